Background: an optimization exercise with open tools, aiming at small area, a short achievable clock period and few clock cycles. Do not read the settings as production practice.
RTL that was checked went through simulation tests only; none was proved equivalent to the original.
Runs are listed by start time; runs that overlapped did not see each other's results, and the first one shown may already differ from the original design.
Some runs may be left out. An edit can pass the tests and still lose a function that they never use.
Only the layout flow was run in runs 2 and 3; the RTL was not checked for function there.

$ cat design/flow/run.sh
#!/bin/bash
# synth_recipe.tcl (not shown) runs the flow's synth.tcl, then flattens the netlist and writes it again
# the make line also repeats each setting of config.mk as NAME=value (left out here)
make -C /OpenROAD-flow-scripts/flow DESIGN_CONFIG=/design/flow/config.mk WORK_HOME=/design/flow/orfs CLKGATE_MAP_FILE= SYNTH_SCRIPT=/design/flow/synth_recipe.tcl finish
$ cat design/flow/constraint.sdc
create_clock -name core_clock -period 10.0 [get_ports {clk}]
set_input_delay 2.0000 -clock core_clock [delete_from_list [all_inputs] [get_ports {clk}]]
set_output_delay 2.0000 -clock core_clock [all_outputs]
set_load 0.01 [all_outputs]
$ cat design/flow/design.v
module gcm_sbox (
    input  wire [7:0] a,
    output reg  [7:0] y
);
    always @(*) begin
        case (a)
            8'h00: y = 8'h63;
            8'h01: y = 8'h7c;
            8'h02: y = 8'h77;
            8'h03: y = 8'h7b;
            8'h04: y = 8'hf2;
            8'h05: y = 8'h6b;
            8'h06: y = 8'h6f;
            8'h07: y = 8'hc5;
            8'h08: y = 8'h30;
            8'h09: y = 8'h01;
            8'h0a: y = 8'h67;
            8'h0b: y = 8'h2b;
            8'h0c: y = 8'hfe;
            8'h0d: y = 8'hd7;
            8'h0e: y = 8'hab;
            8'h0f: y = 8'h76;
            8'h10: y = 8'hca;
            8'h11: y = 8'h82;
            8'h12: y = 8'hc9;
            8'h13: y = 8'h7d;
            8'h14: y = 8'hfa;
            8'h15: y = 8'h59;
            8'h16: y = 8'h47;
            8'h17: y = 8'hf0;
            8'h18: y = 8'had;
            8'h19: y = 8'hd4;
            8'h1a: y = 8'ha2;
            8'h1b: y = 8'haf;
            8'h1c: y = 8'h9c;
            8'h1d: y = 8'ha4;
            8'h1e: y = 8'h72;
            8'h1f: y = 8'hc0;
            8'h20: y = 8'hb7;
            8'h21: y = 8'hfd;
            8'h22: y = 8'h93;
            8'h23: y = 8'h26;
            8'h24: y = 8'h36;
            8'h25: y = 8'h3f;
            8'h26: y = 8'hf7;
            8'h27: y = 8'hcc;
            8'h28: y = 8'h34;
            8'h29: y = 8'ha5;
            8'h2a: y = 8'he5;
            8'h2b: y = 8'hf1;
            8'h2c: y = 8'h71;
            8'h2d: y = 8'hd8;
            8'h2e: y = 8'h31;
            8'h2f: y = 8'h15;
            8'h30: y = 8'h04;
            8'h31: y = 8'hc7;
            8'h32: y = 8'h23;
            8'h33: y = 8'hc3;
            8'h34: y = 8'h18;
            8'h35: y = 8'h96;
            8'h36: y = 8'h05;
            8'h37: y = 8'h9a;
            8'h38: y = 8'h07;
            8'h39: y = 8'h12;
            8'h3a: y = 8'h80;
            8'h3b: y = 8'he2;
            8'h3c: y = 8'heb;
            8'h3d: y = 8'h27;
            8'h3e: y = 8'hb2;
            8'h3f: y = 8'h75;
            8'h40: y = 8'h09;
            8'h41: y = 8'h83;
            8'h42: y = 8'h2c;
            8'h43: y = 8'h1a;
            8'h44: y = 8'h1b;
            8'h45: y = 8'h6e;
            8'h46: y = 8'h5a;
            8'h47: y = 8'ha0;
            8'h48: y = 8'h52;
            8'h49: y = 8'h3b;
            8'h4a: y = 8'hd6;
            8'h4b: y = 8'hb3;
            8'h4c: y = 8'h29;
            8'h4d: y = 8'he3;
            8'h4e: y = 8'h2f;
            8'h4f: y = 8'h84;
            8'h50: y = 8'h53;
            8'h51: y = 8'hd1;
            8'h52: y = 8'h00;
            8'h53: y = 8'hed;
            8'h54: y = 8'h20;
            8'h55: y = 8'hfc;
            8'h56: y = 8'hb1;
            8'h57: y = 8'h5b;
            8'h58: y = 8'h6a;
            8'h59: y = 8'hcb;
            8'h5a: y = 8'hbe;
            8'h5b: y = 8'h39;
            8'h5c: y = 8'h4a;
            8'h5d: y = 8'h4c;
            8'h5e: y = 8'h58;
            8'h5f: y = 8'hcf;
            8'h60: y = 8'hd0;
            8'h61: y = 8'hef;
            8'h62: y = 8'haa;
            8'h63: y = 8'hfb;
            8'h64: y = 8'h43;
            8'h65: y = 8'h4d;
            8'h66: y = 8'h33;
            8'h67: y = 8'h85;
            8'h68: y = 8'h45;
            8'h69: y = 8'hf9;
            8'h6a: y = 8'h02;
            8'h6b: y = 8'h7f;
            8'h6c: y = 8'h50;
            8'h6d: y = 8'h3c;
            8'h6e: y = 8'h9f;
            8'h6f: y = 8'ha8;
            8'h70: y = 8'h51;
            8'h71: y = 8'ha3;
            8'h72: y = 8'h40;
            8'h73: y = 8'h8f;
            8'h74: y = 8'h92;
            8'h75: y = 8'h9d;
            8'h76: y = 8'h38;
            8'h77: y = 8'hf5;
            8'h78: y = 8'hbc;
            8'h79: y = 8'hb6;
            8'h7a: y = 8'hda;
            8'h7b: y = 8'h21;
            8'h7c: y = 8'h10;
            8'h7d: y = 8'hff;
            8'h7e: y = 8'hf3;
            8'h7f: y = 8'hd2;
            8'h80: y = 8'hcd;
            8'h81: y = 8'h0c;
            8'h82: y = 8'h13;
            8'h83: y = 8'hec;
            8'h84: y = 8'h5f;
            8'h85: y = 8'h97;
            8'h86: y = 8'h44;
            8'h87: y = 8'h17;
            8'h88: y = 8'hc4;
            8'h89: y = 8'ha7;
            8'h8a: y = 8'h7e;
            8'h8b: y = 8'h3d;
            8'h8c: y = 8'h64;
            8'h8d: y = 8'h5d;
            8'h8e: y = 8'h19;
            8'h8f: y = 8'h73;
            8'h90: y = 8'h60;
            8'h91: y = 8'h81;
            8'h92: y = 8'h4f;
            8'h93: y = 8'hdc;
            8'h94: y = 8'h22;
            8'h95: y = 8'h2a;
            8'h96: y = 8'h90;
            8'h97: y = 8'h88;
            8'h98: y = 8'h46;
            8'h99: y = 8'hee;
            8'h9a: y = 8'hb8;
            8'h9b: y = 8'h14;
            8'h9c: y = 8'hde;
            8'h9d: y = 8'h5e;
            8'h9e: y = 8'h0b;
            8'h9f: y = 8'hdb;
            8'ha0: y = 8'he0;
            8'ha1: y = 8'h32;
            8'ha2: y = 8'h3a;
            8'ha3: y = 8'h0a;
            8'ha4: y = 8'h49;
            8'ha5: y = 8'h06;
            8'ha6: y = 8'h24;
            8'ha7: y = 8'h5c;
            8'ha8: y = 8'hc2;
            8'ha9: y = 8'hd3;
            8'haa: y = 8'hac;
            8'hab: y = 8'h62;
            8'hac: y = 8'h91;
            8'had: y = 8'h95;
            8'hae: y = 8'he4;
            8'haf: y = 8'h79;
            8'hb0: y = 8'he7;
            8'hb1: y = 8'hc8;
            8'hb2: y = 8'h37;
            8'hb3: y = 8'h6d;
            8'hb4: y = 8'h8d;
            8'hb5: y = 8'hd5;
            8'hb6: y = 8'h4e;
            8'hb7: y = 8'ha9;
            8'hb8: y = 8'h6c;
            8'hb9: y = 8'h56;
            8'hba: y = 8'hf4;
            8'hbb: y = 8'hea;
            8'hbc: y = 8'h65;
            8'hbd: y = 8'h7a;
            8'hbe: y = 8'hae;
            8'hbf: y = 8'h08;
            8'hc0: y = 8'hba;
            8'hc1: y = 8'h78;
            8'hc2: y = 8'h25;
            8'hc3: y = 8'h2e;
            8'hc4: y = 8'h1c;
            8'hc5: y = 8'ha6;
            8'hc6: y = 8'hb4;
            8'hc7: y = 8'hc6;
            8'hc8: y = 8'he8;
            8'hc9: y = 8'hdd;
            8'hca: y = 8'h74;
            8'hcb: y = 8'h1f;
            8'hcc: y = 8'h4b;
            8'hcd: y = 8'hbd;
            8'hce: y = 8'h8b;
            8'hcf: y = 8'h8a;
            8'hd0: y = 8'h70;
            8'hd1: y = 8'h3e;
            8'hd2: y = 8'hb5;
            8'hd3: y = 8'h66;
            8'hd4: y = 8'h48;
            8'hd5: y = 8'h03;
            8'hd6: y = 8'hf6;
            8'hd7: y = 8'h0e;
            8'hd8: y = 8'h61;
            8'hd9: y = 8'h35;
            8'hda: y = 8'h57;
            8'hdb: y = 8'hb9;
            8'hdc: y = 8'h86;
            8'hdd: y = 8'hc1;
            8'hde: y = 8'h1d;
            8'hdf: y = 8'h9e;
            8'he0: y = 8'he1;
            8'he1: y = 8'hf8;
            8'he2: y = 8'h98;
            8'he3: y = 8'h11;
            8'he4: y = 8'h69;
            8'he5: y = 8'hd9;
            8'he6: y = 8'h8e;
            8'he7: y = 8'h94;
            8'he8: y = 8'h9b;
            8'he9: y = 8'h1e;
            8'hea: y = 8'h87;
            8'heb: y = 8'he9;
            8'hec: y = 8'hce;
            8'hed: y = 8'h55;
            8'hee: y = 8'h28;
            8'hef: y = 8'hdf;
            8'hf0: y = 8'h8c;
            8'hf1: y = 8'ha1;
            8'hf2: y = 8'h89;
            8'hf3: y = 8'h0d;
            8'hf4: y = 8'hbf;
            8'hf5: y = 8'he6;
            8'hf6: y = 8'h42;
            8'hf7: y = 8'h68;
            8'hf8: y = 8'h41;
            8'hf9: y = 8'h99;
            8'hfa: y = 8'h2d;
            8'hfb: y = 8'h0f;
            8'hfc: y = 8'hb0;
            8'hfd: y = 8'h54;
            8'hfe: y = 8'hbb;
            8'hff: y = 8'h16;
            default: y = 8'h00;
        endcase
    end
endmodule
module gcm_lane (
    input  wire         clk,
    input  wire         rst,
    input  wire         start_valid,
    output wire         start_ready,
    input  wire [127:0] start_key,
    input  wire [95:0]  start_iv,
    input  wire         start_decrypt,
    input  wire         in_valid,
    output wire         in_ready,
    input  wire [127:0] in_data,
    input  wire [4:0]   in_bytes,
    input  wire         in_aad,
    input  wire         in_last,
    output reg          out_valid,
    output reg  [127:0] out_data,
    output reg          tag_valid,
    output reg  [127:0] tag
);
    localparam [2:0] S_IDLE  = 3'd0,
                     S_AES   = 3'd1,
                     S_WAIT  = 3'd2,
                     S_GHASH = 3'd3,
                     S_TAG   = 3'd4;
    localparam [1:0] JOB_H   = 2'd0,
                     JOB_J0  = 2'd1,
                     JOB_CTR = 2'd2;
    reg [2:0]   state;
    reg [1:0]   job;
    reg [127:0] key_r;
    reg [95:0]  iv_r;
    reg         dec_r;
    reg [31:0]  ctr;
    reg [127:0] h_r;
    reg [127:0] ekj0;
    reg [15:0]  aad_len;
    reg [15:0]  txt_len;
    reg [127:0] blk;
    reg [4:0]   blk_bytes;
    reg         blk_last;
    reg         len_done;
    reg [127:0] st;
    reg [127:0] rk;
    reg [7:0]   rcon;
    reg [3:0]   round;
    reg [127:0] y;
    reg [127:0] xs;
    reg [3:0]   gcnt;
    assign start_ready = (state == S_IDLE);
    assign in_ready    = (state == S_WAIT);
    function [127:0] byte_mask;
        input [4:0] n;
        integer b;
        begin
            for (b = 0; b < 16; b = b + 1)
                byte_mask[127 - 8*b -: 8] = (b < n) ? 8'hff : 8'h00;
        end
    endfunction
    function [7:0] xtime;
        input [7:0] b;
        begin
            xtime = {b[6:0], 1'b0} ^ (b[7] ? 8'h1b : 8'h00);
        end
    endfunction
    function [31:0] mix_col;
        input [31:0] c;
        reg [7:0] a0, a1, a2, a3;
        begin
            a0 = c[31:24]; a1 = c[23:16]; a2 = c[15:8]; a3 = c[7:0];
            mix_col[31:24] = xtime(a0) ^ (xtime(a1) ^ a1) ^ a2 ^ a3;
            mix_col[23:16] = a0 ^ xtime(a1) ^ (xtime(a2) ^ a2) ^ a3;
            mix_col[15:8]  = a0 ^ a1 ^ xtime(a2) ^ (xtime(a3) ^ a3);
            mix_col[7:0]   = (xtime(a0) ^ a0) ^ a1 ^ a2 ^ xtime(a3);
        end
    endfunction
    function [127:0] mul_alpha;
        input [127:0] v;
        begin
            mul_alpha = {1'b0, v[127:1]} ^ (v[0] ? {8'he1, 120'd0} : 128'd0);
        end
    endfunction
    wire [127:0] sb;
    genvar gi;
    generate
        for (gi = 0; gi < 16; gi = gi + 1) begin : g_sub
            gcm_sbox u_sbox (.a(st[127 - 8*gi -: 8]), .y(sb[127 - 8*gi -: 8]));
        end
    endgenerate
    reg [127:0] sr;
    integer r, c;
    always @(*) begin
        for (c = 0; c < 4; c = c + 1)
            for (r = 0; r < 4; r = r + 1)
                sr[127 - 8*(4*c + r) -: 8] = sb[127 - 8*(4*((c + r) % 4) + r) -: 8];
    end
    wire [127:0] mc = {mix_col(sr[127:96]), mix_col(sr[95:64]),
                       mix_col(sr[63:32]),  mix_col(sr[31:0])};
    wire [31:0] kw3 = rk[31:0];
    wire [31:0] ksub;
    gcm_sbox u_ks0 (.a(kw3[23:16]), .y(ksub[31:24]));
    gcm_sbox u_ks1 (.a(kw3[15:8]),  .y(ksub[23:16]));
    gcm_sbox u_ks2 (.a(kw3[7:0]),   .y(ksub[15:8]));
    gcm_sbox u_ks3 (.a(kw3[31:24]), .y(ksub[7:0]));
    wire [31:0] nk0 = rk[127:96] ^ ksub ^ {rcon, 24'd0};
    wire [31:0] nk1 = rk[95:64] ^ nk0;
    wire [31:0] nk2 = rk[63:32] ^ nk1;
    wire [31:0] nk3 = rk[31:0]  ^ nk2;
    wire [127:0] rk_next = {nk0, nk1, nk2, nk3};
    wire [127:0] round_out = ((round == 4'd10) ? sr : mc) ^ rk_next;
    reg [127:0] hp [0:7];
    reg [127:0] gsum;
    reg [127:0] y8;
    integer j;
    always @(*) begin
        hp[0] = h_r;
        for (j = 1; j < 8; j = j + 1)
            hp[j] = mul_alpha(hp[j-1]);
        gsum = 128'd0;
        for (j = 0; j < 8; j = j + 1)
            if (xs[7 - j])
                gsum = gsum ^ hp[j];
        y8 = y;
        for (j = 0; j < 8; j = j + 1)
            y8 = mul_alpha(y8);
    end
    wire [127:0] in_masked  = in_data & byte_mask(in_bytes);
    wire [127:0] ctr_text   = (blk ^ round_out) & byte_mask(blk_bytes);
    wire [127:0] len_block  = {45'd0, aad_len, 3'd0, 45'd0, txt_len, 3'd0};
    always @(posedge clk) begin
        out_valid <= 1'b0;
        tag_valid <= 1'b0;
        if (rst) begin
            state <= S_IDLE;
        end else begin
            case (state)
            S_IDLE: begin
                if (start_valid) begin
                    key_r    <= start_key;
                    iv_r     <= start_iv;
                    dec_r    <= start_decrypt;
                    aad_len  <= 16'd0;
                    txt_len  <= 16'd0;
                    len_done <= 1'b0;
                    y        <= 128'd0;
                    st    <= start_key;
                    rk    <= start_key;
                    rcon  <= 8'h01;
                    round <= 4'd1;
                    job   <= JOB_H;
                    state <= S_AES;
                end
            end
            S_AES: begin
                st    <= round_out;
                rk    <= rk_next;
                rcon  <= xtime(rcon);
                round <= round + 4'd1;
                if (round == 4'd10) begin
                    case (job)
                    JOB_H: begin
                        h_r   <= round_out;
                        st    <= {iv_r, 32'd1} ^ key_r;
                        rk    <= key_r;
                        rcon  <= 8'h01;
                        round <= 4'd1;
                        job   <= JOB_J0;
                    end
                    JOB_J0: begin
                        ekj0  <= round_out;
                        ctr   <= 32'd2;
                        state <= S_WAIT;
                    end
                    default: begin
                        out_valid <= 1'b1;
                        out_data  <= ctr_text;
                        xs    <= y ^ (dec_r ? blk : ctr_text);
                        y     <= 128'd0;
                        gcnt  <= 4'd0;
                        state <= S_GHASH;
                    end
                    endcase
                end
            end
            S_WAIT: begin
                if (in_valid) begin
                    blk       <= in_masked;
                    blk_bytes <= in_bytes;
                    blk_last  <= in_last;
                    if (in_aad) begin
                        aad_len <= aad_len + {11'd0, in_bytes};
                        xs      <= y ^ in_masked;
                        y       <= 128'd0;
                        gcnt    <= 4'd0;
                        state   <= S_GHASH;
                    end else begin
                        txt_len <= txt_len + {11'd0, in_bytes};
                        st      <= {iv_r, ctr} ^ key_r;
                        rk      <= key_r;
                        rcon    <= 8'h01;
                        round   <= 4'd1;
                        ctr     <= ctr + 32'd1;
                        job     <= JOB_CTR;
                        state   <= S_AES;
                    end
                end
            end
            S_GHASH: begin
                y    <= y8 ^ gsum;
                xs   <= {8'd0, xs[127:8]};
                gcnt <= gcnt + 4'd1;
                if (gcnt == 4'd15) begin
                    if (len_done) begin
                        state <= S_TAG;
                    end else if (blk_last) begin
                        xs       <= (y8 ^ gsum) ^ len_block;
                        y        <= 128'd0;
                        len_done <= 1'b1;
                    end else begin
                        state <= S_WAIT;
                    end
                end
            end
            S_TAG: begin
                tag_valid <= 1'b1;
                tag       <= ekj0 ^ y;
                state     <= S_IDLE;
            end
            default: state <= S_IDLE;
            endcase
        end
    end
endmodule
$ cat design/flow/config.mk
export PLATFORM = sky130hd
export DESIGN_NAME = gcm_lane
export DESIGN_NICKNAME = gcm_lane
export VERILOG_FILES = /design/flow/design.v
export SDC_FILE = /design/flow/constraint.sdc
export NUM_CORES = 8
export LEC_CHECK = 0
export CAP_MARGIN = 20
export CORE_MARGIN = 2
export CORE_UTILIZATION = 40
export SLEW_MARGIN = 20
==> results of run 1 <==
-- final cells by class --
class	count	area share, %
Clock inverter	120	0.707
Clock buffer	255	3.08
Multi-Input combinational cell	16400	58.4
Sequential cell	1631	26.7
Timing Repair Buffer	1340	6.74
Antenna cell	123	0.174
Inverter	219	0.477
Tap cell	5242	3.70
-- worst min-delay path by stage --
stage,start,endpoint,slack [ps],cells past startpoint
after floorplan,blk_last$_DFFE_PP_,len_done$_SDFFCE_PN0P_,520,2
after CTS,ekj0[33]$_DFFE_PP_,tag[33]$_DFFE_PP_,550,1
final,ekj0[28]$_DFFE_PP_,tag[28]$_DFFE_PP_,560,1
after detailed placement,ekj0[3]$_DFFE_PP_,tag[3]$_DFFE_PP_,550,1
after global placement,ekj0[70]$_DFFE_PP_,tag[70]$_DFFE_PP_,550,1
after global routing,ekj0[3]$_DFFE_PP_,tag[3]$_DFFE_PP_,560,1
-- routing by layer --
| layer | routed length, microns | GRT usage [%] | share of wire (%) |
|---|---|---|---|
| met1 | 349000 | 56.6 | 37 |
| met2 | 387000 | 64.8 | 41 |
| met3 | 120000 | 12.6 | 13 |
| met4 | 79600 | 30.8 | 8.5 |
| met5 | 763 | 0 | 0.082 |
-- state kept, by name, indices dropped and copies added (netlist names), 96 cells and up --
register        flops
blk               128
ekj0              128
g_sub.u_sbox.y    128
h_r               128
iv_r               96
key_r             128
out_data          128
rk                128
st                128
tag               128
xs                128
y                 128
-- cell usage after synthesis (207+ instances only) --
| master | n | share of area (%) |
|---|---|---|
| a211oi_1 | 436 | 2.1 |
| a31oi_1 | 394 | 1.6 |
| nor3_1 | 593 | 1.9 |
| xor2_1 | 716 | 4.0 |
| a311oi_1 | 207 | 1.1 |
| and2_1 | 228 | 0.90 |
| edfxtp_1 | 1466 | 28 |
| a21oi_1 | 1783 | 5.6 |
| nand3_1 | 521 | 1.6 |
| nand2_1 | 2913 | 6.9 |
| buf_1 | 220 | 0.52 |
| o211ai_1 | 361 | 1.7 |
| buf_2 | 572 | 1.8 |
| clkbuf_1 | 1146 | 2.7 |
| o21ai_0 | 1563 | 4.9 |
| xnor2_1 | 1498 | 8.3 |
| ha_1 | 263 | 2.1 |
| nor2_1 | 1959 | 4.6 |
-- worst reg2reg max path: cells and delay by family (launching register included) --
family                   cells  cell delay (ps)
multiplexers                 2              590
flip-flops                   1              950
AO/OA/AOI/OAI                7             2760
buffers and inverters        3             1250
AND/OR/NAND/NOR              2              990
adder cells (fa/ha/maj)      1              730
-- cells by family after synthesis --
logic type | Yosys count
buffers and inverters | 2217
flip-flops | 1631
AND/OR/NAND/NOR | 6879
multiplexers | 191
AO/OA/AOI/OAI | 6594
XOR/XNOR | 2432
adder cells (fa/ha/maj) | 265
-- stage by stage --
step / cells / worst slack [ps] / hold WS, ps / area [sq um] / utilization, %
after detailed placement: 24800 / 1790 / 549 / 170000 / 43.0
after global placement: 24800 / 1710 / 545 / 170000 / 43.0
after CTS: 25200 / 2720 / 553 / 177000 / 44.7
final: 25300 / 2480 / 555 / 177000 / 44.8
after floorplan: 20200 / 208 / 524 / 158000 / -
after global routing: 25200 / 2260 / 564 / 177000 / 44.8
==> impl_metrics.tcl, run 1 <==
set metrics [dict create \
    r2r-start "job[1]$_DFFE_PP_" \
    dp.final_hpwl_microns 685000 \
    worstPathRequired_ps 10810 \
    synth_cell_types 109 \
    fin_tns_setup_ps 0 \
    cts_setup_buffers 0 \
    vias_per_cell 6.92 \
    finalCriticalPeriod_ps 7520 \
    netlist_instances 20200 \
    num_vias 175000 \
    ys_seq_area_share_pct 29.9 \
    grt_max_degree 130 \
    path_max_fanout 70 \
    grt-ovfl-total 0 \
    cp.arrival_ps 8330 \
    synthSimpleGateAreaFrac_pct 18.7 \
    skew_ps 55.5 \
    layout_commonest_cell "nand2_1" \
    worstMarginPinSlew_ps 1370 \
    synth_comb_area_leader "compound AO/OA/AOI/OAI gates" \
    rows 231 \
    antenna_found_initial 167 \
    status "complete, no violations" \
    fill_cells 39700 \
    worstSetupPathType "in2reg" \
    avgSynthCellArea_sq_um 7.84 \
    syn_to_final_growth_pct 11.7 \
    critPathBufInv 5 \
    io_buffers 623 \
    dieArea_sq_um 401000 \
    wl_microns 936000 \
    multiInputGateArea_sq_um 103000 \
    startpoint "in_valid" \
    drt_iter0_markers 30900 \
    coreArea_sq_um 395000 \
    rsz0062_at_grt "false" \
    max_cap_viol_count 0 \
    final-max-slew-violation-count 0 \
    ff2ff_path_depth 15 \
    first_global_vias 159000 \
    holdBufCountCts 0 \
    async_reset_ff_share_pct 0 \
    ios 624 \
    cp.depth 17 \
    critPathMaxStageDelay_ps 790 \
    start_util_pct 40.1 \
    start_kind "input port" \
    first_pass_iters 10 \
    drtAntennaViolNets 0 \
    final_hold_viol_count 0 \
    drive_above_1_share_pct 7.24 \
    die_h_microns 633 \
    numCtsBuffers 206 \
    synth_nets 20800 \
    fin_crit_sh_pct 75.2 \
    setup_viol 0 \
    synth.area.mux_share_pct 1.26 \
    cts_sinks 1631 \
    cts.clk_slew.worst_paths_ps 60 \
    relSlewSlack_pct 8.64 \
    grt_pass1_wl_microns 1290000 \
    post-route-drc-count 0 \
    crit_slowest_cell "clkdlybuf4s50_1" \
    htreeDepth 4 \
    r2r-end "g_sub[1].u_sbox.y[7]$_DFF_P_" \
    num-nets-final 20400 \
    wire_per_inst_microns 37.0 \
    fmax_mhz 133 \
    yosysWarnings 3 \
    endpoint_kind "flop" \
    synthAdderAreaFrac_pct 2.10 \
    ys_seq_elements 1631 \
    r2r_setup_slack_ps 2580 \
    synth_edf_count 1466 \
    cts_tree "done" \
    netlist_area_sq_um 158000 \
    grt.total_usage_pct 44.5 \
    yosys.area_share.xor_xnor_pct 15.4 \
    cts_root_buffer "clkbuf_16" \
    clock_path_buffers 4 \
    hold_class "reg2reg" \
    die_w_microns 633 \
    path_cells "clkdlybuf4s50_1 -> or3b_1 -> a2111o_2 -> inv_16 -> buf_4 -> buf_4 -> a21o_1 -> clkinv_1 -> ha_1 -> nand2_1 -> a21boi_0 -> o21ai_0 -> a21oi_1 -> nor2_1 -> a211oi_1 -> a32oi_1 -> a21o_1" \
    cts_resized 0 \
    synth-compound-area-share_pct 26.8 \
    seq_area_sq_um 47300 \
    globalplace.congestion 1.09 \
    insertion_delay_ps 970 \
    crit_path_end "g_sub[2].u_sbox.y[6]$_DFF_P_" \
    critPathTopFamily "buffers and inverters" \
    mostFrequentLayoutCells "nand2_1, nor2_1, a21oi_1, o21ai_0, edfxtp_1" \
    ys.flop_type "edfxtp_1" \
]
Testbench counts, summed over its fixed seeds: cycles 170,594.
Power of run 1 is not shown: default switching activity piles up to over one toggle a cycle in this logic, so the estimate is an artifact.
==> inputs of run 2 (changes only) <==
==> design/flow/design.v (replaced) <==
module gcm_sbox (
    input  wire [7:0] a,
    output wire [7:0] y
);
    wire U0, U1, U2, U3, U4, U5, U6, U7;
    assign {U0, U1, U2, U3, U4, U5, U6, U7} = a;
    wire T1, T2, T3, T4, T5, T6, T7, T8, T9, T10, T11, T12, T13, T14, T15, T16, T17, T18, T19, T20, T21, T22, T23, T24, T25, T26, T27, M1, M2, M3, M4, M5, M6, M7, M8, M9, M10, M11, M12, M13, M14, M15, M16, M17, M18, M19, M20, M21, M22, M23, M24, M25, M26, M27, M28, M29, M30, M31, M32, M33, M34, M35, M36, M37, M38, M39, M40, M41, M42, M43, M44, M45, M46, M47, M48, M49, M50, M51, M52, M53, M54, M55, M56, M57, M58, M59, M60, M61, M62, M63, L0, L1, L2, L3, L4, L5, L6, L7, L8, L9, L10, L11, L12, L13, L14, L15, L16, L17, L18, L19, L20, L21, L22, L23, L24, L25, L26, L27, L28, L29, S0, S1, S2, S3, S4, S5, S6, S7;
    assign T1 = U0 ^ U3;
    assign T2 = U0 ^ U5;
    assign T3 = U0 ^ U6;
    assign T4 = U3 ^ U5;
    assign T5 = U4 ^ U6;
    assign T6 = T1 ^ T5;
    assign T7 = U1 ^ U2;
    assign T8 = U7 ^ T6;
    assign T9 = U7 ^ T7;
    assign T10 = T6 ^ T7;
    assign T11 = U1 ^ U5;
    assign T12 = U2 ^ U5;
    assign T13 = T3 ^ T4;
    assign T14 = T6 ^ T11;
    assign T15 = T5 ^ T11;
    assign T16 = T5 ^ T12;
    assign T17 = T9 ^ T16;
    assign T18 = U3 ^ U7;
    assign T19 = T7 ^ T18;
    assign T20 = T1 ^ T19;
    assign T21 = U6 ^ U7;
    assign T22 = T7 ^ T21;
    assign T23 = T2 ^ T22;
    assign T24 = T2 ^ T10;
    assign T25 = T20 ^ T17;
    assign T26 = T3 ^ T16;
    assign T27 = T1 ^ T12;
    assign M1 = T13 & T6;
    assign M2 = T23 & T8;
    assign M3 = T14 ^ M1;
    assign M4 = T19 & U7;
    assign M5 = M4 ^ M1;
    assign M6 = T3 & T16;
    assign M7 = T22 & T9;
    assign M8 = T26 ^ M6;
    assign M9 = T20 & T17;
    assign M10 = M9 ^ M6;
    assign M11 = T1 & T15;
    assign M12 = T4 & T27;
    assign M13 = M12 ^ M11;
    assign M14 = T2 & T10;
    assign M15 = M14 ^ M11;
    assign M16 = M3 ^ M2;
    assign M17 = M5 ^ T24;
    assign M18 = M8 ^ M7;
    assign M19 = M10 ^ M15;
    assign M20 = M16 ^ M13;
    assign M21 = M17 ^ M15;
    assign M22 = M18 ^ M13;
    assign M23 = M19 ^ T25;
    assign M24 = M22 ^ M23;
    assign M25 = M22 & M20;
    assign M26 = M21 ^ M25;
    assign M27 = M20 ^ M21;
    assign M28 = M23 ^ M25;
    assign M29 = M28 & M27;
    assign M30 = M26 & M24;
    assign M31 = M20 & M23;
    assign M32 = M27 & M31;
    assign M33 = M27 ^ M25;
    assign M34 = M21 & M22;
    assign M35 = M24 & M34;
    assign M36 = M24 ^ M25;
    assign M37 = M21 ^ M29;
    assign M38 = M32 ^ M33;
    assign M39 = M23 ^ M30;
    assign M40 = M35 ^ M36;
    assign M41 = M38 ^ M40;
    assign M42 = M37 ^ M39;
    assign M43 = M37 ^ M38;
    assign M44 = M39 ^ M40;
    assign M45 = M42 ^ M41;
    assign M46 = M44 & T6;
    assign M47 = M40 & T8;
    assign M48 = M39 & U7;
    assign M49 = M43 & T16;
    assign M50 = M38 & T9;
    assign M51 = M37 & T17;
    assign M52 = M42 & T15;
    assign M53 = M45 & T27;
    assign M54 = M41 & T10;
    assign M55 = M44 & T13;
    assign M56 = M40 & T23;
    assign M57 = M39 & T19;
    assign M58 = M43 & T3;
    assign M59 = M38 & T22;
    assign M60 = M37 & T20;
    assign M61 = M42 & T1;
    assign M62 = M45 & T4;
    assign M63 = M41 & T2;
    assign L0 = M61 ^ M62;
    assign L1 = M50 ^ M56;
    assign L2 = M46 ^ M48;
    assign L3 = M47 ^ M55;
    assign L4 = M54 ^ M58;
    assign L5 = M49 ^ M61;
    assign L6 = M62 ^ L5;
    assign L7 = M46 ^ L3;
    assign L8 = M51 ^ M59;
    assign L9 = M52 ^ M53;
    assign L10 = M53 ^ L4;
    assign L11 = M60 ^ L2;
    assign L12 = M48 ^ M51;
    assign L13 = M50 ^ L0;
    assign L14 = M52 ^ M61;
    assign L15 = M55 ^ L1;
    assign L16 = M56 ^ L0;
    assign L17 = M57 ^ L1;
    assign L18 = M58 ^ L8;
    assign L19 = M63 ^ L4;
    assign L20 = L0 ^ L1;
    assign L21 = L1 ^ L7;
    assign L22 = L3 ^ L12;
    assign L23 = L18 ^ L2;
    assign L24 = L15 ^ L9;
    assign L25 = L6 ^ L10;
    assign L26 = L7 ^ L9;
    assign L27 = L8 ^ L10;
    assign L28 = L11 ^ L14;
    assign L29 = L11 ^ L17;
    assign S0 = L6 ^ L24;
    assign S1 = ~(L16 ^ L26);
    assign S2 = ~(L19 ^ L28);
    assign S3 = L6 ^ L21;
    assign S4 = L20 ^ L22;
    assign S5 = L25 ^ L29;
    assign S6 = ~(L13 ^ L27);
    assign S7 = ~(L6 ^ L23);
    assign y = {S0, S1, S2, S3, S4, S5, S6, S7};
endmodule
module gcm_lane (
    input  wire         clk,
    input  wire         rst,
    input  wire         start_valid,
    output wire         start_ready,
    input  wire [127:0] start_key,
    input  wire [95:0]  start_iv,
    input  wire         start_decrypt,
    input  wire         in_valid,
    output wire         in_ready,
    input  wire [127:0] in_data,
    input  wire [4:0]   in_bytes,
    input  wire         in_aad,
    input  wire         in_last,
    output reg          out_valid,
    output reg  [127:0] out_data,
    output reg          tag_valid,
    output reg  [127:0] tag
);
    localparam integer GD     = 26;                     
    localparam integer GSTEPS = (128 + GD - 1) / GD;    
    localparam integer XW     = GSTEPS * GD;            
    localparam integer PAD    = XW - 128;
    localparam [1:0] JOB_P1 = 2'd0,     
                     JOB_P2 = 2'd1,     
                     JOB_PN = 2'd2;     
    function [127:0] byte_mask;
        input [4:0] n;
        integer b;
        begin
            for (b = 0; b < 16; b = b + 1)
                byte_mask[127 - 8*b -: 8] = (b < n) ? 8'hff : 8'h00;
        end
    endfunction
    function [7:0] xtime;
        input [7:0] b;
        begin
            xtime = {b[6:0], 1'b0} ^ (b[7] ? 8'h1b : 8'h00);
        end
    endfunction
    function [31:0] mix_col;
        input [31:0] c;
        reg [7:0] a0, a1, a2, a3;
        begin
            a0 = c[31:24]; a1 = c[23:16]; a2 = c[15:8]; a3 = c[7:0];
            mix_col[31:24] = xtime(a0 ^ a1) ^ a1 ^ a2 ^ a3;
            mix_col[23:16] = xtime(a1 ^ a2) ^ a2 ^ a3 ^ a0;
            mix_col[15:8]  = xtime(a2 ^ a3) ^ a3 ^ a0 ^ a1;
            mix_col[7:0]   = xtime(a3 ^ a0) ^ a0 ^ a1 ^ a2;
        end
    endfunction
    function [127:0] shift_rows;
        input [127:0] s;
        integer r, c;
        begin
            for (c = 0; c < 4; c = c + 1)
                for (r = 0; r < 4; r = r + 1)
                    shift_rows[127 - 8*(4*c + r) -: 8] = s[127 - 8*(4*((c + r) % 4) + r) -: 8];
        end
    endfunction
    function [127:0] mix_columns;
        input [127:0] s;
        begin
            mix_columns = {mix_col(s[127:96]), mix_col(s[95:64]),
                           mix_col(s[63:32]),  mix_col(s[31:0])};
        end
    endfunction
    function [127:0] mul_alpha;
        input [127:0] v;
        begin
            mul_alpha = {1'b0, v[127:1]} ^ (v[0] ? {8'he1, 120'd0} : 128'd0);
        end
    endfunction
    function [7:0] rcon_of;
        input [3:0] r;
        begin
            case (r)
                4'd1:  rcon_of = 8'h01;
                4'd2:  rcon_of = 8'h02;
                4'd3:  rcon_of = 8'h04;
                4'd4:  rcon_of = 8'h08;
                4'd5:  rcon_of = 8'h10;
                4'd6:  rcon_of = 8'h20;
                4'd7:  rcon_of = 8'h40;
                4'd8:  rcon_of = 8'h80;
                4'd9:  rcon_of = 8'h1b;
                4'd10: rcon_of = 8'h36;
                default: rcon_of = 8'h00;
            endcase
        end
    endfunction
    reg [127:0] key_r;
    reg [95:0]  iv_r;
    reg         dec_r;
    reg [12:0]  cnt;           
    reg         msg_act;       
    reg [127:0] sa, sb, rk;    
    reg [3:0]   round;         
    reg [1:0]   job;
    reg         a_run;
    reg [127:0] ksa, ksb;      
    reg         kva, kvb;
    reg [127:0] h_r;
    reg         h_valid;       
    reg         j0v;           
    reg [127:0] y;             
    reg [XW-1:0] xs;           
    reg [2:0]   gcnt;
    reg         gh_busy;
    reg         gh_lastbeat;   
    reg         gh_len;        
    reg [15:0]  aad_len;
    reg [15:0]  txt_len;
    wire [127:0] sub_a, sub_b;
    genvar gi;
    generate
        for (gi = 0; gi < 16; gi = gi + 1) begin : g_sub
            gcm_sbox u_sa (.a(sa[127 - 8*gi -: 8]), .y(sub_a[127 - 8*gi -: 8]));
            gcm_sbox u_sb (.a(sb[127 - 8*gi -: 8]), .y(sub_b[127 - 8*gi -: 8]));
        end
    endgenerate
    wire [31:0] kw3 = rk[31:0];
    wire [31:0] ksub;
    gcm_sbox u_ks0 (.a(kw3[23:16]), .y(ksub[31:24]));
    gcm_sbox u_ks1 (.a(kw3[15:8]),  .y(ksub[23:16]));
    gcm_sbox u_ks2 (.a(kw3[7:0]),   .y(ksub[15:8]));
    gcm_sbox u_ks3 (.a(kw3[31:24]), .y(ksub[7:0]));
    wire [31:0] kt  = ksub ^ {rcon_of(round), 24'd0};
    wire [31:0] r0  = rk[127:96];
    wire [31:0] r01 = rk[127:96] ^ rk[95:64];
    wire [31:0] r02 = r01 ^ rk[63:32];
    wire [31:0] r03 = r02 ^ rk[31:0];
    wire [127:0] rk_next = {r0 ^ kt, r01 ^ kt, r02 ^ kt, r03 ^ kt};
    wire last = (round == 4'd10);
    wire [127:0] sr_a = shift_rows(sub_a);
    wire [127:0] sr_b = shift_rows(sub_b);
    wire [127:0] ra = (last ? sr_a : mix_columns(sr_a)) ^ rk_next;
    wire [127:0] rb = (last ? sr_b : mix_columns(sr_b)) ^ rk_next;
    wire gh_step_last = (gcnt == GSTEPS - 1);
    assign start_ready = !msg_act;
    assign in_ready    = msg_act && h_valid && (kva || kvb) && (!gh_busy || (gh_step_last && !gh_len && !gh_lastbeat));
    wire start_take = start_valid && !msg_act;
    wire take       = in_valid && in_ready;
    wire [127:0] mask      = byte_mask(in_bytes);
    wire [127:0] ks_cur    = kva ? ksa : ksb;
    wire [127:0] in_masked = in_data & mask;
    wire [127:0] text_out  = (in_data ^ ks_cur) & mask;
    wire [127:0] gdata     = (in_aad || dec_r) ? in_masked : text_out;
    reg [127:0] hp [0:GD-1];
    reg [127:0] gsum;
    reg [127:0] yd;
    integer j;
    always @(*) begin
        hp[0] = h_r;
        for (j = 1; j < GD; j = j + 1)
            hp[j] = mul_alpha(hp[j-1]);
        gsum = 128'd0;
        for (j = 0; j < GD; j = j + 1)
            if (xs[GD - 1 - j])
                gsum = gsum ^ hp[j];
        yd = y;
        for (j = 0; j < GD; j = j + 1)
            yd = mul_alpha(yd);
    end
    wire [127:0] ynext     = yd ^ gsum;
    wire [127:0] len_block = {45'd0, aad_len, 3'd0, 45'd0, txt_len, 3'd0};
    wire [127:0] yin       = gh_busy ? ynext : y;
    reg wr_ok;
    always @(*) begin
        case (job)
            JOB_P1:  wr_ok = !h_valid && !gh_busy;
            JOB_P2:  wr_ok = !kvb;
            default: wr_ok = !kva && !kvb;
        endcase
    end
    wire a_adv  = a_run && (!last || wr_ok);
    wire a_done = a_run && last && wr_ok;
    wire [31:0]  ctr_a = (job == JOB_P1) ? 32'd1 : {19'd0, cnt};
    wire [12:0]  cnt1  = cnt + 13'd1;
    wire [31:0]  ctr_b = (job == JOB_P1) ? {19'd0, cnt} : {19'd0, cnt1};
    wire [127:0] ld_a  = {iv_r, ctr_a} ^ key_r;
    wire [127:0] ld_b  = {iv_r, ctr_b} ^ key_r;
    always @(posedge clk) begin
        out_valid <= 1'b0;
        tag_valid <= 1'b0;
        out_data  <= text_out;
        if (start_take) begin
            key_r <= start_key;
            iv_r  <= start_iv;
            dec_r <= start_decrypt;
            sa    <= start_key;
            sb    <= {start_iv, 32'd2} ^ start_key;
            rk    <= start_key;
            round <= 4'd1;
            job   <= JOB_P1;
            cnt   <= 13'd3;
            a_run <= 1'b1;
        end else if (a_adv) begin
            if (last) begin
                sa    <= ld_a;
                sb    <= ld_b;
                rk    <= key_r;
                round <= 4'd1;
                job   <= JOB_PN;
                cnt   <= (job == JOB_P1) ? cnt1 : cnt + 13'd2;
            end else begin
                sa    <= ra;
                sb    <= rb;
                rk    <= rk_next;
                round <= round + 4'd1;
            end
        end
        if (job == JOB_P1 && last && a_run && !start_take) begin
            if (wr_ok) begin
                job <= JOB_P2;
                h_r <= ra;
            end
        end
        if (take && !in_aad) begin
            if (kva) kva <= 1'b0;
            else     kvb <= 1'b0;
        end
        if (a_done && !start_take) begin
            if (job == JOB_PN) begin
                ksa <= ra;
                kva <= 1'b1;
            end
            ksb <= rb;
            kvb <= 1'b1;
        end
        if (a_run && last && job == JOB_P2 && !j0v && !start_take) begin
            tag <= ra;
            j0v <= 1'b1;
        end
        if (gh_busy) begin
            y    <= ynext;
            xs   <= xs >> GD;
            gcnt <= gcnt + 3'd1;
            if (gh_step_last) begin
                if (gh_lastbeat) begin
                    xs          <= {ynext ^ len_block, {PAD{1'b0}}};
                    y           <= 128'd0;
                    gcnt        <= 3'd0;
                    gh_lastbeat <= 1'b0;
                    gh_len      <= 1'b1;
                end else if (gh_len) begin
                    if (j0v) begin
                        tag       <= tag ^ ynext;
                        tag_valid <= 1'b1;
                        y         <= 128'd0;
                        gh_busy   <= 1'b0;
                        gh_len    <= 1'b0;
                        h_valid   <= 1'b0;
                        j0v       <= 1'b0;
                        aad_len   <= 16'd0;
                        txt_len   <= 16'd0;
                    end else begin
                        y    <= y;
                        xs   <= xs;
                        gcnt <= gcnt;
                    end
                end else begin
                    gh_busy <= 1'b0;
                end
            end
        end
        if (a_done && job == JOB_P1 && !start_take)
            h_valid <= 1'b1;
        if (take) begin
            xs          <= {yin ^ gdata, {PAD{1'b0}}};
            y           <= 128'd0;
            gcnt        <= 3'd0;
            gh_busy     <= 1'b1;
            gh_lastbeat <= in_last;
            out_valid   <= !in_aad;
            if (in_aad) aad_len <= aad_len + {11'd0, in_bytes};
            else        txt_len <= txt_len + {11'd0, in_bytes};
            if (in_last) msg_act <= 1'b0;
        end
        if (start_take) begin
            msg_act <= 1'b1;
            kva     <= 1'b0;
            kvb     <= 1'b0;
        end
        if (rst) begin
            msg_act     <= 1'b0;
            a_run       <= 1'b0;
            kva         <= 1'b0;
            kvb         <= 1'b0;
            h_valid     <= 1'b0;
            j0v         <= 1'b0;
            gh_busy     <= 1'b0;
            gh_len      <= 1'b0;
            gh_lastbeat <= 1'b0;
            y           <= 128'd0;
            aad_len     <= 16'd0;
            txt_len     <= 16'd0;
            out_valid   <= 1'b0;
            tag_valid   <= 1'b0;
            job         <= JOB_P1;
        end
    end
endmodule
==> design/flow/flow/run.sh (new file) <==
#!/bin/bash
# Own flow: the standard layout, except that synthesis maps the logic with the ABC
# script in flow/abc_speed.script (an XOR-friendly mapping) instead of ORFS's default.
# Everything else (register mapping, flattening, renaming, floorplan .. finish) is the
# standard flow, run through standard.sh.
set -euo pipefail
W=$PWD
rm -rf "$W/scripts_abc"
cp -r "$FLOW_HOME/scripts" "$W/scripts_abc"
cp "$W/flow/abc_speed.script" "$W/scripts_abc/abc_speed.script"
bash "$W/standard.sh" SCRIPTS_DIR="$W/scripts_abc" synth > "$W/run_synth.log" 2>&1
bash "$W/standard.sh" > "$W/run_layout.log" 2>&1
==> design/flow/flow/abc_speed.script (new file) <==
strash
&get -n
&fraig -x
&put
scorr
dc2
strash
&get -n
&dch -f
&nf
&put
buffer -c
topo
stime -c
upsize -c
dnsize -c
==> design/flow/standard.sh (new file) <==
#!/bin/bash
# synth_recipe.tcl (not shown) runs the flow's synth.tcl, then flattens the netlist and writes it again
# the make line also repeats each setting of config.mk as NAME=value (left out here)
make -C /OpenROAD-flow-scripts/flow DESIGN_CONFIG=/design/flow/config.mk WORK_HOME=/design/flow/orfs CLKGATE_MAP_FILE= SYNTH_SCRIPT=/design/flow/synth_recipe.tcl "${@:-finish}"
--- a/design/flow/config.mk
+++ b/design/flow/config.mk
@@ -9,3 +9,4 @@
 export CORE_MARGIN = 2
 export CORE_UTILIZATION = 40
+export SETUP_SLACK_MARGIN = 3
 export SLEW_MARGIN = 20
removed: design/flow/run.sh
==> run 2 against run 1 <==
Against the previous run: first-iteration DRC count down 32%; global-route usage down 8.4 points; die area up 7.1%; highest routed layer unchanged.
==> impl_metrics.tcl, run 2 <==
set metrics [dict create \
    met2_usage_pct 53.2 \
    synth_cell_types 116 \
    r2r_setup_slack_ps 3030 \
    grt_util_met3_pct 7.76 \
    yosysTopAreaCellShare_pct 24.9 \
    drive_above_1_share_pct 9.22 \
    top_usage_layer "met2" \
    worstPathRequired_ps 10710 \
    yosysMostFrequentCell "xnor2_1" \
    fin_tns_setup_ps 0 \
    num_vias 153000 \
    async_reset_ff_share_pct 0 \
    layout_commonest_cell "xnor2_1" \
    fin_crit_sh_pct 69.7 \
    cts_root_buffer "clkbuf_16" \
    worstMarginPinSlew_ps 1430 \
    rows 239 \
    ys_seq_elements 1580 \
    grt_max_degree 161 \
    grt.total_usage_pct 36.0 \
    clock_path_buffers 4 \
    rsz0062_at_grt "true" \
    post-route-drc-count 0 \
    final-max-slew-violation-count 0 \
    start_kind "flop" \
    avgSynthCellArea_sq_um 8.27 \
    cts_tree "done" \
    fill_cells 40500 \
    worstSetupPathType "reg2reg" \
    netlist_instances 20500 \
    ys.flop_type "edfxtp_1" \
    crit_path_end "sb[2]$_DFFE_PP_" \
    first_global_vias 138000 \
    largest_reg_flops 130 \
    regMostFlops "xs" \
    ios 624 \
    dp.final_hpwl_microns 604000 \
    hold_class "reg2reg" \
    ys_top_cells_by_count "xnor2_1, nand2_1, xor2_1" \
    drt_iter0_markers 21000 \
    start_util_pct 40.1 \
    startpoint "rk[25]$_DFFE_PP_" \
    wire_per_inst_microns 30.4 \
    syn_to_final_growth_pct 15.4 \
    first_pass_iters 10 \
    numCtsBuffers 182 \
    globalplace.congestion 1.07 \
    coreArea_sq_um 423000 \
    dpl_cell_area_sq_um 183000 \
    ys_seq_area_share_pct 25.2 \
    netlist_area_sq_um 170000 \
    critPathMaxStageDelay_ps 570 \
    cts_sinks 1580 \
    finalCriticalPeriod_ps 6970 \
    cts.clk_slew.worst_paths_ps 70 \
    max_cap_viol_count 0 \
    grt-ovfl-total 0 \
    wl_microns 807000 \
    io_buffers 623 \
    die_h_microns 655 \
    antenna_found_initial 127 \
    dieArea_sq_um 430000 \
    ys_top_cells_by_area "xnor2_1, edfxtp_1, xor2_1, nand2_1, dfxtp_1" \
    worst_path_most_repeated_cell "xnor2_4" \
    htreeDepth 4 \
    crit_slowest_cell "xnor3_1" \
    path_max_fanout 10 \
    grt_pass1_wl_microns 1100000 \
    synth_nets 21000 \
    r2r-start "rk[25]$_DFFE_PP_" \
    ff2ff_path_depth 20 \
    drtAntennaViolNets 0 \
    setup_viol 0 \
    yosysWarnings 2 \
    worstHoldStart "gcnt[1]$_SDFFE_PP0P_" \
    yosysTopAreaCell "xnor2_1" \
    num-nets-final 21100 \
    holdBufCountCts 0 \
    path_cells "xor2_4 -> xnor2_2 -> xnor2_1 -> ha_1 -> xnor2_1 -> xnor3_1 -> a211oi_1 -> o22ai_1 -> mux2i_1 -> nand2_1 -> xor2_2 -> xnor2_2 -> xnor3_1 -> xnor2_4 -> xnor2_4 -> xnor2_4 -> xor2_2 -> xor2_1 -> a21oi_1 -> o21ai_1" \
    insertion_delay_ps 1020 \
    mostFrequentLayoutCells "xnor2_1, nand2_1, xor2_1, nor2_1, edfxtp_1" \
    relSlewSlack_pct 4.98 \
    vias_per_cell 5.77 \
    synth_edf_count 1121 \
    skew_ps 113 \
    endpoint_kind "flop" \
    final_hold_viol_count 0 \
    fmax_mhz 143 \
    grtUsageMet1_pct 44.9 \
    cp.arrival_ps 7680 \
    die_w_microns 655 \
    stdcell_area_sq_um 196000 \
    r2r-end "sb[2]$_DFFE_PP_" \
    status "complete, no violations" \
]
run 2: changes by cell type in the layout (fill, tap and decap cells not counted), moves of 256 or more:
cell / before / now
nor3_1: 587 / 197
dfxtp_1: 161 / 455
a31oi_1: 383 / 49
o21ai_0: 1556 / 1055
xnor2_1: 1458 / 4559
xor2_1: 697 / 1948
nand2_1: 2909 / 4349
a21oi_1: 1768 / 1018
edfxtp_1: 1466 / 1121
nand3_1: 521 / 87
a211oi_1: 435 / 133
nor2_1: 1946 / 1164
o211ai_1: 361 / 105
run 2: routing by layer:
metal	vias up	wire, microns
met5	-	476
met4	52	80900
met3	1915	86700
met2	9302	341000
met1	74300	298000
li1	67600	-
run 2: worst max-delay path: cells and delay by family, from the launching register on:
family,cells,cell delay (ps)
adders and majority gates,1,230
muxes,1,270
DFF,1,560
AOI/OAI and AO/OA,4,1110
and+or+nand+nor,1,160
xor gates and xnor gates,13,4410
run 2: stage by stage:
step	std cells	hold WS, ps	util, %	setup WS, ps
2_1_floorplan	20500	448	-	2980
3_3_place_gp	26000	466	43.1	1320
3_5_place_dp	26000	489	43.2	1790
4_1_cts	26300	498	45.2	2940
5_1_grt	26500	517	46.3	2760
6_report	26600	498	46.3	3030
run 2: timing repair:
action / 4_1_cts / 5_1_grt
gates resized for setup: 297 / 422
setup endpoints to repair: 380 / 488
setup buffers: 24 / 147
pin swaps: 16 / 85
run 2: area by class of cell:
cell class / count / area (sq um) / area share [%]
antenna: 76 / 190 / 0.0971
clock buffer: 240 / 5080 / 2.60
clock inverter: 98 / 1010 / 0.516
inverter: 96 / 377 / 0.192
multi-input combinational: 17500 / 127000 / 65.1
sequential: 1580 / 42900 / 21.9
tap: 5663 / 7090 / 3.62
timing repair buffer: 1259 / 11800 / 6.03
run 2: how the worst min path moves through the flow:
stage,endpoint,slack (ps),cells past startpoint
floorplan,h_valid$_SDFFE_PP0P_,450,2
global placement,tag[80]$_DFF_P_,470,2
detailed placement,tag[80]$_DFF_P_,490,2
CTS,gcnt[1]$_SDFFE_PP0P_,500,2
global route,gcnt[1]$_SDFFE_PP0P_,520,2
finish,gcnt[1]$_SDFFE_PP0P_,500,2
run 2: cell families (layout without fill, tap and decap cells):
| group | count (synthesis) | in the layout | share of synthesized area (%) |
|---|---|---|---|
| DFF | 1580 | 1580 | 25.2 |
| AOI/OAI and AO/OA | 3259 | 3259 | 11.3 |
| buffers and inverters | 1403 | 1693 | 3.17 |
| xor gates and xnor gates | 7494 | 7494 | 42.6 |
| and+or+nand+nor | 6449 | 6449 | 15.5 |
| adders and majority gates | 94 | 94 | 0.702 |
| other | 0 | 76 | 0 |
| muxes | 244 | 244 | 1.49 |
Power of run 2 is left out for the same reason.
==> inputs of run 3 (changes only) <==
--- a/design/flow/design.v
+++ b/design/flow/design.v
@@ -159,7 +159,6 @@
     localparam integer XW     = GSTEPS * GD;            
     localparam integer PAD    = XW - 128;
-    localparam [1:0] JOB_P1 = 2'd0,     
-                     JOB_P2 = 2'd1,     
-                     JOB_PN = 2'd2;     
+    localparam JOB_P1 = 1'b0,     
+               JOB_PN = 1'b1;     
     function [127:0] byte_mask;
         input [4:0] n;
@@ -232,10 +231,16 @@
     reg [12:0]  cnt;           
     reg         msg_act;       
-    reg [127:0] sa, sb, rk;    
-    reg [3:0]   round;         
-    reg [1:0]   job;
+    reg [127:0] sa, sb;        
+    reg [127:0] pa, pb;        
+    reg [127:0] rk;            
+    reg [31:0]  ksub;          
+    reg [4:0]   cyc;           
     reg         a_run;
-    reg [127:0] ksa, ksb;      
-    reg         kva, kvb;
+    reg         fresh;         
+    reg         job;           
+    reg         ypend;         
+    reg [127:0] ks0, ks1, ks2, ks3;    
+    reg [3:0]   kv;
+    reg [1:0]   kptr;
     reg [127:0] h_r;
     reg         h_valid;       
@@ -257,28 +262,37 @@
         end
     endgenerate
-    wire [31:0] kw3 = rk[31:0];
-    wire [31:0] ksub;
-    gcm_sbox u_ks0 (.a(kw3[23:16]), .y(ksub[31:24]));
-    gcm_sbox u_ks1 (.a(kw3[15:8]),  .y(ksub[23:16]));
-    gcm_sbox u_ks2 (.a(kw3[7:0]),   .y(ksub[15:8]));
-    gcm_sbox u_ks3 (.a(kw3[31:24]), .y(ksub[7:0]));
-    wire [31:0] kt  = ksub ^ {rcon_of(round), 24'd0};
-    wire [31:0] r0  = rk[127:96];
-    wire [31:0] r01 = rk[127:96] ^ rk[95:64];
-    wire [31:0] r02 = r01 ^ rk[63:32];
-    wire [31:0] r03 = r02 ^ rk[31:0];
+    wire fin = (cyc == 5'd19) || (cyc == 5'd0);        
+    wire [127:0] oa = (fin ? pa : mix_columns(pa)) ^ rk;
+    wire [127:0] ob = (fin ? pb : mix_columns(pb)) ^ rk;
+    wire [127:0] kw   = (cyc == 5'd19 || cyc == 5'd0) ? key_r : rk;
+    wire [31:0]  ksw  = kw[31:0];
+    wire [31:0]  ksb_o;
+    gcm_sbox u_ks0 (.a(ksw[23:16]), .y(ksb_o[31:24]));
+    gcm_sbox u_ks1 (.a(ksw[15:8]),  .y(ksb_o[23:16]));
+    gcm_sbox u_ks2 (.a(ksw[7:0]),   .y(ksb_o[15:8]));
+    gcm_sbox u_ks3 (.a(ksw[31:24]), .y(ksb_o[7:0]));
+    wire [127:0] kb  = (cyc == 5'd0) ? key_r : rk;
+    wire [31:0]  kt  = ksub ^ {rcon_of({1'b0, cyc[4:1]} + 4'd1), 24'd0};
+    wire [31:0]  r0  = kb[127:96];
+    wire [31:0]  r01 = kb[127:96] ^ kb[95:64];
+    wire [31:0]  r02 = r01 ^ kb[63:32];
+    wire [31:0]  r03 = r02 ^ kb[31:0];
     wire [127:0] rk_next = {r0 ^ kt, r01 ^ kt, r02 ^ kt, r03 ^ kt};
-    wire last = (round == 4'd10);
-    wire [127:0] sr_a = shift_rows(sub_a);
-    wire [127:0] sr_b = shift_rows(sub_b);
-    wire [127:0] ra = (last ? sr_a : mix_columns(sr_a)) ^ rk_next;
-    wire [127:0] rb = (last ? sr_b : mix_columns(sr_b)) ^ rk_next;
     wire gh_step_last = (gcnt == GSTEPS - 1);
+    reg  kv_cur;
+    reg  [127:0] ks_cur;
+    always @(*) begin
+        case (kptr)
+            2'd0:    begin kv_cur = kv[0]; ks_cur = ks0; end
+            2'd1:    begin kv_cur = kv[1]; ks_cur = ks1; end
+            2'd2:    begin kv_cur = kv[2]; ks_cur = ks2; end
+            default: begin kv_cur = kv[3]; ks_cur = ks3; end
+        endcase
+    end
     assign start_ready = !msg_act;
-    assign in_ready    = msg_act && h_valid && (kva || kvb) && (!gh_busy || (gh_step_last && !gh_len && !gh_lastbeat));
+    assign in_ready    = msg_act && h_valid && kv_cur && (!gh_busy || (gh_step_last && !gh_len && !gh_lastbeat));
     wire start_take = start_valid && !msg_act;
     wire take       = in_valid && in_ready;
     wire [127:0] mask      = byte_mask(in_bytes);
-    wire [127:0] ks_cur    = kva ? ksa : ksb;
     wire [127:0] in_masked = in_data & mask;
     wire [127:0] text_out  = (in_data ^ ks_cur) & mask;
@@ -303,71 +317,78 @@
     wire [127:0] len_block = {45'd0, aad_len, 3'd0, 45'd0, txt_len, 3'd0};
     wire [127:0] yin       = gh_busy ? ynext : y;
-    reg wr_ok;
-    always @(*) begin
-        case (job)
-            JOB_P1:  wr_ok = !h_valid && !gh_busy;
-            JOB_P2:  wr_ok = !kvb;
-            default: wr_ok = !kva && !kvb;
-        endcase
-    end
-    wire a_adv  = a_run && (!last || wr_ok);
-    wire a_done = a_run && last && wr_ok;
-    wire [31:0]  ctr_a = (job == JOB_P1) ? 32'd1 : {19'd0, cnt};
+    wire xw_ok = fresh || ((job == JOB_P1) ? (!h_valid && !gh_busy) : (!kv[0] && !kv[1]));
+    wire yw_ok = !ypend || (!kv[2] && !kv[3]);
+    wire a_adv = a_run && !start_take && !((cyc == 5'd19) && !xw_ok) && !((cyc == 5'd0) && !yw_ok);
+    wire jn    = fresh ? JOB_P1 : JOB_PN;                  
     wire [12:0]  cnt1  = cnt + 13'd1;
-    wire [31:0]  ctr_b = (job == JOB_P1) ? {19'd0, cnt} : {19'd0, cnt1};
-    wire [127:0] ld_a  = {iv_r, ctr_a} ^ key_r;
-    wire [127:0] ld_b  = {iv_r, ctr_b} ^ key_r;
+    wire [127:0] ld_a  = {iv_r, 19'd0, cnt}  ^ key_r;
+    wire [127:0] ld_b  = {iv_r, 19'd0, cnt1} ^ key_r;
     always @(posedge clk) begin
         out_valid <= 1'b0;
         tag_valid <= 1'b0;
         out_data  <= text_out;
+        ksub      <= ksb_o;
+        if (take && !in_aad) begin
+            kv[kptr] <= 1'b0;
+            kptr     <= kptr + 2'd1;
+        end
         if (start_take) begin
             key_r <= start_key;
             iv_r  <= start_iv;
             dec_r <= start_decrypt;
-            sa    <= start_key;
-            sb    <= {start_iv, 32'd2} ^ start_key;
-            rk    <= start_key;
-            round <= 4'd1;
-            job   <= JOB_P1;
-            cnt   <= 13'd3;
+            cnt   <= 13'd2;
+            cyc   <= 5'd19;
+            fresh <= 1'b1;
+            ypend <= 1'b0;
             a_run <= 1'b1;
+            kv    <= 4'd0;
+            kptr  <= 2'd2;
         end else if (a_adv) begin
-            if (last) begin
+            pa   <= shift_rows(sub_a);
+            pb   <= shift_rows(sub_b);
+            if (!cyc[0])
+                rk <= rk_next;
+            cyc  <= (cyc == 5'd19) ? 5'd0 : cyc + 5'd1;
+            if (cyc == 5'd19) begin
+                if (!fresh) begin
+                    if (job == JOB_P1) begin
+                        h_r     <= oa;
+                        tag     <= ob;
+                        h_valid <= 1'b1;
+                        j0v     <= 1'b1;
+                    end else begin
+                        ks0   <= oa;
+                        ks1   <= ob;
+                        kv[0] <= 1'b1;
+                        kv[1] <= 1'b1;
+                    end
+                end
+                ypend <= !fresh;
+                job   <= jn;
+                fresh <= 1'b0;
+                if (jn == JOB_P1) begin
+                    sa <= key_r;
+                    sb <= {iv_r, 32'd1} ^ key_r;
+                end else begin
+                    sa  <= ld_a;
+                    sb  <= ld_b;
+                    cnt <= cnt + 13'd2;
+                end
+            end else if (cyc == 5'd0) begin
+                if (ypend) begin
+                    ks2   <= oa;
+                    ks3   <= ob;
+                    kv[2] <= 1'b1;
+                    kv[3] <= 1'b1;
+                end
+                ypend <= 1'b0;
                 sa    <= ld_a;
                 sb    <= ld_b;
-                rk    <= key_r;
-                round <= 4'd1;
-                job   <= JOB_PN;
-                cnt   <= (job == JOB_P1) ? cnt1 : cnt + 13'd2;
+                cnt   <= cnt + 13'd2;
             end else begin
-                sa    <= ra;
-                sb    <= rb;
-                rk    <= rk_next;
-                round <= round + 4'd1;
-            end
-        end
-        if (job == JOB_P1 && last && a_run && !start_take) begin
-            if (wr_ok) begin
-                job <= JOB_P2;
-                h_r <= ra;
+                sa <= oa;
+                sb <= ob;
             end
         end
-        if (take && !in_aad) begin
-            if (kva) kva <= 1'b0;
-            else     kvb <= 1'b0;
-        end
-        if (a_done && !start_take) begin
-            if (job == JOB_PN) begin
-                ksa <= ra;
-                kva <= 1'b1;
-            end
-            ksb <= rb;
-            kvb <= 1'b1;
-        end
-        if (a_run && last && job == JOB_P2 && !j0v && !start_take) begin
-            tag <= ra;
-            j0v <= 1'b1;
-        end
         if (gh_busy) begin
             y    <= ynext;
@@ -402,6 +423,4 @@
             end
         end
-        if (a_done && job == JOB_P1 && !start_take)
-            h_valid <= 1'b1;
         if (take) begin
             xs          <= {yin ^ gdata, {PAD{1'b0}}};
@@ -415,14 +434,10 @@
             if (in_last) msg_act <= 1'b0;
         end
-        if (start_take) begin
+        if (start_take)
             msg_act <= 1'b1;
-            kva     <= 1'b0;
-            kvb     <= 1'b0;
-        end
         if (rst) begin
             msg_act     <= 1'b0;
             a_run       <= 1'b0;
-            kva         <= 1'b0;
-            kvb         <= 1'b0;
+            kv          <= 4'd0;
             h_valid     <= 1'b0;
             j0v         <= 1'b0;
@@ -435,5 +450,4 @@
             out_valid   <= 1'b0;
             tag_valid   <= 1'b0;
-            job         <= JOB_P1;
         end
     end
==> run 3 against run 2 <==
Against the previous run: synthesized area is 4.0% higher; synthesized cell count rose by 0.70%; final cell count is 0.96% higher; critical path depth fell by 2; design area increased by 0.85%; utilization down 1.4 points; sequential share of layout area increased by 7.9 points; clock skew shrank 4.3 ps; flip-flop and latch count grew 541; global-route usage decreased by 2.2 points; register-to-register slack improved by 250 ps; count of clock-buffer cells in the layout rose by 24; largest cell class unchanged; highest routed layer unchanged.
==> impl_metrics.tcl, run 3 <==
set metrics [dict create \
    mostFrequentLayoutCells "xnor2_1, nand2_1, xor2_1, edfxtp_1, nor2_1" \
    skew_ps 109 \
    ys_top_cells_by_area "edfxtp_1, xnor2_1, xor2_1, nand2_1, dfxtp_1" \
    grt_max_degree 205 \
    dp.final_hpwl_microns 582000 \
    synth_nets 21100 \
    worst_path_most_repeated_cell "xnor3_1" \
    wl_microns 785000 \
    drtAntennaViolNets 0 \
    start_kind "flop" \
    wire_per_inst_microns 29.3 \
    ys_seq_area_share_pct 33.3 \
    cp.arrival_ps 7540 \
    yosysTopAreaCell "edfxtp_1" \
    insertion_delay_ps 1020 \
    rsz0062_at_grt "true" \
    ys_seq_elements 2121 \
    synth_edf_count 1634 \
    post-route-drc-count 0 \
    finalCriticalPeriod_ps 6730 \
    worstHoldStart "tag[100]$_DFF_P_" \
    r2r-start "cyc[1]$_SDFFE_PP1P_" \
    async_reset_ff_share_pct 0 \
    ys.flop_type "edfxtp_1" \
    worstMarginPinSlew_ps 1420 \
    num_vias 151000 \
    path_max_fanout 54 \
    die_h_microns 669 \
    antenna_found_initial 69 \
    fill_cells 42400 \
    yosysWarnings 2 \
    ys_top_cells_by_count "xnor2_1, nand2_1, xor2_1" \
    grt.total_usage_pct 33.9 \
    cts.clk_slew.worst_paths_ps 70 \
    syn_to_final_growth_pct 11.8 \
    relSlewSlack_pct 4.96 \
    worstHoldEndpoint "tag[100]$_DFF_P_" \
    vias_per_cell 5.64 \
    io_buffers 623 \
    synth_cell_types 102 \
    critPathMaxStageDelay_ps 770 \
    num-nets-final 21100 \
    r2r_setup_slack_ps 3270 \
    status "complete, no violations" \
    fin_crit_sh_pct 67.3 \
    htreeDepth 4 \
    dieArea_sq_um 447000 \
    worstPathRequired_ps 10810 \
    avgSynthCellArea_sq_um 8.55 \
    grt_pass1_wl_microns 1080000 \
    yosysMostFrequentCell "xnor2_1" \
    max_cap_viol_count 0 \
    drt_iter0_markers 21800 \
    cts_root_buffer "clkbuf_16" \
    ios 624 \
    fmax_mhz 149 \
    globalplace.congestion 1.04 \
    clock_path_buffers 4 \
    worstSetupPathType "reg2reg" \
    whs_ps 477 \
    netlist_area_sq_um 177000 \
    hold_class "reg2reg" \
    ff2ff_path_depth 18 \
    coreArea_sq_um 441000 \
    first_global_vias 138000 \
    final_hold_viol_count 0 \
    start_util_pct 40.1 \
    holdBufCountCts 0 \
    grt-ovfl-total 0 \
    first_pass_iters 9 \
    fin_tns_setup_ps 0 \
    regMostFlops "xs" \
    layout_commonest_cell "xnor2_1" \
    yosysTopAreaCellShare_pct 27.8 \
    hold_depth 2 \
    cts_sinks 2121 \
    endpoint_kind "flop" \
    final-max-slew-violation-count 0 \
    die_w_microns 669 \
    path_cells "inv_1 -> ha_1 -> or4b_4 -> nand2_4 -> mux2i_1 -> xnor3_2 -> xnor2_1 -> ha_1 -> xor2_1 -> xnor3_1 -> and2_4 -> a211oi_4 -> o221ai_2 -> xor2_1 -> xor2_1 -> xnor3_1 -> xnor3_1 -> xnor3_1" \
    rows 244 \
    numCtsBuffers 226 \
    largest_reg_flops 130 \
    setup_viol 0 \
    crit_slowest_cell "or4b_4" \
    cts_tree "done" \
    drive_above_1_share_pct 4.85 \
    r2r-end "ksub[10]$_DFF_P_" \
    netlist_instances 20700 \
]
## run 3: worst max path at each step
stage | startpoint | to | slack, ps | cells after the start
global route | cyc[1]$_SDFFE_PP1P_ | ksub[2]$_DFF_P_ | 2910 | 21
finish | cyc[1]$_SDFFE_PP1P_ | ksub[10]$_DFF_P_ | 3270 | 18
CTS | cyc[1]$_SDFFE_PP1P_ | ksub[10]$_DFF_P_ | 3250 | 18
floorplan | start_valid | ks0[0]$_DFFE_PP_ | 2080 | 6
global placement | cyc[1]$_SDFFE_PP1P_ | ksub[10]$_DFF_P_ | 3260 | 18
detailed placement | cyc[1]$_SDFFE_PP1P_ | ksub[10]$_DFF_P_ | 3320 | 18
## run 3: worst max-delay path, delay by kind of cell, from the launching register on
family | cells | cell delay (ps)
buf+inv | 1 | 140
simple gates | 3 | 1630
compound gates | 2 | 570
mux | 1 | 610
xor+xnor | 9 | 2790
flops | 1 | 380
fa+ha+maj | 2 | 450
## run 3: kinds of logic after synthesis
family / synth area share (%)
buf+inv: 3.16
compound gates: 9.40
simple gates: 14.3
mux: 1.35
xor+xnor: 37.8
flops: 33.3
fa+ha+maj: 0.689
## run 3: layer usage
metal / routed length, microns / GRT usage [%] / up-vias
met5: 62 / 0 / -
met4: 79800 / 27.7 / 10
met1: 292000 / 42.7 / 73000
met2: 331000 / 50.3 / 9168
li1: - / - / 67200
met3: 82600 / 6.46 / 1791
## run 3: what timing repair did
item,CTS,global route
resized for setup,0,1
setup buffers,0,0
endpoints found under the setup margin,0,5
## run 3: final cells by class
type | count | area, sq um | share of cell area (%)
Antenna cell | 53 | 133 | 0.0671
Clock buffer | 264 | 5960 | 3.02
Clock inverter | 158 | 1780 | 0.903
Inverter | 224 | 865 | 0.438
Multi-Input combinational cell | 17100 | 113000 | 57.2
Sequential cell | 2121 | 58800 | 29.8
Tap cell | 5904 | 7390 | 3.74
Timing Repair Buffer | 1012 | 9560 | 4.84
## run 3: stage by stage
stage                     area, sq um  instances  setup WS (ps)  utilization (%)
final                          198000      26800           3270             44.8
after global routing           198000      26800           2910             44.8
after CTS                      197000      26800           3250             44.8
after detailed placement       190000      26300           3320             43.0
after global placement         189000      26300           3260             43.0
after floorplan                177000      20700           2080                -
Power of run 3 is left out for the same reason.
==> inputs of run 4 (changes only) <==
--- a/design/flow/design.v
+++ b/design/flow/design.v
@@ -235,5 +235,9 @@
     reg [127:0] rk;            
     reg [31:0]  ksub;          
+    reg [31:0]  kw3;           
     reg [4:0]   cyc;           
+    reg         c_fin;         
+    reg         c_zero;        
+    reg [7:0]   rcon;          
     reg         a_run;
     reg         fresh;         
@@ -241,6 +245,11 @@
     reg         ypend;         
     reg [127:0] ks0, ks1, ks2, ks3;    
-    reg [3:0]   kv;
-    reg [1:0]   kptr;
+    reg [3:0]   kv;            
+    reg [3:0]   cv;            
+    reg [3:0]   cl;            
+    reg [1:0]   kptr;          
+    reg [1:0]   gptr;          
+    reg         seen_text;     
+    reg         hpend;         
     reg [127:0] h_r;
     reg         h_valid;       
@@ -262,9 +271,8 @@
         end
     endgenerate
-    wire fin = (cyc == 5'd19) || (cyc == 5'd0);        
+    wire fin = c_fin;                                   
     wire [127:0] oa = (fin ? pa : mix_columns(pa)) ^ rk;
     wire [127:0] ob = (fin ? pb : mix_columns(pb)) ^ rk;
-    wire [127:0] kw   = (cyc == 5'd19 || cyc == 5'd0) ? key_r : rk;
-    wire [31:0]  ksw  = kw[31:0];
+    wire [31:0]  ksw  = kw3;
     wire [31:0]  ksb_o;
     gcm_sbox u_ks0 (.a(ksw[23:16]), .y(ksb_o[31:24]));
@@ -272,6 +280,6 @@
     gcm_sbox u_ks2 (.a(ksw[7:0]),   .y(ksb_o[15:8]));
     gcm_sbox u_ks3 (.a(ksw[31:24]), .y(ksb_o[7:0]));
-    wire [127:0] kb  = (cyc == 5'd0) ? key_r : rk;
-    wire [31:0]  kt  = ksub ^ {rcon_of({1'b0, cyc[4:1]} + 4'd1), 24'd0};
+    wire [127:0] kb  = c_zero ? key_r : rk;
+    wire [31:0]  kt  = ksub ^ {rcon, 24'd0};
     wire [31:0]  r0  = kb[127:96];
     wire [31:0]  r01 = kb[127:96] ^ kb[95:64];
@@ -290,34 +298,35 @@
         endcase
     end
+    reg  cv_g, cl_g;
+    reg  [127:0] ct_g;
+    always @(*) begin
+        case (gptr)
+            2'd0:    begin cv_g = cv[0]; cl_g = cl[0]; ct_g = ks0; end
+            2'd1:    begin cv_g = cv[1]; cl_g = cl[1]; ct_g = ks1; end
+            2'd2:    begin cv_g = cv[2]; cl_g = cl[2]; ct_g = ks2; end
+            default: begin cv_g = cv[3]; cl_g = cl[3]; ct_g = ks3; end
+        endcase
+    end
+    wire gh_free = !gh_busy || (gh_step_last && !gh_len && !gh_lastbeat);
     assign start_ready = !msg_act;
-    assign in_ready    = msg_act && h_valid && kv_cur && (!gh_busy || (gh_step_last && !gh_len && !gh_lastbeat));
+    assign in_ready    = msg_act && h_valid && kv_cur && (seen_text || (gh_free && (cv == 4'd0)));
     wire start_take = start_valid && !msg_act;
     wire take       = in_valid && in_ready;
+    wire take_aad   = take && in_aad;
+    wire take_txt   = take && !in_aad;
+    wire gh_ring    = gh_free && cv_g && !take_aad;    
     wire [127:0] mask      = byte_mask(in_bytes);
     wire [127:0] in_masked = in_data & mask;
     wire [127:0] text_out  = (in_data ^ ks_cur) & mask;
-    wire [127:0] gdata     = (in_aad || dec_r) ? in_masked : text_out;
-    reg [127:0] hp [0:GD-1];
-    reg [127:0] gsum;
-    reg [127:0] yd;
-    integer j;
-    always @(*) begin
-        hp[0] = h_r;
-        for (j = 1; j < GD; j = j + 1)
-            hp[j] = mul_alpha(hp[j-1]);
-        gsum = 128'd0;
-        for (j = 0; j < GD; j = j + 1)
-            if (xs[GD - 1 - j])
-                gsum = gsum ^ hp[j];
-        yd = y;
-        for (j = 0; j < GD; j = j + 1)
-            yd = mul_alpha(yd);
-    end
-    wire [127:0] ynext     = yd ^ gsum;
+    wire [127:0] ct_in     = dec_r ? in_masked : text_out;    
+    wire [127:0] ynext;
+    gcm_ghash_step u_gstep (.h(h_r), .y(y), .d(xs[GD-1:0]), .ynext(ynext));
     wire [127:0] len_block = {45'd0, aad_len, 3'd0, 45'd0, txt_len, 3'd0};
     wire [127:0] yin       = gh_busy ? ynext : y;
-    wire xw_ok = fresh || ((job == JOB_P1) ? (!h_valid && !gh_busy) : (!kv[0] && !kv[1]));
-    wire yw_ok = !ypend || (!kv[2] && !kv[3]);
-    wire a_adv = a_run && !start_take && !((cyc == 5'd19) && !xw_ok) && !((cyc == 5'd0) && !yw_ok);
+    wire xw_ok = fresh || (!kv[0] && !kv[1] && !cv[0] && !cv[1] && !hpend);
+    wire h_move = hpend && !h_valid && !gh_busy;
+    wire yw_ok = !ypend || (!kv[2] && !kv[3] && !cv[2] && !cv[3]);
+    wire a_adv = a_run && !start_take && !(c_fin && !c_zero && !xw_ok) && !(c_zero && !yw_ok);
+    wire [4:0] cyc_n = (cyc == 5'd19) ? 5'd0 : cyc + 5'd1;
     wire jn    = fresh ? JOB_P1 : JOB_PN;                  
     wire [12:0]  cnt1  = cnt + 13'd1;
@@ -329,7 +338,20 @@
         out_data  <= text_out;
         ksub      <= ksb_o;
-        if (take && !in_aad) begin
+        if (gh_ring) begin
+            cv[gptr] <= 1'b0;
+            gptr     <= gptr + 2'd1;
+        end
+        if (take_txt) begin
             kv[kptr] <= 1'b0;
-            kptr     <= kptr + 2'd1;
+            cv[kptr] <= 1'b1;
+            cl[kptr] <= in_last;
+            case (kptr)
+                2'd0:    ks0 <= ct_in;
+                2'd1:    ks1 <= ct_in;
+                2'd2:    ks2 <= ct_in;
+                default: ks3 <= ct_in;
+            endcase
+            kptr      <= kptr + 2'd1;
+            seen_text <= 1'b1;
         end
         if (start_take) begin
@@ -339,4 +361,8 @@
             cnt   <= 13'd2;
             cyc   <= 5'd19;
+            kw3   <= start_key[31:0];
+            c_fin <= 1'b1;
+            c_zero <= 1'b0;
+            rcon  <= 8'h01;
             fresh <= 1'b1;
             ypend <= 1'b0;
@@ -344,20 +370,26 @@
             kv    <= 4'd0;
             kptr  <= 2'd2;
+            seen_text <= 1'b0;
         end else if (a_adv) begin
             pa   <= shift_rows(sub_a);
             pb   <= shift_rows(sub_b);
-            if (!cyc[0])
-                rk <= rk_next;
-            cyc  <= (cyc == 5'd19) ? 5'd0 : cyc + 5'd1;
-            if (cyc == 5'd19) begin
+            if (!cyc[0]) begin
+                rk  <= rk_next;
+                kw3 <= (cyc == 5'd18) ? key_r[31:0] : rk_next[31:0];
+            end
+            cyc    <= cyc_n;
+            c_fin  <= (cyc_n == 5'd19) || (cyc_n == 5'd0);
+            c_zero <= (cyc_n == 5'd0);
+            if (c_fin && !c_zero)
+                rcon <= 8'h01;
+            else if (!cyc[0])
+                rcon <= rcon_of(cyc_n[4:1] + 4'd2);
+            if (c_fin && !c_zero) begin
                 if (!fresh) begin
+                    ks0 <= oa;
+                    ks1 <= ob;
                     if (job == JOB_P1) begin
-                        h_r     <= oa;
-                        tag     <= ob;
-                        h_valid <= 1'b1;
-                        j0v     <= 1'b1;
+                        hpend <= 1'b1;
                     end else begin
-                        ks0   <= oa;
-                        ks1   <= ob;
                         kv[0] <= 1'b1;
                         kv[1] <= 1'b1;
@@ -375,5 +407,5 @@
                     cnt <= cnt + 13'd2;
                 end
-            end else if (cyc == 5'd0) begin
+            end else if (c_zero) begin
                 if (ypend) begin
                     ks2   <= oa;
@@ -391,4 +423,12 @@
             end
         end
+        if (h_move) begin
+            h_r     <= ks0;
+            tag     <= ks1;
+            h_valid <= 1'b1;
+            j0v     <= 1'b1;
+            hpend   <= 1'b0;
+            gptr    <= 2'd2;
+        end
         if (gh_busy) begin
             y    <= ynext;
@@ -423,10 +463,12 @@
             end
         end
-        if (take) begin
-            xs          <= {yin ^ gdata, {PAD{1'b0}}};
+        if (take_aad || gh_ring) begin
+            xs          <= {yin ^ (take_aad ? in_masked : ct_g), {PAD{1'b0}}};
             y           <= 128'd0;
             gcnt        <= 3'd0;
             gh_busy     <= 1'b1;
-            gh_lastbeat <= in_last;
+            gh_lastbeat <= take_aad ? in_last : cl_g;
+        end
+        if (take) begin
             out_valid   <= !in_aad;
             if (in_aad) aad_len <= aad_len + {11'd0, in_bytes};
@@ -440,4 +482,6 @@
             a_run       <= 1'b0;
             kv          <= 4'd0;
+            cv          <= 4'd0;
+            hpend       <= 1'b0;
             h_valid     <= 1'b0;
             j0v         <= 1'b0;
@@ -453,2 +497,33 @@
     end
 endmodule
+module gcm_ghash_step (
+    input  wire [127:0]  h,
+    input  wire [127:0]  y,
+    input  wire [25:0]   d,
+    output wire [127:0]  ynext
+);
+    localparam integer GD = 26;    
+    function [127:0] mul_alpha;
+        input [127:0] v;
+        begin
+            mul_alpha = {1'b0, v[127:1]} ^ (v[0] ? {8'he1, 120'd0} : 128'd0);
+        end
+    endfunction
+    reg [127:0] hp [0:GD-1];
+    reg [127:0] gsum;
+    reg [127:0] yd;
+    integer j;
+    always @(*) begin
+        hp[0] = h;
+        for (j = 1; j < GD; j = j + 1)
+            hp[j] = mul_alpha(hp[j-1]);
+        gsum = 128'd0;
+        for (j = 0; j < GD; j = j + 1)
+            if (d[GD - 1 - j])
+                gsum = gsum ^ hp[j];
+        yd = y;
+        for (j = 0; j < GD; j = j + 1)
+            yd = mul_alpha(yd);
+    end
+    assign ynext = yd ^ gsum;
+endmodule
==> design/flow/flow/run.sh (replaced) <==
#!/bin/bash
set -euo pipefail
REPAIR_MARGIN=${REPAIR_MARGIN:-}
W=$PWD
rm -rf "$W/scripts_abc"
cp -r "$FLOW_HOME/scripts" "$W/scripts_abc"
cp "$W/flow/abc_speed.script" "$W/scripts_abc/abc_speed.script"
python3 - "$W/scripts_abc/synth.tcl" <<'PY'
import sys
p = sys.argv[1]
s = open(p).read()
old = "  log_cmd abc {*}$abc_args\n"
assert s.count(old) == 1, "synth.tcl: abc call not found"
s = s.replace(old, """  # the GHASH step keeps ORFS's own mapping; the rest gets the XOR-friendly one
  set abc_args_std [lreplace $abc_args 1 1 $::env(FLOW_HOME)/scripts/abc_speed.script]
  log_cmd abc {*}$abc_args_std gcm_ghash_step
  log_cmd abc {*}$abc_args gcm_lane gcm_sbox
""")
open(p, "w").write(s)
PY
bash "$W/standard.sh" SCRIPTS_DIR="$W/scripts_abc" synth > "$W/run_synth.log" 2>&1
if [[ -n "$REPAIR_MARGIN" ]]; then
  bash "$W/standard.sh" SETUP_SLACK_MARGIN="$REPAIR_MARGIN" > "$W/run_layout.log" 2>&1
else
  bash "$W/standard.sh" > "$W/run_layout.log" 2>&1
fi
==> design/flow/flow/abc_speed.script (replaced) <==
strash
&get -n
&fraig -x
&put
scorr
dc2
strash
&get -n
&dch -f
&nf
&put
--- a/design/flow/config.mk
+++ b/design/flow/config.mk
@@ -6,7 +6,8 @@
 export NUM_CORES = 8
 export LEC_CHECK = 0
-export CAP_MARGIN = 20
+export CAP_MARGIN = 30
 export CORE_MARGIN = 2
 export CORE_UTILIZATION = 40
-export SETUP_SLACK_MARGIN = 3
-export SLEW_MARGIN = 20
+export SETUP_SLACK_MARGIN = 5
+export SLEW_MARGIN = 30
+export SYNTH_HIERARCHICAL = 1
==> run 4 against run 3 <==
Against the previous run: non-clock buffer count increased by 108; critical endpoint is now pa[122]$_DFFE_PP_; synthesized cell count increased by 8.4%; wire length increased by 15%; worst setup slack improved by 1800 ps; sequential share of layout area decreased by 4.4 points; hold slack got worse by 13 ps; first-iteration DRC count increased by 21%; design area increased by 10%; critical path depth decreased by 5; clock skew decreased by 26 ps; highest routed layer unchanged.
==> impl_metrics.tcl, run 4 <==
set metrics [dict create \
    grt_pass1_wl_microns 1240000 \
    yosysTopAreaCellShare_pct 23.6 \
    cts.clk_slew.worst_paths_ps 60 \
    first_global_vias 157000 \
    drtAntennaViolNets 0 \
    ys.flop_type "edfxtp_1" \
    crit_slowest_cell "xnor3_1" \
    place_ws_ps 3710 \
    io_buffers 623 \
    fin_crit_sh_pct 49.7 \
    coreArea_sq_um 472000 \
    finalCriticalPeriod_ps 4970 \
    grtUsageMet1_pct 44.8 \
    globalplace.congestion 1.03 \
    setup_viol 0 \
    async_reset_ff_share_pct 0 \
    syn_to_final_growth_pct 14.6 \
    final_hold_viol_count 0 \
    top_usage_layer "met2" \
    htreeDepth 5 \
    mostFrequentLayoutCells "nand2_1, xnor2_1, xor2_1, nor2_1, edfxtp_1" \
    wl_microns 907000 \
    ios 624 \
    endpoint_kind "flop" \
    ys_top_cells_by_count "xnor2_1, nand2_1, xor2_1" \
    post-route-drc-count 0 \
    grt.total_usage_pct 36.0 \
    die_w_microns 693 \
    cts_tree "done" \
    synth_edf_count 1158 \
    largest_reg_flops 130 \
    path_cells "xor2_2 -> xor2_2 -> xnor2_1 -> ha_1 -> xor2_1 -> xnor3_1 -> nand2_1 -> a2bb2oi_1 -> mux2i_1 -> nand2_1 -> xnor2_4 -> xor2_1 -> xor3_1" \
    hold_class "reg2reg" \
    yosysTopAreaCell "xnor2_1" \
    num_vias 174000 \
    fmax_mhz 201 \
    netlist_area_sq_um 190000 \
    skew_ps 83.5 \
    cts_root_buffer "clkbuf_16" \
    synth_cell_types 77 \
    cp.arrival_ps 5650 \
    worstMarginPinSlew_ps 1230 \
    first_pass_iters 12 \
    start_util_pct 40.2 \
    grt_util_met3_pct 12.0 \
    clock_path_buffers 4 \
    path_max_fanout 6 \
    yosysMostFrequentCell "xnor2_1" \
    drt_iter0_markers 26500 \
    crit_path_end "pa[122]$_DFFE_PP_" \
    met2_usage_pct 51.8 \
    dpl_cell_area_sq_um 204000 \
    rsz0062_at_grt "true" \
    cts_sinks 2175 \
    holdBufCountCts 0 \
    ys_top_cells_by_area "xnor2_1, edfxtp_1, dfxtp_1, xor2_1, nand2_1" \
    rows 252 \
    relSlewSlack_pct 17.8 \
    netlist_instances 22400 \
    critPathMaxStageDelay_ps 590 \
    vias_per_cell 5.93 \
    status "complete, no violations" \
    num-nets-final 23200 \
    dp.final_hpwl_microns 650000 \
    start_kind "flop" \
    setup_ws_ps 5030 \
    startpoint "sa[121]$_DFFE_PP_" \
    final-max-slew-violation-count 0 \
    worstPathRequired_ps 10680 \
    layout_commonest_cell "nand2_1" \
    max_cap_viol_count 0 \
    drive_above_1_share_pct 6.52 \
    ff2ff_path_depth 13 \
    dieArea_sq_um 480000 \
    r2r-start "sa[121]$_DFFE_PP_" \
    ys_seq_elements 2175 \
    antenna_found_initial 109 \
    grt-ovfl-total 0 \
    numCtsBuffers 280 \
    ys_seq_area_share_pct 29.1 \
    regMostFlops "xs" \
    stdcell_area_sq_um 217000 \
    yosysWarnings 9 \
    wire_per_inst_microns 31.0 \
    insertion_delay_ps 1010 \
    worstSetupPathType "reg2reg" \
    r2r_setup_slack_ps 5030 \
    die_h_microns 693 \
    r2r-end "pa[122]$_DFFE_PP_" \
    avgSynthCellArea_sq_um 8.47 \
    synth_nets 22900 \
    grt_max_degree 235 \
]
-- run 4: critical path: cells and delay by family (launching register included) --
| family | cells | cell delay [ps] |
|---|---|---|
| simple gates | 2 | 400 |
| mux | 1 | 320 |
| xor+xnor | 8 | 2960 |
| flops | 1 | 490 |
| compound gates | 1 | 350 |
| fa+ha+maj | 1 | 180 |
-- run 4: final cells by class --
type                       instances  area [sq um]
tap                             6223          7790
inverter                         159           662
clock inverter                   152          1770
sequential                      2175         55200
multi-input combinational      19000        133000
fill                           45600        254000
clock buffer                     361          7720
antenna                           99           248
timing repair buffer            1120         10800
-- run 4: modules after synthesis, one instance, submodules excluded --
| module | times used | cells | area (sq um) | flops+latches |
|---|---|---|---|---|
| gcm_lane | 1 | 9942 | 104000 | 2175 |
| gcm_ghash_step | 1 | 7701 | 47400 | 0 |
| gcm_sbox | 36 | 132 | 1060 | 0 |
-- run 4: metal layers --
| layer | wire [microns] | part of all wire [%] |
|---|---|---|
| met5 | 381 | 0.042 |
| met4 | 82300 | 9.1 |
| met3 | 121000 | 13 |
| met2 | 371000 | 41 |
| met1 | 333000 | 37 |
-- run 4: worst min path at each step --
stage / startpoint / to / slack (ps) / cells after the start
2_1_floorplan: xs[1]$_SDFFE_PN0P_ / xs[1]$_SDFFE_PN0P_ / 440 / 1
3_3_place_gp: rcon[1]$_SDFFE_PP0P_ / rcon[1]$_SDFFE_PP0P_ / 450 / 2
3_5_place_dp: rcon[3]$_SDFFE_PP0P_ / rcon[3]$_SDFFE_PP0P_ / 460 / 2
4_1_cts: ks1[49]$_DFF_P_ / tag[49]$_DFF_P_ / 440 / 2
5_1_grt: ks1[52]$_DFF_P_ / tag[52]$_DFF_P_ / 480 / 2
6_report: ks1[49]$_DFF_P_ / tag[49]$_DFF_P_ / 460 / 2
-- run 4: repair_timing --
item / CTS / global route
gates cloned: 0 / 3
resized for setup: 122 / 260
setup buffers: 7 / 18
hold endpoints to repair: 0 / 0
endpoints found under the setup margin: 370 / 306
pin swaps: 2 / 6
-- run 4: cell families (layout without fill, tap and decap cells) --
kind of cell	Yosys count	after routing	synth area share (%)
AOI/OAI and AO/OA	3685	3685	12.2
xor gates and xnor gates	7669	7669	37.5
adders and majority gates	109	109	0.727
buffers and inverters	1213	1792	3.03
DFF	2175	2175	29.1
muxes	502	502	2.65
other	0	99	0
and+or+nand+nor	7042	7045	14.8
-- run 4: per-stage QoR --
stage	std cells	utilization, %	TNS (ps)	hold slack (ps)
after floorplan	22400	-	-69250	440
after global placement	28600	43.1	0	449
after detailed placement	28700	43.2	0	460
after CTS	29200	45.5	0	437
after global routing	29200	46.1	0	482
final	29300	46.1	0	464
Testbench counts for the RTL of run 4, summed over its fixed seeds: cycles 35,169.
Power of run 4 is left out for the same reason.
==> inputs of run 5 (changes only) <==
--- a/design/flow/flow/run.sh
+++ b/design/flow/flow/run.sh
@@ -1,5 +1,5 @@
 #!/bin/bash
 set -euo pipefail
-REPAIR_MARGIN=${REPAIR_MARGIN:-}
+REPAIR_MARGIN=5.5
 W=$PWD
 rm -rf "$W/scripts_abc"
==> run 5 against run 4 <==
Against the previous run: still clean on timing, DRC and antenna; clock skew increased by 8.3 ps; global-route usage increased by 0.34 points; design area increased by 3.9%; count of clock-buffer cells in the layout unchanged; critical path depth decreased by 2; sequential share of layout area decreased by 0.94 points; non-clock buffer count increased by 479; first-iteration DRC count increased by 3.5%; final cell count increased by 1.7%; die area unchanged; wire length increased by 1.6%; critical endpoint is now xs[58]$_DFFE_PP_.
==> impl_metrics.tcl, run 5 <==
set metrics [dict create \
    netlist_area_sq_um 190000 \
    grt_max_degree 164 \
    r2r-end "xs[58]$_DFFE_PP_" \
    worstHoldEndpoint "tag[49]$_DFF_P_" \
    synthAdderAreaFrac_pct 0.727 \
    fmax_mhz 217 \
    worstPathRequired_ps 10770 \
    wire_per_inst_microns 31.0 \
    avgSynthCellArea_sq_um 8.47 \
    num-nets-final 23700 \
    start_kind "flop" \
    synth_comb_area_leader "XOR/XNOR gates" \
    die_w_microns 693 \
    htreeDepth 5 \
    hold_class "reg2reg" \
    clock_path_buffers 4 \
    grt.total_usage_pct 36.3 \
    grt-ovfl-total 0 \
    r2r_setup_slack_ps 5380 \
    yosysTopAreaCell "xnor2_1" \
    netlist_instances 22400 \
    syn_to_final_growth_pct 19.1 \
    fill_cells 44800 \
    fin_crit_sh_pct 46.2 \
    final_hold_viol_count 0 \
    cts_root_buffer "clkbuf_16" \
    worstMarginPinSlew_ps 1280 \
    ys.flop_type "edfxtp_1" \
    yosys.area_share.xor_xnor_pct 37.5 \
    max_cap_viol_count 0 \
    drive_above_1_share_pct 10.7 \
    dp.final_hpwl_microns 650000 \
    finalCriticalPeriod_ps 4620 \
    ys_top_cells_by_area "xnor2_1, edfxtp_1, dfxtp_1, xor2_1, nand2_1" \
    rows 252 \
    status "complete, no violations" \
    wl_microns 922000 \
    synth-compound-area-share_pct 12.2 \
    cts.clk_slew.worst_paths_ps 60 \
    synth_edf_count 1158 \
    synth.area.mux_share_pct 2.65 \
    drt_iter0_markers 27400 \
    ios 624 \
    synthSimpleGateAreaFrac_pct 14.8 \
    postLayoutCoreUtil_pct 47.9 \
    worstSetupPathType "reg2reg" \
    globalplace.congestion 1.03 \
    ys_top_cells_by_count "xnor2_1, nand2_1, xor2_1" \
    yosysMostFrequentCell "xnor2_1" \
    io_buffers 623 \
    largest_reg_flops 130 \
    cts_sinks 2175 \
    ys_seq_elements 2175 \
    dieArea_sq_um 480000 \
    ff2ff_path_depth 11 \
    die_h_microns 693 \
    ys_seq_area_share_pct 29.1 \
    start_util_pct 40.2 \
    async_reset_ff_share_pct 0 \
    setup_viol 0 \
    insertion_delay_ps 1010 \
    grt_pass1_wl_microns 1250000 \
    worstHoldStart "ks1[49]$_DFF_P_" \
    skew_ps 91.8 \
    num_vias 177000 \
    first_pass_iters 14 \
    synth_cell_types 77 \
    post-route-drc-count 0 \
    coreArea_sq_um 472000 \
    path_max_fanout 80 \
    vias_per_cell 5.94 \
    rsz0062_at_grt "true" \
    antenna_found_initial 118 \
    yosysWarnings 9 \
    yosysTopAreaCellShare_pct 23.6 \
    mostFrequentLayoutCells "nand2_1, xnor2_1, xor2_1, nor2_1, edfxtp_1" \
    layout_commonest_cell "nand2_1" \
    cts_tree "done" \
    drtAntennaViolNets 0 \
    relSlewSlack_pct 14.9 \
    holdBufCountCts 0 \
    regMostFlops "xs" \
    first_global_vias 159000 \
    synth_nets 22900 \
    numCtsBuffers 280 \
    endpoint_kind "flop" \
    hold_depth 2 \
    cp.arrival_ps 5380 \
    final-max-slew-violation-count 0 \
    r2r-start "xs[24]$_DFFE_PP_" \
]
[run 5: logic make-up after synthesis]
group,count (synthesis)
buffers and inverters,1213
and+or+nand+nor,7042
xor gates and xnor gates,7669
adders and majority gates,109
DFF,2175
muxes,502
AOI/OAI and AO/OA,3685
[run 5: critical path, stage by stage, from the launching register on]
cell and delay (ps):
edfxtp_1 370, buf_12 420, buf_4 780, nand2_1 170, xnor2_1 250, xnor2_1 160, xnor2_1 160, xnor2_1 110
xnor2_1 830, mux2i_1 440, xor2_1 250, a211oi_1 270
[run 5: what timing repair did]
| item | in CTS | in global routing |
|---|---|---|
| pin swaps | 76 | 342 |
| resized for setup | 559 | 615 |
| endpoints found under the setup margin | 983 | 647 |
| cloned | 8 | 5 |
| setup buffers | 114 | 392 |
[run 5: worst max-delay path by stage]
stage	from	end	slack, ps
after floorplan	gh_busy$_SDFF_PP0_	y[101]$_SDFFE_PP0P_	-380
after global placement	in_aad	ks3[52]$_DFF_P_	3720
after detailed placement	in_aad	ks3[60]$_DFF_P_	3710
after CTS	cv[0]$_SDFF_PP0_	in_ready	5380
after global routing	sb[115]$_DFFE_PP_	pb[18]$_DFFE_PP_	5270
final	xs[24]$_DFFE_PP_	xs[58]$_DFFE_PP_	5380
[run 5: area by class of cell]
| cell class | count | area (sq um) | share of cell area, % |
|---|---|---|---|
| flip-flops and latches | 2175 | 55200 | 24.4 |
| diodes | 99 | 248 | 0.110 |
| multi-input cells | 19000 | 138000 | 61.0 |
| repair inverters | 3 | 36.3 | 0.0161 |
| inverters | 159 | 702 | 0.311 |
| clock buffers | 361 | 7720 | 3.42 |
| repair buffers | 1599 | 14700 | 6.49 |
| clock inverters | 152 | 1770 | 0.784 |
| well taps | 6223 | 7790 | 3.45 |
[run 5: metrics by stage]
step	setup TNS (ps)	hold WS (ps)	cell area [sq um]	instances	setup slack (ps)
detailed placement	0	460	204000	28700	3710
global route	0	481	226000	29700	5270
floorplan	-69250	440	190000	22400	-375
CTS	0	437	219000	29300	5380
finish	0	446	226000	29800	5380
global placement	0	449	203000	28600	3720
[run 5: modules after synthesis (local to each module, per instance)]
module,cell area [sq um],cells inside,flops+latches,times used
gcm_ghash_step,47400,7701,0,1
gcm_sbox,1060,132,0,36
gcm_lane,104000,9942,2175,1
[run 5: per-layer routing]
layer / vias to the layer above / global-route usage [%] / wire (microns)
met5: - / 0 / 354
met4: 52 / 26.3 / 85800
met3: 2655 / 12.1 / 124000
met2: 11900 / 52.5 / 377000
met1: 85500 / 45.0 / 335000
li1: 76800 / - / -
Power of run 5 is left out for the same reason.
==> inputs of run 6 (changes only) <==
--- a/design/flow/design.v
+++ b/design/flow/design.v
@@ -248,6 +248,6 @@
     reg [3:0]   cv;            
     reg [3:0]   cl;            
-    reg [1:0]   kptr;          
-    reg [1:0]   gptr;          
+    reg [3:0]   kpo;           
+    reg [3:0]   gpo;           
     reg         seen_text;     
     reg         hpend;         
@@ -258,4 +258,5 @@
     reg [XW-1:0] xs;           
     reg [2:0]   gcnt;
+    reg         g0;            
     reg         gh_busy;
     reg         gh_lastbeat;   
@@ -288,24 +289,11 @@
     wire [127:0] rk_next = {r0 ^ kt, r01 ^ kt, r02 ^ kt, r03 ^ kt};
     wire gh_step_last = (gcnt == GSTEPS - 1);
-    reg  kv_cur;
-    reg  [127:0] ks_cur;
-    always @(*) begin
-        case (kptr)
-            2'd0:    begin kv_cur = kv[0]; ks_cur = ks0; end
-            2'd1:    begin kv_cur = kv[1]; ks_cur = ks1; end
-            2'd2:    begin kv_cur = kv[2]; ks_cur = ks2; end
-            default: begin kv_cur = kv[3]; ks_cur = ks3; end
-        endcase
-    end
-    reg  cv_g, cl_g;
-    reg  [127:0] ct_g;
-    always @(*) begin
-        case (gptr)
-            2'd0:    begin cv_g = cv[0]; cl_g = cl[0]; ct_g = ks0; end
-            2'd1:    begin cv_g = cv[1]; cl_g = cl[1]; ct_g = ks1; end
-            2'd2:    begin cv_g = cv[2]; cl_g = cl[2]; ct_g = ks2; end
-            default: begin cv_g = cv[3]; cl_g = cl[3]; ct_g = ks3; end
-        endcase
-    end
+    wire         kv_cur = |(kv & kpo);
+    wire [127:0] ks_cur = ({128{kpo[0]}} & ks0) | ({128{kpo[1]}} & ks1) |
+                          ({128{kpo[2]}} & ks2) | ({128{kpo[3]}} & ks3);
+    wire         cv_g   = |(cv & gpo);
+    wire         cl_g   = |(cl & gpo);
+    wire [127:0] ct_g   = ({128{gpo[0]}} & ks0) | ({128{gpo[1]}} & ks1) |
+                          ({128{gpo[2]}} & ks2) | ({128{gpo[3]}} & ks3);
     wire gh_free = !gh_busy || (gh_step_last && !gh_len && !gh_lastbeat);
     assign start_ready = !msg_act;
@@ -321,7 +309,7 @@
     wire [127:0] ct_in     = dec_r ? in_masked : text_out;    
     wire [127:0] ynext;
-    gcm_ghash_step u_gstep (.h(h_r), .y(y), .d(xs[GD-1:0]), .ynext(ynext));
+    wire [XW-1:0] xs_eff   = g0 ? (xs ^ {y, {PAD{1'b0}}}) : xs;
+    gcm_ghash_step u_gstep (.h(h_r), .y(y & {128{!g0}}), .d(xs_eff[GD-1:0]), .ynext(ynext));
     wire [127:0] len_block = {45'd0, aad_len, 3'd0, 45'd0, txt_len, 3'd0};
-    wire [127:0] yin       = gh_busy ? ynext : y;
     wire xw_ok = fresh || (!kv[0] && !kv[1] && !cv[0] && !cv[1] && !hpend);
     wire h_move = hpend && !h_valid && !gh_busy;
@@ -339,18 +327,19 @@
         ksub      <= ksb_o;
         if (gh_ring) begin
-            cv[gptr] <= 1'b0;
-            gptr     <= gptr + 2'd1;
+            cv  <= cv & ~gpo;
+            gpo <= {gpo[2:0], gpo[3]};
         end
         if (take_txt) begin
-            kv[kptr] <= 1'b0;
-            cv[kptr] <= 1'b1;
-            cl[kptr] <= in_last;
-            case (kptr)
-                2'd0:    ks0 <= ct_in;
-                2'd1:    ks1 <= ct_in;
-                2'd2:    ks2 <= ct_in;
-                default: ks3 <= ct_in;
-            endcase
-            kptr      <= kptr + 2'd1;
+            kv <= kv & ~kpo;
+            cv <= (cv & ~(gh_ring ? gpo : 4'd0)) | kpo;
+            if (kpo[0]) cl[0] <= in_last;
+            if (kpo[1]) cl[1] <= in_last;
+            if (kpo[2]) cl[2] <= in_last;
+            if (kpo[3]) cl[3] <= in_last;
+            if (kpo[0]) ks0 <= ct_in;
+            if (kpo[1]) ks1 <= ct_in;
+            if (kpo[2]) ks2 <= ct_in;
+            if (kpo[3]) ks3 <= ct_in;
+            kpo       <= {kpo[2:0], kpo[3]};
             seen_text <= 1'b1;
         end
@@ -369,5 +358,5 @@
             a_run <= 1'b1;
             kv    <= 4'd0;
-            kptr  <= 2'd2;
+            kpo   <= 4'b0100;
             seen_text <= 1'b0;
         end else if (a_adv) begin
@@ -429,14 +418,15 @@
             j0v     <= 1'b1;
             hpend   <= 1'b0;
-            gptr    <= 2'd2;
+            gpo     <= 4'b0100;
         end
         if (gh_busy) begin
             y    <= ynext;
-            xs   <= xs >> GD;
+            xs   <= xs_eff >> GD;
+            g0   <= 1'b0;
             gcnt <= gcnt + 3'd1;
             if (gh_step_last) begin
                 if (gh_lastbeat) begin
-                    xs          <= {ynext ^ len_block, {PAD{1'b0}}};
-                    y           <= 128'd0;
+                    xs          <= {len_block, {PAD{1'b0}}};
+                    g0          <= 1'b1;
                     gcnt        <= 3'd0;
                     gh_lastbeat <= 1'b0;
@@ -456,4 +446,5 @@
                         y    <= y;
                         xs   <= xs;
+                        g0   <= g0;
                         gcnt <= gcnt;
                     end
@@ -464,10 +455,12 @@
         end
         if (take_aad || gh_ring) begin
-            xs          <= {yin ^ (take_aad ? in_masked : ct_g), {PAD{1'b0}}};
-            y           <= 128'd0;
+            xs          <= {(take_aad ? in_masked : ct_g), {PAD{1'b0}}};
+            g0          <= 1'b1;
             gcnt        <= 3'd0;
             gh_busy     <= 1'b1;
             gh_lastbeat <= take_aad ? in_last : cl_g;
         end
+        if (take_aad && in_bytes != 5'd16)
+            seen_text <= 1'b1;       
         if (take) begin
             out_valid   <= !in_aad;
==> run 6 against run 5 <==
Against the previous run: still clean on timing, DRC and antenna; non-clock buffer count down 62; clock skew up 6.1 ps; critical path depth rose by 3; highest routed layer unchanged.
==> impl_metrics.tcl, run 6 <==
set metrics [dict create \
    status "complete, no violations" \
    layout_commonest_cell "nand2_1" \
    antenna_found_initial 116 \
    multiInputGateArea_sq_um 137000 \
    met2_usage_pct 52.5 \
    worstSetupPathType "reg2reg" \
    largest_reg_flops 130 \
    drt_iter0_markers 26800 \
    fin_crit_sh_pct 46.5 \
    wl_microns 921000 \
    netlist_instances 22400 \
    r2r-end "tag[50]$_DFF_P_" \
    synth_comb_area_leader "XOR/XNOR gates" \
    grt_max_degree 176 \
    io_buffers 623 \
    vias_per_cell 5.94 \
    num_vias 176000 \
    ff2ff_path_depth 14 \
    num-nets-final 23600 \
    rows 252 \
    dp_cells 28600 \
    drtAntennaViolNets 0 \
    first_pass_iters 12 \
    first_global_vias 159000 \
    grt_pass1_wl_microns 1250000 \
    synth.area.mux_share_pct 3.05 \
    numCtsBuffers 278 \
    dp.final_hpwl_microns 643000 \
    fmax_mhz 215 \
    coreArea_sq_um 471000 \
    synth_cell_types 73 \
    final-max-slew-violation-count 0 \
    yosysMostFrequentCell "nand2_1" \
    insertion_delay_ps 990 \
    drive_above_1_share_pct 10.3 \
    fill_cells 44500 \
    grt.total_usage_pct 36.4 \
    post-route-drc-count 0 \
    holdBufCountCts 0 \
    cts_tree "done" \
    yosysTopAreaCell "xnor2_1" \
    die_h_microns 691 \
    netlist_area_sq_um 189000 \
    cts_sinks 2180 \
    htreeDepth 5 \
    relSlewSlack_pct 12.8 \
    hold_class "reg2reg" \
    worstMarginPinSlew_ps 1300 \
    yosysTopAreaCellShare_pct 23.1 \
    yosys.area_share.xor_xnor_pct 37.5 \
    yosysWarnings 9 \
    synth-compound-area-share_pct 9.88 \
    cts.clk_slew.worst_paths_ps 60 \
    ys_top_cells_by_area "xnor2_1, edfxtp_1, xor2_1, nand2_1, dfxtp_1" \
    dieArea_sq_um 478000 \
    syn_to_final_growth_pct 18.7 \
    die_w_microns 691 \
    startpoint "g0$_SDFFE_PN1P_" \
    stdcell_count 29700 \
    start_kind "flop" \
    worstPathRequired_ps 10820 \
    r2r-start "g0$_SDFFE_PN1P_" \
    crit_path_end "tag[50]$_DFF_P_" \
    path_max_fanout 53 \
    skew_ps 97.9 \
    rsz0062_at_grt "true" \
    final_hold_viol_count 0 \
    wire_per_inst_microns 31.0 \
    max_cap_viol_count 0 \
    mostFrequentLayoutCells "nand2_1, xnor2_1, xor2_1, edfxtp_1, dfxtp_1" \
    endpoint_kind "flop" \
    grt-ovfl-total 0 \
    top_usage_layer "met2" \
    r2r_setup_slack_ps 5350 \
    seq_area_sq_um 55300 \
    globalplace.congestion 1.02 \
    cp.arrival_ps 5480 \
    grt_util_met3_pct 11.7 \
    ys_top_cells_by_count "nand2_1, xnor2_1, xor2_1" \
    finalCriticalPeriod_ps 4650 \
    ios 624 \
    clock_path_buffers 4 \
    synth_edf_count 1158 \
    start_util_pct 40.1 \
    ys.flop_type "edfxtp_1" \
    ys_seq_elements 2180 \
    async_reset_ff_share_pct 0 \
    setup_viol 0 \
    synth_nets 22800 \
    synthAdderAreaFrac_pct 0.637 \
    avgSynthCellArea_sq_um 8.44 \
    grtUsageMet1_pct 44.4 \
    ys_seq_area_share_pct 29.2 \
    synthSimpleGateAreaFrac_pct 16.7 \
    regMostFlops "xs" \
    cts_root_buffer "clkbuf_16" \
]
-- run 6: cell count changes in the layout (fill, tap and decap cells not counted), moves of 126 or more --
cell	previous run	this run
nand2_1	4951	5542
nor2_1	1284	982
o21ai_0	1051	810
a211oi_1	281	69
and3_1	40	202
xnor2_1	4724	4577
xor2_1	2031	2158
nor2b_1	85	211
-- run 6: worst min-delay path by stage --
stage	slack, ps	endpoint	start	depth (start not counted)
2_1_floorplan	440	y[0]$_SDFFE_PP0P_	y[0]$_SDFFE_PP0P_	2
3_3_place_gp	450	rcon[1]$_SDFFE_PP0P_	rcon[1]$_SDFFE_PP0P_	2
3_5_place_dp	460	rcon[1]$_SDFFE_PP0P_	rcon[1]$_SDFFE_PP0P_	2
4_1_cts	470	rcon[1]$_SDFFE_PP0P_	rcon[1]$_SDFFE_PP0P_	2
5_1_grt	490	rcon[4]$_SDFFE_PP0P_	rcon[4]$_SDFFE_PP0P_	2
6_report	460	rcon[1]$_SDFFE_PP0P_	rcon[1]$_SDFFE_PP0P_	2
-- run 6: timing repair --
action                                 in CTS  in global routing
gates cloned                                9                  3
pin swaps                                  71                322
setup buffers                             121                357
resized for setup                         630                567
setup endpoints to repair                1384                792
endpoints found under the hold margin       0                  0
-- run 6: layout make-up --
cell class                 instances  area share, %
multi-input combinational      19000           60.9
sequential                      2180           24.6
timing repair buffer            1537           6.39
clock buffer                     370           3.48
tap                             6223           3.47
clock inverter                   139          0.633
inverter                         165          0.350
antenna                          104          0.116
timing repair inverter             5         0.0206
-- run 6: cell families (layout without fill, tap and decap cells) --
kind of cell               Yosys count  in the layout
adders and majority gates           95             95
buffers and inverters             1219           2216
DFF                               2180           2180
AOI/OAI and AO/OA                 2969           2969
other                                0            104
xor gates and xnor gates          7647           7647
and+or+nand+nor                   7699           7701
muxes                              576            576
-- run 6: through the flow --
stage	area (sq um)	setup TNS, ps	util [%]	hold slack [ps]	setup slack [ps]
2_1_floorplan	189000	-343570	-	439	-1430
3_3_place_gp	202000	0	42.9	453	3040
3_5_place_dp	203000	0	43.1	459	3000
4_1_cts	218000	0	46.3	467	5440
5_1_grt	224000	0	47.6	490	5270
6_report	224000	0	47.7	464	5350
-- run 6: critical path, stage by stage, from the launching register on --
cell and delay [ps]:
dfxtp_4 530, buf_16 320, nand2_1 150, xnor2_2 190
buf_4 570, buf_6 510, nand2_1 130, xor2_1 540
xnor2_1 200, xnor2_1 160, xnor2_1 130, xnor2_2 550
xor2_1 140, nand2_1 80, o21ai_0 80
-- run 6: modules after synthesis, one instance, submodules excluded --
module	copies in the design	area [sq um]
gcm_lane	1	104000
gcm_ghash_step	1	47400
gcm_sbox	36	1060
-- run 6: layer usage --
layer  vias up  part of all wire, %
met1     85100                   36
met3      3052                   13
met5         -                0.032
li1      75700                    -
met4        36                   10
met2     12400                   41
Testbench counts for the RTL of run 6, summed over its fixed seeds: cycles 35,058.
Power of run 6 is left out for the same reason.
==> inputs of run 7 (changes only) <==
==> design/flow/flow/abc_speed.script (replaced) <==
strash
&get -n
&fraig -x
&put
scorr
dc2
strash
dch -f
&get -n
&nf -p
&put
==> run 7 against run 6 <==
Against the previous run: still clean; register-to-register slack gained 100 ps; final cell count decreased by 2.0%; via count shrank 3.0%; first-iteration DRC count fell by 8.1%; critical endpoint is now out_data[44].
==> impl_metrics.tcl, run 7 <==
set metrics [dict create \
    hold_class "reg2reg" \
    antenna_found_initial 131 \
    finalCriticalPeriod_ps 4570 \
    synth_edf_count 1158 \
    critPathTopFamily "flip-flops" \
    setup_viol 0 \
    dieArea_sq_um 485000 \
    avgSynthCellArea_sq_um 8.76 \
    fin_crit_sh_pct 45.7 \
    grt.total_usage_pct 35.4 \
    regMostFlops "xs" \
    num-nets-final 22900 \
    drive_above_1_share_pct 8.01 \
    critPathBufInv 1 \
    yosysTopAreaCell "xnor2_1" \
    max_cap_viol_count 0 \
    vias_per_cell 5.88 \
    post-route-drc-count 0 \
    die_w_microns 697 \
    rows 254 \
    ys_top_cells_by_area "xnor2_1, edfxtp_1, dfxtp_1, xor2_1, nand2_1" \
    status "complete, no violations" \
    grt_pass1_wl_microns 1230000 \
    drtAntennaViolNets 0 \
    wire_per_inst_microns 31.1 \
    grt-ovfl-total 0 \
    ys_seq_area_share_pct 28.8 \
    largest_reg_flops 130 \
    htreeDepth 5 \
    holdBufCountCts 0 \
    ys_seq_elements 2180 \
    rsz0062_at_grt "true" \
    io_buffers 623 \
    start_util_pct 40.1 \
    globalplace.congestion 1.03 \
    numCtsBuffers 265 \
    yosysMostFrequentCell "nand2_1" \
    final_hold_viol_count 0 \
    fmax_mhz 219 \
    cts_sinks 2180 \
    critPathMaxStageDelay_ps 860 \
    netlist_area_sq_um 192000 \
    final-max-slew-violation-count 0 \
    insertion_delay_ps 1010 \
    skew_ps 68.3 \
    syn_to_final_growth_pct 15.9 \
    layout_commonest_cell "nand2_1" \
    path_max_fanout 1 \
    async_reset_ff_share_pct 0 \
    cts.clk_slew.worst_paths_ps 60 \
    wl_microns 905000 \
    first_global_vias 155000 \
    drt_iter0_markers 24600 \
    dp.final_hpwl_microns 635000 \
    grt_max_degree 188 \
    cp.arrival_ps 2570 \
    yosysWarnings 9 \
    synth_nets 22400 \
    die_h_microns 697 \
    start_kind "flop" \
    worstPathRequired_ps 8000 \
    crit_slowest_cell "dfxtp_1" \
    ios 624 \
    yosysTopAreaCellShare_pct 21.2 \
    worstSetupPathType "reg2out" \
    coreArea_sq_um 478000 \
    stdcell_area_sq_um 222000 \
    synth_cell_types 74 \
    endpoint_kind "output pin" \
    num_vias 171000 \
    worstMarginPinSlew_ps 1220 \
    relSlewSlack_pct 18.4 \
    path_cells "clkdlybuf4s50_1" \
    mostFrequentLayoutCells "nand2_1, xnor2_1, xor2_1, edfxtp_1, nor2_1" \
    dpl_cell_area_sq_um 206000 \
    netlist_instances 21900 \
    ys.flop_type "edfxtp_1" \
    ys_top_cells_by_count "nand2_1, xnor2_1, xor2_1" \
    cts_root_buffer "clkbuf_16" \
    first_pass_iters 10 \
    cts_tree "done" \
    clock_path_buffers 4 \
]
[run 7: cell types whose count changed in the layout (fill, tap and decap cells not counted), moves of 155 or more]
| cell | delta |
|---|---|
| a31oi_1 | -166 |
| a222oi_1 | -193 |
| nand2_1 | -832 |
| xnor3_1 | +273 |
| a22oi_1 | +260 |
| buf_4 | -230 |
| mux2i_1 | +423 |
| nand3_1 | +182 |
| xnor2_1 | -349 |
| and3_1 | -155 |
[run 7: layout make-up]
cell class                      instances  area, sq um
Timing Repair inverter                  3         41.3
Inverter                              224          981
Fill cell                           45800       256000
Timing Repair Buffer                 1293        12400
Antenna cell                          107          268
Clock inverter                        119         1340
Clock buffer                          359         7350
Multi-Input combinational cell      18400       137000
Sequential cell                      2180        55300
Tap cell                             6400         8010
[run 7: metal layers]
metal	track usage, %	share of wire [%]	vias to the layer above
li1	-	-	74400
met1	44.3	37	82600
met2	51.8	41	11500
met3	10.6	13	2627
met4	24.9	9.2	50
met5	0	0.036	-
[run 7: timing repair]
action,in CTS,in global routing
pin swaps,29,135
resized for setup,393,409
endpoints found under the hold margin,0,0
cloned,13,10
endpoints found under the setup margin,1077,460
setup buffers,65,184
[run 7: worst paths after layout]
check,slack [ps],depth (start not counted),startpoint,end
setup reg to reg,5450,7,c_zero$_SDFFE_PP0P_,kw3[2]$_DFFE_PP_
setup / recovery,5430,1,out_data[44]$_DFF_P_,out_data[44]
hold reg to reg,470,2,y[55]$_SDFFE_PP0P_,y[55]$_SDFFE_PP0P_
hold / removal,470,2,y[55]$_SDFFE_PP0P_,y[55]$_SDFFE_PP0P_
[run 7: stage by stage]
| step | std cells | setup WS [ps] | TNS, ps | util (%) | hold slack (ps) |
|---|---|---|---|---|---|
| after floorplan | 21900 | -3570 | -1011750 | - | 423 |
| after global placement | 28300 | 3760 | 0 | 42.9 | 454 |
| after detailed placement | 28300 | 3650 | 0 | 43.0 | 461 |
| after CTS | 28800 | 5230 | 0 | 45.6 | 469 |
| after global routing | 29100 | 5320 | 0 | 46.5 | 491 |
| final | 29100 | 5430 | 0 | 46.5 | 467 |
[run 7: cell families after synthesis]
logic type	share of synthesized area [%]
AO/OA/AOI/OAI	9.71
XOR/XNOR	37.6
adder cells (fa/ha/maj)	0.627
buffers and inverters	3.12
flip-flops	28.8
multiplexers	5.35
AND/OR/NAND/NOR	14.8
[run 7: per-module statistics from Yosys (local to each module, per instance)]
module	times used	cells inside	flip-flops and latches
gcm_ghash_step	1	7701	0
gcm_lane	1	9657	2180
gcm_sbox	36	126	0
Power of run 7 is left out for the same reason.
==> inputs of run 8 (changes only) <==
--- a/design/flow/flow/run.sh
+++ b/design/flow/flow/run.sh
@@ -1,5 +1,5 @@
 #!/bin/bash
 set -euo pipefail
-REPAIR_MARGIN=5.5
+REPAIR_MARGIN=5.65
 W=$PWD
 rm -rf "$W/scripts_abc"
==> run 8 against run 7 <==
Against the previous run: worst setup slack better by 110 ps; global-route usage rose by 0.40 points; flip-flop and latch count did not move; critical endpoint is now kw3[3]$_DFFE_PP_; design area up 1.7%; hold slack improved by 3.2 ps; first-iteration DRC count is 0.99% higher; synthesized cell count did not move; still clean on timing, DRC and antenna; final cell count grew 0.77%; maximum frequency rose by 2.6%; count of clock-buffer cells in the layout stayed put; via count is 0.86% higher.
==> impl_metrics.tcl, run 8 <==
set metrics [dict create \
    status "complete, no violations" \
    insertion_delay_ps 1010 \
    finalCriticalPeriod_ps 4450 \
    dp.final_hpwl_microns 635000 \
    async_reset_ff_share_pct 0 \
    cts_root_buffer "clkbuf_16" \
    grt.total_usage_pct 35.8 \
    wl_microns 919000 \
    antenna_found_initial 140 \
    place_ws_ps 3650 \
    rsz0062_at_grt "true" \
    setup_ws_ps 5550 \
    avgSynthCellArea_sq_um 8.76 \
    cts_sinks 2180 \
    setup_viol 0 \
    cp.arrival_ps 5150 \
    num-nets-final 23100 \
    max_cap_viol_count 0 \
    ys_seq_area_share_pct 28.8 \
    drt_iter0_markers 24900 \
    wire_per_inst_microns 31.3 \
    layout_commonest_cell "nand2_1" \
    ios 624 \
    synth_edf_count 1158 \
    ys_seq_elements 2180 \
    grt-ovfl-total 0 \
    ys_top_cells_by_count "nand2_1, xnor2_1, xor2_1" \
    regMostFlops "xs" \
    clock_path_buffers 4 \
    num_vias 173000 \
    path_max_fanout 90 \
    fmax_mhz 225 \
    yosysTopAreaCellShare_pct 21.2 \
    globalplace.congestion 1.03 \
    worstMarginPinSlew_ps 1220 \
    netlist_area_sq_um 192000 \
    fin_crit_sh_pct 44.5 \
    mostFrequentLayoutCells "nand2_1, xnor2_1, xor2_1, edfxtp_1, nor2_1" \
    start_util_pct 40.1 \
    ys_top_cells_by_area "xnor2_1, edfxtp_1, dfxtp_1, xor2_1, nand2_1" \
    yosysWarnings 9 \
    io_buffers 623 \
    fill_cells 45400 \
    htreeDepth 5 \
    yosysMostFrequentCell "nand2_1" \
    stdcell_area_sq_um 226000 \
    first_global_vias 156000 \
    synth_nets 22400 \
    first_pass_iters 7 \
    stdcell_count 29300 \
    syn_to_final_growth_pct 18.0 \
    largest_reg_flops 130 \
    grt_max_degree 188 \
    final-max-slew-violation-count 0 \
    worstPathRequired_ps 10700 \
    drtAntennaViolNets 0 \
    relSlewSlack_pct 18.2 \
    holdBufCountCts 0 \
    die_h_microns 697 \
    coreArea_sq_um 478000 \
    final_hold_viol_count 0 \
    synth_cell_types 74 \
    grt_pass1_wl_microns 1240000 \
    drive_above_1_share_pct 10.2 \
    cts_tree "done" \
    dieArea_sq_um 485000 \
    worstSetupPathType "reg2reg" \
    skew_ps 64.1 \
    hold_class "reg2reg" \
    rows 254 \
    start_kind "flop" \
    dp_cells 28300 \
    dpl_cell_area_sq_um 206000 \
    endpoint_kind "flop" \
    cts.clk_slew.worst_paths_ps 60 \
    vias_per_cell 5.88 \
    numCtsBuffers 265 \
    die_w_microns 697 \
    netlist_instances 21900 \
    postLayoutCoreUtil_pct 47.3 \
    yosysTopAreaCell "xnor2_1" \
    ys.flop_type "edfxtp_1" \
    post-route-drc-count 0 \
]
[run 8: cell counts after synthesis]
No cell type changed its count.
[run 8: layout make-up]
type	count	area [sq um]	area share, %
Inverter	224	1010	0.445
Sequential cell	2180	55300	24.4
Timing Repair Buffer	1510	14500	6.42
Clock inverter	119	1340	0.590
Multi-Input combinational cell	18400	138000	61.2
Timing Repair inverter	4	50.0	0.0221
Antenna cell	111	278	0.123
Clock buffer	359	7350	3.25
Tap cell	6400	8010	3.54
[run 8: metal layers]
layer  vias to the layer above  global-route usage [%]  share of wire [%]
met5                         -                       0              0.051
met4                        66                    26.0                9.4
met3                      2825                    10.9                 13
met1                     83300                    44.6                 36
li1                      74800                       -                  -
met2                     11600                    52.2                 41
[run 8: logic make-up after synthesis]
kind of cell    count (synthesis)  share of synthesized area [%]
fa+ha+maj                      95                          0.627
xor+xnor                     7402                           37.6
mux                          1019                           5.35
flops                        2180                           28.8
compound gates               2997                           9.71
buf+inv                      1278                           3.12
simple gates                 6923                           14.8
[run 8: stage by stage]
stage	hold slack, ps	TNS (ps)
2_1_floorplan	423	-1011750
3_3_place_gp	454	0
3_5_place_dp	461	0
4_1_cts	469	0
5_1_grt	491	0
6_report	470	0
[run 8: modules after synthesis (local to each module, per instance)]
module,times used,cells inside
gcm_lane,1,9657
gcm_sbox,36,126
gcm_ghash_step,1,7701
[run 8: worst paths after layout]
path	slack, ps	start	to	depth (start not counted)
max	5550	c_zero$_SDFFE_PP0P_	kw3[3]$_DFFE_PP_	7
min	470	y[55]$_SDFFE_PP0P_	y[55]$_SDFFE_PP0P_	2
max reg2reg	5550	c_zero$_SDFFE_PP0P_	kw3[3]$_DFFE_PP_	7
min reg2reg	470	y[55]$_SDFFE_PP0P_	y[55]$_SDFFE_PP0P_	2
[run 8: repair_timing]
item | CTS | global route
cloned | 22 | 13
resized for setup | 602 | 579
endpoints found under the setup margin | 1290 | 712
setup buffers | 151 | 306
pin swaps | 101 | 237
[run 8: worst max-delay path: stages (launching register included)]
cell     delay, ps
dfxtp_4        790
buf_6          450
buf_12         430
mux2i_1        890
xnor2_2        370
xnor2_1        250
mux2i_1        510
o21ai_0        140
Power of run 8 is left out for the same reason.
==> inputs of run 9 (changes only) <==
--- a/design/flow/design.v
+++ b/design/flow/design.v
@@ -312,13 +312,15 @@
     gcm_ghash_step u_gstep (.h(h_r), .y(y & {128{!g0}}), .d(xs_eff[GD-1:0]), .ynext(ynext));
     wire [127:0] len_block = {45'd0, aad_len, 3'd0, 45'd0, txt_len, 3'd0};
-    wire xw_ok = fresh || (!kv[0] && !kv[1] && !cv[0] && !cv[1] && !hpend);
+    wire pass_ok = !kv[0] && !kv[1] && !cv[0] && !cv[1] && !hpend &&
+                   !kv[2] && !kv[3] && !cv[2] && !cv[3];
+    wire x_wr  = !fresh && pass_ok;                        
     wire h_move = hpend && !h_valid && !gh_busy;
-    wire yw_ok = !ypend || (!kv[2] && !kv[3] && !cv[2] && !cv[3]);
-    wire a_adv = a_run && !start_take && !(c_fin && !c_zero && !xw_ok) && !(c_zero && !yw_ok);
+    wire a_adv = a_run && !start_take;
     wire [4:0] cyc_n = (cyc == 5'd19) ? 5'd0 : cyc + 5'd1;
-    wire jn    = fresh ? JOB_P1 : JOB_PN;                  
-    wire [12:0]  cnt1  = cnt + 13'd1;
-    wire [127:0] ld_a  = {iv_r, 19'd0, cnt}  ^ key_r;
-    wire [127:0] ld_b  = {iv_r, 19'd0, cnt1} ^ key_r;
+    wire jn    = fresh ? JOB_P1 : (pass_ok ? JOB_PN : job);
+    wire [12:0]  cnt_x = (c_zero || fresh || pass_ok) ? cnt : cnt - 13'd4;
+    wire [12:0]  cnt1  = cnt_x + 13'd1;
+    wire [127:0] ld_a  = {iv_r, 19'd0, cnt_x} ^ key_r;
+    wire [127:0] ld_b  = {iv_r, 19'd0, cnt1}  ^ key_r;
     always @(posedge clk) begin
         out_valid <= 1'b0;
@@ -361,6 +363,4 @@
             seen_text <= 1'b0;
         end else if (a_adv) begin
-            pa   <= shift_rows(sub_a);
-            pb   <= shift_rows(sub_b);
             if (!cyc[0]) begin
                 rk  <= rk_next;
@@ -375,5 +375,5 @@
                 rcon <= rcon_of(cyc_n[4:1] + 4'd2);
             if (c_fin && !c_zero) begin
-                if (!fresh) begin
+                if (x_wr) begin
                     ks0 <= oa;
                     ks1 <= ob;
@@ -385,15 +385,11 @@
                     end
                 end
-                ypend <= !fresh;
+                ypend <= x_wr;
                 job   <= jn;
                 fresh <= 1'b0;
-                if (jn == JOB_P1) begin
-                    sa <= key_r;
-                    sb <= {iv_r, 32'd1} ^ key_r;
-                end else begin
-                    sa  <= ld_a;
-                    sb  <= ld_b;
+                if (!fresh && !pass_ok)
+                    cnt <= cnt - 13'd2;
+                else if (jn == JOB_PN)
                     cnt <= cnt + 13'd2;
-                end
             end else if (c_zero) begin
                 if (ypend) begin
@@ -404,12 +400,19 @@
                 end
                 ypend <= 1'b0;
-                sa    <= ld_a;
-                sb    <= ld_b;
                 cnt   <= cnt + 13'd2;
-            end else begin
-                sa <= oa;
-                sb <= ob;
             end
         end
+        pa <= shift_rows(sub_a);
+        pb <= shift_rows(sub_b);
+        if (c_fin && !c_zero) begin
+            sa <= (jn == JOB_P1) ? key_r : ld_a;
+            sb <= (jn == JOB_P1) ? ({iv_r, 32'd1} ^ key_r) : ld_b;
+        end else if (c_zero) begin
+            sa <= ld_a;
+            sb <= ld_b;
+        end else begin
+            sa <= oa;
+            sb <= ob;
+        end
         if (h_move) begin
             h_r     <= ks0;
--- a/design/flow/flow/run.sh
+++ b/design/flow/flow/run.sh
@@ -1,5 +1,5 @@
 #!/bin/bash
 set -euo pipefail
-REPAIR_MARGIN=5.65
+REPAIR_MARGIN=5.5
 W=$PWD
 rm -rf "$W/scripts_abc"
==> run 9 against run 8 <==
Against the previous run: via count down 2.5%; non-clock buffer count fell by 432; synthesized area fell by 2.3%; wire length decreased by 3.1%; still clean on timing, DRC and antenna; clock skew rose by 85 ps; critical path type is now reg2out; maximum frequency is 2.9% lower.
==> impl_metrics.tcl, run 9 <==
set metrics [dict create \
    first_pass_iters 6 \
    drive_above_1_share_pct 6.47 \
    globalplace.congestion 1.02 \
    max_cap_viol_count 0 \
    synth_edf_count 646 \
    skew_ps 149 \
    startpoint "cv[0]$_SDFFE_PP0P_" \
    cts.clk_slew.worst_paths_ps 70 \
    clock_path_buffers 4 \
    dieArea_sq_um 474000 \
    fin_crit_sh_pct 45.9 \
    ys_seq_area_share_pct 26.7 \
    syn_to_final_growth_pct 14.2 \
    synth-compound-area-share_pct 11.2 \
    drtAntennaViolNets 0 \
    netlist_instances 22000 \
    insertion_delay_ps 1060 \
    r2r_setup_slack_ps 5420 \
    fmax_mhz 218 \
    synth_cell_types 77 \
    numCtsBuffers 242 \
    final-max-slew-violation-count 0 \
    die_h_microns 689 \
    path_max_fanout 3 \
    cts_sinks 2180 \
    num-nets-final 22700 \
    yosys.area_share.xor_xnor_pct 38.1 \
    dp.final_hpwl_microns 630000 \
    rsz0062_at_grt "true" \
    layout_commonest_cell "nand2_1" \
    coreArea_sq_um 467000 \
    ys_seq_elements 2180 \
    synth.area.mux_share_pct 5.56 \
    hold_class "reg2reg" \
    endpoint_kind "output pin" \
    io_buffers 623 \
    largest_reg_flops 130 \
    r2r-start "g0$_SDFFE_PN1P_" \
    fin_tns_setup_ps 0 \
    start_kind "flop" \
    crit_path_end "in_ready" \
    r2r-end "tag[121]$_DFF_P_" \
    netlist_area_sq_um 188000 \
    synthSimpleGateAreaFrac_pct 14.9 \
    post-route-drc-count 0 \
    worstHoldStart "y[22]$_SDFFE_PP0P_" \
    grt.total_usage_pct 35.8 \
    holdBufCountCts 0 \
    finalCriticalPeriod_ps 4590 \
    first_global_vias 154000 \
    status "complete, no violations" \
    synth_nets 22400 \
    dpl_cell_area_sq_um 201000 \
    rows 251 \
    ios 624 \
    cp.arrival_ps 2590 \
    regMostFlops "xs" \
    ys.flop_type "dfxtp_1" \
    relSlewSlack_pct 18.7 \
    yosysTopAreaCellShare_pct 21.1 \
    cts_tree "done" \
    worstMarginPinSlew_ps 1210 \
    top_usage_layer "met2" \
    ff2ff_path_depth 14 \
    final_hold_viol_count 0 \
    grtUsageMet1_pct 44.6 \
    num_vias 168000 \
    yosysMostFrequentCell "nand2_1" \
    setup_viol 0 \
    whs_ps 468 \
    start_util_pct 40.2 \
    synthAdderAreaFrac_pct 0.669 \
    stdcell_count 28700 \
    wire_per_inst_microns 31.0 \
    wl_microns 891000 \
    avgSynthCellArea_sq_um 8.54 \
    mostFrequentLayoutCells "nand2_1, xnor2_1, xor2_1, dfxtp_1, nor2_1" \
    dp_cells 28100 \
    ys_top_cells_by_area "xnor2_1, dfxtp_1, xor2_1, edfxtp_1, nand2_1" \
    ys_top_cells_by_count "nand2_1, xnor2_1, xor2_1" \
    synth_comb_area_leader "XOR/XNOR gates" \
    grt_max_degree 156 \
    drt_iter0_markers 24000 \
    grt_util_met3_pct 9.73 \
    worstSetupPathType "reg2out" \
    antenna_found_initial 128 \
    yosysTopAreaCell "xnor2_1" \
    stdcell_area_sq_um 214000 \
    async_reset_ff_share_pct 0 \
    grt_pass1_wl_microns 1220000 \
    met2_usage_pct 52.0 \
    cts_root_buffer "clkbuf_16" \
    htreeDepth 4 \
    yosysWarnings 9 \
    die_w_microns 689 \
    vias_per_cell 5.86 \
    grt-ovfl-total 0 \
    worstPathRequired_ps 8000 \
]
## run 9: how the worst min path moves through the flow
| stage | to | slack, ps | cells after the start |
|---|---|---|---|
| 2_1_floorplan | xs[1]$_SDFFE_PN0P_ | 420 | 2 |
| 3_3_place_gp | rcon[6]$_SDFFE_PP0P_ | 450 | 2 |
| 3_5_place_dp | y[125]$_SDFFE_PP0P_ | 460 | 2 |
| 4_1_cts | y[125]$_SDFFE_PP0P_ | 470 | 2 |
| 5_1_grt | y[18]$_SDFFE_PP0P_ | 490 | 2 |
| 6_report | y[22]$_SDFFE_PP0P_ | 470 | 2 |
## run 9: kinds of logic after synthesis
family,count (synthesis)
AO/OA/AOI/OAI,3401
XOR/XNOR,7309
adder cells (fa/ha/maj),99
buffers and inverters,1149
flip-flops,2180
multiplexers,1013
AND/OR/NAND/NOR,6802
## run 9: timing repair
action | in CTS | in global routing
setup endpoints to repair | 938 | 706
resized for setup | 252 | 275
pin swaps | 8 | 26
setup buffers | 17 | 35
gates cloned | 14 | 5
## run 9: modules after synthesis (local to each module, per instance)
module          copies in the design  cell area [sq um]  cells  flops+latches
gcm_ghash_step                     1              47400   7701              0
gcm_lane                           1             100000   9716           2180
gcm_sbox                          36               1110    126              0
## run 9: layer usage
| metal | vias up | routed length (microns) |
|---|---|---|
| met5 | - | 486 |
| met4 | 74 | 91200 |
| met3 | 2684 | 108000 |
| met2 | 10900 | 363000 |
| met1 | 80800 | 328000 |
| li1 | 73900 | - |
## run 9: layout make-up
class,count,area [sq um]
antenna,85,213
clock buffer,336,7270
clock inverter,119,1230
fill,45000,253000
inverter,95,485
multi-input combinational,18600,136000
sequential,2180,50200
tap,6198,7750
timing repair buffer,1078,10700
timing repair inverter,6,52.6
## run 9: stage by stage
step                      util [%]  setup WS (ps)
after floorplan                  -          -1720
after CTS                     45.4           5440
after global placement        42.9           3210
after global routing          45.8           5340
final                         45.9           5410
after detailed placement      43.1           2970
## run 9: worst max-delay path, cell delays in order (launching register included)
cell and delay (ps):
dfxtp_2 330, or4_4 540, o21bai_4 220, a21oi_4 340, buf_6 160
Testbench counts for the RTL of run 9, summed over its fixed seeds: cycles 35,118.
Power of run 9 is left out for the same reason.
==> inputs of run 10 (changes only) <==
--- a/design/flow/design.v
+++ b/design/flow/design.v
@@ -254,5 +254,4 @@
     reg [127:0] h_r;
     reg         h_valid;       
-    reg         j0v;           
     reg [127:0] y;             
     reg [XW-1:0] xs;           
@@ -419,11 +418,10 @@
             tag     <= ks1;
             h_valid <= 1'b1;
-            j0v     <= 1'b1;
             hpend   <= 1'b0;
             gpo     <= 4'b0100;
         end
+        xs <= xs_eff >> GD;        
         if (gh_busy) begin
             y    <= ynext;
-            xs   <= xs_eff >> GD;
             g0   <= 1'b0;
             gcnt <= gcnt + 3'd1;
@@ -436,20 +434,12 @@
                     gh_len      <= 1'b1;
                 end else if (gh_len) begin
-                    if (j0v) begin
-                        tag       <= tag ^ ynext;
-                        tag_valid <= 1'b1;
-                        y         <= 128'd0;
-                        gh_busy   <= 1'b0;
-                        gh_len    <= 1'b0;
-                        h_valid   <= 1'b0;
-                        j0v       <= 1'b0;
-                        aad_len   <= 16'd0;
-                        txt_len   <= 16'd0;
-                    end else begin
-                        y    <= y;
-                        xs   <= xs;
-                        g0   <= g0;
-                        gcnt <= gcnt;
-                    end
+                    tag       <= tag ^ ynext;
+                    tag_valid <= 1'b1;
+                    y         <= 128'd0;
+                    gh_busy   <= 1'b0;
+                    gh_len    <= 1'b0;
+                    h_valid   <= 1'b0;
+                    aad_len   <= 16'd0;
+                    txt_len   <= 16'd0;
                 end else begin
                     gh_busy <= 1'b0;
@@ -481,5 +471,4 @@
             hpend       <= 1'b0;
             h_valid     <= 1'b0;
-            j0v         <= 1'b0;
             gh_busy     <= 1'b0;
             gh_len      <= 1'b0;
==> run 10 against run 9 <==
Against the previous run: still clean on timing, DRC and antenna; utilization up 0.076 points; synthesized cell count down 1.1%; design area is 0.57% lower; synthesized area fell by 0.75%; final cell count is 0.80% lower; critical endpoint unchanged; critical path depth is 2 higher; highest routed layer unchanged; maximum frequency decreased by 0.69%; via count fell by 0.46%.
==> impl_metrics.tcl, run 10 <==
set metrics [dict create \
    status "complete, no violations" \
    ff2ff_path_depth 14 \
    io_buffers 623 \
    ys_top_cells_by_count "xnor2_1, nand2_1, xor2_1" \
    dp.final_hpwl_microns 619000 \
    num-nets-final 22500 \
    post-route-drc-count 0 \
    largest_reg_flops 130 \
    ys.flop_type "dfxtp_1" \
    final_hold_viol_count 0 \
    worstSetupPathType "reg2out" \
    grt-ovfl-total 0 \
    first_pass_iters 6 \
    cts_tree "done" \
    insertion_delay_ps 1050 \
    synth_nets 22200 \
    ys_seq_elements 2179 \
    layout_commonest_cell "nand2_1" \
    stdcell_area_sq_um 213000 \
    synth.area.mux_share_pct 6.28 \
    worstHoldEndpoint "gcnt[0]$_SDFFE_PN0P_" \
    worst_path_most_repeated_cell "buf_6" \
    final-max-slew-violation-count 0 \
    dpl_cell_area_sq_um 200000 \
    hold_depth 1 \
    async_reset_ff_share_pct 0 \
    die_w_microns 686 \
    syn_to_final_growth_pct 14.4 \
    rows 250 \
    cts.clk_slew.worst_paths_ps 60 \
    wl_microns 874000 \
    critPathMaxStageDelay_ps 560 \
    drt_iter0_markers 23400 \
    r2r-end "tag[34]$_DFF_P_" \
    cp.arrival_ps 2620 \
    grt.total_usage_pct 35.4 \
    netlist_area_sq_um 186000 \
    finalCriticalPeriod_ps 4620 \
    coreArea_sq_um 464000 \
    skew_ps 103 \
    synth_edf_count 518 \
    synth_comb_area_leader "XOR/XNOR gates" \
    synth-compound-area-share_pct 10.7 \
    endpoint_kind "output pin" \
    hold_class "reg2reg" \
    yosys.area_share.xor_xnor_pct 38.4 \
    dieArea_sq_um 471000 \
    grt_pass1_wl_microns 1200000 \
    rsz0062_at_grt "true" \
    yosysTopAreaCellShare_pct 21.3 \
    netlist_instances 21700 \
    wire_per_inst_microns 30.7 \
    grt_max_degree 186 \
    htreeDepth 5 \
    worstHoldStart "gcnt[0]$_SDFFE_PN0P_" \
    cts_sinks 2179 \
    die_h_microns 686 \
    mostFrequentLayoutCells "nand2_1, xnor2_1, xor2_1, dfxtp_1, nor2_1" \
    crit_slowest_cell "or4_4" \
    start_util_pct 40.1 \
    synthSimpleGateAreaFrac_pct 14.8 \
    worstPathRequired_ps 8000 \
    ys_top_cells_by_area "xnor2_1, dfxtp_1, xor2_1, nand2_1, edfxtp_1" \
    r2r-start "g0$_SDFFE_PN1P_" \
    drive_above_1_share_pct 6.63 \
    yosysTopAreaCell "xnor2_1" \
    start_kind "flop" \
    globalplace.congestion 1.02 \
    regMostFlops "xs" \
    avgSynthCellArea_sq_um 8.57 \
    ys_seq_area_share_pct 26.2 \
    worstMarginPinSlew_ps 1240 \
    numCtsBuffers 274 \
    first_global_vias 154000 \
    clock_path_buffers 4 \
    setup_viol 0 \
    yosysWarnings 9 \
    cts_root_buffer "clkbuf_16" \
    yosysMostFrequentCell "xnor2_1" \
    fmax_mhz 217 \
    relSlewSlack_pct 17.0 \
    path_cells "or4_4 -> a211oi_4 -> o211ai_1 -> buf_6 -> clkinv_4 -> buf_6" \
    path_max_fanout 2 \
    vias_per_cell 5.88 \
    synth_cell_types 77 \
    synthAdderAreaFrac_pct 0.674 \
    r2r_setup_slack_ps 5430 \
    fin_crit_sh_pct 46.2 \
    num_vias 168000 \
    ios 624 \
    max_cap_viol_count 0 \
    drtAntennaViolNets 0 \
    antenna_found_initial 157 \
]
[run 10: cell types whose count changed after synthesis, moves of 35 or more]
cell / before / now
edfxtp_1: 646 / 518
a221oi_1: 53 / 148
a31oi_1: 116 / 38
mux2i_1: 788 / 895
nor2_1: 1164 / 1199
a22oi_1: 502 / 312
a22o_1: 61 / 153
nand3_1: 267 / 229
a21oi_1: 1134 / 762
nand2_1: 4567 / 4496
o221ai_1: 74 / 154
dfxtp_1: 1534 / 1661
o21ai_0: 814 / 902
[run 10: final cells by class]
type | instances | area, sq um
Multi-Input combinational cell | 18400 | 136000
Fill cell | 44700 | 251000
Clock inverter | 123 | 1190
Tap cell | 6174 | 7720
Inverter | 100 | 494
Timing Repair Buffer | 1075 | 10400
Sequential cell | 2179 | 48900
Antenna cell | 88 | 220
Clock buffer | 381 | 8010
[run 10: metrics by stage]
stage	util, %	setup slack, ps	instances	hold WS [ps]	TNS [ps]
6_report	45.9	5380	28500	478	0
3_3_place_gp	42.9	4110	27800	453	0
5_1_grt	45.9	5380	28500	490	0
4_1_cts	45.5	5290	28400	460	0
2_1_floorplan	-	-15850	21700	440	-4093330
3_5_place_dp	43.0	4070	27900	462	0
[run 10: worst max path at each step]
| stage | to | cells after the start | from | slack [ps] |
|---|---|---|---|---|
| floorplan | tag[0]$_DFF_P_ | 3 | gh_busy$_SDFF_PP0_ | -15850 |
| global placement | ks1[118]$_DFF_P_ | 8 | in_aad | 4110 |
| detailed placement | ks1[95]$_DFF_P_ | 8 | in_aad | 4070 |
| CTS | in_ready | 6 | cv[0]$_SDFFE_PP0P_ | 5290 |
| global route | in_ready | 6 | cv[3]$_SDFFE_PP0P_ | 5380 |
| finish | in_ready | 6 | cv[0]$_SDFFE_PP0P_ | 5380 |
[run 10: per-layer routing]
layer,GRT usage [%],up-vias,part of all wire [%]
li1,-,73000,-
met1,43.9,80400,37
met2,51.3,11200,41
met3,10.1,2744,12
met4,28.5,78,9.8
met5,0,-,0.065
[run 10: kinds of logic (layout without fill, tap and decap cells)]
kind of cell    Yosys count  in the layout
simple gates           6719           6720
buf+inv                1154           1679
xor+xnor               7322           7322
compound gates         3098           3098
flops                  2179           2179
mux                    1137           1137
fa+ha+maj                99             99
other cells               0             88
[run 10: per-module statistics from Yosys (local to each module, per instance)]
module	cells	cell area (sq um)
gcm_lane	9471	98800
gcm_sbox	126	1110
gcm_ghash_step	7701	47400
[run 10: what timing repair did]
action                     CTS  global route
hold buffers                 0             0
gates cloned                 5             0
setup buffers               18            30
setup endpoints to repair  713           427
pin swaps                   11            29
resized for setup          307           247
[run 10: critical path, delay by kind of cell (launching register included)]
kind | cells | cell delay (ps)
AND/OR/NAND/NOR | 1 | 560
AO/OA/AOI/OAI | 2 | 370
flip-flops | 1 | 330
buffers and inverters | 3 | 320
Testbench counts for the RTL of run 10, summed over its fixed seeds: cycles 35,118.
Power of run 10 is left out for the same reason.
==> inputs of run 11 (changes only) <==
--- a/design/flow/flow/run.sh
+++ b/design/flow/flow/run.sh
@@ -1,5 +1,5 @@
 #!/bin/bash
 set -euo pipefail
-REPAIR_MARGIN=5.5
+REPAIR_MARGIN=5.65
 W=$PWD
 rm -rf "$W/scripts_abc"
==> run 11 against run 10 <==
Against the previous run: critical path depth did not move; utilization grew 0.50 points; hold slack worse by 8.0 ps; flip-flop and latch count unchanged; synthesized area stayed put; first-iteration DRC count decreased by 0.34%; largest cell class unchanged.
==> impl_metrics.tcl, run 11 <==
set metrics [dict create \
    first_global_vias 154000 \
    endpoint_kind "output pin" \
    netlist_area_sq_um 186000 \
    drtAntennaViolNets 0 \
    grt_max_degree 186 \
    synth_nets 22200 \
    dp.final_hpwl_microns 619000 \
    worstHoldStart "gcnt[0]$_SDFFE_PN0P_" \
    final-max-slew-violation-count 0 \
    antenna_found_initial 164 \
    drive_above_1_share_pct 7.81 \
    yosysMostFrequentCell "xnor2_1" \
    ys_seq_elements 2179 \
    stdcell_area_sq_um 215000 \
    post-route-drc-count 0 \
    hold_class "reg2reg" \
    cts_sinks 2179 \
    rsz0062_at_grt "true" \
    synth-compound-area-share_pct 10.7 \
    grt.total_usage_pct 35.5 \
    max_cap_viol_count 0 \
    postLayoutCoreUtil_pct 46.4 \
    final_hold_viol_count 0 \
    htreeDepth 5 \
    largest_reg_flops 130 \
    mostFrequentLayoutCells "nand2_1, xnor2_1, xor2_1, dfxtp_1, nor2_1" \
    cts.clk_slew.worst_paths_ps 60 \
    finalCriticalPeriod_ps 4620 \
    rows 250 \
    wl_microns 880000 \
    dieArea_sq_um 471000 \
    num-nets-final 22600 \
    synthSimpleGateAreaFrac_pct 14.8 \
    grt_pass1_wl_microns 1200000 \
    path_max_fanout 2 \
    dpl_cell_area_sq_um 200000 \
    start_kind "flop" \
    setup_ws_ps 5380 \
    coreArea_sq_um 464000 \
    ys_top_cells_by_area "xnor2_1, dfxtp_1, xor2_1, nand2_1, edfxtp_1" \
    place_ws_ps 4070 \
    netlist_instances 21700 \
    async_reset_ff_share_pct 0 \
    clock_path_buffers 4 \
    fin_crit_sh_pct 46.2 \
    yosys.area_share.xor_xnor_pct 38.4 \
    die_w_microns 686 \
    insertion_delay_ps 1050 \
    startpoint "cv[0]$_SDFFE_PP0P_" \
    worstSetupPathType "reg2out" \
    io_buffers 623 \
    num_vias 168000 \
    synth.area.mux_share_pct 6.28 \
    regMostFlops "xs" \
    synth_comb_area_leader "XOR/XNOR gates" \
    yosysTopAreaCell "xnor2_1" \
    holdBufCountCts 0 \
    drt_iter0_markers 23400 \
    ys_seq_area_share_pct 26.2 \
    synthAdderAreaFrac_pct 0.674 \
    fin_tns_setup_ps 0 \
    avgSynthCellArea_sq_um 8.57 \
    ios 624 \
    cts_tree "done" \
    ys_top_cells_by_count "xnor2_1, nand2_1, xor2_1" \
    layout_commonest_cell "nand2_1" \
    globalplace.congestion 1.02 \
    ys.flop_type "dfxtp_1" \
    cp.arrival_ps 2620 \
    fmax_mhz 217 \
    wire_per_inst_microns 30.7 \
    die_h_microns 686 \
    status "complete, no violations" \
    yosysTopAreaCellShare_pct 21.3 \
    r2r-start "g0$_SDFFE_PN1P_" \
    setup_viol 0 \
    syn_to_final_growth_pct 15.6 \
    start_util_pct 40.1 \
    synth_cell_types 77 \
    worstPathRequired_ps 8000 \
    numCtsBuffers 274 \
    skew_ps 106 \
    relSlewSlack_pct 17.6 \
    synth_edf_count 518 \
    vias_per_cell 5.86 \
    yosysWarnings 9 \
    first_pass_iters 9 \
    cts_root_buffer "clkbuf_16" \
    grt-ovfl-total 0 \
    worstMarginPinSlew_ps 1230 \
]
[run 11: changes by cell type in the layout (fill, tap and decap cells not counted), moves of 21 or more]
cell and change:
xnor2_4 +46, xnor3_1 -21, buf_4 +86, xnor3_2 +21, xnor2_1 -61, dfxtp_1 -35, dfxtp_2 +31
[run 11: stage by stage]
step | instances | hold WS [ps]
final | 28600 | 470
after global routing | 28600 | 483
after CTS | 28400 | 460
after detailed placement | 27900 | 462
after global placement | 27800 | 453
after floorplan | 21700 | 440
[run 11: worst paths after layout]
path / to / slack [ps] / cells after the start
setup / recovery: in_ready / 5380 / 6
hold / removal: gcnt[0]$_SDFFE_PN0P_ / 470 / 1
setup reg to reg: tag[111]$_DFF_P_ / 5610 / 14
hold reg to reg: gcnt[0]$_SDFFE_PN0P_ / 470 / 1
[run 11: area by class of cell]
cell class / count / area [sq um]
fillers: 44500 / 248000
multi-input cells: 18400 / 137000
flip-flops and latches: 2179 / 49000
repair buffers: 1176 / 11300
clock buffers: 381 / 8010
well taps: 6174 / 7720
clock inverters: 123 / 1190
inverters: 100 / 507
diodes: 91 / 228
[run 11: metal layers]
layer,up-vias,share of wire [%],global-route usage [%]
li1,73200,-,-
met4,82,9.9,28.6
met1,80400,37,43.9
met3,2817,12,10.2
met2,11300,41,51.5
met5,-,0.068,0
[run 11: cells by family after synthesis]
logic type / Yosys count
buf+inv: 1154
compound gates: 3098
flops: 2179
simple gates: 6719
fa+ha+maj: 99
xor+xnor: 7322
mux: 1137
[run 11: per-module statistics from Yosys, one instance, submodules excluded]
module          flops+latches  cell area [sq um]
gcm_lane                 2179              98800
gcm_sbox                    0               1110
gcm_ghash_step              0              47400
[run 11: timing repair]
| action | 4_1_cts | 5_1_grt |
|---|---|---|
| setup endpoints to repair | 921 | 455 |
| gates cloned | 6 | 4 |
| pin swaps | 39 | 87 |
| gates resized for setup | 448 | 379 |
| setup buffers | 48 | 97 |
[run 11: worst max-delay path, cell delays in order, from the launching register on]
cell,delay (ps)
dfxtp_2,330
or4_4,560
a211oi_4,220
o211ai_1,150
buf_6,180
clkinv_4,50
buf_6,90
Power of run 11 is left out for the same reason.
==> inputs of run 12 (changes only) <==
==> design/flow/flow/abc_speed.script (replaced) <==
strash
dc2
dch -f
&get -n
&nf -p
&put
==> run 12 against run 11 <==
Against the previous run: hold slack worse by 7.3 ps; design area rose by 0.62%; final cell count rose by 0.92%; die area increased by 0.38%; highest routed layer unchanged; sequential share of layout area decreased by 0.17 points; largest cell class unchanged; non-clock buffer count increased by 15; synthesized area increased by 0.38%; still clean; worst setup slack got worse by 4.0 ps; utilization grew 0.19 points; flip-flop and latch count stayed put; via count is 0.85% higher.
==> impl_metrics.tcl, run 12 <==
set metrics [dict create \
    die_h_microns 687 \
    final_hold_viol_count 0 \
    vias_per_cell 5.86 \
    clock_path_buffers 4 \
    skew_ps 102 \
    max_cap_viol_count 0 \
    worstMarginPinSlew_ps 1170 \
    seq_area_sq_um 48900 \
    synth_nets 22400 \
    synth_edf_count 518 \
    cts.clk_slew.worst_paths_ps 60 \
    synth-compound-area-share_pct 10.3 \
    setup_viol 0 \
    htreeDepth 5 \
    ys.flop_type "dfxtp_1" \
    drt_iter0_markers 23900 \
    worstSetupPathType "in2reg" \
    status "complete, no violations" \
    ios 624 \
    yosysMostFrequentCell "xnor2_1" \
    syn_to_final_growth_pct 15.9 \
    post-route-drc-count 0 \
    cts_sinks 2179 \
    rows 250 \
    ys_seq_area_share_pct 26.1 \
    worstPathRequired_ps 10820 \
    rsz0062_at_grt "true" \
    largest_reg_flops 130 \
    start_util_pct 40.2 \
    wire_per_inst_microns 31.1 \
    place_ws_ps 4070 \
    die_w_microns 687 \
    synthAdderAreaFrac_pct 0.671 \
    numCtsBuffers 271 \
    drtAntennaViolNets 0 \
    multiInputGateArea_sq_um 138000 \
    cp.arrival_ps 5440 \
    yosysTopAreaCell "xnor2_1" \
    avgSynthCellArea_sq_um 8.50 \
    grt_max_degree 166 \
    fin_crit_sh_pct 46.2 \
    path_max_fanout 165 \
    ys_top_cells_by_count "xnor2_1, nand2_1, xor2_1" \
    num_vias 169000 \
    synth_cell_types 75 \
    cts_tree "done" \
    io_buffers 623 \
    synth.area.mux_share_pct 6.51 \
    cts_root_buffer "clkbuf_16" \
    netlist_area_sq_um 187000 \
    mostFrequentLayoutCells "nand2_1, xnor2_1, xor2_1, dfxtp_1" \
    first_pass_iters 9 \
    grt_pass1_wl_microns 1210000 \
    ys_top_cells_by_area "xnor2_1, dfxtp_1, xor2_1, nand2_1, edfxtp_1" \
    fmax_mhz 216 \
    hold_class "reg2reg" \
    yosysWarnings 9 \
    finalCriticalPeriod_ps 4620 \
    synth_comb_area_leader "XOR/XNOR gates" \
    endpoint_kind "flop" \
    ys_seq_elements 2179 \
    wl_microns 896000 \
    antenna_found_initial 102 \
    insertion_delay_ps 1030 \
    layout_commonest_cell "nand2_1" \
    netlist_instances 22000 \
    fill_cells 44500 \
    regMostFlops "xs" \
    first_global_vias 154000 \
    globalplace.congestion 1.02 \
    dieArea_sq_um 473000 \
    yosys.area_share.xor_xnor_pct 39.2 \
    relSlewSlack_pct 21.1 \
    dp.final_hpwl_microns 624000 \
    synthSimpleGateAreaFrac_pct 14.0 \
    yosysTopAreaCellShare_pct 22.9 \
    async_reset_ff_share_pct 0 \
    holdBufCountCts 0 \
    final-max-slew-violation-count 0 \
    coreArea_sq_um 465000 \
    grt-ovfl-total 0 \
    grt.total_usage_pct 35.9 \
    start_kind "input port" \
    num-nets-final 22900 \
    setup_ws_ps 5380 \
    drive_above_1_share_pct 7.79 \
]
[run 12: what timing repair did]
item	in CTS	in global routing
setup buffers	42	146
gates resized for setup	388	410
gates cloned	14	10
pin swaps	36	132
endpoints found under the setup margin	1027	630
[run 12: area by class of cell]
type / count / area share, %
multi-input cells: 18500 / 63.7
flip-flops and latches: 2179 / 22.6
repair buffers: 1191 / 5.52
clock buffers: 376 / 3.61
well taps: 6174 / 3.57
clock inverters: 122 / 0.562
inverters: 207 / 0.405
diodes: 72 / 0.0832
repair inverters: 1 / 0.00404
[run 12: cell families (layout without fill, tap and decap cells)]
kind of cell / Yosys count / count (layout)
muxes: 1203 / 1203
buffers and inverters: 1261 / 1897
DFF: 2179 / 2179
other: 0 / 72
xor gates and xnor gates: 7631 / 7631
adders and majority gates: 99 / 99
and+or+nand+nor: 6511 / 6514
AOI/OAI and AO/OA: 3096 / 3096
[run 12: path summary, 6_finish.rpt]
kind	from	to	slack, ps	cells past startpoint
hold / removal	ks0[110]$_DFF_P_	h_r[110]$_DFFE_PP_	460	0
hold reg to reg	ks0[110]$_DFF_P_	h_r[110]$_DFFE_PP_	460	0
setup reg to reg	g0$_SDFFE_PN1P_	tag[3]$_DFF_P_	5520	14
setup / recovery	start_valid	ks1[54]$_DFF_P_	5380	10
[run 12: metal layers]
layer	vias to the layer above	part of all wire [%]	global-route usage (%)
li1	73600	-	-
met1	81000	37	44.4
met2	11500	40	50.7
met3	2887	13	12.0
met4	68	10	29.0
met5	-	0.075	0.357
[run 12: per-stage QoR]
stage,hold WS (ps),util [%],instance area [sq um],std cells,setup TNS (ps)
floorplan,444,-,187000,22000,-4388630
detailed placement,469,43.1,200000,28100,0
global placement,457,43.0,200000,28100,0
finish,462,46.6,217000,28900,0
global route,487,46.6,216000,28800,0
CTS,477,45.7,213000,28600,0
[run 12: modules after synthesis, one instance, submodules excluded]
| module | flip-flops and latches | copies in the design | cell area, sq um | cells inside |
|---|---|---|---|---|
| gcm_lane | 2179 | 1 | 99500 | 9635 |
| gcm_sbox | 0 | 36 | 1110 | 129 |
| gcm_ghash_step | 0 | 1 | 47400 | 7701 |
[run 12: critical path: stages]
cell             delay, ps
clkdlybuf4s50_1        490
nand2_8                250
clkinv_16              200
nor2b_4                430
nand2_2                330
or3_4                  490
buf_16                 230
buf_12                 430
nand2_1                 80
o21ai_0                 70
Power of run 12 is left out for the same reason.
==> inputs of run 13 (changes only) <==
--- a/design/flow/design.v
+++ b/design/flow/design.v
@@ -489,26 +489,27 @@
 );
     localparam integer GD = 26;    
-    function [127:0] mul_alpha;
-        input [127:0] v;
-        begin
-            mul_alpha = {1'b0, v[127:1]} ^ (v[0] ? {8'he1, 120'd0} : 128'd0);
-        end
-    endfunction
-    reg [127:0] hp [0:GD-1];
-    reg [127:0] gsum;
-    reg [127:0] yd;
-    integer j;
+    reg [127+GD:0] p;    
+    reg [127+GD:0] q;    
+    reg [127:0] r;
+    integer i, j;
     always @(*) begin
-        hp[0] = h;
-        for (j = 1; j < GD; j = j + 1)
-            hp[j] = mul_alpha(hp[j-1]);
-        gsum = 128'd0;
-        for (j = 0; j < GD; j = j + 1)
-            if (d[GD - 1 - j])
-                gsum = gsum ^ hp[j];
-        yd = y;
+        p = 0;
         for (j = 0; j < GD; j = j + 1)
-            yd = mul_alpha(yd);
+            for (i = 0; i < 128; i = i + 1)
+                p[i+j] = p[i+j] ^ (d[GD-1-j] & h[127-i]);
+        q = 0;
+        for (i = 0; i < 128; i = i + 1)
+            q[i+GD] = y[127-i];
+        p = p ^ q;
+        for (i = 127+GD; i >= 128; i = i - 1) begin
+            p[i-128] = p[i-128] ^ p[i];
+            p[i-127] = p[i-127] ^ p[i];
+            p[i-126] = p[i-126] ^ p[i];
+            p[i-121] = p[i-121] ^ p[i];
+            p[i]     = 1'b0;
+        end
+        for (i = 0; i < 128; i = i + 1)
+            r[127-i] = p[i];
     end
-    assign ynext = yd ^ gsum;
+    assign ynext = r;
 endmodule
==> design/flow/flow/abc_speed.script (replaced) <==
strash
&get -n
&fraig -x
&put
scorr
dc2
strash
dch -f
&get -n
&nf -p
&put
==> run 13 against run 12 <==
Against the previous run: critical path depth down 4; count of clock-buffer cells in the layout shrank 10; critical endpoint is now in_ready; utilization decreased by 0.13 points; still clean on timing, DRC and antenna.
==> impl_metrics.tcl, run 13 <==
set metrics [dict create \
    status "complete, no violations" \
    finalCriticalPeriod_ps 4650 \
    skew_ps 90.7 \
    clock_path_buffers 4 \
    first_pass_iters 6 \
    worstPathRequired_ps 8000 \
    critPathMaxStageDelay_ps 560 \
    regMostFlops "xs" \
    fin_tns_setup_ps 0 \
    ios 624 \
    max_cap_viol_count 0 \
    globalplace.congestion 1.02 \
    coreArea_sq_um 459000 \
    antenna_found_initial 114 \
    whs_ps 477 \
    yosysMostFrequentCell "nand2_1" \
    num_vias 166000 \
    hold_depth 2 \
    drtAntennaViolNets 0 \
    die_w_microns 683 \
    endpoint_kind "output pin" \
    drt_iter0_markers 24300 \
    synth_edf_count 518 \
    start_util_pct 40.1 \
    yosysTopAreaCellShare_pct 21.3 \
    crit_slowest_cell "or4_4" \
    worstHoldEndpoint "rcon[6]$_SDFFE_PP0P_" \
    rows 249 \
    dieArea_sq_um 466000 \
    critPathBufInv 3 \
    worstSetupPathType "reg2out" \
    grt-ovfl-total 0 \
    setup_viol 0 \
    grt.total_usage_pct 35.6 \
    cts_root_buffer "clkbuf_16" \
    wl_microns 875000 \
    yosysTopAreaCell "xnor2_1" \
    vias_per_cell 5.86 \
    ys_top_cells_by_count "nand2_1, xnor2_1, xor2_1" \
    avgSynthCellArea_sq_um 8.59 \
    relSlewSlack_pct 19.0 \
    netlist_instances 21400 \
    critPathTopFamily "simple AND/OR/NAND/NOR gates" \
    fmax_mhz 215 \
    hold_class "reg2reg" \
    first_global_vias 151000 \
    holdBufCountCts 0 \
    dp_cells 27600 \
    insertion_delay_ps 1010 \
    worstHoldStart "rcon[6]$_SDFFE_PP0P_" \
    grt_max_degree 186 \
    wire_per_inst_microns 30.9 \
    netlist_area_sq_um 184000 \
    cp.arrival_ps 2650 \
    cts_tree "done" \
    post-route-drc-count 0 \
    path_max_fanout 4 \
    drive_above_1_share_pct 7.83 \
    rsz0062_at_grt "true" \
    ys_top_cells_by_area "xnor2_1, dfxtp_1, xor2_1, nand2_1, edfxtp_1" \
    r2r_setup_slack_ps 5460 \
    final-max-slew-violation-count 0 \
    ys_seq_area_share_pct 26.5 \
    grt_pass1_wl_microns 1190000 \
    dp.final_hpwl_microns 608000 \
    mostFrequentLayoutCells "nand2_1, xnor2_1, xor2_1, dfxtp_1, nor2_1" \
    layout_commonest_cell "nand2_1" \
    ys_seq_elements 2179 \
    ff2ff_path_depth 9 \
    async_reset_ff_share_pct 0 \
    cts_sinks 2179 \
    synth_cell_types 70 \
    stdcell_count 28300 \
    cts.clk_slew.worst_paths_ps 60 \
    r2r-start "c_zero$_SDFFE_PP0P_" \
    place_ws_ps 3920 \
    yosysWarnings 8 \
    setup_ws_ps 5350 \
    start_kind "flop" \
    largest_reg_flops 130 \
    io_buffers 623 \
    worstMarginPinSlew_ps 1210 \
    htreeDepth 5 \
    final_hold_viol_count 0 \
    numCtsBuffers 270 \
    path_cells "or4_4 -> a211oi_4 -> o211ai_1 -> buf_4 -> inv_2 -> buf_6" \
    synth_nets 21900 \
    fin_crit_sh_pct 46.5 \
    num-nets-final 22300 \
    die_h_microns 683 \
    fill_cells 44100 \
    r2r-end "kw3[29]$_DFFE_PP_" \
    ys.flop_type "dfxtp_1" \
    syn_to_final_growth_pct 15.9 \
]
[run 13: metal layers]
metal | vias to the layer above | part of all wire, % | track usage (%)
met5 | - | 0.023 | 0
met4 | 30 | 11 | 28.6
met3 | 2855 | 12 | 7.95
met2 | 11500 | 41 | 52.1
met1 | 79500 | 37 | 44.8
li1 | 72100 | - | -
[run 13: cell families (layout without fill, tap and decap cells)]
family,count (synthesis),after routing,synth area share [%]
fa+ha+maj,99,99,0.681
flops,2179,2179,26.5
other cells,0,81,0
mux,1133,1133,6.32
compound gates,2968,2968,10.4
xor+xnor,7277,7277,38.5
simple gates,6661,6665,14.7
buf+inv,1124,1760,3.01
[run 13: worst register-to-register path, cell delays in order, from the launching register on]
cell and delay (ps):
dfxtp_4 630, buf_12 510, mux2i_1 380, xnor2_1 660, xnor2_1 170, buf_4 230, xnor2_1 730, xnor2_1 230
mux2i_1 140, o21ai_0 570
[run 13: through the flow]
stage	area (sq um)	util (%)
final	213000	46.5
after global routing	213000	46.5
after CTS	210000	45.7
after detailed placement	197000	43.0
after global placement	197000	42.8
after floorplan	184000	-
[run 13: repair_timing]
| action | CTS | global route |
|---|---|---|
| cloned | 12 | 12 |
| endpoints found under the setup margin | 1158 | 521 |
| resized for setup | 417 | 463 |
| pin swaps | 35 | 102 |
| setup buffers | 37 | 109 |
[run 13: cell type report]
type | instances | area, sq um | share of cell area, %
Antenna cell | 81 | 203 | 0.0949
Clock buffer | 366 | 7750 | 3.63
Clock inverter | 125 | 1460 | 0.682
Inverter | 88 | 435 | 0.204
Multi-Input combinational cell | 18100 | 135000 | 63.4
Sequential cell | 2179 | 49000 | 22.9
Tap cell | 6149 | 7690 | 3.60
Timing Repair Buffer | 1180 | 11700 | 5.46
Timing Repair inverter | 1 | 16.3 | 0.00762
[run 13: modules after synthesis (local to each module, per instance)]
module	area, sq um	flip-flops and latches	times used
gcm_ghash_step	45500	0	1
gcm_sbox	1110	0	36
gcm_lane	98800	2179	1
[run 13: how the worst max path moves through the flow]
| stage | start | endpoint | slack [ps] | cells past startpoint |
|---|---|---|---|---|
| finish | cv[2]$_SDFFE_PP0P_ | in_ready | 5350 | 6 |
| global route | cv[2]$_SDFFE_PP0P_ | in_ready | 5380 | 6 |
| CTS | gcnt[0]$_SDFFE_PN0P_ | in_ready | 5170 | 7 |
| detailed placement | in_aad | ks0[127]$_DFF_P_ | 3920 | 7 |
| global placement | in_bytes[2] | ks1[46]$_DFF_P_ | 3800 | 10 |
| floorplan | gh_busy$_SDFF_PP0_ | tag[0]$_DFF_P_ | -15850 | 3 |
Testbench counts for the RTL of run 13, summed over its fixed seeds: cycles 35,118.
Power of run 13 is left out for the same reason.
==> inputs of run 14 (changes only) <==
--- a/design/flow/flow/run.sh
+++ b/design/flow/flow/run.sh
@@ -1,5 +1,5 @@
 #!/bin/bash
 set -euo pipefail
-REPAIR_MARGIN=5.65
+REPAIR_MARGIN=5.5
 W=$PWD
 rm -rf "$W/scripts_abc"
==> run 14 against run 13 <==
Against the previous run: hold slack about the same; worst setup slack worse by 17 ps; die area stayed put; global-route usage decreased by 0.23 points.
==> impl_metrics.tcl, run 14 <==
set metrics [dict create \
    cts.clk_slew.worst_paths_ps 60 \
    critPathTopFamily "XOR/XNOR gates" \
    rows 249 \
    first_pass_iters 9 \
    regMostFlops "xs" \
    ys_seq_area_share_pct 26.5 \
    mostFrequentLayoutCells "nand2_1, xnor2_1, xor2_1, dfxtp_1, nor2_1" \
    setup_ws_ps 5330 \
    dp.final_hpwl_microns 608000 \
    worst_path_most_repeated_cell "xnor2_1" \
    antenna_found_initial 118 \
    grt-ovfl-total 0 \
    vias_per_cell 5.84 \
    yosysTopAreaCell "xnor2_1" \
    path_cells "buf_12 -> mux2i_1 -> xnor2_1 -> xnor2_1 -> buf_4 -> xnor2_1 -> xnor2_1 -> mux2i_1 -> o21ai_0" \
    grt_max_degree 186 \
    path_max_fanout 69 \
    final_hold_viol_count 0 \
    layout_commonest_cell "nand2_1" \
    skew_ps 88.5 \
    io_buffers 623 \
    fmax_mhz 214 \
    stdcell_area_sq_um 211000 \
    hold_class "reg2reg" \
    cp.depth 9 \
    ios 624 \
    setup_viol 0 \
    cts_root_buffer "clkbuf_16" \
    globalplace.congestion 1.02 \
    r2r-start "c_zero$_SDFFE_PP0P_" \
    ys_top_cells_by_area "xnor2_1, dfxtp_1, xor2_1, nand2_1, edfxtp_1" \
    largest_reg_flops 130 \
    drt_iter0_markers 24700 \
    wire_per_inst_microns 30.6 \
    avgSynthCellArea_sq_um 8.59 \
    numCtsBuffers 270 \
    cts_sinks 2179 \
    start_kind "flop" \
    yosysTopAreaCellShare_pct 21.3 \
    num_vias 165000 \
    holdBufCountCts 0 \
    r2r_setup_slack_ps 5330 \
    die_h_microns 683 \
    post-route-drc-count 0 \
    htreeDepth 5 \
    ys.flop_type "dfxtp_1" \
    grt_pass1_wl_microns 1180000 \
    async_reset_ff_share_pct 0 \
    drive_above_1_share_pct 6.62 \
    ys_top_cells_by_count "nand2_1, xnor2_1, xor2_1" \
    cts_tree "done" \
    fin_crit_sh_pct 46.7 \
    rsz0062_at_grt "true" \
    yosysWarnings 8 \
    synth_nets 21900 \
    num-nets-final 22200 \
    max_cap_viol_count 0 \
    drtAntennaViolNets 0 \
    yosysMostFrequentCell "nand2_1" \
    stdcell_count 28200 \
    synth_edf_count 518 \
    fill_cells 44300 \
    dieArea_sq_um 466000 \
    critPathMaxStageDelay_ps 800 \
    dpl_cell_area_sq_um 197000 \
    start_util_pct 40.1 \
    worstSetupPathType "reg2reg" \
    status "complete, no violations" \
    dp_cells 27600 \
    critPathBufInv 2 \
    worstMarginPinSlew_ps 1190 \
    netlist_area_sq_um 184000 \
    cp.arrival_ps 5300 \
    grt.total_usage_pct 35.3 \
    first_global_vias 150000 \
    endpoint_kind "flop" \
    ff2ff_path_depth 9 \
    relSlewSlack_pct 20.5 \
    ys_seq_elements 2179 \
    r2r-end "kw3[29]$_DFFE_PP_" \
    place_ws_ps 3920 \
    crit_path_end "kw3[29]$_DFFE_PP_" \
    clock_path_buffers 4 \
    syn_to_final_growth_pct 14.6 \
    fin_tns_setup_ps 0 \
    insertion_delay_ps 1010 \
    final-max-slew-violation-count 0 \
    netlist_instances 21400 \
    startpoint "c_zero$_SDFFE_PP0P_" \
    die_w_microns 683 \
    synth_cell_types 70 \
    wl_microns 864000 \
    finalCriticalPeriod_ps 4670 \
    crit_slowest_cell "dfxtp_4" \
    worstPathRequired_ps 10630 \
    coreArea_sq_um 459000 \
]
## run 14: cell counts after synthesis
No cell type changed its count.
## run 14: worst reg2reg max path, cell delays in order, from the launching register on
cell and delay [ps]:
dfxtp_4 800, buf_12 550, mux2i_1 340, xnor2_1 640, xnor2_1 160, buf_4 250, xnor2_1 720, xnor2_1 230
mux2i_1 140, o21ai_0 550
## run 14: per-layer routing
layer  share of wire, %  vias to the layer above  routed length (microns)  track usage (%)
li1                   -                    71900                        -                -
met1                 37                    79000                   320000             44.7
met2                 41                    11100                   354000             52.0
met3                 11                     2720                    99100             7.82
met4                 10                       36                    89700             27.6
met5              0.034                        -                      296                0
## run 14: worst min path at each step
stage,start,cells after the start,to
6_report,rcon[6]$_SDFFE_PP0P_,2,rcon[6]$_SDFFE_PP0P_
5_1_grt,rcon[6]$_SDFFE_PP0P_,2,rcon[6]$_SDFFE_PP0P_
4_1_cts,ks0[19]$_DFF_P_,0,h_r[19]$_DFFE_PP_
3_5_place_dp,rcon[6]$_SDFFE_PP0P_,2,rcon[6]$_SDFFE_PP0P_
3_3_place_gp,xs[26]$_DFF_P_,2,xs[0]$_SDFF_PN0_
2_1_floorplan,gh_len$_SDFFE_PP0P_,2,gh_len$_SDFFE_PP0P_
## run 14: stage by stage
stage | utilization [%] | hold slack (ps)
3_5_place_dp | 43.0 | 465
5_1_grt | 46.0 | 478
2_1_floorplan | - | 440
4_1_cts | 45.5 | 467
3_3_place_gp | 42.8 | 461
6_report | 46.0 | 476
## run 14: logic make-up (layout without fill, tap and decap cells)
group	count (synthesis)	in the layout	synth area share [%]
AO/OA/AOI/OAI	2968	2968	10.4
XOR/XNOR	7277	7277	38.5
adder cells (fa/ha/maj)	99	99	0.681
buffers and inverters	1124	1668	3.01
flip-flops	2179	2179	26.5
multiplexers	1133	1133	6.32
other	0	91	0
AND/OR/NAND/NOR	6661	6662	14.7
## run 14: final cells by class
| class | instances | area (sq um) | share of cell area, % |
|---|---|---|---|
| tap | 6149 | 7690 | 3.64 |
| multi-input combinational | 18100 | 134000 | 63.5 |
| timing repair buffer | 1088 | 10700 | 5.04 |
| sequential | 2179 | 48900 | 23.2 |
| clock buffer | 366 | 7750 | 3.67 |
| timing repair inverter | 1 | 16.3 | 0.00770 |
| antenna | 91 | 228 | 0.108 |
| inverter | 88 | 424 | 0.201 |
| clock inverter | 125 | 1460 | 0.690 |
## run 14: repair_timing
action	CTS	global route
gates resized for setup	289	297
setup endpoints to repair	969	328
cloned	6	6
pin swaps	14	35
setup buffers	21	43
## run 14: Yosys stat by module (local to each module, per instance)
module,area [sq um],flops+latches
gcm_lane,98800,2179
gcm_ghash_step,45500,0
gcm_sbox,1110,0
Power of run 14 is left out for the same reason.
==> inputs of run 15 (changes only) <==
--- a/design/flow/design.v
+++ b/design/flow/design.v
@@ -489,27 +489,26 @@
 );
     localparam integer GD = 26;    
-    reg [127+GD:0] p;    
-    reg [127+GD:0] q;    
-    reg [127:0] r;
-    integer i, j;
+    function [127:0] mul_alpha;
+        input [127:0] v;
+        begin
+            mul_alpha = {1'b0, v[127:1]} ^ (v[0] ? {8'he1, 120'd0} : 128'd0);
+        end
+    endfunction
+    reg [127:0] hp [0:GD-1];
+    reg [127:0] gsum;
+    reg [127:0] yd;
+    integer j;
     always @(*) begin
-        p = 0;
+        hp[0] = h;
+        for (j = 1; j < GD; j = j + 1)
+            hp[j] = mul_alpha(hp[j-1]);
+        gsum = 128'd0;
         for (j = 0; j < GD; j = j + 1)
-            for (i = 0; i < 128; i = i + 1)
-                p[i+j] = p[i+j] ^ (d[GD-1-j] & h[127-i]);
-        q = 0;
-        for (i = 0; i < 128; i = i + 1)
-            q[i+GD] = y[127-i];
-        p = p ^ q;
-        for (i = 127+GD; i >= 128; i = i - 1) begin
-            p[i-128] = p[i-128] ^ p[i];
-            p[i-127] = p[i-127] ^ p[i];
-            p[i-126] = p[i-126] ^ p[i];
-            p[i-121] = p[i-121] ^ p[i];
-            p[i]     = 1'b0;
-        end
-        for (i = 0; i < 128; i = i + 1)
-            r[127-i] = p[i];
+            if (d[GD - 1 - j])
+                gsum = gsum ^ hp[j];
+        yd = y;
+        for (j = 0; j < GD; j = j + 1)
+            yd = mul_alpha(yd);
     end
-    assign ynext = r;
+    assign ynext = yd ^ gsum;
 endmodule
--- a/design/flow/flow/run.sh
+++ b/design/flow/flow/run.sh
@@ -1,5 +1,5 @@
 #!/bin/bash
 set -euo pipefail
-REPAIR_MARGIN=5.5
+REPAIR_MARGIN=5.65
 W=$PWD
 rm -rf "$W/scripts_abc"
--- a/design/flow/config.mk
+++ b/design/flow/config.mk
@@ -8,5 +8,5 @@
 export CAP_MARGIN = 30
 export CORE_MARGIN = 2
-export CORE_UTILIZATION = 40
+export CORE_UTILIZATION = 35
 export SETUP_SLACK_MARGIN = 5
 export SLEW_MARGIN = 30
==> run 15 against run 14 <==
Against the previous run: die area is 15% higher; worst setup slack better by 120 ps; hold slack got worse by 24 ps; flip-flop and latch count is the same; synthesized cell count is 1.2% higher; still clean; sequential share of layout area fell by 0.58 points; synthesized area increased by 1.0%; non-clock buffer count increased by 70; count of clock-buffer cells in the layout grew 7; critical path depth decreased by 3; wire length is 4.1% higher; design area grew 2.7%.
==> impl_metrics.tcl, run 15 <==
set metrics [dict create \
    status "complete, no violations" \
    grt-ovfl-total 0 \
    coreArea_sq_um 529000 \
    fin_crit_sh_pct 45.4 \
    netlist_instances 21700 \
    ys_seq_elements 2179 \
    cp.arrival_ps 2540 \
    start_kind "flop" \
    worstMarginPinSlew_ps 1230 \
    cts_tree "done" \
    finalCriticalPeriod_ps 4540 \
    numCtsBuffers 278 \
    synth_edf_count 518 \
    globalplace.congestion 1.01 \
    ys_seq_area_share_pct 26.2 \
    post-route-drc-count 0 \
    num-nets-final 22600 \
    ys_top_cells_by_area "xnor2_1, dfxtp_1, xor2_1, nand2_1, edfxtp_1" \
    first_global_vias 153000 \
    cts_sinks 2179 \
    worstSetupPathType "reg2out" \
    ios 624 \
    path_max_fanout 2 \
    grt_pass1_wl_microns 1230000 \
    rows 267 \
    yosysTopAreaCell "xnor2_1" \
    cts.clk_slew.worst_paths_ps 60 \
    async_reset_ff_share_pct 0 \
    yosysMostFrequentCell "xnor2_1" \
    dp.final_hpwl_microns 645000 \
    largest_reg_flops 130 \
    yosysWarnings 9 \
    synth_nets 22200 \
    grt_max_degree 193 \
    ys.flop_type "dfxtp_1" \
    start_util_pct 35.2 \
    avgSynthCellArea_sq_um 8.57 \
    wire_per_inst_microns 30.6 \
    regMostFlops "xs" \
    wl_microns 899000 \
    worstPathRequired_ps 8000 \
    syn_to_final_growth_pct 16.5 \
    io_buffers 623 \
    antenna_found_initial 138 \
    max_cap_viol_count 0 \
    place_ws_ps 4310 \
    final-max-slew-violation-count 0 \
    insertion_delay_ps 1010 \
    rsz0062_at_grt "true" \
    final_hold_viol_count 0 \
    synth_cell_types 77 \
    die_w_microns 733 \
    yosysTopAreaCellShare_pct 21.3 \
    cts_root_buffer "clkbuf_16" \
    holdBufCountCts 0 \
    die_h_microns 733 \
    dieArea_sq_um 538000 \
    ys_top_cells_by_count "xnor2_1, nand2_1, xor2_1" \
    drt_iter0_markers 22600 \
    hold_depth 2 \
    relSlewSlack_pct 17.9 \
    grt.total_usage_pct 31.7 \
    stdcell_count 29400 \
    drtAntennaViolNets 0 \
    drive_above_1_share_pct 8.13 \
    clock_path_buffers 4 \
    mostFrequentLayoutCells "nand2_1, xnor2_1, xor2_1, dfxtp_1, nor2_1" \
    first_pass_iters 7 \
    skew_ps 107 \
    layout_commonest_cell "nand2_1" \
    htreeDepth 5 \
    fmax_mhz 220 \
    ff2ff_path_depth 8 \
    setup_viol 0 \
    num_vias 167000 \
    vias_per_cell 5.67 \
    hold_class "reg2reg" \
    netlist_area_sq_um 186000 \
    setup_ws_ps 5460 \
    endpoint_kind "output pin" \
    dp_cells 28700 \
]
[run 15: cell types whose count changed in the layout (fill, tap and decap cells not counted), moves of 25 or more]
cell	delta
buf_4	+82
a21oi_1	+67
xnor2_4	+62
nand2_1	-54
xor2_1	-51
xnor2_1	-41
dfxtp_1	-39
dfxtp_2	+39
xor2_2	+36
xnor3_1	-25
[run 15: cell type report]
| cell class | instances | area (sq um) |
|---|---|---|
| antenna | 92 | 230 |
| clock buffer | 373 | 8000 |
| clock inverter | 138 | 1520 |
| fill | 52500 | 312000 |
| inverter | 100 | 469 |
| multi-input combinational | 18400 | 138000 |
| sequential | 2179 | 49000 |
| tap | 6994 | 8750 |
| timing repair buffer | 1158 | 11100 |
[run 15: path summary, 6_finish.rpt]
path                                          start          endpoint  slack (ps)
worst max-delay path             cv[0]$_SDFFE_PP0P_          in_ready        5460
worst min-delay path                 xs[26]$_DFF_P_  xs[0]$_SDFF_PN0_         450
worst max register to register  c_zero$_SDFFE_PP0P_  kw3[6]$_DFFE_PP_        5580
worst min register to register       xs[26]$_DFF_P_  xs[0]$_SDFF_PN0_         450
[run 15: per-stage QoR]
stage	area, sq um	hold WS [ps]	TNS [ps]	utilization (%)
final	217000	452	0	41.0
after global routing	217000	493	0	40.9
after CTS	213000	451	0	40.3
after detailed placement	201000	458	0	37.9
after global placement	200000	459	0	37.8
after floorplan	186000	440	-4093330	-
[run 15: kinds of logic after synthesis]
logic type               count (synthesis)  share of synthesized area, %
AO/OA/AOI/OAI                         3098                          10.7
multiplexers                          1137                          6.28
XOR/XNOR                              7322                          38.4
AND/OR/NAND/NOR                       6719                          14.8
adder cells (fa/ha/maj)                 99                         0.674
flip-flops                            2179                          26.2
buffers and inverters                 1154                          2.96
[run 15: timing repair]
item / in CTS / in global routing
pin swaps: 28 / 94
setup buffers: 31 / 89
gates resized for setup: 400 / 457
cloned: 6 / 3
hold endpoints to repair: 0 / 0
setup endpoints to repair: 741 / 441
[run 15: worst max-delay path: stages, from the launching register on]
cell      delay (ps)
dfxtp_2          320
or4_4            560
a211oi_4         220
o211ai_1         130
buf_6            180
clkinv_4          50
buf_6             90
[run 15: metal layers]
layer	share of wire (%)	vias up	wire length (microns)	track usage [%]
met3	13	2646	113000	10.2
met4	9.2	102	82900	22.7
met1	37	80200	334000	39.3
met5	0.081	-	731	0
met2	41	10600	368000	46.2
li1	-	73200	-	-
[run 15: per-module statistics from Yosys, one instance, submodules excluded]
module | cells | times used
gcm_sbox | 126 | 36
gcm_lane | 9471 | 1
gcm_ghash_step | 7701 | 1
Testbench counts for the RTL of run 15, summed over its fixed seeds: cycles 35,118.
Power of run 15 is left out for the same reason.
==> inputs of run 16 (changes only) <==
--- a/design/flow/config.mk
+++ b/design/flow/config.mk
@@ -8,5 +8,5 @@
 export CAP_MARGIN = 30
 export CORE_MARGIN = 2
-export CORE_UTILIZATION = 35
+export CORE_UTILIZATION = 45
 export SETUP_SLACK_MARGIN = 5
 export SLEW_MARGIN = 30
==> run 16 against run 15 <==
Against the previous run: critical endpoint unchanged; final cell count is 5.1% lower; design area is 0.69% lower; hold slack better by 42 ps; utilization up 11 points; register-to-register slack got worse by 20 ps; sequential share of layout area grew 0.15 points.
==> impl_metrics.tcl, run 16 <==
set metrics [dict create \
    r2r_setup_slack_ps 5560 \
    yosysTopAreaCellShare_pct 21.3 \
    cts.clk_slew.worst_paths_ps 60 \
    endpoint_kind "output pin" \
    regMostFlops "xs" \
    dp.final_hpwl_microns 608000 \
    coreArea_sq_um 413000 \
    final_hold_viol_count 0 \
    synth_nets 22200 \
    r2r-end "tag[10]$_DFF_P_" \
    final-max-slew-violation-count 0 \
    cp.arrival_ps 2910 \
    clock_path_buffers 4 \
    insertion_delay_ps 990 \
    netlist_area_sq_um 186000 \
    first_pass_iters 7 \
    setup_ws_ps 5090 \
    hold_depth 2 \
    worstHoldStart "gh_len$_SDFFE_PP0P_" \
    yosysMostFrequentCell "xnor2_1" \
    setup_viol 0 \
    postLayoutCoreUtil_pct 52.2 \
    critPathBufInv 4 \
    netlist_instances 21700 \
    globalplace.congestion 1.01 \
    num_vias 168000 \
    dieArea_sq_um 419000 \
    r2r-start "g0$_SDFFE_PN1P_" \
    hold_class "reg2reg" \
    grt_pass1_wl_microns 1190000 \
    fin_crit_sh_pct 49.1 \
    numCtsBuffers 276 \
    mostFrequentLayoutCells "nand2_1, xnor2_1, xor2_1, dfxtp_1, nor2_1" \
    ff2ff_path_depth 13 \
    syn_to_final_growth_pct 15.7 \
    cts_root_buffer "clkbuf_16" \
    first_global_vias 153000 \
    worstPathRequired_ps 8000 \
    async_reset_ff_share_pct 0 \
    grt.total_usage_pct 39.8 \
    post-route-drc-count 0 \
    ys_top_cells_by_area "xnor2_1, dfxtp_1, xor2_1, nand2_1, edfxtp_1" \
    layout_commonest_cell "nand2_1" \
    worstHoldEndpoint "gh_len$_SDFFE_PP0P_" \
    status "complete, no violations" \
    num-nets-final 22600 \
    path_cells "inv_4 -> ha_4 -> nand3b_1 -> a211oi_4 -> o211ai_1 -> buf_4 -> inv_2 -> buf_6" \
    ys_top_cells_by_count "xnor2_1, nand2_1, xor2_1" \
    grt_max_degree 189 \
    max_cap_viol_count 0 \
    cts_tree "done" \
    path_max_fanout 4 \
    fmax_mhz 204 \
    worstMarginPinSlew_ps 1270 \
    rsz0062_at_grt "true" \
    ys_seq_elements 2179 \
    die_h_microns 647 \
    skew_ps 88.5 \
    cts_sinks 2179 \
    ys.flop_type "dfxtp_1" \
    worstSetupPathType "reg2out" \
    relSlewSlack_pct 15.0 \
    yosysWarnings 9 \
    yosysTopAreaCell "xnor2_1" \
    largest_reg_flops 130 \
    ys_seq_area_share_pct 26.2 \
    start_kind "flop" \
    crit_slowest_cell "o211ai_1" \
    fill_cells 38200 \
    drtAntennaViolNets 0 \
    antenna_found_initial 137 \
    stdcell_area_sq_um 215000 \
    synth_edf_count 518 \
    synth_cell_types 77 \
    start_util_pct 45.1 \
    grt-ovfl-total 0 \
    wire_per_inst_microns 31.4 \
    drive_above_1_share_pct 7.95 \
    critPathTopFamily "compound AO/OA/AOI/OAI gates" \
    critPathMaxStageDelay_ps 590 \
    avgSynthCellArea_sq_um 8.57 \
    rows 236 \
    drt_iter0_markers 22800 \
    finalCriticalPeriod_ps 4910 \
    vias_per_cell 6.02 \
    wl_microns 877000 \
    dpl_cell_area_sq_um 199000 \
    whs_ps 494 \
    htreeDepth 5 \
    die_w_microns 647 \
    place_ws_ps 3870 \
    ios 624 \
    io_buffers 623 \
]
run 16: kinds of logic after synthesis:
kind of cell             after synthesis  synth area share (%)
buffers and inverters               1154                  2.96
AND/OR/NAND/NOR                     6719                  14.8
AO/OA/AOI/OAI                       3098                  10.7
multiplexers                        1137                  6.28
adder cells (fa/ha/maj)               99                 0.674
flip-flops                          2179                  26.2
XOR/XNOR                            7322                  38.4
run 16: how the worst max path moves through the flow:
stage               cells after the start  slack, ps          endpoint                 start
detailed placement                     10       3870  ks3[110]$_DFF_P_              in_valid
CTS                                     7       5010          in_ready  gcnt[1]$_SDFFE_PN0P_
finish                                  8       5090          in_ready  gcnt[1]$_SDFFE_PN0P_
global route                            8       5100          in_ready  gcnt[1]$_SDFFE_PN0P_
floorplan                               3     -15850    tag[0]$_DFF_P_    gh_busy$_SDFF_PP0_
global placement                       10       3840   ks3[43]$_DFF_P_           in_bytes[3]
run 16: routing by layer:
metal / share of wire (%) / vias up / track usage, %
li1: - / 73300 / -
met1: 36 / 80500 / 48.5
met2: 41 / 11200 / 58.1
met3: 12 / 2940 / 10.7
met4: 11 / 52 / 34.1
met5: 0.040 / - / 0
run 16: through the flow:
step	cells	TNS, ps
finish	27900	0
detailed placement	27200	0
floorplan	21700	-4093330
global placement	27200	0
CTS	27700	0
global route	27900	0
run 16: worst min-delay path, stage by stage, from the launching register on:
cell and delay, ps:
dfxtp_1 320, nand2_1 60, a21oi_1 60
run 16: area by class of cell:
cell class | count | area (sq um) | area share, %
well taps | 5474 | 6850 | 3.18
inverters | 100 | 517 | 0.240
flip-flops and latches | 2179 | 48900 | 22.7
clock buffers | 377 | 8000 | 3.72
diodes | 95 | 238 | 0.110
multi-input cells | 18400 | 138000 | 63.9
repair buffers | 1189 | 11800 | 5.46
repair inverters | 3 | 26.3 | 0.0122
clock inverters | 123 | 1410 | 0.654
run 16: repair_timing:
action | in CTS | in global routing
pin swaps | 35 | 99
cloned | 19 | 11
endpoints found under the setup margin | 980 | 691
setup buffers | 33 | 97
gates resized for setup | 430 | 391
hold buffers | 0 | 0
run 16: Yosys stat by module, one instance, submodules excluded:
module	flops+latches	times used
gcm_ghash_step	0	1
gcm_sbox	0	36
gcm_lane	2179	1
Power of run 16 is left out for the same reason.
==> inputs of run 17 (changes only) <==
--- a/design/flow/config.mk
+++ b/design/flow/config.mk
@@ -8,5 +8,5 @@
 export CAP_MARGIN = 30
 export CORE_MARGIN = 2
-export CORE_UTILIZATION = 45
+export CORE_UTILIZATION = 30
 export SETUP_SLACK_MARGIN = 5
 export SLEW_MARGIN = 30
==> run 17 against run 16 <==
Against the previous run: still clean on timing, DRC and antenna; register-to-register slack gained 50 ps; synthesized area is the same; non-clock buffer count shrank 12; count of clock-buffer cells in the layout shrank 20; worst setup slack gained 290 ps; via count grew 0.29%; flip-flop and latch count is the same.
==> impl_metrics.tcl, run 17 <==
set metrics [dict create \
    critPathTopFamily "simple AND/OR/NAND/NOR gates" \
    status "complete, no violations" \
    dp.final_hpwl_microns 660000 \
    dieArea_sq_um 627000 \
    yosys.area_share.xor_xnor_pct 38.4 \
    grt-ovfl-total 0 \
    yosysTopAreaCell "xnor2_1" \
    grt_pass1_wl_microns 1240000 \
    ys_seq_elements 2179 \
    synth_comb_area_leader "XOR/XNOR gates" \
    hold_depth 1 \
    synth-compound-area-share_pct 10.7 \
    die_h_microns 792 \
    globalplace.congestion 1.01 \
    fmax_mhz 216 \
    cts_tree "done" \
    holdBufCountCts 0 \
    relSlewSlack_pct 18.7 \
    netlist_instances 21700 \
    start_util_pct 30.1 \
    mostFrequentLayoutCells "nand2_1, xnor2_1, xor2_1, dfxtp_1, nor2_1" \
    async_reset_ff_share_pct 0 \
    worstMarginPinSlew_ps 1220 \
    setup_viol 0 \
    final_hold_viol_count 0 \
    ys_top_cells_by_area "xnor2_1, dfxtp_1, xor2_1, nand2_1, edfxtp_1" \
    cp.depth 6 \
    synthAdderAreaFrac_pct 0.674 \
    worstPathRequired_ps 8000 \
    rows 289 \
    stdcell_area_sq_um 219000 \
    die_w_microns 792 \
    ff2ff_path_depth 8 \
    vias_per_cell 5.48 \
    rsz0062_at_grt "true" \
    synth_nets 22200 \
    coreArea_sq_um 619000 \
    worstSetupPathType "reg2out" \
    yosysWarnings 9 \
    io_buffers 623 \
    path_cells "or4_4 -> a211oi_4 -> o211ai_1 -> buf_6 -> clkinv_4 -> buf_6" \
    first_pass_iters 7 \
    hold_class "reg2reg" \
    cts_sinks 2179 \
    post-route-drc-count 0 \
    first_global_vias 154000 \
    endpoint_kind "output pin" \
    cts_root_buffer "clkbuf_16" \
    wire_per_inst_microns 29.8 \
    skew_ps 108 \
    drive_above_1_share_pct 8.19 \
    regMostFlops "xs" \
    grt.total_usage_pct 27.7 \
    ys.flop_type "dfxtp_1" \
    synth.area.mux_share_pct 6.28 \
    synth_cell_types 77 \
    htreeDepth 5 \
    avgSynthCellArea_sq_um 8.57 \
    clock_path_buffers 4 \
    synthSimpleGateAreaFrac_pct 14.8 \
    layout_commonest_cell "nand2_1" \
    antenna_found_initial 178 \
    syn_to_final_growth_pct 17.4 \
    cp.arrival_ps 2620 \
    max_cap_viol_count 0 \
    postLayoutCoreUtil_pct 35.3 \
    critPathBufInv 3 \
    critPathMaxStageDelay_ps 560 \
    numCtsBuffers 272 \
    yosysTopAreaCellShare_pct 21.3 \
    finalCriticalPeriod_ps 4620 \
    drtAntennaViolNets 0 \
    insertion_delay_ps 1050 \
    crit_slowest_cell "or4_4" \
    worst_path_most_repeated_cell "buf_6" \
    fin_crit_sh_pct 46.2 \
    wl_microns 918000 \
    cts.clk_slew.worst_paths_ps 60 \
    ys_top_cells_by_count "xnor2_1, nand2_1, xor2_1" \
    num-nets-final 22600 \
    num_vias 169000 \
    start_kind "flop" \
    largest_reg_flops 130 \
    yosysMostFrequentCell "xnor2_1" \
    ios 624 \
    drt_iter0_markers 23200 \
    final-max-slew-violation-count 0 \
    dpl_cell_area_sq_um 202000 \
    netlist_area_sq_um 186000 \
    ys_seq_area_share_pct 26.2 \
    synth_edf_count 518 \
    path_max_fanout 2 \
    grt_max_degree 169 \
]
[run 17: cell families (layout without fill, tap and decap cells)]
logic type	after synthesis	in the layout
other	0	149
AO/OA/AOI/OAI	3098	3098
XOR/XNOR	7322	7322
buffers and inverters	1154	1778
multiplexers	1137	1137
AND/OR/NAND/NOR	6719	6721
flip-flops	2179	2179
adder cells (fa/ha/maj)	99	99
[run 17: per-layer routing]
| metal | track usage [%] | vias up | routed length [microns] |
|---|---|---|---|
| met3 | 7.01 | 2710 | 104000 |
| met5 | 0 | - | 501 |
| met4 | 20.7 | 56 | 88300 |
| met2 | 41.9 | 10800 | 389000 |
| met1 | 33.8 | 81600 | 336000 |
| li1 | - | 73300 | - |
[run 17: layout make-up]
cell class	count	area, sq um
Multi-Input combinational cell	18400	138000
Clock inverter	143	1620
Tap cell	8293	10400
Antenna cell	149	373
Inverter	100	475
Timing Repair inverter	1	8.76
Sequential cell	2179	49000
Clock buffer	357	7650
Fill cell	63000	400000
Timing Repair Buffer	1177	11500
[run 17: modules after synthesis (local to each module, per instance)]
| module | cells | area [sq um] | flops+latches |
|---|---|---|---|
| gcm_lane | 9471 | 98800 | 2179 |
| gcm_ghash_step | 7701 | 47400 | 0 |
| gcm_sbox | 126 | 1110 | 0 |
[run 17: per-stage QoR]
stage / instances / setup TNS (ps) / worst slack (ps) / hold WS [ps]
after CTS: 30500 / 0 / 5270 / 462
final: 30800 / 0 / 5380 / 469
after detailed placement: 30000 / 0 / 4170 / 462
after floorplan: 21700 / -4093330 / -15850 / 440
after global placement: 30000 / 0 / 4210 / 450
after global routing: 30700 / 0 / 5350 / 481
[run 17: final timing paths]
kind                                            from                    to  slack [ps]
worst min-delay path            gcnt[0]$_SDFFE_PN0P_  gcnt[0]$_SDFFE_PN0P_         470
worst max-delay path              cv[0]$_SDFFE_PP0P_              in_ready        5380
worst min register to register  gcnt[0]$_SDFFE_PN0P_  gcnt[0]$_SDFFE_PN0P_         470
worst max register to register   c_zero$_SDFFE_PP0P_      kw3[7]$_DFFE_PP_        5610
[run 17: timing repair]
action	CTS	global route
gates resized for setup	491	402
gates cloned	8	5
pin swaps	40	88
endpoints found under the setup margin	910	627
setup buffers	39	79
Power of run 17 is left out for the same reason.
==> inputs of run 18 (changes only) <==
--- a/design/flow/config.mk
+++ b/design/flow/config.mk
@@ -8,5 +8,5 @@
 export CAP_MARGIN = 30
 export CORE_MARGIN = 2
-export CORE_UTILIZATION = 30
+export CORE_UTILIZATION = 25
 export SETUP_SLACK_MARGIN = 5
 export SLEW_MARGIN = 30
==> run 18 against run 17 <==
Against the previous run: final cell count is 4.9% higher; first-iteration DRC count increased by 0.26%; flip-flop and latch count stayed put; register-to-register slack worse by 250 ps; clock skew is 14 ps lower; via count about the same; count of clock-buffer cells in the layout rose by 2; design area is 0.71% higher; hold slack gained 9.4 ps; utilization shrank 5.6 points; global-route usage shrank 3.8 points; synthesized area did not move.
==> impl_metrics.tcl, run 18 <==
set metrics [dict create \
    status "complete, no violations" \
    cp.arrival_ps 5350 \
    coreArea_sq_um 741000 \
    wl_met2_microns 399000 \
    io_buffers 623 \
    met3_wirelength_microns 110000 \
    yosysTopAreaCellShare_pct 21.3 \
    post-route-drc-count 0 \
    insertion_delay_ps 1030 \
    worstPathRequired_ps 10710 \
    final-max-slew-violation-count 0 \
    critPathMaxStageDelay_ps 780 \
    setup_viol 0 \
    antenna_found_initial 189 \
    ys_top_cells_by_area "xnor2_1, dfxtp_1, xor2_1, nand2_1, edfxtp_1" \
    place_ws_ps 3740 \
    synth_cell_types 77 \
    yosysWarnings 9 \
    final_hold_viol_count 0 \
    wl_met1_microns 348000 \
    synth_edf_count 518 \
    dieArea_sq_um 751000 \
    yosysMostFrequentCell "xnor2_1" \
    start_util_pct 25.1 \
    skew_ps 93.2 \
    finalCriticalPeriod_ps 4640 \
    layout_commonest_cell "nand2_1" \
    netlist_instances 21700 \
    worstMarginPinSlew_ps 1210 \
    die_h_microns 867 \
    start_kind "flop" \
    syn_to_final_growth_pct 18.3 \
    numCtsBuffers 268 \
    cts.clk_slew.worst_paths_ps 60 \
    rsz0062_at_grt "true" \
    first_global_vias 154000 \
    htreeDepth 5 \
    highest_layer "met5" \
    grt.total_usage_pct 23.9 \
    grt-ovfl-total 0 \
    synth_nets 22200 \
    cts_tree "done" \
    grt_pass1_wl_microns 1280000 \
    die_w_microns 867 \
    wire_per_inst_microns 29.3 \
    setup_ws_ps 5360 \
    mostFrequentLayoutCells "nand2_1, xnor2_1, xor2_1, dfxtp_1, nor2_1" \
    drtAntennaViolNets 0 \
    relSlewSlack_pct 19.3 \
    fin_crit_sh_pct 46.4 \
    clock_path_buffers 4 \
    regMostFlops "xs" \
    grt_max_degree 186 \
    hold_class "reg2reg" \
    fin_tns_setup_ps 0 \
    worst_path_most_repeated_cell "xnor2_1" \
    num_vias 168000 \
    wl_microns 948000 \
    holdBufCountCts 0 \
    first_pass_iters 9 \
    drt_iter0_markers 23300 \
    ios 624 \
    yosysTopAreaCell "xnor2_1" \
    max_cap_viol_count 0 \
    crit_slowest_cell "xnor2_1" \
    cts_sinks 2179 \
    cts_root_buffer "clkbuf_16" \
    drive_above_1_share_pct 8.02 \
    num-nets-final 22600 \
    fmax_mhz 215 \
    path_max_fanout 78 \
    largest_reg_flops 130 \
    netlist_area_sq_um 186000 \
    ys_top_cells_by_count "xnor2_1, nand2_1, xor2_1" \
    globalplace.congestion 0.988 \
    async_reset_ff_share_pct 0 \
    path_cells "buf_12 -> mux2i_1 -> xnor2_1 -> xnor2_2 -> xnor2_1 -> xnor2_1 -> mux2i_1 -> o21ai_0" \
    ys.flop_type "dfxtp_1" \
    ys_seq_elements 2179 \
    ys_seq_area_share_pct 26.2 \
    worstSetupPathType "reg2reg" \
    vias_per_cell 5.22 \
    postLayoutCoreUtil_pct 29.7 \
    dp.final_hpwl_microns 688000 \
    avgSynthCellArea_sq_um 8.57 \
    rows 316 \
    endpoint_kind "flop" \
]
==> run 18: cell counts after synthesis <==
Identical to the previous run, type by type.
==> run 18: logic make-up (layout without fill, tap and decap cells) <==
kind of cell | after synthesis | after routing | synth area share (%)
mux | 1137 | 1137 | 6.28
compound gates | 3098 | 3098 | 10.7
fa+ha+maj | 99 | 99 | 0.674
other cells | 0 | 112 | 0
xor+xnor | 7322 | 7322 | 38.4
buf+inv | 1154 | 1766 | 2.96
simple gates | 6719 | 6721 | 14.8
flops | 2179 | 2179 | 26.2
==> run 18: Yosys stat by module, one instance, submodules excluded <==
module,flip-flops and latches,copies in the design,area [sq um]
gcm_ghash_step,0,1,47400
gcm_sbox,0,36,1110
gcm_lane,2179,1,98800
==> run 18: through the flow <==
step / cells / hold slack [ps] / area [sq um]
2_1_floorplan: 21700 / 440 / 186000
3_3_place_gp: 31500 / 458 / 204000
3_5_place_dp: 31600 / 468 / 204000
4_1_cts: 32100 / 476 / 217000
5_1_grt: 32200 / 497 / 220000
6_report: 32300 / 478 / 220000
==> run 18: final cells by class <==
type	count	area, sq um
fillers	77700	521000
diodes	112	280
multi-input cells	18400	138000
repair buffers	1175	11400
clock buffers	359	7470
well taps	9858	12300
flip-flops and latches	2179	49000
inverters	100	477
clock inverters	132	1440
==> run 18: repair_timing <==
item                                   4_1_cts  5_1_grt
setup endpoints to repair                 1116      575
gates cloned                                12        2
resized for setup                          506      418
endpoints found under the hold margin        0        0
pin swaps                                   41       86
setup buffers                               39       86
==> run 18: worst max-delay path: cells and delay by family, from the launching register on <==
kind	cells	cell delay (ps)
AOI/OAI and AO/OA	1	140
xor gates and xnor gates	4	2130
DFF	1	700
muxes	2	650
buffers and inverters	1	420
==> run 18: worst paths after layout <==
check                 startpoint                   to  slack (ps)  depth (start not counted)
min          gh_len$_SDFFE_PP0P_  gh_len$_SDFFE_PP0P_         480                          2
min reg2reg  gh_len$_SDFFE_PP0P_  gh_len$_SDFFE_PP0P_         480                          2
max          c_zero$_SDFFE_PP0P_    kw3[18]$_DFFE_PP_        5360                          8
max reg2reg  c_zero$_SDFFE_PP0P_    kw3[18]$_DFFE_PP_        5360                          8
==> run 18: routing by layer <==
metal,track usage [%],up-vias
met2,36.1,10900
met3,6.60,2599
met1,29.1,81800
met4,17.2,80
li1,-,73200
met5,0,-
Power of run 18 is left out for the same reason.
==> inputs of run 19 (changes only) <==
--- a/design/flow/design.v
+++ b/design/flow/design.v
@@ -489,26 +489,27 @@
 );
     localparam integer GD = 26;    
-    function [127:0] mul_alpha;
-        input [127:0] v;
-        begin
-            mul_alpha = {1'b0, v[127:1]} ^ (v[0] ? {8'he1, 120'd0} : 128'd0);
-        end
-    endfunction
-    reg [127:0] hp [0:GD-1];
-    reg [127:0] gsum;
-    reg [127:0] yd;
-    integer j;
+    reg [127+GD:0] p;    
+    reg [127+GD:0] q;    
+    reg [127:0] r;
+    integer i, j;
     always @(*) begin
-        hp[0] = h;
-        for (j = 1; j < GD; j = j + 1)
-            hp[j] = mul_alpha(hp[j-1]);
-        gsum = 128'd0;
-        for (j = 0; j < GD; j = j + 1)
-            if (d[GD - 1 - j])
-                gsum = gsum ^ hp[j];
-        yd = y;
+        p = 0;
         for (j = 0; j < GD; j = j + 1)
-            yd = mul_alpha(yd);
+            for (i = 0; i < 128; i = i + 1)
+                p[i+j] = p[i+j] ^ (d[GD-1-j] & h[127-i]);
+        q = 0;
+        for (i = 0; i < 128; i = i + 1)
+            q[i+GD] = y[127-i];
+        p = p ^ q;
+        for (i = 127+GD; i >= 128; i = i - 1) begin
+            p[i-128] = p[i-128] ^ p[i];
+            p[i-127] = p[i-127] ^ p[i];
+            p[i-126] = p[i-126] ^ p[i];
+            p[i-121] = p[i-121] ^ p[i];
+            p[i]     = 1'b0;
+        end
+        for (i = 0; i < 128; i = i + 1)
+            r[127-i] = p[i];
     end
-    assign ynext = yd ^ gsum;
+    assign ynext = r;
 endmodule
--- a/design/flow/config.mk
+++ b/design/flow/config.mk
@@ -8,5 +8,5 @@
 export CAP_MARGIN = 30
 export CORE_MARGIN = 2
-export CORE_UTILIZATION = 25
+export CORE_UTILIZATION = 35
 export SETUP_SLACK_MARGIN = 5
 export SLEW_MARGIN = 30
==> run 19 against run 18 <==
Against the previous run: utilization rose by 11 points; via count fell by 0.84%; wire length fell by 5.6%; first-iteration DRC count rose by 4.9%; design area fell by 2.3%; register-to-register slack improved by 200 ps; hold slack barely moved; die area fell by 29%; clock skew fell by 18 ps; final cell count fell by 9.5%; synthesized area fell by 1.0%; critical path type is now reg2out.
==> impl_metrics.tcl, run 19 <==
set metrics [dict create \
    path_max_fanout 3 \
    synth_nets 21900 \
    worstPathRequired_ps 8000 \
    rsz0062_at_grt "true" \
    holdBufCountCts 0 \
    dp_cells 28400 \
    num-nets-final 22300 \
    setup_viol 0 \
    final_hold_viol_count 0 \
    yosysMostFrequentCell "nand2_1" \
    synth_cell_types 70 \
    first_global_vias 153000 \
    netlist_area_sq_um 184000 \
    ys.flop_type "dfxtp_1" \
    regMostFlops "xs" \
    htreeDepth 5 \
    synthSimpleGateAreaFrac_pct 14.7 \
    avgSynthCellArea_sq_um 8.59 \
    post-route-drc-count 0 \
    drive_above_1_share_pct 7.67 \
    dp.final_hpwl_microns 618000 \
    stdcell_count 29200 \
    dieArea_sq_um 532000 \
    hold_class "reg2reg" \
    setup_ws_ps 5180 \
    drtAntennaViolNets 0 \
    grt_max_degree 197 \
    ys_seq_elements 2179 \
    globalplace.congestion 1.02 \
    ys_top_cells_by_area "xnor2_1, dfxtp_1, xor2_1, nand2_1, edfxtp_1" \
    worstMarginPinSlew_ps 1250 \
    drt_iter0_markers 24400 \
    finalCriticalPeriod_ps 4820 \
    grt-ovfl-total 0 \
    clock_path_buffers 4 \
    ys_seq_area_share_pct 26.5 \
    place_ws_ps 3970 \
    r2r-start "xs[0]$_SDFF_PN0_" \
    highest_layer "met5" \
    wire_per_inst_microns 30.6 \
    cts_tree "done" \
    antenna_found_initial 147 \
    rows 266 \
    vias_per_cell 5.72 \
    first_pass_iters 9 \
    worstHoldStart "gh_len$_SDFFE_PP0P_" \
    grt_pass1_wl_microns 1210000 \
    startpoint "cv[1]$_SDFFE_PP0P_" \
    skew_ps 74.9 \
    syn_to_final_growth_pct 16.8 \
    met3_wirelength_microns 112000 \
    synth_edf_count 518 \
    yosysTopAreaCell "xnor2_1" \
    critPathMaxStageDelay_ps 550 \
    yosysTopAreaCellShare_pct 21.3 \
    coreArea_sq_um 525000 \
    worstSetupPathType "reg2out" \
    die_w_microns 730 \
    io_buffers 623 \
    status "complete, no violations" \
    num_vias 167000 \
    cts_root_buffer "clkbuf_16" \
    ys_top_cells_by_count "nand2_1, xnor2_1, xor2_1" \
    async_reset_ff_share_pct 0 \
    path_cells "or4_4 -> a211oi_4 -> o211ai_1 -> buf_4 -> inv_2 -> buf_6" \
    fill_cells 51900 \
    fin_tns_setup_ps 0 \
    critPathBufInv 3 \
    endpoint_kind "output pin" \
    final-max-slew-violation-count 0 \
    wl_met2_microns 358000 \
    crit_slowest_cell "or4_4" \
    dpl_cell_area_sq_um 198000 \
    mostFrequentLayoutCells "nand2_1, xnor2_1, xor2_1, dfxtp_1, nor2_1" \
    fmax_mhz 208 \
    ios 624 \
    yosys.area_share.xor_xnor_pct 38.5 \
    numCtsBuffers 276 \
    yosysWarnings 8 \
    stdcell_area_sq_um 215000 \
    layout_commonest_cell "nand2_1" \
    synthAdderAreaFrac_pct 0.681 \
    start_util_pct 35.1 \
    grt.total_usage_pct 31.7 \
    wl_met1_microns 330000 \
    start_kind "flop" \
    synth_comb_area_leader "XOR/XNOR gates" \
    die_h_microns 730 \
    critPathTopFamily "simple AND/OR/NAND/NOR gates" \
    relSlewSlack_pct 16.6 \
    wl_microns 895000 \
    largest_reg_flops 130 \
    netlist_instances 21400 \
    max_cap_viol_count 0 \
    cts.clk_slew.worst_paths_ps 60 \
    insertion_delay_ps 990 \
    fin_crit_sh_pct 48.2 \
    cp.arrival_ps 2820 \
    synth-compound-area-share_pct 10.4 \
    cts_sinks 2179 \
    synth.area.mux_share_pct 6.32 \
]
[run 19: cell count changes after synthesis, sizes merged, moves of 18 or more]
| cell | previous run | this run |
|---|---|---|
| a21oi | 762 | 687 |
| xnor2 | 4520 | 4481 |
| or2 | 26 | 8 |
| xor3 | 128 | 108 |
| buf | 648 | 745 |
| nand2 | 4496 | 4551 |
| clkbuf | 406 | 291 |
| nor3 | 89 | 67 |
[run 19: metrics by stage]
step	hold slack (ps)	util [%]
global placement	467	37.7
finish	478	41.0
CTS	475	40.3
detailed placement	466	37.8
global route	492	41.0
floorplan	440	-
[run 19: modules after synthesis, one instance, submodules excluded]
| module | copies in the design | flops+latches | cells |
|---|---|---|---|
| gcm_lane | 1 | 2179 | 9471 |
| gcm_ghash_step | 1 | 0 | 7434 |
| gcm_sbox | 36 | 0 | 126 |
[run 19: cells by family (layout without fill, tap and decap cells)]
family	Yosys count	count (layout)
multiplexers	1133	1133
flip-flops	2179	2179
AO/OA/AOI/OAI	2968	2968
buffers and inverters	1124	1776
XOR/XNOR	7277	7277
other	0	145
adder cells (fa/ha/maj)	99	99
AND/OR/NAND/NOR	6661	6667
[run 19: path summary, 6_finish.rpt]
path | endpoint | cells past startpoint | slack (ps)
worst min-delay path | gh_len$_SDFFE_PP0P_ | 2 | 480
worst max-delay path | in_ready | 6 | 5180
worst min register to register | gh_len$_SDFFE_PP0P_ | 2 | 480
worst max register to register | tag[102]$_DFF_P_ | 12 | 5560
[run 19: per-layer routing]
layer  up-vias  track usage, %
li1      72300               -
met1     79800            39.4
met2     11700            45.5
met3      3246            9.20
met4        52            26.0
met5         -               0
[run 19: area by class of cell]
type / instances / area, sq um / area share [%]
flip-flops and latches: 2179 / 49000 / 22.8
well taps: 6968 / 8720 / 4.05
multi-input cells: 18100 / 135000 / 62.9
repair inverters: 1 / 16.3 / 0.00756
clock buffers: 390 / 8010 / 3.72
repair buffers: 1181 / 11900 / 5.52
clock inverters: 116 / 1530 / 0.713
diodes: 145 / 363 / 0.169
inverters: 88 / 420 / 0.195
[run 19: timing repair]
action                                  4_1_cts  5_1_grt
setup buffers                                54       84
pin swaps                                    33       89
endpoints found under the setup margin      951      582
gates cloned                                 21       14
resized for setup                           404      441
[run 19: worst reg2reg max path: cells and delay by family, from the launching register on]
family / cells / cell delay [ps]
compound gates: 1 / 70
xor+xnor: 7 / 1710
buf+inv: 2 / 1420
flops: 1 / 820
simple gates: 2 / 270
Testbench counts for the RTL of run 19, summed over its fixed seeds: cycles 35,118.
Power of run 19 is left out for the same reason.
==> inputs of run 20 (changes only) <==
--- a/design/flow/design.v
+++ b/design/flow/design.v
@@ -489,27 +489,26 @@
 );
     localparam integer GD = 26;    
-    reg [127+GD:0] p;    
-    reg [127+GD:0] q;    
-    reg [127:0] r;
-    integer i, j;
+    function [127:0] mul_alpha;
+        input [127:0] v;
+        begin
+            mul_alpha = {1'b0, v[127:1]} ^ (v[0] ? {8'he1, 120'd0} : 128'd0);
+        end
+    endfunction
+    reg [127:0] hp [0:GD-1];
+    reg [127:0] gsum;
+    reg [127:0] yd;
+    integer j;
     always @(*) begin
-        p = 0;
+        hp[0] = h;
+        for (j = 1; j < GD; j = j + 1)
+            hp[j] = mul_alpha(hp[j-1]);
+        gsum = 128'd0;
         for (j = 0; j < GD; j = j + 1)
-            for (i = 0; i < 128; i = i + 1)
-                p[i+j] = p[i+j] ^ (d[GD-1-j] & h[127-i]);
-        q = 0;
-        for (i = 0; i < 128; i = i + 1)
-            q[i+GD] = y[127-i];
-        p = p ^ q;
-        for (i = 127+GD; i >= 128; i = i - 1) begin
-            p[i-128] = p[i-128] ^ p[i];
-            p[i-127] = p[i-127] ^ p[i];
-            p[i-126] = p[i-126] ^ p[i];
-            p[i-121] = p[i-121] ^ p[i];
-            p[i]     = 1'b0;
-        end
-        for (i = 0; i < 128; i = i + 1)
-            r[127-i] = p[i];
+            if (d[GD - 1 - j])
+                gsum = gsum ^ hp[j];
+        yd = y;
+        for (j = 0; j < GD; j = j + 1)
+            yd = mul_alpha(yd);
     end
-    assign ynext = r;
+    assign ynext = yd ^ gsum;
 endmodule
--- a/design/flow/flow/run.sh
+++ b/design/flow/flow/run.sh
@@ -1,5 +1,5 @@
 #!/bin/bash
 set -euo pipefail
-REPAIR_MARGIN=5.65
+REPAIR_MARGIN=5.8
 W=$PWD
 rm -rf "$W/scripts_abc"
==> run 20 against run 19 <==
Against the previous run: die area grew 1.0%; maximum frequency grew 6.1%; hold slack lost 28 ps; critical endpoint unchanged; design area grew 2.3%; synthesized cell count grew 1.2%; wire length grew 2.0%; global-route usage is essentially flat; critical path depth is the same; synthesized area grew 1.0%; count of clock-buffer cells in the layout shrank 17; register-to-register slack gained 90 ps; utilization grew 0.56 points.
==> impl_metrics.tcl, run 20 <==
set metrics [dict create \
    final-max-slew-violation-count 0 \
    ios 624 \
    start_kind "flop" \
    first_global_vias 154000 \
    first_pass_iters 10 \
    max_cap_viol_count 0 \
    drtAntennaViolNets 0 \
    io_buffers 623 \
    netlist_area_sq_um 186000 \
    fmax_mhz 220 \
    yosysTopAreaCell "xnor2_1" \
    fin_tns_setup_ps 0 \
    place_ws_ps 4310 \
    largest_reg_flops 130 \
    ys_seq_area_share_pct 26.2 \
    wl_microns 913000 \
    cp.arrival_ps 2540 \
    rsz0062_at_grt "true" \
    numCtsBuffers 278 \
    setup_ws_ps 5460 \
    critPathMaxStageDelay_ps 540 \
    cts_sinks 2179 \
    synth_cell_types 77 \
    cts_root_buffer "clkbuf_16" \
    fin_crit_sh_pct 45.4 \
    drive_above_1_share_pct 10.1 \
    drt_iter0_markers 22500 \
    rows 267 \
    dp.final_hpwl_microns 645000 \
    worstMarginPinSlew_ps 1300 \
    yosysTopAreaCellShare_pct 21.3 \
    relSlewSlack_pct 13.6 \
    mostFrequentLayoutCells "nand2_1, xnor2_1, xor2_1, dfxtp_1, nor2_1" \
    start_util_pct 35.2 \
    grt_pass1_wl_microns 1230000 \
    synth_edf_count 518 \
    async_reset_ff_share_pct 0 \
    grt_max_degree 193 \
    layout_commonest_cell "nand2_1" \
    grt.total_usage_pct 31.8 \
    num-nets-final 22700 \
    synth_nets 22200 \
    ys.flop_type "dfxtp_1" \
    crit_slowest_cell "or4_4" \
    avgSynthCellArea_sq_um 8.57 \
    wire_per_inst_microns 30.9 \
    skew_ps 105 \
    ys_seq_elements 2179 \
    cts.clk_slew.worst_paths_ps 60 \
    final_hold_viol_count 0 \
    regMostFlops "xs" \
    yosysMostFrequentCell "xnor2_1" \
    cts_tree "done" \
    coreArea_sq_um 529000 \
    dieArea_sq_um 538000 \
    worst_path_most_repeated_cell "buf_6" \
    path_cells "or4_4 -> a211oi_4 -> o211ai_1 -> buf_6 -> clkinv_4 -> buf_6" \
    globalplace.congestion 1.01 \
    yosysWarnings 9 \
    netlist_instances 21700 \
    syn_to_final_growth_pct 18.2 \
    ys_top_cells_by_count "xnor2_1, nand2_1, xor2_1" \
    endpoint_kind "output pin" \
    insertion_delay_ps 1010 \
    die_h_microns 733 \
    antenna_found_initial 140 \
    grt-ovfl-total 0 \
    htreeDepth 5 \
    worstPathRequired_ps 8000 \
    clock_path_buffers 4 \
    worstSetupPathType "reg2out" \
    setup_viol 0 \
    post-route-drc-count 0 \
    num_vias 169000 \
    path_max_fanout 3 \
    hold_class "reg2reg" \
    vias_per_cell 5.71 \
    die_w_microns 733 \
    finalCriticalPeriod_ps 4540 \
    status "complete, no violations" \
    ys_top_cells_by_area "xnor2_1, dfxtp_1, xor2_1, nand2_1, edfxtp_1" \
]
## run 20: per-layer routing
layer  share of wire (%)  global-route usage (%)
met5               0.092                       0
met2                  41                    46.1
met1                  37                    39.4
met4                 9.7                    23.3
met3                  13                    10.1
## run 20: cell families (layout without fill, tap and decap cells)
kind of cell,count (synthesis),in the layout,synth area share [%]
compound gates,3098,3098,10.7
xor+xnor,7322,7322,38.4
fa+ha+maj,99,99,0.674
buf+inv,1154,1931,2.96
flops,2179,2179,26.2
mux,1137,1137,6.28
other cells,0,96,0
simple gates,6719,6723,14.8
## run 20: path summary, 6_finish.rpt
| path | slack, ps | from | cells after the start | endpoint |
|---|---|---|---|---|
| max | 5460 | cv[3]$_SDFFE_PP0P_ | 6 | in_ready |
| min | 450 | xs[26]$_DFF_P_ | 2 | xs[0]$_SDFF_PN0_ |
| max reg2reg | 5650 | c_zero$_SDFFE_PP0P_ | 9 | kw3[25]$_DFFE_PP_ |
| min reg2reg | 450 | xs[26]$_DFF_P_ | 2 | xs[0]$_SDFF_PN0_ |
## run 20: critical path: cells and delay by family, from the launching register on
kind,cells,cell delay [ps]
compound gates,2,350
simple gates,1,540
buf+inv,3,330
flops,1,340
## run 20: area by class of cell
class | count | area, sq um
well taps | 6994 | 8750
clock buffers | 373 | 8000
multi-input cells | 18400 | 139000
flip-flops and latches | 2179 | 49000
clock inverters | 138 | 1520
repair inverters | 2 | 17.5
diodes | 96 | 240
inverters | 100 | 515
fillers | 52200 | 309000
repair buffers | 1318 | 12600
## run 20: per-stage QoR
stage | hold slack (ps) | std cells | area, sq um | utilization (%)
after global placement | 459 | 28700 | 200000 | 37.8
after CTS | 451 | 29300 | 214000 | 40.5
after global routing | 493 | 29500 | 220000 | 41.5
final | 450 | 29600 | 220000 | 41.6
after floorplan | 440 | 21700 | 186000 | -
after detailed placement | 458 | 28700 | 201000 | 37.9
## run 20: what timing repair did
item | 4_1_cts | 5_1_grt
gates resized for setup | 632 | 629
setup endpoints to repair | 1003 | 628
pin swaps | 66 | 195
hold buffers | 0 | 0
setup buffers | 70 | 201
cloned | 7 | 17
## run 20: Yosys stat by module (local to each module, per instance)
module	area, sq um	times used	flip-flops and latches	cells inside
gcm_ghash_step	47400	1	0	7701
gcm_sbox	1110	36	0	126
gcm_lane	98800	1	2179	9471
Testbench counts for the RTL of run 20, summed over its fixed seeds: cycles 35,118.
Power of run 20 is left out for the same reason.

==> separate check: timing with driven ports <==
In the flow no input, the clock included, has a driving cell. The finished layouts below were timed again as built, in two steps. Step 1 sets driving cells, clkbuf_16 on the clock port and buf_2 on the other inputs (assumed; they add their load-dependent delay and slew). Step 2 also shifts input and output timing later by t, the mid clock arrival at the registers, as if the neighbouring blocks saw the same clock. a / b / c = no drivers / after step 1 / after step 2; a / b = the first two.
run	t, ns	setup WS [ns]	hold WS [ns]	worst setup path after step 2	worst data-port slew with drivers (ns)
run 1	1.065	2.478 / 2.464 / 1.399	0.555 / 0.555 / 0.555	input to register	0.39
run 2	1.054	3.026 / 3.026 / 3.026	0.498 / 0.498 / 0.498	register to register	0.45
run 3	1.076	3.274 / 3.274 / 3.124	0.477 / 0.477 / 0.477	input to register	0.42
run 4	1.095	5.026 / 5.026 / 4.081	0.464 / 0.464 / 0.464	input to register	0.39
run 5	1.097	5.382 / 5.382 / 4.446	0.446 / 0.446 / 0.446	input to register	0.40
run 6	1.062	5.347 / 5.347 / 4.517	0.464 / 0.464 / 0.464	input to register	0.37
run 7	1.087	5.434 / 5.322 / 4.522	0.467 / 0.467 / 0.467	input to register	0.35
run 8	1.099	5.548 / 5.491 / 4.657	0.470 / 0.470 / 0.470	input to register	0.36
run 9	1.101	5.413 / 5.297 / 4.516	0.468 / 0.468 / 0.468	input to register	0.36
run 10	1.139	5.381 / 5.249 / 4.209	0.478 / 0.478 / 0.478	input to register	0.39
run 11	1.147	5.384 / 5.249 / 4.424	0.470 / 0.470 / 0.470	input to register	0.39
run 12	1.107	5.380 / 5.444 / 4.377	0.462 / 0.462 / 0.462	input to register	0.41
run 13	1.091	5.351 / 5.229 / 4.475	0.477 / 0.477 / 0.477	input to register	0.45
run 14	1.088	5.334 / 5.252 / 4.508	0.476 / 0.476 / 0.476	input to register	0.39
run 15	1.087	5.458 / 5.326 / 4.351	0.452 / 0.452 / 0.452	input to register	0.42
run 16	1.065	5.086 / 4.966 / 4.361	0.494 / 0.494 / 0.494	input to register	0.40
run 17	1.105	5.381 / 5.266 / 4.353	0.469 / 0.469 / 0.469	input to register	0.42
run 18	1.102	5.355 / 5.288 / 4.374	0.478 / 0.478 / 0.478	input to register	0.42
run 19	1.087	5.184 / 5.052 / 4.595	0.478 / 0.478 / 0.478	input to register	0.40
run 20	1.090	5.460 / 5.325 / 4.507	0.450 / 0.450 / 0.450	input to register	0.42
After both steps setup and hold are still met in every run listed. For run 10, which loses most, drivers alone change the setup slack by -0.132 ns; drivers and shift together by -1.172 ns.
